This design comes from an exercise in tuning for small area on the open sky130 flow, not from production work. In this exercise RTL edits were held to simulation tests only and were not proved equivalent to the original. Runs are listed by start time; runs that overlapped did not see each other's results, and the first one shown may already differ from the original design. Some runs may be left out. An edit can pass the tests and still lose a function that they never use. Power and IR drop assume default switching activity.

### design/flow/run.sh
#!/bin/bash
# synth_recipe.tcl (not shown) runs the flow's synth.tcl, then flattens the netlist and writes it again
# the make line also repeats each setting of config.mk as NAME=value (left out here)
make -C /OpenROAD-flow-scripts/flow DESIGN_CONFIG=/design/flow/config.mk WORK_HOME=/design/flow/orfs CLKGATE_MAP_FILE= SYNTH_SCRIPT=/design/flow/synth_recipe.tcl finish
### design/flow/config.mk
export PLATFORM = sky130hd
export DESIGN_NAME = sd_channel
export DESIGN_NICKNAME = sd_channel
export VERILOG_FILES = /design/flow/design.v
export SDC_FILE = /design/flow/constraint.sdc
export NUM_CORES = 4
export LEC_CHECK = 0
export CAP_MARGIN = 20
export CORE_MARGIN = 2
export CORE_UTILIZATION = 40
export SLEW_MARGIN = 20
### design/flow/constraint.sdc
create_clock -name core_clock -period 12.0 [get_ports {clk}]
set_input_delay 2.4000 -clock core_clock [delete_from_list [all_inputs] [get_ports {clk}]]
set_output_delay 2.4000 -clock core_clock [all_outputs]
set_load 0.01 [all_outputs]
### design/flow/design.v
module sd_div #(
    parameter W  = 48,    
    parameter QB = 25     
) (
    input  wire          clk,
    input  wire          rst,
    input  wire          start,
    input  wire [W-1:0]  a,
    input  wire [W-1:0]  d,
    output reg           done,
    output wire [QB:0]   q
);
    reg [W:0]    rem;
    reg [W-1:0]  div;
    reg [QB:0]   quo;
    reg [5:0]    step;
    reg          busy;
    wire [W:0]   rem2  = busy ? {rem[W-1:0], 1'b0} : {1'b0, a};
    wire         ge    = rem2 >= {1'b0, (busy ? div : d)};
    wire [W:0]   rem_n = ge ? rem2 - {1'b0, (busy ? div : d)} : rem2;
    wire [QB+1:0] q_inc = {1'b0, quo} + 1'b1;
    assign q = q_inc[QB+1:1];
    always @(posedge clk) begin
        if (rst) begin
            busy <= 1'b0;
            done <= 1'b0;
            step <= 6'd0;
            rem  <= {(W+1){1'b0}};
            div  <= {W{1'b0}};
            quo  <= {(QB+1){1'b0}};
        end else begin
            done <= 1'b0;
            if (start && !busy) begin
                div  <= d;
                rem  <= rem_n;
                quo  <= {{QB{1'b0}}, ge};
                step <= 6'd1;
                busy <= 1'b1;
            end else if (busy) begin
                rem  <= rem_n;
                quo  <= {quo[QB-1:0], ge};
                if (step == QB) begin
                    busy <= 1'b0;
                    done <= 1'b1;
                end
                step <= step + 6'd1;
            end
        end
    end
endmodule
module sd_channel (
    input  wire        clk,
    input  wire        rst,             
    input  wire        en,              
    input  wire [2:0]  cfg_order,       
    input  wire [8:0]  cfg_decim,       
    input  wire [6:0]  cfg_len,         
    input  wire        cfg_fen,         
    input  wire [5:0]  cfg_fr,          
    input  wire [3:0]  cfg_fcnt,        
    input  wire [15:0] cfg_fast_hi,     
    input  wire [15:0] cfg_fast_lo,     
    input  wire        sd_valid,        
    input  wire        sd_bit,
    input  wire        clr_stuck,       
    input  wire        clr_fast_trip,   
    output reg         res_valid,
    output reg  [31:0] res_value,       
    output reg  [7:0]  res_qual,        
    output reg  [15:0] res_count,       
    output reg         fast_valid,
    output reg  [15:0] fast_value,      
    output reg         stat_stuck,
    output reg         stat_fast_trip
);
    localparam W  = 48;    
    localparam FW = 17;    
    wire clr  = rst || !en;
    wire take = en && sd_valid;
    wire x_p  = sd_bit;                         
    reg [63:0] hist;           
    reg [10:0] nbits;          
    reg [7:0]  run;            
    reg [10:0] settle_cnt;     
    reg signed [7:0] bsum;     
    wire        first    = (nbits == 11'd0);
    wire        same     = !first && (sd_bit == hist[0]);
    wire [7:0]  run_n    = first ? 8'd1 : same ? ((run == 8'd128) ? 8'd128 : run + 8'd1) : 8'd1;
    wire        stuck_n  = (run_n == 8'd128);
    wire        stuck_end = !first && !same && (run == 8'd128);
    wire [10:0] settle_n = (first || stuck_end) ? 11'd1 :
                           (settle_cnt == 11'h7FF) ? settle_cnt : settle_cnt + 11'd1;
    wire [10:0] settle_need = cfg_order * cfg_decim + {4'd0, cfg_len};
    wire        settling_n  = settle_n < settle_need;
    wire [5:0]  old_idx  = cfg_len[5:0] - 6'd1;
    wire        old_in   = (cfg_len != 7'd0) && (nbits >= {4'd0, cfg_len});
    wire signed [7:0] x_new = x_p ? 8'sd1 : -8'sd1;
    wire signed [7:0] x_old = !old_in ? 8'sd0 : (hist[old_idx] ? 8'sd1 : -8'sd1);
    wire signed [7:0] bsum_n = bsum + x_new - x_old;
    wire signed [7:0] bx     = (cfg_len == 7'd0) ? x_new : bsum_n;
    always @(posedge clk) begin
        if (clr) begin
            hist       <= 64'd0;
            nbits      <= 11'd0;
            run        <= 8'd0;
            settle_cnt <= 11'd0;
            bsum       <= 8'sd0;
        end else if (take) begin
            hist       <= {hist[62:0], sd_bit};
            nbits      <= (nbits == 11'h7FF) ? nbits : nbits + 11'd1;
            run        <= run_n;
            settle_cnt <= settle_n;
            bsum       <= bsum_n;
        end
    end
    reg [W-1:0] dmain;
    reg [15:0]  dfast;
    reg [2:0]   dsteps;
    reg [1:0]   fsteps;
    always @(posedge clk) begin
        if (clr) begin
            dmain  <= (cfg_len == 7'd0) ? {{(W-1){1'b0}}, 1'b1} : {{(W-7){1'b0}}, cfg_len};
            dfast  <= {10'd0, cfg_fr};
            dsteps <= 3'd0;
            fsteps <= 2'd0;
        end else begin
            if (dsteps != cfg_order) begin
                dmain  <= dmain * cfg_decim;
                dsteps <= dsteps + 3'd1;
            end
            if (fsteps != 2'd2) begin
                dfast  <= dfast * cfg_fr;
                fsteps <= fsteps + 2'd1;
            end
        end
    end
    reg signed [7:0] bsum_r;
    reg [W-1:0] integ [1:5];
    reg [6:1]   iv;                
    reg [8:0]   dcnt;              
    reg         win_end;           
    reg         w_settle, w_stuck;
    integer     k;
    always @(posedge clk) begin
        if (clr) begin
            for (k = 1; k <= 5; k = k + 1) integ[k] <= {W{1'b0}};
            iv       <= 6'd0;
            dcnt     <= 9'd0;
            win_end  <= 1'b0;
            w_settle <= 1'b0;
            w_stuck  <= 1'b0;
        end else begin
            iv <= {iv[5:1], take};
            if (take) begin
                if (dcnt == cfg_decim - 9'd1) begin
                    dcnt     <= 9'd0;
                    win_end  <= 1'b1;
                    w_settle <= settling_n;
                    w_stuck  <= stuck_n;
                end else begin
                    dcnt     <= dcnt + 9'd1;
                    win_end  <= 1'b0;
                end
            end
            if (iv[1]) integ[1] <= integ[1] + {{(W-8){bsum_r[7]}}, bsum_r};
            for (k = 2; k <= 5; k = k + 1)
                if (iv[k]) integ[k] <= integ[k] + integ[k-1];
        end
    end
    always @(posedge clk) begin
        if (clr)       bsum_r <= 8'sd0;
        else if (take) bsum_r <= bx;
    end
    reg [W-1:0] comb_d [1:5];
    reg [W-1:0] cval;
    reg [2:0]   cstage;            
    reg         c_settle, c_stuck;
    reg         div_go;
    wire comb_start = iv[6] && win_end;
    always @(posedge clk) begin
        if (clr) begin
            for (k = 1; k <= 5; k = k + 1) comb_d[k] <= {W{1'b0}};
            cval     <= {W{1'b0}};
            cstage   <= 3'd0;
            c_settle <= 1'b0;
            c_stuck  <= 1'b0;
            div_go   <= 1'b0;
        end else begin
            div_go <= 1'b0;
            if (comb_start) begin
                cval     <= integ[cfg_order];
                cstage   <= 3'd1;
                c_settle <= w_settle;
                c_stuck  <= w_stuck;
            end else if (cstage != 3'd0) begin
                cval           <= cval - comb_d[cstage];
                comb_d[cstage] <= cval;
                if (cstage == cfg_order) begin
                    cstage <= 3'd0;
                    div_go <= 1'b1;
                end else begin
                    cstage <= cstage + 3'd1;
                end
            end
        end
    end
    reg          m_neg, m_settle, m_stuck;
    reg [W-1:0]  m_mag;
    wire         m_done;
    wire [25:0]  m_q;
    always @(posedge clk) begin
        if (clr) begin
            m_neg    <= 1'b0;
            m_mag    <= {W{1'b0}};
            m_settle <= 1'b0;
            m_stuck  <= 1'b0;
        end else if (div_go) begin
            m_neg    <= cval[W-1];
            m_mag    <= cval[W-1] ? -cval : cval;
            m_settle <= c_settle;
            m_stuck  <= c_stuck;
        end
    end
    reg m_start;
    always @(posedge clk) begin
        if (clr) m_start <= 1'b0;
        else     m_start <= div_go;
    end
    sd_div #(.W(W), .QB(25)) u_mdiv (
        .clk(clk), .rst(clr), .start(m_start),
        .a(m_mag), .d(dmain), .done(m_done), .q(m_q)
    );
    wire [31:0] m_q32 = {6'd0, m_q};
    always @(posedge clk) begin
        if (rst) begin
            res_valid <= 1'b0;
            res_value <= 32'd0;
            res_qual  <= 8'd0;
            res_count <= 16'd0;
        end else begin
            res_valid <= 1'b0;
            if (en && m_done) begin
                res_valid <= 1'b1;
                res_value <= m_neg ? -m_q32 : m_q32;
                res_qual  <= {1'b0, m_stuck, 3'b000, m_settle, 1'b0, m_settle | m_stuck};
                res_count <= res_count + 16'd1;
            end
        end
    end
    wire fclr = clr || !cfg_fen;
    reg [FW-1:0] fi1, fi2, fi3, fd1, fd2, fd3;
    reg [5:0]    fdcnt;
    reg [1:0]    fidx;             
    reg          f_go, f_cmp;
    reg [FW-1:0] fy;
    wire [FW-1:0] fx    = x_p ? {{(FW-1){1'b0}}, 1'b1} : {FW{1'b1}};
    wire [FW-1:0] fi1_n = fi1 + fx;
    wire [FW-1:0] fi2_n = fi2 + fi1_n;
    wire [FW-1:0] fi3_n = fi3 + fi2_n;
    wire [FW-1:0] fc1   = fi3_n - fd1;
    wire [FW-1:0] fc2   = fc1 - fd2;
    wire [FW-1:0] fc3   = fc2 - fd3;
    always @(posedge clk) begin
        if (fclr) begin
            fi1 <= 0; fi2 <= 0; fi3 <= 0;
            fd1 <= 0; fd2 <= 0; fd3 <= 0;
            fdcnt <= 6'd0;
            fidx  <= 2'd0;
            f_go  <= 1'b0;
            f_cmp <= 1'b0;
            fy    <= 0;
        end else begin
            f_go <= 1'b0;
            if (take) begin
                fi1 <= fi1_n;
                fi2 <= fi2_n;
                fi3 <= fi3_n;
                if (fdcnt == cfg_fr - 6'd1) begin
                    fdcnt <= 6'd0;
                    fd1   <= fi3_n;
                    fd2   <= fc1;
                    fd3   <= fc2;
                    fy    <= fc3;
                    f_go  <= 1'b1;
                    f_cmp <= (fidx == 2'd2) && !stuck_n;
                    if (fidx != 2'd2) fidx <= fidx + 2'd1;
                end else begin
                    fdcnt <= fdcnt + 6'd1;
                end
            end
        end
    end
    reg          f_neg, f_start, f_cmp_r;
    reg [15:0]   f_mag;
    wire         f_done;
    wire [16:0]  f_q;
    always @(posedge clk) begin
        if (fclr) begin
            f_neg   <= 1'b0;
            f_mag   <= 16'd0;
            f_cmp_r <= 1'b0;
            f_start <= 1'b0;
        end else begin
            f_start <= f_go;
            if (f_go) begin
                f_neg   <= fy[FW-1];
                f_mag   <= fy[FW-1] ? 16'd0 - fy[15:0] : fy[15:0];
                f_cmp_r <= f_cmp;
            end
        end
    end
    sd_div #(.W(16), .QB(16)) u_fdiv (
        .clk(clk), .rst(fclr), .start(f_start),
        .a(f_mag), .d(dfast), .done(f_done), .q(f_q)
    );
    wire signed [16:0] f_val17 = f_neg ? -$signed(f_q) : $signed(f_q);
    wire signed [15:0] f_val   = (f_val17 > 17'sd32767) ? 16'sh7FFF : f_val17[15:0];
    wire beyond = (f_val > $signed(cfg_fast_hi)) || (f_val < $signed(cfg_fast_lo));
    reg [3:0] tcnt;                
    reg       trip_ev;
    wire [3:0] tcnt_n = (f_cmp_r && beyond) ? ((tcnt == 4'd8) ? tcnt : tcnt + 4'd1) : 4'd0;
    always @(posedge clk) begin
        if (rst) begin
            fast_valid <= 1'b0;
            fast_value <= 16'd0;
        end else begin
            fast_valid <= !fclr && f_done;
            if (!fclr && f_done) fast_value <= f_val;
        end
    end
    always @(posedge clk) begin
        if (fclr) begin
            tcnt    <= 4'd0;
            trip_ev <= 1'b0;
        end else begin
            trip_ev <= 1'b0;
            if (f_done) begin
                tcnt    <= tcnt_n;
                trip_ev <= (tcnt_n != 4'd0) && (tcnt_n >= cfg_fcnt);
            end
        end
    end
    always @(posedge clk) begin
        if (rst) begin
            stat_stuck     <= 1'b0;
            stat_fast_trip <= 1'b0;
        end else begin
            stat_stuck     <= (stat_stuck & ~clr_stuck) | (take & stuck_n);
            stat_fast_trip <= (stat_fast_trip & ~clr_fast_trip) | (fast_valid & trip_ev);
        end
    end
endmodule
==> results.cfg, run 1 <==
[run_status]
outcome = finished clean

[routing]
initialDrtViolationCount = 5108
dr.pass1.iters = 6
wire_per_inst_um = 18.7
vias_per_cell = 5.59
route.final.wire_length_um = 259000
drc = 0
ant_nets = 0
num_vias = 77094

[cts]
clk_latency_ps = 820
clockBufferDepth = 3
post_cts_buffers = 0
cts_tree = built
cts_made_buffers = 159
cts-root-buf = clkbuf_16
cts_max_level = 4
path_clk_slew_ps = 60
cts_resized = 0
cts_hold_buf = 0
cts.sinks = 1338

[sta]
tns_ps = 0
slew_headroom = 0.286
post-route-period-util = 0.859
drv_slew = 0
rsz0062_at_grt = false
setup_viol = 0
post-route-min-period_ps = 10310
fmax_mhz = 97.0
hold_viol = 0
tightestPinTransition_ps = 1060
skew_ps = 42.3

[finish]
multi_input_area_sq_um = 59400
syn2layout_area_growth_pct = 9.84
fin_util = 0.441
fillCellCount = 23111
seq_area_sq_um = 31200
num-nets-final = 11555
drive_gt1_frac = 0.0547

[synthesis]
ys_ff_latch = 1338
yosysTopAreaCellShare = 0.189
avgSynthCellArea_sq_um = 8.90
yosysTopAreaCell = dfxtp_1
async_reset_ff_frac = 0
yosysUniqueCellTypes = 98
synthFlopType = dfxtp_1
syn_inst = 10708
yosysWarnings = 52
synth-edff-count = 438
yosysSeqAreaShare = 0.327
synth_top_cells_by_count = nand2_1 (1044), nor2_1 (902), dfxtp_1 (900)
synth_most_common_cell = nand2_1
synth_area_sq_um = 95300
yosys-top-cells-area = dfxtp_1 (19%), edfxtp_1 (14%), ha_1 (8.2%)

[critical_path]
path_depth = 39
cp_top_family = compound AO/OA/AOI/OAI gates
worstPathArrival_ps = 11010
cp_num_buf_inv = 4
cp_slowest_cell = clkdlybuf4s50_1
critPathKind = in -> reg
required_ps = 12700
start_kind = input port
path_max_fanout = 6
max_stage_delay_ps = 660
r2r_cells = 37
worstSetupEndpointType = flop

[grt]
antenna_found_initial = 3
grtUsageTotal = 0.208
grt_pass1_wl_um = 415000
grt_max_degree = 248
grt-ovfl-total = 0
grt_pass1_vias = 76202

[placement]
io_buffers = 139
dpl.hpwl_um = 180000
globalplace.congestion = 0.877

[worst_hold_path]
hold_class = reg -> reg
hold_path_depth = 2

[floorplanning]
die_h_um = 492
initial_core_util = 0.401
io_pins = 145
rows = 179
coreArea_sq_um = 237000
dieArea_sq_um = 242000
die_width_um = 492

[power]
p_leak_uw = 0.0439
powerDensity_nw_per_um2 = 147
total_power_uw = 15400
peakVddDrop_v = 0.000169

[flow_run]
max_cap_viol_count = 0
[report_power, final]
| part | internal [uW] | total (uW) | switching, uW |
|---|---|---|---|
| clock network | 2840 | 4920 | 2080 |
| registers | 4820 | 5080 | 260 |
| logic | 2200 | 5350 | 3140 |
[cell families (layout without fill, tap and decap cells)]
group	Yosys count	after routing	synth area share
other	1	6	0.0000394
AND/OR/NAND/NOR	3327	3327	0.167
XOR/XNOR	649	649	0.0599
AO/OA/AOI/OAI	2539	2539	0.172
multiplexers	568	568	0.0627
adder cells (fa/ha/maj)	991	991	0.159
buffers and inverters	1295	1209	0.0515
flip-flops	1338	1338	0.327
[routing by layer]
metal / global-route usage / part of all wire / wire length, um / vias to the layer above
met5: 0 / 0.000050 / 13 / -
met4: 0.0644 / 0.029 / 7430 / 2
met3: 0.0293 / 0.048 / 12400 / 384
met2: 0.349 / 0.47 / 122000 / 1720
met1: 0.277 / 0.45 / 117000 / 37582
li1: - / - / - / 37406
[stage by stage]
| stage | hold WS, ps | instance area (sq um) | cells | worst slack, ps |
|---|---|---|---|---|
| after floorplan | 417 | 95300 | 10712 | 2050 |
| after global placement | 438 | 99300 | 13499 | 855 |
| after detailed placement | 444 | 99300 | 13499 | 962 |
| after CTS | 452 | 105000 | 13791 | 1790 |
| after global routing | 470 | 105000 | 13793 | 1050 |
| final | 450 | 105000 | 13794 | 1690 |
[state kept, by name (all words and copies together), names as in the netlist, 26 cells and up]
register / count
res_value: 32
comb_d: 384
cval: 48
m_mag: 48
u_mdiv.quo: 26
u_mdiv.div: 48
hist: 64
dmain: 48
u_mdiv.rem: 48
integ: 240
[final timing paths]
check	from	endpoint	slack [ps]
max	sd_bit	fy[16]	1690
min	u_mdiv.rem[31]	u_mdiv.rem[31]	450
max reg2reg	fi1[1]	fy[16]	3820
min reg2reg	u_mdiv.rem[31]	u_mdiv.rem[31]	450
[worst min-delay path, cell delays in order (launching register included)]
cell and delay (ps):
dfxtp_1 300, nand2_1 50, a21oi_1 50
[placed cells by master (no fill, tap or decap), drive strengths merged, types with 53 or more instances in the layout]
master,instances
clkbuf,215
clkinv,53
nand2b,100
nor2b,82
mux2,70
o21ai,487
nand4,78
xor2,267
nor2,903
a211oi,177
ha,622
o211ai,58
xnor2,380
a31oi,76
fa,369
clkdlybuf4s50,131
nand2,1045
edfxtp,438
o21a,91
a22o,56
nand3,154
inv,659
and4,69
a21oi,701
a22oi,244
dfxtp,900
mux2i,482
or3,68
buf,133
and2,209
and3,349
nor3,147
a21o,264
o21bai,66
[layout make-up]
class | count | share of cell area
Antenna cell | 1 | 0.0000239
Timing Repair Buffer | 264 | 0.0224
Tap cell | 3167 | 0.0379
Sequential cell | 1338 | 0.298
Multi-Input combinational cell | 8079 | 0.567
Clock inverter | 77 | 0.00767
Clock buffer | 215 | 0.0432
Inverter | 653 | 0.0234
==> run 2, diff against run 1 <==
==> design/flow/design.v (replaced) <==
module sd_div #(
    parameter W  = 48,    
    parameter DG = 6,     
    parameter DW = 47,    
    parameter QW = 25,    
    parameter MW = 9,     
    parameter IW = 7      
) (
    input  wire          clk,
    input  wire          clr,
    input  wire [IW-1:0] ival,
    input  wire [MW-1:0] mval,
    input  wire [2:0]    nmul,
    input  wire          ld,       
    input  wire [DG-1:0] dig,
    input  wire          sgn,      
    input  wire          go,       
    output wire          last,     
    output reg  [QW-1:0] q,
    output reg           neg
);
    localparam S_INIT = 2'd0, S_MUL = 2'd1, S_IDLE = 2'd2, S_DIV = 2'd3;
    reg [1:0]    st;
    reg [4:0]    cnt;
    reg [2:0]    mcnt;
    reg [W-1:0]  rem;
    reg [DW-1:0] dv;
    function [3:0] msb1;
        input [MW-1:0] v;
        integer i;
        begin
            msb1 = 4'd0;
            for (i = 1; i < MW; i = i + 1)
                if (v[i]) msb1 = i - 1;
        end
    endfunction
    wire         div  = (st == S_DIV) | go;
    wire         sub  = div & ~neg;
    wire [W-1:0] rem2 = {rem[W-2:0], 1'b0};
    wire [W-1:0] bop  = {{(W-DW){1'b0}}, dv} ^ {W{sub}};
    wire [W:0]   sum  = {1'b0, rem2} + {1'b0, bop} + {{W{1'b0}}, sub};
    wire [W-1:0] alu  = sum[W-1:0];
    wire         zero = ~|alu;
    wire         mbit = mval[cnt[3:0]];
    wire         acc  = (st == S_MUL) ? mbit : neg ? (alu[W-1] | zero) : sum[W];
    wire [8*DG-1:0] ivx  = {{(8*DG-IW){1'b0}}, ival};
    wire [8*DG-1:0] ivs  = ivx >> (cnt[2:0] * DG);
    wire [DG-1:0]   idig = ivs[DG-1:0];
    wire            ild  = (st == S_INIT);
    wire [DG-1:0]   ldig = ild ? idig : dig;
    wire            lsg  = ild ? 1'b0 : sgn;
    wire [W-1:0] rem_ld;
    generate
        if (W > 8 * DG) begin : g_ext
            assign rem_ld = {{(W-8*DG){lsg}}, ldig, rem[8*DG-1:DG]};
        end else begin : g_noext
            assign rem_ld = {ldig, rem[W-1:DG]};
        end
    endgenerate
    wire [W-1:0] rem_n = (ld | ild) ? rem_ld : acc ? alu : rem2;
    assign last = (st == S_DIV) & (cnt == 5'd0);
    always @(posedge clk) begin
        rem <= rem_n;
        q   <= {q[QW-2:0], acc};
        if (ld) neg <= lsg;
        if (clr) begin
            st   <= S_INIT;
            cnt  <= 5'd0;
            mcnt <= 3'd0;
        end else begin
            case (st)
                S_INIT: begin
                    cnt <= cnt + 5'd1;
                    if (cnt == 5'd7) begin
                        dv  <= rem_n[DW-1:0];
                        st  <= S_MUL;
                        cnt <= {1'b0, msb1(mval)};
                    end
                end
                S_MUL: begin
                    cnt <= cnt - 5'd1;
                    if (cnt == 5'd0) begin
                        dv   <= rem_n[DW-1:0];
                        mcnt <= mcnt + 3'd1;
                        cnt  <= {1'b0, msb1(mval)};
                        if (mcnt + 3'd1 == nmul) st <= S_IDLE;
                    end
                end
                S_IDLE: begin
                    if (go) begin
                        st  <= S_DIV;
                        cnt <= QW - 2;
                    end
                end
                default: begin
                    cnt <= cnt - 5'd1;
                    if (cnt == 5'd0) st <= S_IDLE;
                end
            endcase
        end
    end
endmodule
module sd_channel (
    input  wire        clk,
    input  wire        rst,             
    input  wire        en,              
    input  wire [2:0]  cfg_order,       
    input  wire [8:0]  cfg_decim,       
    input  wire [6:0]  cfg_len,         
    input  wire        cfg_fen,         
    input  wire [5:0]  cfg_fr,          
    input  wire [3:0]  cfg_fcnt,        
    input  wire [15:0] cfg_fast_hi,     
    input  wire [15:0] cfg_fast_lo,     
    input  wire        sd_valid,        
    input  wire        sd_bit,
    input  wire        clr_stuck,       
    input  wire        clr_fast_trip,   
    output reg         res_valid,
    output wire [31:0] res_value,       
    output wire [7:0]  res_qual,        
    output reg  [15:0] res_count,       
    output reg         fast_valid,
    output wire [15:0] fast_value,      
    output reg         stat_stuck,
    output reg         stat_fast_trip
);
    wire clr  = rst | ~en;
    wire fclr = clr | ~cfg_fen;
    wire take = en & sd_valid & ~rst;
    reg [2:0] ph;
    always @(posedge clk) ph <= rst ? 3'd0 : ph + 3'd1;
    wire ph0 = (ph == 3'd0);
    wire ph1 = (ph == 3'd1);
    wire ph7 = (ph == 3'd7);
    reg [63:0] hist;           
    reg [6:0]  nb;             
    reg [7:0]  run;            
    reg [10:0] settle_cnt;     
    reg [7:0]  bsum;           
    wire        first    = (nb == 7'd0);
    wire        same     = !first && (sd_bit == hist[0]);
    wire [7:0]  run_n    = same ? ((run == 8'd128) ? 8'd128 : run + 8'd1) : 8'd1;
    wire        stuck_n  = (run_n == 8'd128);
    wire        stuck_end = !first && !same && (run == 8'd128);
    wire [10:0] settle_n = (first || stuck_end) ? 11'd1 :
                           (settle_cnt == 11'h7FF) ? settle_cnt : settle_cnt + 11'd1;
    wire [10:0] settle_need = cfg_order * cfg_decim + {4'd0, cfg_len};
    wire        settling_n  = settle_n < settle_need;
    wire [5:0]  old_idx  = cfg_len[5:0] - 6'd1;
    wire        old_in   = (cfg_len != 7'd0) && (nb >= cfg_len);
    wire        x_old    = hist[old_idx];
    wire [7:0]  bdelta   = !old_in ? (sd_bit ? 8'd1 : 8'hFF) :
                           (sd_bit == x_old) ? 8'd0 : (sd_bit ? 8'd2 : 8'hFE);
    wire [7:0]  bsum_n   = (cfg_len == 7'd0) ? (sd_bit ? 8'd1 : 8'hFF) : bsum + bdelta;
    always @(posedge clk) begin
        if (take) hist <= {hist[62:0], sd_bit};
        if (clr) begin
            nb         <= 7'd0;
            run        <= 8'd0;
            settle_cnt <= 11'd0;
            bsum       <= 8'd0;
        end else if (take) begin
            nb         <= nb + {6'd0, ~nb[6]};
            run        <= run_n;
            settle_cnt <= settle_n;
            bsum       <= bsum_n;
        end
    end
    reg [8:0] dcnt;            
    reg [5:0] fdcnt;           
    reg [1:0] fidx;            
    wire      wend  = (dcnt == cfg_decim - 9'd1);
    wire      fwend = (fdcnt == cfg_fr - 6'd1);
    reg pend, winp, fwinp;     
    reg upd, cw, fcw;          
    reg wq_settle, wq_stuck;   
    reg fwq_cmp;               
    reg bsgn, xr;              
    always @(posedge clk) begin
        if (clr) begin
            dcnt <= 9'd0;
            pend <= 1'b0;
            upd  <= 1'b0;
            cw   <= 1'b0;
            fcw  <= 1'b0;
        end else begin
            if (take) dcnt <= wend ? 9'd0 : dcnt + 9'd1;
            if (ph7) begin
                upd  <= pend | take;
                cw   <= take ? wend : pend & winp;
                fcw  <= take ? (fwend & cfg_fen) : pend & fwinp;
                pend <= 1'b0;
            end else if (take) begin
                pend <= 1'b1;
            end
        end
        if (take) begin
            winp  <= wend;
            fwinp <= fwend & cfg_fen;
        end
        if (take & wend) begin
            wq_settle <= settling_n;
            wq_stuck  <= stuck_n;
        end
        if (ph1) bsgn <= bsum[7];
        if (ph0) xr   <= hist[0];
    end
    always @(posedge clk) begin
        if (fclr) begin
            fdcnt <= 6'd0;
            fidx  <= 2'd0;
        end else if (take) begin
            fdcnt <= fwend ? 6'd0 : fdcnt + 6'd1;
            if (fwend) begin
                fwq_cmp <= (fidx == 2'd2) && !stuck_n;
                if (fidx != 2'd2) fidx <= fidx + 2'd1;
            end
        end
    end
    reg zf, zc, fzf, fzc;
    always @(posedge clk) begin
        if (clr) zf <= 1'b1; else if (ph7 & zc) zf <= 1'b0;
        zc <= clr ? 1'b0 : ph7 ? 1'b1 : zc;
        if (fclr) fzf <= 1'b1; else if (ph7 & fzc) fzf <= 1'b0;
        fzc <= fclr ? 1'b0 : ph7 ? 1'b1 : fzc;
    end
    reg [47:0] ir1, ir2, ir3, ir4, ir5;
    reg [47:0] cr1, cr2, cr3, cr4, cr5;
    reg [5:1]  icy;            
    reg [5:1]  cby;            
    wire [5:0] bdig = ph0 ? bsum[5:0] : ph1 ? {{4{bsum[7]}}, bsum[7:6]} : {6{bsgn}};
    wire [5:0] ba   = upd ? bdig : 6'd0;
    wire [5:0] io1 = zf ? 6'd0 : ir1[5:0];
    wire [5:0] io2 = zf ? 6'd0 : ir2[5:0];
    wire [5:0] io3 = zf ? 6'd0 : ir3[5:0];
    wire [5:0] io4 = zf ? 6'd0 : ir4[5:0];
    wire [5:0] io5 = zf ? 6'd0 : ir5[5:0];
    wire [5:0] co1 = zf ? 6'd0 : cr1[5:0];
    wire [5:0] co2 = zf ? 6'd0 : cr2[5:0];
    wire [5:0] co3 = zf ? 6'd0 : cr3[5:0];
    wire [5:0] co4 = zf ? 6'd0 : cr4[5:0];
    wire [5:0] co5 = zf ? 6'd0 : cr5[5:0];
    wire [5:0] s1, s2, s3, s4, s5;
    wire [5:1] ic;
    assign {ic[1], s1} = io1 + ba + {5'd0, icy[1] & ~ph0};
    wire [5:0] a2 = (cfg_order == 3'd4) ? ba : upd ? s1 : 6'd0;
    assign {ic[2], s2} = io2 + a2 + {5'd0, icy[2] & ~ph0};
    wire [5:0] a3 = (cfg_order == 3'd3) ? ba : upd ? s2 : 6'd0;
    assign {ic[3], s3} = io3 + a3 + {5'd0, icy[3] & ~ph0};
    wire [5:0] a4 = (cfg_order == 3'd2) ? ba : upd ? s3 : 6'd0;
    assign {ic[4], s4} = io4 + a4 + {5'd0, icy[4] & ~ph0};
    wire [5:0] a5 = (cfg_order == 3'd1) ? ba : upd ? s4 : 6'd0;
    assign {ic[5], s5} = io5 + a5 + {5'd0, icy[5] & ~ph0};
    wire [5:0] c1, c2, c3, c4, c5;
    wire [5:1] cc;
    assign {cc[1], c1} = {1'b0, s5} + {1'b0, ~co1} + {6'd0, cby[1] | ph0};
    assign {cc[2], c2} = {1'b0, c1} + {1'b0, ~co2} + {6'd0, cby[2] | ph0};
    assign {cc[3], c3} = {1'b0, c2} + {1'b0, ~co3} + {6'd0, cby[3] | ph0};
    assign {cc[4], c4} = {1'b0, c3} + {1'b0, ~co4} + {6'd0, cby[4] | ph0};
    assign {cc[5], c5} = {1'b0, c4} + {1'b0, ~co5} + {6'd0, cby[5] | ph0};
    wire cwu = cw & upd;
    wire w1 = cwu;
    wire w2 = cwu & (cfg_order >= 3'd2);
    wire w3 = cwu & (cfg_order >= 3'd3);
    wire w4 = cwu & (cfg_order >= 3'd4);
    wire w5 = cwu & (cfg_order >= 3'd5);
    always @(posedge clk) begin
        ir1 <= {s1, ir1[47:6]};
        ir2 <= {s2, ir2[47:6]};
        ir3 <= {s3, ir3[47:6]};
        ir4 <= {s4, ir4[47:6]};
        ir5 <= {s5, ir5[47:6]};
        cr1 <= {w1 ? s5 : co1, cr1[47:6]};
        cr2 <= {w2 ? c1 : co2, cr2[47:6]};
        cr3 <= {w3 ? c2 : co3, cr3[47:6]};
        cr4 <= {w4 ? c3 : co4, cr4[47:6]};
        cr5 <= {w5 ? c4 : co5, cr5[47:6]};
        icy <= ic;
        cby <= cc;
    end
    wire        m_last;
    wire [24:0] m_q;
    wire        m_neg;
    reg         m_go;
    always @(posedge clk) m_go <= cwu & ph7 & ~clr;
    sd_div #(.W(48), .DG(6), .DW(47), .QW(25), .MW(9), .IW(7)) u_mdiv (
        .clk(clk), .clr(clr),
        .ival((cfg_len == 7'd0) ? 7'd1 : cfg_len), .mval(cfg_decim), .nmul(cfg_order),
        .ld(cwu), .dig(c5), .sgn(c5[5]), .go(m_go),
        .last(m_last), .q(m_q), .neg(m_neg)
    );
    assign res_value = ({32{m_neg}} ^ {8'd0, m_q[24:1]}) + {31'd0, m_q[0] ^ m_neg};
    reg q_settle, q_stuck;
    assign res_qual = {1'b0, q_stuck, 3'b000, q_settle, 1'b0, q_settle | q_stuck};
    always @(posedge clk) begin
        if (m_last) begin
            q_settle <= wq_settle;
            q_stuck  <= wq_stuck;
        end
        if (rst) begin
            res_valid <= 1'b0;
            res_count <= 16'd0;
        end else begin
            res_valid <= m_last & ~clr;
            if (m_last & ~clr) res_count <= res_count + 16'd1;
        end
    end
    reg [15:0] fi1, fi2, fi3, fd1, fd2, fd3;
    reg [3:1]  ficy, fdcy;
    wire [1:0] xdig = ph0 ? {~hist[0], 1'b1} : {2{~xr}};
    wire [1:0] fa1  = upd ? xdig : 2'd0;
    wire [1:0] fio1 = fzf ? 2'd0 : fi1[1:0];
    wire [1:0] fio2 = fzf ? 2'd0 : fi2[1:0];
    wire [1:0] fio3 = fzf ? 2'd0 : fi3[1:0];
    wire [1:0] fdo1 = fzf ? 2'd0 : fd1[1:0];
    wire [1:0] fdo2 = fzf ? 2'd0 : fd2[1:0];
    wire [1:0] fdo3 = fzf ? 2'd0 : fd3[1:0];
    wire [1:0] fs1, fs2, fs3, fc1, fc2, fc3;
    wire [3:1] fic, fcc;
    assign {fic[1], fs1} = fio1 + fa1 + {1'b0, ficy[1] & ~ph0};
    assign {fic[2], fs2} = fio2 + (upd ? fs1 : 2'd0) + {1'b0, ficy[2] & ~ph0};
    assign {fic[3], fs3} = fio3 + (upd ? fs2 : 2'd0) + {1'b0, ficy[3] & ~ph0};
    assign {fcc[1], fc1} = {1'b0, fs3} + {1'b0, ~fdo1} + {2'd0, fdcy[1] | ph0};
    assign {fcc[2], fc2} = {1'b0, fc1} + {1'b0, ~fdo2} + {2'd0, fdcy[2] | ph0};
    assign {fcc[3], fc3} = {1'b0, fc2} + {1'b0, ~fdo3} + {2'd0, fdcy[3] | ph0};
    wire fcwu = fcw & upd;
    always @(posedge clk) begin
        fi1 <= {fs1, fi1[15:2]};
        fi2 <= {fs2, fi2[15:2]};
        fi3 <= {fs3, fi3[15:2]};
        fd1 <= {fcwu ? fs3 : fdo1, fd1[15:2]};
        fd2 <= {fcwu ? fc1 : fdo2, fd2[15:2]};
        fd3 <= {fcwu ? fc2 : fdo3, fd3[15:2]};
        ficy <= fic;
        fdcy <= fcc;
    end
    reg fz;
    always @(posedge clk) fz <= (ph0 | fz) & (fc3 == 2'd0);
    wire f_sgn = fc3[1] & ~(ph7 & (ph0 | fz) & ~fc3[0] & xr);
    wire        f_last;
    wire [15:0] f_q;
    wire        f_neg;
    reg         f_go;
    always @(posedge clk) f_go <= fcwu & ph7 & ~fclr;
    sd_div #(.W(17), .DG(2), .DW(16), .QW(16), .MW(6), .IW(6)) u_fdiv (
        .clk(clk), .clr(fclr),
        .ival(cfg_fr), .mval(cfg_fr), .nmul(3'd2),
        .ld(fcwu), .dig(fc3), .sgn(f_sgn), .go(f_go),
        .last(f_last), .q(f_q), .neg(f_neg)
    );
    wire [15:0] f_sum = ({16{f_neg}} ^ {1'b0, f_q[15:1]}) + {15'd0, f_q[0] ^ f_neg};
    assign fast_value = (~f_neg & (&f_q)) ? 16'h7FFF : f_sum;
    wire beyond = ($signed(fast_value) > $signed(cfg_fast_hi)) ||
                  ($signed(fast_value) < $signed(cfg_fast_lo));
    reg  [3:0] tcnt;           
    wire [3:0] tcnt_n = (fwq_cmp && beyond) ? ((tcnt == 4'd8) ? tcnt : tcnt + 4'd1) : 4'd0;
    wire       trips  = (tcnt_n != 4'd0) && (tcnt_n >= cfg_fcnt);
    always @(posedge clk) begin
        if (fclr) tcnt <= 4'd0;
        else if (fast_valid) tcnt <= tcnt_n;
        if (rst) fast_valid <= 1'b0;
        else     fast_valid <= f_last & ~fclr;
    end
    always @(posedge clk) begin
        if (rst) begin
            stat_stuck     <= 1'b0;
            stat_fast_trip <= 1'b0;
        end else begin
            stat_stuck     <= (stat_stuck & ~clr_stuck) | (take & stuck_n);
            stat_fast_trip <= (stat_fast_trip & ~clr_fast_trip) | (fast_valid & trips);
        end
    end
endmodule
==> results.cfg, run 2 <==
[run_status]
outcome = finished clean

[finish]
largest_reg_flops = 64
fillCellCount = 8793
syn2layout_area_growth_pct = 15.2
top_register = hist
final_common_cell = dfxtp_1
final_cell_mix = dfxtp_1 (805), nand2_1 (254), nor2_1 (231), ha_1 (223), a21oi_1 (188)
drive_gt1_frac = 0.0718
num-nets-final = 4064

[power]
peakVddDrop_v = 0.000189
total_power_uw = 7060
powerDensity_nw_per_um2 = 159
p_leak_uw = 0.0181

[sta]
rsz0062_at_grt = false
fmax_mhz = 93.6
hold_viol = 0
slew_headroom = 0.283
tightestPinTransition_ps = 1060
drv_slew = 0
setup_viol = 0
post-route-min-period_ps = 10680
tns_ps = 0
post-route-period-util = 0.890
skew_ps = 42.3

[synthesis]
yosysWarnings = 3
syn_inst = 3607
ys_ff_latch = 944
synth_area_sq_um = 38500
synth_most_common_cell = dfxtp_1
synth_top_cells_by_count = dfxtp_1 (806), nand2_1 (255), nor2_1 (235)
synth-edff-count = 138
async_reset_ff_frac = 0
yosysSeqAreaShare = 0.527
yosys-top-cells-area = dfxtp_1 (42%), edfxtp_1 (11%), ha_1 (7.2%)
avgSynthCellArea_sq_um = 10.7
yosysUniqueCellTypes = 89
yosysTopAreaCellShare = 0.419
yosysTopAreaCell = dfxtp_1
synthFlopType = dfxtp_1

[routing]
vias_per_cell = 4.95
met3_length_um = 4120
ant_nets = 0
route.final.wire_length_um = 80600
wl_met1_um = 40000
drc = 0
dr.pass1.iters = 5
wire_per_inst_um = 15.9
initialDrtViolationCount = 1594
top_layer = met5
num_vias = 25107
dr_wl_met2_um = 34200

[critical_path]
start_kind = input port
required_ps = 12520
path_max_fanout = 12
max_stage_delay_ps = 610
worstSetupEndpointType = flop
critPathKind = in -> reg
worstPathArrival_ps = 11200
cp_slowest_cell = fa_1
critPathMostFrequentCell = fa_1

[worst_hold_path]
hold_class = reg -> reg

[floorplanning]
die_h_um = 314
initial_core_util = 0.405
dieArea_sq_um = 98800
io_pins = 145
rows = 113
coreArea_sq_um = 95200
die_width_um = 314

[placement]
dpl.hpwl_um = 57500
io_buffers = 139
globalplace.congestion = 0.898

[cts]
cts-root-buf = clkbuf_16
cts_made_buffers = 95
cts.sinks = 944
cts_resized = 0
cts_max_level = 3
cts_tree = built
cts_hold_buf = 0
clk_latency_ps = 680
path_clk_slew_ps = 60
post_cts_buffers = 0
clockBufferDepth = 3

[grt]
grt_pass1_vias = 24345
grt_pass1_wl_um = 130000
grtUsageTotal = 0.164
grt_max_degree = 86
antenna_found_initial = 10
grt-ovfl-total = 0

[flow_run]
max_cap_viol_count = 0
[run 2: changes by cell type in the layout (fill, tap and decap cells not counted), moves of 241 or more]
cell,before,now
edfxtp_1,438,138
a21oi_1,698,188
nand2_1,1037,254
a22oi_1,244,3
and3_1,347,25
nor2_1,898,231
o21ai_0,477,174
ha_1,622,223
fa_1,369,48
mux2i_1,482,86
inv_1,650,164
[run 2: critical path: cells and delay by family]
family	cells	cell delay, ps
fa+ha+maj	10	4460
compound gates	10	1640
xor+xnor	5	1140
simple gates	7	1010
buf+inv	2	570
[run 2: area by class of cell]
cell class / count / area [sq um] / share of cell area
antenna: 1 / 2.50 / 0.0000564
clock buffer: 128 / 2700 / 0.0609
clock inverter: 48 / 597 / 0.0134
inverter: 168 / 631 / 0.0142
multi-input combinational: 2354 / 17000 / 0.384
sequential: 944 / 20300 / 0.457
tap: 1265 / 1580 / 0.0357
timing repair buffer: 161 / 1550 / 0.0350
[run 2: final timing paths]
path | start | end | slack (ps) | cells past startpoint
max reg2reg | ph[0] | u_mdiv.rem[47] | 1830 | 37
min reg2reg | fd1[10] | fd1[8] | 290 | 0
min | fd1[10] | fd1[8] | 290 | 0
max | cfg_order[0] | u_mdiv.rem[47] | 1320 | 34
[run 2: report_power, final]
group	switching, uW	total [uW]	internal [uW]
registers	50.0	3310	3260
clock network	1270	3040	1780
logic	397	711	315
total	1710	7060	5350
[run 2: stage by stage]
step	utilization	instance area, sq um	setup WS [ps]	hold slack, ps	instances
6_report	0.466	44400	1320	294	5069
5_1_grt	0.466	44400	502	301	5068
4_1_cts	0.466	44400	1320	290	5068
3_5_place_dp	0.432	41100	618	312	4892
3_3_place_gp	0.432	41100	775	310	4892
2_1_floorplan	-	38500	1710	310	3611
[run 2: layer usage]
| metal | track usage | vias up |
|---|---|---|
| met5 | 0 | - |
| met4 | 0.0514 | 14 |
| met3 | 0.0350 | 147 |
| met2 | 0.243 | 423 |
| met1 | 0.237 | 11811 |
| li1 | - | 12712 |
[run 2: kinds of logic (layout without fill, tap and decap cells)]
logic type                 Yosys count  count (layout)  share of synthesized area
AOI/OAI and AO/OA                  677             677                      0.108
xor gates and xnor gates           317             317                     0.0721
adders and majority gates          271             271                     0.0974
buffers and inverters              313             505                     0.0327
DFF                                944             944                      0.527
muxes                              120             120                     0.0387
other                                1               6                  0.0000974
and+or+nand+nor                    964             964                      0.124
==> run 3, diff against run 2 <==
==> design/flow/design.v (replaced) <==
module sd_rca #(
    parameter W = 8
) (
    input  wire [W-1:0] a,
    input  wire [W-1:0] b,
    input  wire         ci,
    output wire [W-1:0] s,
    output wire         co
);
    wire [W:0] c;
    assign c[0] = ci;
    genvar i;
    generate
        for (i = 0; i < W; i = i + 1) begin : g_bit
            assign s[i]   = a[i] ^ b[i] ^ c[i];
            assign c[i+1] = (a[i] & b[i]) | (c[i] & (a[i] ^ b[i]));
        end
    endgenerate
    assign co = c[W];
endmodule
module sd_inc #(
    parameter W = 8
) (
    input  wire [W-1:0] a,
    input  wire         ci,
    output wire [W-1:0] s,
    output wire         co
);
    wire [W:0] c;
    assign c[0] = ci;
    genvar i;
    generate
        for (i = 0; i < W; i = i + 1) begin : g_bit
            assign s[i]   = a[i] ^ c[i];
            assign c[i+1] = a[i] & c[i];
        end
    endgenerate
    assign co = c[W];
endmodule
module sd_cla48 (
    input  wire [47:0] a,
    input  wire [47:0] b,
    input  wire        ci,
    output wire [47:0] s
);
    wire [47:0] p = a ^ b;
    wire [47:0] g = a & b;
    wire [12:0] bc;
    wire [47:0] c;
    assign bc[0] = ci;
    genvar j, i;
    generate
        for (j = 0; j < 12; j = j + 1) begin : g_blk
            wire [3:0] pp = p[4*j+3:4*j];
            wire [3:0] gg = g[4*j+3:4*j];
            wire bp = &pp;
            wire bg = gg[3] | (pp[3] & gg[2]) | (pp[3] & pp[2] & gg[1]) |
                      (pp[3] & pp[2] & pp[1] & gg[0]);
            assign bc[j+1] = bg | (bp & bc[j]);
            assign c[4*j] = bc[j];
            for (i = 0; i < 3; i = i + 1) begin : g_in
                assign c[4*j+i+1] = gg[i] | (pp[i] & c[4*j+i]);
            end
        end
    endgenerate
    assign s = p ^ c;
endmodule
module sd_mdiv (
    input  wire        clk,
    input  wire        clr,
    input  wire [6:0]  ival,      
    input  wire [8:0]  mval,      
    input  wire [2:0]  nmul,      
    input  wire        ld,        
    input  wire [5:0]  dig,
    input  wire        go,        
    output wire        last,      
    output reg  [24:0] q,
    output reg         neg
);
    localparam S_INIT = 3'd0, S_MUL = 3'd1, S_IDLE = 3'd2, S_DIV = 3'd3, S_FIN = 3'd4;
    reg [2:0]  st;
    reg [4:0]  cnt;
    reg [2:0]  mcnt;
    reg [47:0] rem;
    reg [46:0] dv;
    wire [3:0] mtop = mval[8] ? 4'd7 : mval[7] ? 4'd6 : mval[6] ? 4'd5 :
                      mval[5] ? 4'd4 : mval[4] ? 4'd3 : mval[3] ? 4'd2 : 4'd1;
    wire       mbit = mval[cnt[3:0]];
    wire       ild  = (st == S_INIT);
    wire       mul  = (st == S_MUL);
    wire       dvs  = (st == S_DIV) | go;
    wire       zr   = ~|rem;
    wire       sub  = dvs & ~rem[47] & (~neg | ~zr);
    wire       bon  = mul ? mbit : ~sub;       
    wire [47:0] bop = {sub, {47{bon}} & dv | {47{sub}} & ~dv};
    wire [47:0] alu;
    sd_cla48 u_alu (.a({rem[46:0], 1'b0}), .b(bop), .ci(sub), .s(alu));
    wire [5:0] idig = (cnt[2:0] == 3'd0) ? ival[5:0] :
                      (cnt[2:0] == 3'd1) ? {5'd0, ival[6]} : 6'd0;
    wire [47:0] rem_n = (ld | ild) ? {ild ? idig : dig, rem[47:6]} : alu;
    assign last = (st == S_FIN);
    always @(posedge clk) begin
        rem <= rem_n;
        q   <= {q[23:0], neg ? (rem[47] | zr) : ~rem[47]};
        if (ld) neg <= dig[5];
        if (clr) begin
            st   <= S_INIT;
            cnt  <= 5'd0;
            mcnt <= 3'd0;
        end else begin
            case (st)
                S_INIT: begin
                    cnt <= cnt + 5'd1;
                    if (cnt[2:0] == 3'd7) begin
                        dv  <= rem_n[46:0];
                        st  <= S_MUL;
                        cnt <= {1'b0, mtop};
                    end
                end
                S_MUL: begin
                    cnt <= cnt - 5'd1;
                    if (cnt == 5'd0) begin
                        dv   <= alu[46:0];
                        mcnt <= mcnt + 3'd1;
                        cnt  <= {1'b0, mtop};
                        if (mcnt + 3'd1 == nmul) st <= S_IDLE;
                    end
                end
                S_IDLE: begin
                    if (go) begin
                        st  <= S_DIV;
                        cnt <= 5'd23;
                    end
                end
                S_DIV: begin
                    cnt <= cnt - 5'd1;
                    if (cnt == 5'd0) st <= S_FIN;
                end
                default: st <= S_IDLE;
            endcase
        end
    end
endmodule
module sd_fdiv (
    input  wire        clk,
    input  wire        clr,
    input  wire [5:0]  fr,
    input  wire        ld,        
    input  wire [1:0]  dig,
    input  wire        sgn,       
    input  wire        go,        
    output wire        last,      
    output reg  [15:0] q,
    output reg         neg
);
    localparam S_INIT = 2'd0, S_MUL = 2'd1, S_IDLE = 2'd2, S_DIV = 2'd3;
    reg [1:0]  st;
    reg [3:0]  cnt;
    reg        mcnt;
    reg [16:0] rem;
    reg [15:0] dv;
    wire [2:0] mtop = fr[5] ? 3'd4 : fr[4] ? 3'd3 : fr[3] ? 3'd2 : 3'd1;
    wire       mbit = fr[cnt[2:0]];
    wire        ild  = (st == S_INIT);
    wire        mul  = (st == S_MUL);
    wire        sub  = ~mul & ~neg;
    wire [16:0] rem2 = {rem[15:0], 1'b0};
    wire [16:0] alu;
    wire        co;
    sd_rca #(.W(17)) u_alu (.a(rem2), .b({1'b0, dv} ^ {17{sub}}), .ci(sub), .s(alu), .co(co));
    wire        acc  = mul ? mbit : neg ? (alu[16] | ~|alu) : co;
    wire [1:0]  idig = (cnt[2:0] == 3'd0) ? fr[1:0] : (cnt[2:0] == 3'd1) ? fr[3:2] :
                       (cnt[2:0] == 3'd2) ? fr[5:4] : 2'd0;
    wire [16:0] rem_n = (ld | ild) ? {~ild & sgn, ild ? idig : dig, rem[15:2]} :
                        acc ? alu : rem2;
    assign last = (st == S_DIV) & (cnt == 4'd0);
    always @(posedge clk) begin
        rem <= rem_n;
        q   <= {q[14:0], acc};
        if (ld) neg <= sgn;
        if (clr) begin
            st   <= S_INIT;
            cnt  <= 4'd0;
            mcnt <= 1'b0;
        end else begin
            case (st)
                S_INIT: begin
                    cnt <= cnt + 4'd1;
                    if (cnt[2:0] == 3'd7) begin
                        dv  <= rem_n[15:0];
                        st  <= S_MUL;
                        cnt <= {1'b0, mtop};
                    end
                end
                S_MUL: begin
                    cnt <= cnt - 4'd1;
                    if (cnt == 4'd0) begin
                        dv   <= rem_n[15:0];
                        mcnt <= 1'b1;
                        cnt  <= {1'b0, mtop};
                        if (mcnt) st <= S_IDLE;
                    end
                end
                S_IDLE: begin
                    if (go) begin
                        st  <= S_DIV;
                        cnt <= 4'd14;
                    end
                end
                default: begin
                    cnt <= cnt - 4'd1;
                    if (cnt == 4'd0) st <= S_IDLE;
                end
            endcase
        end
    end
endmodule
module sd_channel (
    input  wire        clk,
    input  wire        rst,             
    input  wire        en,              
    input  wire [2:0]  cfg_order,       
    input  wire [8:0]  cfg_decim,       
    input  wire [6:0]  cfg_len,         
    input  wire        cfg_fen,         
    input  wire [5:0]  cfg_fr,          
    input  wire [3:0]  cfg_fcnt,        
    input  wire [15:0] cfg_fast_hi,     
    input  wire [15:0] cfg_fast_lo,     
    input  wire        sd_valid,        
    input  wire        sd_bit,
    input  wire        clr_stuck,       
    input  wire        clr_fast_trip,   
    output reg         res_valid,
    output wire [31:0] res_value,       
    output wire [7:0]  res_qual,        
    output reg  [15:0] res_count,       
    output reg         fast_valid,
    output wire [15:0] fast_value,      
    output reg         stat_stuck,
    output reg         stat_fast_trip
);
    wire clr  = rst | ~en;
    wire fclr = clr | ~cfg_fen;
    wire take = en & sd_valid & ~rst;
    reg  [2:0] ph;
    wire [2:0] ph_n;
    sd_inc #(.W(3)) u_ph (.a(ph), .ci(1'b1), .s(ph_n), .co());
    always @(posedge clk) ph <= ph_n;
    wire ph0 = (ph == 3'd0);
    wire ph1 = (ph == 3'd1);
    wire ph7 = (ph == 3'd7);
    reg        xnew;           
    reg        fst;            
    reg [6:0]  run;            
    reg [10:0] sc;             
    wire        same     = ~fst & (sd_bit == xnew);
    wire        run_sat  = &run;
    wire [6:0]  run_inc;
    sd_inc #(.W(7)) u_run (.a(run), .ci(~run_sat), .s(run_inc), .co());
    wire [6:0]  run_n    = same ? run_inc : 7'd0;
    wire        stuck_n  = &run_n;
    wire        stuck_end = ~fst & ~same & run_sat;
    wire        sc_sat   = &sc;
    wire [10:0] sc_inc;
    sd_inc #(.W(11)) u_sc (.a(sc), .ci(~sc_sat), .s(sc_inc), .co());
    wire [10:0] sc_n     = (fst | stuck_end) ? 11'd1 : sc_inc;
    wire [10:0] kr_a = cfg_order[2] ? {cfg_decim, 2'b00} :
                       cfg_order[1] ? {1'b0, cfg_decim, 1'b0} : 11'd0;
    wire [10:0] kr_b = cfg_order[0] ? {2'b00, cfg_decim} : 11'd0;
    wire [10:0] kr, need;
    sd_rca #(.W(11)) u_kr   (.a(kr_a), .b(kr_b), .ci(1'b0), .s(kr), .co());
    sd_rca #(.W(11)) u_need (.a(kr), .b({4'd0, cfg_len}), .ci(1'b0), .s(need), .co());
    wire        sc_ge;
    sd_rca #(.W(11)) u_scmp (.a(sc_n), .b(~need), .ci(1'b1), .s(), .co(sc_ge));
    wire        settling_n = ~sc_ge;
    always @(posedge clk) begin
        if (take) begin
            xnew <= sd_bit;
            run  <= run_n;
        end
        if (clr)       fst <= 1'b1;
        else if (take) fst <= 1'b0;
        if (take) sc <= sc_n;
    end
    reg  [8:0] dcnt;           
    reg  [5:0] fdcnt;          
    reg  [1:0] fidx;           
    reg  [6:0] nbl;            
    wire [8:0] dcnt_inc;
    wire [5:0] fdcnt_inc;
    wire [6:0] nbl_dec;
    sd_inc #(.W(9)) u_dcnt  (.a(dcnt), .ci(1'b1), .s(dcnt_inc), .co());
    sd_inc #(.W(6)) u_fdcnt (.a(fdcnt), .ci(1'b1), .s(fdcnt_inc), .co());
    sd_rca #(.W(7)) u_nbl   (.a(nbl), .b(7'h7F), .ci(1'b0), .s(nbl_dec), .co());
    wire       wend  = (dcnt_inc == cfg_decim);
    wire       fwend = (fdcnt_inc == cfg_fr);
    wire       nbl_z = ~|nbl;
    reg pend;                  
    reg p_we, p_ws, p_fwe, p_fws, p_old;    
    reg upd;                   
    reg cw, ws, fcw, fws;      
    reg wq_settle, wq_stuck;   
    reg fwq_cmp;               
    reg xr;                    
    always @(posedge clk) begin
        if (clr) begin
            dcnt <= 9'd0;
            nbl  <= cfg_len;
            pend <= 1'b0;
            upd  <= 1'b0;
        end else begin
            if (take) begin
                dcnt <= wend ? 9'd0 : dcnt_inc;
                if (~nbl_z) nbl <= nbl_dec;
            end
            if (take) pend <= 1'b1;
            else if (ph7) pend <= 1'b0;
            if (ph7) upd <= pend;
        end
        if (take) begin
            p_we  <= wend;
            p_ws  <= ~|dcnt;
            p_fwe <= fwend & cfg_fen;
            p_fws <= ~|fdcnt;
            p_old <= nbl_z;
        end
        if (ph7) begin
            cw  <= p_we;
            ws  <= pend & p_ws;
            fcw <= p_fwe;
            fws <= pend & p_fws;
        end
        if (take & wend) begin
            wq_settle <= settling_n;
            wq_stuck  <= stuck_n;
        end
        if (ph0) xr <= xnew;
    end
    always @(posedge clk) begin
        if (fclr) begin
            fdcnt <= 6'd0;
            fidx  <= 2'd0;
        end else if (take) begin
            fdcnt <= fwend ? 6'd0 : fdcnt_inc;
            if (fwend) begin
                fwq_cmp <= fidx[1] & ~stuck_n;
                fidx    <= {fidx[1] | fidx[0], ~fidx[1] & ~fidx[0]};
            end
        end
    end
    reg zf, zc, fzf, fzc;
    always @(posedge clk) begin
        if (clr) zf <= 1'b1; else if (ph7 & zc) zf <= 1'b0;
        zc <= clr ? 1'b0 : ph7 ? 1'b1 : zc;
        if (fclr) fzf <= 1'b1; else if (ph7 & fzc) fzf <= 1'b0;
        fzc <= fclr ? 1'b0 : ph7 ? 1'b1 : fzc;
    end
    reg [63:0] hr;
    reg        hc;             
    reg        xo;             
    reg [7:0]  bsum;           
    wire [5:0] old_idx = cfg_len[5:0] - 6'd1;
    wire [7:0] hn      = upd ? {hr[6:0], ph0 ? xnew : hc} : hr[7:0];
    always @(posedge clk) begin
        hr <= {hn, hr[63:8]};
        hc <= hr[7];
        if (upd && ph == old_idx[5:3]) xo <= hn[old_idx[2:0]];
    end
    wire       bchg   = ~p_old | (xnew ^ xo);
    wire       btwo   = p_old;
    wire [7:0] bdelta = ~bchg ? 8'd0 : xnew ? {6'd0, btwo, ~btwo} : {6'h3F, 1'b1, ~btwo};
    wire [7:0] bsum_a;
    sd_rca #(.W(8)) u_bsum (.a(bsum), .b(bdelta), .ci(1'b0), .s(bsum_a), .co());
    wire [7:0] bsum_n = (cfg_len == 7'd0) ? {{7{~xnew}}, 1'b1} : bsum_a;
    always @(posedge clk) begin
        if (clr) bsum <= 8'd0;
        else if (upd & ph0) bsum <= bsum_n;
    end
    reg [47:0] ir1, ir2, ir3, ir4, ir5;
    reg [47:0] cr2, cr3, cr4, cr5;
    reg [5:1]  icy;            
    reg [5:2]  cby;            
    wire [5:0] bdig = ph0 ? bsum_n[5:0] : ph1 ? {{4{bsum[7]}}, bsum[7:6]} : {6{bsum[7]}};
    wire k1  = ~cfg_order[2] & ~cfg_order[1];                    
    wire kle2 = ~cfg_order[2] & ~(cfg_order[1] & cfg_order[0]);   
    wire kle3 = ~cfg_order[2];                                    
    wire kle4 = ~(cfg_order[2] & cfg_order[0]);                   
    wire m1 = zf | kle4;
    wire m2 = zf | kle3;
    wire m3 = zf | kle2;
    wire m4 = zf | k1;
    wire m5 = zf | ws;
    wire n2 = zf | k1;
    wire n3 = zf | kle2;
    wire n4 = zf | kle3;
    wire n5 = zf | kle4;
    wire [5:0] io1 = ir1[5:0] & {6{~m1}};
    wire [5:0] io2 = ir2[5:0] & {6{~m2}};
    wire [5:0] io3 = ir3[5:0] & {6{~m3}};
    wire [5:0] io4 = ir4[5:0] & {6{~m4}};
    wire [5:0] io5 = ir5[5:0] & {6{~m5}};
    wire [5:0] cn2 = cr2[5:0] | {6{n2}};    
    wire [5:0] cn3 = cr3[5:0] | {6{n3}};
    wire [5:0] cn4 = cr4[5:0] | {6{n4}};
    wire [5:0] cn5 = cr5[5:0] | {6{n5}};
    wire [5:0] s1, s2, s3, s4, s5;
    wire [5:1] ic;
    sd_rca #(.W(6)) u_i1 (.a(io1), .b(bdig & {6{upd}}), .ci(icy[1] & ~ph0), .s(s1), .co(ic[1]));
    sd_rca #(.W(6)) u_i2 (.a(io2), .b(s1 & {6{upd}}),   .ci(icy[2] & ~ph0), .s(s2), .co(ic[2]));
    sd_rca #(.W(6)) u_i3 (.a(io3), .b(s2 & {6{upd}}),   .ci(icy[3] & ~ph0), .s(s3), .co(ic[3]));
    sd_rca #(.W(6)) u_i4 (.a(io4), .b(s3 & {6{upd}}),   .ci(icy[4] & ~ph0), .s(s4), .co(ic[4]));
    sd_rca #(.W(6)) u_i5 (.a(io5), .b(s4 & {6{upd}}),   .ci(icy[5] & ~ph0), .s(s5), .co(ic[5]));
    wire [5:0] c2, c3, c4, c5;
    wire [5:2] cc;
    sd_rca #(.W(6)) u_c2 (.a(s5), .b(cn2), .ci(cby[2] | ph0), .s(c2), .co(cc[2]));
    sd_rca #(.W(6)) u_c3 (.a(c2), .b(cn3), .ci(cby[3] | ph0), .s(c3), .co(cc[3]));
    sd_rca #(.W(6)) u_c4 (.a(c3), .b(cn4), .ci(cby[4] | ph0), .s(c4), .co(cc[4]));
    sd_rca #(.W(6)) u_c5 (.a(c4), .b(cn5), .ci(cby[5] | ph0), .s(c5), .co(cc[5]));
    wire cwu = cw & upd;
    always @(posedge clk) begin
        ir1 <= {s1, ir1[47:6]};
        ir2 <= {s2, ir2[47:6]};
        ir3 <= {s3, ir3[47:6]};
        ir4 <= {s4, ir4[47:6]};
        ir5 <= {s5, ir5[47:6]};
        cr2 <= {cwu ? ~s5 : cn2, cr2[47:6]};
        cr3 <= {cwu ? ~c2 : cn3, cr3[47:6]};
        cr4 <= {cwu ? ~c3 : cn4, cr4[47:6]};
        cr5 <= {cwu ? ~c4 : cn5, cr5[47:6]};
        icy <= ic;
        cby <= cc;
    end
    wire        m_last;
    wire [24:0] m_q;
    wire        m_neg;
    reg         m_go;
    always @(posedge clk) m_go <= cwu & ph7 & ~clr;
    sd_mdiv u_mdiv (
        .clk(clk), .clr(clr),
        .ival({cfg_len[6:1], cfg_len[0] | ~|cfg_len}), .mval(cfg_decim), .nmul(cfg_order),
        .ld(cwu), .dig(c5), .go(m_go),
        .last(m_last), .q(m_q), .neg(m_neg)
    );
    wire [23:0] rv_lo;
    wire        rv_co;
    sd_inc #(.W(24)) u_rv (.a(m_q[24:1] ^ {24{m_neg}}), .ci(m_q[0] ^ m_neg), .s(rv_lo), .co(rv_co));
    assign res_value = {{7{m_neg & ~rv_co}}, rv_co ^ m_neg, rv_lo};
    reg q_settle, q_stuck;
    assign res_qual = {1'b0, q_stuck, 3'b000, q_settle, 1'b0, q_settle | q_stuck};
    wire [15:0] rc_inc;
    sd_inc #(.W(16)) u_rc (.a(res_count), .ci(1'b1), .s(rc_inc), .co());
    always @(posedge clk) begin
        if (ph7 & pend & p_we) begin      
            q_settle <= wq_settle;
            q_stuck  <= wq_stuck;
        end
        if (rst) begin
            res_valid <= 1'b0;
            res_count <= 16'd0;
        end else begin
            res_valid <= m_last & ~clr;
            if (m_last & ~clr) res_count <= rc_inc;
        end
    end
    reg [15:0] fi1, fi2, fi3, fd2, fd3;
    reg [3:1]  ficy;
    reg [3:2]  fdcy;
    wire [1:0] xdig = ph0 ? {~xnew, 1'b1} : {2{~xr}};
    wire [1:0] fio1 = fi1[1:0] & {2{~fzf}};
    wire [1:0] fio2 = fi2[1:0] & {2{~fzf}};
    wire [1:0] fio3 = fi3[1:0] & {2{~(fzf | fws)}};
    wire [1:0] fdn2 = fd2[1:0] | {2{fzf}};    
    wire [1:0] fdn3 = fd3[1:0] | {2{fzf}};
    wire [1:0] fs1, fs2, fs3, fc2, fc3;
    wire [3:1] fic;
    wire [3:2] fcc;
    sd_rca #(.W(2)) u_fi1 (.a(fio1), .b(xdig & {2{upd}}), .ci(ficy[1] & ~ph0), .s(fs1), .co(fic[1]));
    sd_rca #(.W(2)) u_fi2 (.a(fio2), .b(fs1 & {2{upd}}),  .ci(ficy[2] & ~ph0), .s(fs2), .co(fic[2]));
    sd_rca #(.W(2)) u_fi3 (.a(fio3), .b(fs2 & {2{upd}}),  .ci(ficy[3] & ~ph0), .s(fs3), .co(fic[3]));
    sd_rca #(.W(2)) u_fc2 (.a(fs3),  .b(fdn2), .ci(fdcy[2] | ph0), .s(fc2), .co(fcc[2]));
    sd_rca #(.W(2)) u_fc3 (.a(fc2),  .b(fdn3), .ci(fdcy[3] | ph0), .s(fc3), .co(fcc[3]));
    wire fcwu = fcw & upd;
    always @(posedge clk) begin
        fi1 <= {fs1, fi1[15:2]};
        fi2 <= {fs2, fi2[15:2]};
        fi3 <= {fs3, fi3[15:2]};
        fd2 <= {fcwu ? ~fs3 : fdn2, fd2[15:2]};
        fd3 <= {fcwu ? ~fc2 : fdn3, fd3[15:2]};
        ficy <= fic;
        fdcy <= fcc;
    end
    reg fz;
    always @(posedge clk) fz <= (ph0 | fz) & ~|fc3;
    wire f_sgn = fc3[1] & ~(fz & ~fc3[0] & xr);
    wire        f_last;
    wire [15:0] f_q;
    wire        f_neg;
    reg         f_go;
    always @(posedge clk) f_go <= fcwu & ph7 & ~fclr;
    sd_fdiv u_fdiv (
        .clk(clk), .clr(fclr), .fr(cfg_fr),
        .ld(fcwu), .dig(fc3), .sgn(f_sgn), .go(f_go),
        .last(f_last), .q(f_q), .neg(f_neg)
    );
    wire [14:0] fv_lo;
    wire        fv_co;
    sd_inc #(.W(15)) u_fv (.a(f_q[15:1] ^ {15{f_neg}}), .ci(f_q[0] ^ f_neg), .s(fv_lo), .co(fv_co));
    assign fast_value = (~f_neg & fv_co) ? 16'h7FFF : {fv_co ^ f_neg, fv_lo};
    wire gt_hi, lt_lo;
    sd_rca #(.W(16)) u_ghi (.a({~fast_value[15], fast_value[14:0]}), .b({cfg_fast_hi[15], ~cfg_fast_hi[14:0]}),
                            .ci(1'b0), .s(), .co(gt_hi));
    sd_rca #(.W(16)) u_llo (.a({~cfg_fast_lo[15], cfg_fast_lo[14:0]}), .b({fast_value[15], ~fast_value[14:0]}),
                            .ci(1'b0), .s(), .co(lt_lo));
    wire beyond = gt_hi | lt_lo;
    reg  [3:0] tcnt;           
    wire [3:0] tcnt_i;
    sd_inc #(.W(4)) u_tc (.a(tcnt), .ci(~tcnt[3]), .s(tcnt_i), .co());
    wire [3:0] tcnt_n = (fwq_cmp & beyond) ? tcnt_i : 4'd0;
    wire       t_ge;
    sd_rca #(.W(4)) u_tcmp (.a(tcnt_n), .b(~cfg_fcnt), .ci(1'b1), .s(), .co(t_ge));
    wire       trips  = (|tcnt_n) & t_ge;
    always @(posedge clk) begin
        if (fclr) tcnt <= 4'd0;
        else if (fast_valid) tcnt <= tcnt_n;
        if (rst) fast_valid <= 1'b0;
        else     fast_valid <= f_last & ~fclr;
    end
    always @(posedge clk) begin
        if (rst) begin
            stat_stuck     <= 1'b0;
            stat_fast_trip <= 1'b0;
        end else begin
            stat_stuck     <= (stat_stuck & ~clr_stuck) | (take & stuck_n);
            stat_fast_trip <= (stat_fast_trip & ~clr_fast_trip) | (fast_valid & trips);
        end
    end
endmodule
==> results.cfg, run 3 <==
[cts]
cts_resized = 0
cts_hold_buf = 0
cts_max_level = 3
cts.sinks = 883
path_clk_slew_ps = 70
cts_made_buffers = 88
cts_tree = built
clk_latency_ps = 650
post_cts_buffers = 0
clockBufferDepth = 3
cts-root-buf = clkbuf_16

[placement]
globalplace.congestion = 0.825
dpl.hpwl_um = 44500
placed_cell_area_sq_um = 35400
io_buffers = 139

[critical_path]
worstSetupEndpointType = flop
r2r_cells = 28
worstPathArrival_ps = 11610
max_stage_delay_ps = 580
rrSetupSlack_ps = 2300
critPathKind = in -> reg
critPathMostFrequentCell = fa_1
required_ps = 12520
worstReg2RegStart = u_fdiv.neg
path_max_fanout = 3
start_kind = input port
cp_slowest_cell = fa_1
r2r_end = u_fdiv.dv[15]

[finish]
final_common_cell = dfxtp_1
largest_reg_flops = 64
drive_gt1_frac = 0.0781
seq_area_sq_um = 18700
fillCellCount = 7421
syn2layout_area_growth_pct = 17.2
final_cell_mix = dfxtp_1 (775), nand2_1 (278), inv_1 (204), ha_1 (203), nor2_1 (181)
multi_input_area_sq_um = 12900
final_area_sq_um = 38500
top_register = hr
num-nets-final = 3446

[routing]
ant_nets = 0
wire_per_inst_um = 15.3
dr.pass1.iters = 5
initialDrtViolationCount = 1104
drc = 0
vias_per_cell = 4.71
route.final.wire_length_um = 64200
num_vias = 19701

[grt]
grt_pass1_wl_um = 105000
grt-ovfl-total = 0
grt_max_degree = 84
grtUsageTotal = 0.154
grt_pass1_vias = 19527
antenna_found_initial = 1

[floorplanning]
rows = 105
die_h_um = 291
coreArea_sq_um = 81700
initial_core_util = 0.402
die_width_um = 291
io_pins = 145
dieArea_sq_um = 84500

[worst_hold_path]
hold_path_depth = 0
hold_class = reg -> reg
min_to = fi1[8]
hp-start = fi1[10]

[synthesis]
synth_area_sq_um = 32900
syn_inst = 2891
yosysTopAreaCell = dfxtp_1
yosysSeqAreaShare = 0.571
synth_top_cells_by_count = dfxtp_1 (776), nand2_1 (278), inv_1 (204)
ys_ff_latch = 883
yosysTopAreaCellShare = 0.473
async_reset_ff_frac = 0
synth_most_common_cell = dfxtp_1
synthFlopType = dfxtp_1
yosysUniqueCellTypes = 72
synth-edff-count = 107
yosys-top-cells-area = dfxtp_1 (47%), edfxtp_1 (9.8%), fa_1 (8.2%)
avgSynthCellArea_sq_um = 11.4
yosysWarnings = 3

[sta]
slew_headroom = 0.300
fmax_mhz = 90.2
holdWs_ps = 299
skew_ps = 38.7
hold_viol = 0
drv_slew = 0
setup_viol = 0
tns_ps = 0
tightestPinTransition_ps = 1050
post-route-min-period_ps = 11090
rsz0062_at_grt = false
post-route-period-util = 0.924

[power]
p_leak_uw = 0.0161
peakVddDrop_v = 0.000124
powerDensity_nw_per_um2 = 164

[run_status]
outcome = finished clean

[flow_run]
max_cap_viol_count = 0
==> run 3: worst max-delay path, delay by kind of cell <==
family	cells	cell delay (ps)
buffers and inverters	4	660
AOI/OAI and AO/OA	2	190
and+or+nand+nor	9	1500
adders and majority gates	15	6840
==> run 3: area by class of cell <==
cell class                      instances  share of cell area
Sequential cell                       883               0.487
Multi-Input combinational cell       1688               0.334
Clock buffer                          122              0.0671
Timing Repair Buffer                  172              0.0426
Tap cell                             1070              0.0348
Inverter                              207              0.0202
Clock inverter                         41              0.0145
Antenna cell                            1           0.0000650
==> run 3: kinds of logic after synthesis <==
family,synth area share
AOI/OAI and AO/OA,0.0834
xor gates and xnor gates,0.0304
adders and majority gates,0.159
buffers and inverters,0.0393
DFF,0.571
muxes,0.0157
other,0.000114
and+or+nand+nor,0.102
==> run 3: per-stage QoR <==
stage	total power, uW	util	setup WS, ps	cells
final	6320	0.471	909	4184
after global routing	6580	0.471	360	4184
after CTS	6390	0.471	926	4183
after detailed placement	3510	0.433	258	4020
after global placement	3510	0.433	372	4020
after floorplan	3370	-	1190	2895
==> run 3: report_power, final <==
group	internal [uW]	switching, uW
registers	3030	34.9
logic	180	207
clock network	1690	1180
==> run 3: worst max-delay path by stage <==
stage / startpoint / to / cells past startpoint
after CTS: cfg_len[0] / u_mdiv.rem[47] / 30
after global placement: cfg_len[0] / u_mdiv.rem[47] / 30
final: cfg_len[1] / u_mdiv.rem[47] / 30
after detailed placement: cfg_len[1] / u_mdiv.rem[47] / 30
after global routing: cfg_len[0] / u_mdiv.rem[47] / 36
after floorplan: cfg_len[0] / u_mdiv.rem[47] / 31
==> run 3: routing by layer <==
layer  wire, um  vias up  GRT usage
li1           -     9898          -
met1      31900     9363      0.222
met2      28000      355      0.237
met3       3000       85     0.0258
met4       1200        0     0.0455
met5          0        -          0
==> run 4, diff against run 3 <==
--- a/design/flow/config.mk
+++ b/design/flow/config.mk
@@ -7,5 +7,6 @@
 export LEC_CHECK = 0
-export CAP_MARGIN = 20
+export CAP_MARGIN = 0
 export CORE_MARGIN = 2
 export CORE_UTILIZATION = 40
-export SLEW_MARGIN = 20
+export CTS_BUF_LIST = sky130_fd_sc_hd__clkbuf_4 sky130_fd_sc_hd__clkbuf_8
+export SLEW_MARGIN = 0
==> results.cfg, run 4 <==
[run_status]
outcome = finished clean

[placement]
dpl.hpwl_um = 44500
globalplace.congestion = 0.825
io_buffers = 139
placed_cell_area_sq_um = 35400
pre_cts_slack_ps = 258

[synthesis]
async_reset_ff_frac = 0
yosysUniqueCellTypes = 72
yosysWarnings = 3
yosysSeqAreaShare = 0.571
synth_most_common_cell = dfxtp_1
syn_inst = 2891
synth-edff-count = 107
avgSynthCellArea_sq_um = 11.4
synth_top_cells_by_count = dfxtp_1 (776), nand2_1 (278), inv_1 (204)
yosysTopAreaCell = dfxtp_1
yosys-top-cells-area = dfxtp_1 (47%), edfxtp_1 (9.8%), fa_1 (8.2%)
synth_area_sq_um = 32900
yosysTopAreaCellShare = 0.473
synthFlopType = dfxtp_1
ys_ff_latch = 883

[critical_path]
crit_path_start = cfg_len[1]
critPathKind = in -> reg
critPathMostFrequentCell = fa_1
max_stage_delay_ps = 570
cp_slowest_cell = fa_1
crit_path_end = u_mdiv.rem[47]
r2r_cells = 28
worstPathArrival_ps = 11590
worstReg2RegStart = u_fdiv.neg
worstSetupEndpointType = flop
rrSetupSlack_ps = 2280
required_ps = 12660
start_kind = input port
path_max_fanout = 3
r2r_end = u_fdiv.dv[15]

[finish]
largest_reg_flops = 64
seq_area_sq_um = 18700
final_cell_mix = dfxtp_1 (775), nand2_1 (278), inv_1 (204), ha_1 (203), nor2_1 (181)
syn2layout_area_growth_pct = 17.5
fillCellCount = 7433
final_common_cell = dfxtp_1
multi_input_area_sq_um = 12900
final_area_sq_um = 38600
top_register = hr
num-nets-final = 3501
drive_gt1_frac = 0.109

[flow_run]
max_cap_viol_count = 0

[grt]
antenna_found_initial = 3
grt_max_degree = 84
grtUsageTotal = 0.157
grt_pass1_vias = 20059
grt-ovfl-total = 0
grt_pass1_wl_um = 106000

[cts]
cts_max_level = 4
clk_latency_ps = 820
post_cts_buffers = 0
cts_resized = 0
cts_made_buffers = 143
cts.sinks = 883
path_clk_slew_ps = 60
clockBufferDepth = 3
cts_hold_buf = 0
cts-root-buf = clkbuf_8
cts_tree = built

[sta]
slew_headroom = 0.298
post-route-period-util = 0.911
tns_ps = 0
drv_slew = 0
skew_ps = 57.7
layout_setup_ws_ps = 1070
hold_viol = 0
rsz0062_at_grt = false
fmax_mhz = 91.5
post-route-min-period_ps = 10930
setup_viol = 0
tightestPinTransition_ps = 1050

[power]
total_power_uw = 6280
powerDensity_nw_per_um2 = 163
peakVddDrop_v = 0.0000896
p_leak_uw = 0.0163

[floorplanning]
die_width_um = 291
coreArea_sq_um = 81700
die_h_um = 291
io_pins = 145
rows = 105
dieArea_sq_um = 84500
initial_core_util = 0.402

[routing]
initialDrtViolationCount = 1071
route.final.wire_length_um = 64600
drc = 0
num_vias = 19960
dr.pass1.iters = 5
wire_per_inst_um = 15.1
ant_nets = 0
vias_per_cell = 4.66

[worst_hold_path]
hold_class = reg -> reg
-- run 4: critical path: cells and delay by family --
family	cells	cell delay (ps)
adders and majority gates	15	6790
and+or+nand+nor	9	1510
buffers and inverters	4	650
AOI/OAI and AO/OA	2	190
-- run 4: final cells by class --
class                           count  area share
Timing Repair Buffer              172      0.0424
Tap cell                         1070      0.0347
Multi-Input combinational cell   1688       0.333
Sequential cell                   883       0.485
Antenna cell                        3    0.000194
Clock inverter                     37      0.0135
Inverter                          207      0.0201
Clock buffer                      220      0.0705
-- run 4: worst min-delay path by stage --
stage | start | end | slack, ps | cells past startpoint
after floorplan | cr2[6] | cr2[0] | 310 | 0
after global placement | cr3[16] | cr3[10] | 310 | 0
after detailed placement | cr2[34] | cr2[28] | 310 | 0
after CTS | ir1[15] | ir1[9] | 300 | 0
after global routing | ir5[27] | ir5[21] | 310 | 0
final | ir1[15] | ir1[9] | 300 | 0
-- run 4: kinds of logic (layout without fill, tap and decap cells) --
group                      Yosys count  count (layout)  share of synthesized area
DFF                                883             883                      0.571
and+or+nand+nor                    723             723                      0.102
AOI/OAI and AO/OA                  466             466                     0.0834
adders and majority gates          337             337                      0.159
buffers and inverters              324             636                     0.0393
xor gates and xnor gates           114             114                     0.0304
muxes                               43              43                     0.0157
other                                1               8                   0.000114
-- run 4: metrics by stage --
| stage | instances | utilization | hold slack, ps |
|---|---|---|---|
| 5_1_grt | 4280 | 0.473 | 309 |
| 3_3_place_gp | 4020 | 0.433 | 310 |
| 3_5_place_dp | 4020 | 0.433 | 312 |
| 2_1_floorplan | 2895 | - | 310 |
| 6_report | 4280 | 0.473 | 297 |
| 4_1_cts | 4277 | 0.473 | 297 |
-- run 4: report_power, final --
part | leakage (uW) | internal [uW] | switching [uW]
sequential | 0.00728 | 3030 | 34.9
combinational | 0.00728 | 180 | 207
clock | 0.00172 | 1620 | 1210
-- run 4: per-layer routing --
layer	track usage	share of wire
met2	0.237	0.44
met1	0.221	0.49
met5	0	0
met4	0.0516	0.018
met3	0.0363	0.048
==> run 5, diff against run 4 <==
--- a/design/flow/design.v
+++ b/design/flow/design.v
@@ -77,3 +77,4 @@
     output wire        last,      
-    output reg  [24:0] q,
+    output wire        pre,       
+    output reg  [24:0] q,         
     output reg         neg
@@ -102,5 +103,6 @@
     assign last = (st == S_FIN);
+    assign pre  = (st == S_DIV) & (cnt == 5'd7);
     always @(posedge clk) begin
         rem <= rem_n;
-        q   <= {q[23:0], neg ? (rem[47] | zr) : ~rem[47]};
+        q   <= {q[23:0], ~(rem[47] | (neg & zr))};    
         if (ld) neg <= dig[5];
@@ -153,3 +155,3 @@
     output wire        last,      
-    output reg  [15:0] q,
+    output reg  [15:0] q,         
     output reg         neg
@@ -179,3 +181,3 @@
         rem <= rem_n;
-        q   <= {q[14:0], acc};
+        q   <= {q[14:0], acc ^ neg};
         if (ld) neg <= sgn;
@@ -237,3 +239,3 @@
     output wire [7:0]  res_qual,        
-    output reg  [15:0] res_count,       
+    output wire [15:0] res_count,       
     output reg         fast_valid,
@@ -434,3 +436,3 @@
     end
-    wire        m_last;
+    wire        m_last, m_pre;
     wire [24:0] m_q;
@@ -443,3 +445,3 @@
         .ld(cwu), .dig(c5), .go(m_go),
-        .last(m_last), .q(m_q), .neg(m_neg)
+        .last(m_last), .pre(m_pre), .q(m_q), .neg(m_neg)
     );
@@ -447,3 +449,3 @@
     wire        rv_co;
-    sd_inc #(.W(24)) u_rv (.a(m_q[24:1] ^ {24{m_neg}}), .ci(m_q[0] ^ m_neg), .s(rv_lo), .co(rv_co));
+    sd_inc #(.W(24)) u_rv (.a(m_q[24:1]), .ci(m_q[0]), .s(rv_lo), .co(rv_co));
     assign res_value = {{7{m_neg & ~rv_co}}, rv_co ^ m_neg, rv_lo};
@@ -451,4 +453,20 @@
     assign res_qual = {1'b0, q_stuck, 3'b000, q_settle, 1'b0, q_settle | q_stuck};
-    wire [15:0] rc_inc;
-    sd_inc #(.W(16)) u_rc (.a(res_count), .ci(1'b1), .s(rc_inc), .co());
+    reg  [15:0] rcr;
+    reg         rcy;           
+    reg         ri;            
+    reg         rcz, rcc;      
+    wire        ph2  = (ph == 3'd2);
+    wire [1:0]  rch  = rcr[1:0] & {2{~rcz}};
+    wire        rcin = ri & (ph2 | rcy);
+    wire [1:0]  rcs;
+    wire        rco;
+    sd_inc #(.W(2)) u_rc (.a(rch), .ci(rcin), .s(rcs), .co(rco));
+    assign res_count = rcr;
+    always @(posedge clk) begin
+        rcr <= {rcs, rcr[15:2]};
+        rcy <= rco;
+        ri  <= m_pre ? 1'b1 : ph1 ? 1'b0 : ri;
+        if (rst) rcz <= 1'b1; else if (ph1 & rcc) rcz <= 1'b0;
+        rcc <= rst ? 1'b0 : ph1 ? 1'b1 : rcc;
+    end
     always @(posedge clk) begin
@@ -458,9 +476,4 @@
         end
-        if (rst) begin
-            res_valid <= 1'b0;
-            res_count <= 16'd0;
-        end else begin
-            res_valid <= m_last & ~clr;
-            if (m_last & ~clr) res_count <= rc_inc;
-        end
+        if (rst) res_valid <= 1'b0;
+        else     res_valid <= m_last & ~clr;
     end
@@ -508,3 +521,3 @@
     wire        fv_co;
-    sd_inc #(.W(15)) u_fv (.a(f_q[15:1] ^ {15{f_neg}}), .ci(f_q[0] ^ f_neg), .s(fv_lo), .co(fv_co));
+    sd_inc #(.W(15)) u_fv (.a(f_q[15:1]), .ci(f_q[0]), .s(fv_lo), .co(fv_co));
     assign fast_value = (~f_neg & fv_co) ? 16'h7FFF : {fv_co ^ f_neg, fv_lo};
--- a/design/flow/config.mk
+++ b/design/flow/config.mk
@@ -7,6 +7,5 @@
 export LEC_CHECK = 0
-export CAP_MARGIN = 0
+export CAP_MARGIN = 20
 export CORE_MARGIN = 2
 export CORE_UTILIZATION = 40
-export CTS_BUF_LIST = sky130_fd_sc_hd__clkbuf_4 sky130_fd_sc_hd__clkbuf_8
-export SLEW_MARGIN = 0
+export SLEW_MARGIN = 20
==> results.cfg, run 5 <==
[run_status]
outcome = finished clean

[cts]
path_clk_slew_ps = 60
clk_latency_ps = 640
cts-root-buf = clkbuf_16
cts_max_level = 3
cts_tree = built
cts.sinks = 887
cts_hold_buf = 0
cts_made_buffers = 86
post_cts_buffers = 0
clockBufferDepth = 3
cts_resized = 0

[critical_path]
path_max_fanout = 3
worstSetupEndpointType = flop
max_stage_delay_ps = 580
crit_path_end = u_mdiv.rem[47]
r2r_cells = 35
worstPathArrival_ps = 11700
rrSetupSlack_ps = 2050
crit_path_start = cfg_len[0]
critPathMostFrequentCell = fa_1
required_ps = 12560
worstReg2RegStart = ph[0]
cp_slowest_cell = fa_1
critPathKind = in -> reg
start_kind = input port
r2r_end = u_mdiv.rem[47]

[routing]
drc = 0
vias_per_cell = 4.73
num_vias = 19263
wire_per_inst_um = 16.2
ant_nets = 0
initialDrtViolationCount = 1134
dr.pass1.iters = 6
route.final.wire_length_um = 66000

[placement]
post-place-cells = 3910
globalplace.congestion = 0.854
dpl.hpwl_um = 47400
io_buffers = 139
placed_cell_area_sq_um = 34500

[synthesis]
yosysUniqueCellTypes = 81
synth_area_sq_um = 32100
synthFlopType = dfxtp_1
synth_top_cells_by_count = dfxtp_1 (780), nand2_1 (255), inv_1 (244)
yosysTopAreaCell = dfxtp_1
ys_ff_latch = 887
synth-edff-count = 107
syn_inst = 2792
yosysWarnings = 3
yosysSeqAreaShare = 0.587
async_reset_ff_frac = 0
avgSynthCellArea_sq_um = 11.5
yosys-top-cells-area = dfxtp_1 (49%), edfxtp_1 (10%), fa_1 (8.4%)
yosysTopAreaCellShare = 0.487
synth_most_common_cell = dfxtp_1

[finish]
final_area_sq_um = 37600
seq_area_sq_um = 18800
num-nets-final = 3344
syn2layout_area_growth_pct = 17.1
fillCellCount = 7112
final_common_cell = dfxtp_1
multi_input_area_sq_um = 11800
fin_util = 0.475
drive_gt1_frac = 0.0861
largest_reg_flops = 64
final_cell_mix = dfxtp_1 (780), nand2_1 (255), inv_1 (243), nor2_1 (198), ha_1 (193)
fin_cells = 4071
n_antenna_cell = 0
top_register = hr

[sta]
rsz0062_at_grt = false
hold_viol = 0
drv_slew = 0
slew_headroom = 0.328
setup_viol = 0
tns_ps = 0
skew_ps = 17.6
post-route-min-period_ps = 11140
post-route-period-util = 0.929
fmax_mhz = 89.7
tightestPinTransition_ps = 998

[grt]
grt_max_degree = 80
antenna_found_initial = 0
grt-ovfl-total = 0
grt_pass1_wl_um = 106000
grtUsageTotal = 0.161
grt_pass1_vias = 19676

[worst_hold_path]
hold_class = reg -> reg

[floorplanning]
rows = 103
initial_core_util = 0.405
die_width_um = 287
io_pins = 145
dieArea_sq_um = 82500
die_h_um = 287
coreArea_sq_um = 79100

[power]
powerDensity_nw_per_um2 = 165
p_leak_uw = 0.0158
peakVddDrop_v = 0.000110

[flow_run]
max_cap_viol_count = 0
run 5: cell count changes in the layout (fill, tap and decap cells not counted), moves of 16 or more:
cell,delta
or2_2,+16
inv_1,+39
clkbuf_16,+90
nand2_1,-23
o21a_1,-34
clkbuf_4,-49
xor2_1,-38
nand2b_1,-17
a21oi_1,-19
clkbuf_8,-161
nor2_1,+17
run 5: final cells by class:
type	instances	area share
clock buffers	111	0.0647
clock inverters	50	0.0155
inverters	247	0.0247
multi-input cells	1555	0.315
flip-flops and latches	887	0.501
well taps	1050	0.0350
repair buffers	171	0.0436
run 5: how the worst min path moves through the flow:
stage,endpoint,cells after the start,start
after floorplan,cr2[0],0,cr2[6]
after global placement,ir4[22],0,ir4[28]
after detailed placement,cr2[13],0,cr2[19]
after CTS,cr3[26],0,cr3[32]
after global routing,cr3[26],0,cr3[32]
final,cr3[14],0,cr3[20]
run 5: logic make-up after synthesis:
| logic type | share of synthesized area |
|---|---|
| mux | 0.0142 |
| flops | 0.587 |
| simple gates | 0.102 |
| buf+inv | 0.0456 |
| compound gates | 0.0723 |
| other cells | 0.000117 |
| fa+ha+maj | 0.159 |
| xor+xnor | 0.0199 |
run 5: power by group:
group / switching [uW] / internal (uW) / leakage, uW / total, uW
combinational: 195 / 167 / 0.00705 / 362
clock: 1180 / 1600 / 0.00148 / 2780
sequential: 33.3 / 3040 / 0.00731 / 3070
run 5: worst max-delay path, delay by kind of cell:
family / cells / cell delay, ps
AO/OA/AOI/OAI: 2 / 190
adder cells (fa/ha/maj): 15 / 6820
buffers and inverters: 10 / 1270
AND/OR/NAND/NOR: 9 / 1010
run 5: per-layer routing:
layer  global-route usage  vias up  wire (um)
li1                     -     9516          -
met1                0.222     9290      31100
met2                0.259      361      30300
met3               0.0273       96       3300
met4               0.0499        0       1360
met5                    0        -          0
run 5: through the flow:
step	worst slack [ps]	hold WS (ps)	total power, uW
after floorplan	1400	310	3360
after global placement	267	310	3490
after detailed placement	178	312	3500
after CTS	840	309	6300
after global routing	325	304	6470
final	856	311	6220
==> run 6, diff against run 5 <==
--- a/design/flow/config.mk
+++ b/design/flow/config.mk
@@ -10,2 +10,3 @@
 export CORE_UTILIZATION = 40
+export CTS_CLUSTER_SIZE = 22
 export SLEW_MARGIN = 20
==> results.cfg, run 6 <==
[synthesis]
synthFlopType = dfxtp_1
avgSynthCellArea_sq_um = 11.5
yosysWarnings = 3
yosys-top-cells-area = dfxtp_1 (49%), edfxtp_1 (10%), fa_1 (8.4%)
synth_most_common_cell = dfxtp_1
async_reset_ff_frac = 0
synth-edff-count = 107
yosysTopAreaCellShare = 0.487
synth_top_cells_by_count = dfxtp_1 (780), nand2_1 (255), inv_1 (244)
yosysTopAreaCell = dfxtp_1
yosysSeqAreaShare = 0.587
synth_area_sq_um = 32100
ys_ff_latch = 887
syn_inst = 2792
yosysUniqueCellTypes = 81

[cts]
post_cts_buffers = 0
cts_max_level = 3
clockBufferDepth = 3
path_clk_slew_ps = 60
cts.sinks = 887
cts_tree = built
cts_made_buffers = 86
cts_hold_buf = 0
clk_latency_ps = 640
cts_resized = 0
cts-root-buf = clkbuf_16

[placement]
pre_cts_slack_ps = 178
placed_cell_area_sq_um = 34500
globalplace.congestion = 0.854
dpl.hpwl_um = 47400
io_buffers = 139
post-place-cells = 3910

[sta]
post-route-min-period_ps = 11140
post-route-period-util = 0.929
layout_setup_ws_ps = 856
skew_ps = 17.6
drv_slew = 0
slew_headroom = 0.328
fmax_mhz = 89.7
setup_viol = 0
hold_viol = 0
tns_ps = 0
tightestPinTransition_ps = 998
rsz0062_at_grt = false

[power]
p_sw_frac = 0.227
p_comb_frac = 0.058
peakVddDrop_v = 0.000110
total_power_uw = 6220
powerDensity_nw_per_um2 = 165
power_frac_seq = 0.494
p_switching_uw = 1410
p_leak_uw = 0.0158
clkPwrFrac = 0.448
intPower_uw = 4800

[finish]
fin_cells = 4071
fillCellCount = 7112
final_common_cell = dfxtp_1
drive_gt1_frac = 0.0861
largest_reg_flops = 64
num-nets-final = 3344
final_cell_mix = dfxtp_1 (780), nand2_1 (255), inv_1 (243), nor2_1 (198), ha_1 (193)
syn2layout_area_growth_pct = 17.1
top_register = hr
final_area_sq_um = 37600
n_antenna_cell = 0

[grt]
grt_pass1_wl_um = 106000
grt-ovfl-total = 0
grt_max_degree = 80
grtUsageTotal = 0.161
grt_pass1_vias = 19676
antenna_found_initial = 0

[routing]
initialDrtViolationCount = 1134
ant_nets = 0
route.final.wire_length_um = 66000
vias_per_cell = 4.73
drc = 0
dr.pass1.iters = 6
num_vias = 19263
wire_per_inst_um = 16.2

[critical_path]
cp_slowest_cell = fa_1
r2r_cells = 35
r2r_end = u_mdiv.rem[47]
worstPathArrival_ps = 11700
required_ps = 12560
start_kind = input port
critPathKind = in -> reg
worstSetupEndpointType = flop
rrSetupSlack_ps = 2050
critPathMostFrequentCell = fa_1
path_max_fanout = 3
crit_path_start = cfg_len[0]
worstReg2RegStart = ph[0]
max_stage_delay_ps = 580

[worst_hold_path]
hold_class = reg -> reg
min_to = cr3[14]
hp-start = cr3[20]
hold_path_depth = 0

[floorplanning]
rows = 103
die_width_um = 287
initial_core_util = 0.405
coreArea_sq_um = 79100
dieArea_sq_um = 82500
io_pins = 145
die_h_um = 287

[flow_run]
max_cap_viol_count = 0

[run_status]
outcome = finished clean
==> run 6: cell counts in the layout (fill, tap and decap cells not counted) <==
Identical to the previous run, type by type.
==> run 6: how the worst max path moves through the flow <==
stage,end,slack (ps)
2_1_floorplan,u_mdiv.rem[47],1400
3_3_place_gp,u_mdiv.rem[47],270
3_5_place_dp,u_mdiv.rem[47],180
4_1_cts,u_mdiv.rem[47],840
5_1_grt,u_mdiv.rem[47],320
6_report,u_mdiv.rem[47],860
==> run 6: layout make-up <==
type                    count  area (sq um)  area share
inverters                 247           930      0.0247
flip-flops and latches    887         18800       0.501
well taps                1050          1310      0.0350
repair buffers            171          1640      0.0436
clock inverters            50           581      0.0155
multi-input cells        1555         11800       0.315
clock buffers             111          2430      0.0647
==> run 6: stage by stage <==
step / util / hold slack (ps)
after floorplan: - / 310
after global placement: 0.436 / 310
after detailed placement: 0.437 / 312
after CTS: 0.475 / 309
after global routing: 0.475 / 304
final: 0.475 / 311
==> run 6: power by group through the flow <==
stage               combinational, uW  sequential (uW)  clock [uW]
finish                            362             3070        2780
global route                      413             3070        2990
CTS                               368             3070        2860
detailed placement                364             3140           0
global placement                  352             3140           0
floorplan                         237             3120           0
==> run 6: metal layers <==
layer / share of wire / GRT usage / up-vias / wire, um
met4: 0.021 / 0.0499 / 0 / 1360
met1: 0.47 / 0.222 / 9290 / 31100
met5: 0 / 0 / - / 0
met2: 0.46 / 0.259 / 361 / 30300
li1: - / - / 9516 / -
met3: 0.050 / 0.0273 / 96 / 3300
==> run 6: cell families after synthesis <==
| kind of cell | share of synthesized area |
|---|---|
| DFF | 0.587 |
| and+or+nand+nor | 0.102 |
| AOI/OAI and AO/OA | 0.0723 |
| buffers and inverters | 0.0456 |
| adders and majority gates | 0.159 |
| xor gates and xnor gates | 0.0199 |
| muxes | 0.0142 |
| other | 0.000117 |
==> run 6: critical path, delay by kind of cell <==
kind / cells / cell delay [ps]
simple gates: 9 / 1010
buf+inv: 10 / 1270
compound gates: 2 / 190
fa+ha+maj: 15 / 6820
==> run 7, diff against run 6 <==
--- a/design/flow/config.mk
+++ b/design/flow/config.mk
@@ -10,3 +10,3 @@
 export CORE_UTILIZATION = 40
-export CTS_CLUSTER_SIZE = 22
+export CTS_CLUSTER_SIZE = 28
 export SLEW_MARGIN = 20
==> results.cfg, run 7 <==
[placement]
post-place-cells = 3910
io_buffers = 139
dpl.hpwl_um = 47400
pre_cts_slack_ps = 178
globalplace.congestion = 0.854

[finish]
drive_gt1_frac = 0.0861
fillCellCount = 7112
top_register = hr
num-nets-final = 3344
final_common_cell = dfxtp_1
final_cell_mix = dfxtp_1 (780), nand2_1 (255), inv_1 (243), nor2_1 (198), ha_1 (193)
largest_reg_flops = 64
fin_util = 0.475
n_antenna_cell = 0
multi_input_area_sq_um = 11800
fin_cells = 4071
syn2layout_area_growth_pct = 17.1
seq_area_sq_um = 18800

[synthesis]
synth-edff-count = 107
yosysTopAreaCellShare = 0.487
synth_most_common_cell = dfxtp_1
ys_ff_latch = 887
yosysTopAreaCell = dfxtp_1
synth_top_cells_by_count = dfxtp_1 (780), nand2_1 (255), inv_1 (244)
yosysUniqueCellTypes = 81
async_reset_ff_frac = 0
synthFlopType = dfxtp_1
synth_area_sq_um = 32100
yosysWarnings = 3
syn_inst = 2792
yosys-top-cells-area = dfxtp_1 (49%), edfxtp_1 (10%), fa_1 (8.4%)
avgSynthCellArea_sq_um = 11.5
yosysSeqAreaShare = 0.587

[floorplanning]
die_h_um = 287
dieArea_sq_um = 82500
die_width_um = 287
io_pins = 145
rows = 103
coreArea_sq_um = 79100
initial_core_util = 0.405

[worst_hold_path]
min_to = cr3[14]
hold_class = reg -> reg
hold_path_depth = 0
hp-start = cr3[20]

[grt]
grtUsageTotal = 0.161
grt-ovfl-total = 0
antenna_found_initial = 0
grt_max_degree = 80
grt_pass1_wl_um = 106000
grt_pass1_vias = 19676

[critical_path]
cp_slowest_cell = fa_1
max_stage_delay_ps = 580
path_max_fanout = 3
required_ps = 12560
worstSetupEndpointType = flop
r2r_cells = 35
worstPathArrival_ps = 11700
start_kind = input port
r2r_end = u_mdiv.rem[47]
critPathMostFrequentCell = fa_1
critPathKind = in -> reg
rrSetupSlack_ps = 2050
worstReg2RegStart = ph[0]

[sta]
slew_headroom = 0.328
layout_setup_ws_ps = 856
drv_slew = 0
setup_viol = 0
tns_ps = 0
fmax_mhz = 89.7
rsz0062_at_grt = false
post-route-min-period_ps = 11140
skew_ps = 17.6
post-route-period-util = 0.929
hold_viol = 0
tightestPinTransition_ps = 998

[flow_run]
max_cap_viol_count = 0

[cts]
cts_resized = 0
clk_latency_ps = 640
clockBufferDepth = 3
cts-root-buf = clkbuf_16
cts.sinks = 887
cts_made_buffers = 86
path_clk_slew_ps = 60
cts_hold_buf = 0
post_cts_buffers = 0
cts_max_level = 3
cts_tree = built

[routing]
drc = 0
vias_per_cell = 4.73
wire_per_inst_um = 16.2
dr.pass1.iters = 6
initialDrtViolationCount = 1134
num_vias = 19263
ant_nets = 0
route.final.wire_length_um = 66000

[power]
powerDensity_nw_per_um2 = 165
peakVddDrop_v = 0.000110
total_power_uw = 6220
p_leak_uw = 0.0158

[run_status]
outcome = finished clean
[run 7: cell type report]
| type | count | share of cell area |
|---|---|---|
| sequential | 887 | 0.501 |
| multi-input combinational | 1555 | 0.315 |
| clock buffer | 111 | 0.0647 |
| timing repair buffer | 171 | 0.0436 |
| tap | 1050 | 0.0350 |
| inverter | 247 | 0.0247 |
| clock inverter | 50 | 0.0155 |
[run 7: power by group]
part	leakage, uW	total (uW)	switching [uW]	internal (uW)
Sequential	0.00731	3070	33.3	3040
Clock	0.00148	2780	1180	1600
Combinational	0.00705	362	195	167
Total	0.0158	6220	1410	4800
[run 7: kinds of logic after synthesis]
group	count (synthesis)	share of synthesized area
AOI/OAI and AO/OA	403	0.0723
xor gates and xnor gates	73	0.0199
adders and majority gates	327	0.159
buffers and inverters	354	0.0456
DFF	887	0.587
muxes	37	0.0142
other	1	0.000117
and+or+nand+nor	710	0.102
[run 7: critical path: cells and delay by family]
family | cells | cell delay (ps)
fa+ha+maj | 15 | 6820
buf+inv | 10 | 1270
compound gates | 2 | 190
simple gates | 9 | 1010
[run 7: how the worst max path moves through the flow]
stage	startpoint	slack [ps]	to	cells past startpoint
6_report	cfg_len[0]	860	u_mdiv.rem[47]	36
4_1_cts	cfg_len[3]	840	u_mdiv.rem[47]	35
3_5_place_dp	cfg_len[3]	180	u_mdiv.rem[47]	35
3_3_place_gp	cfg_len[3]	270	u_mdiv.rem[47]	35
5_1_grt	cfg_len[3]	320	u_mdiv.rem[47]	35
2_1_floorplan	cfg_len[0]	1400	u_mdiv.rem[47]	28
[run 7: metal layers]
metal,part of all wire,track usage
met5,0,0
met4,0.021,0.0499
met3,0.050,0.0273
met2,0.46,0.259
met1,0.47,0.222
[run 7: stage by stage]
stage               instance area [sq um]  hold WS [ps]
finish                              37600           311
global route                        37600           304
CTS                                 37600           309
detailed placement                  34500           312
global placement                    34500           310
floorplan                           32100           310
==> run 8, diff against run 7 <==
--- a/design/flow/design.v
+++ b/design/flow/design.v
@@ -99,4 +99,4 @@
     sd_cla48 u_alu (.a({rem[46:0], 1'b0}), .b(bop), .ci(sub), .s(alu));
-    wire [5:0] idig = (cnt[2:0] == 3'd0) ? ival[5:0] :
-                      (cnt[2:0] == 3'd1) ? {5'd0, ival[6]} : 6'd0;
+    wire [5:0] idig = (cnt[2:0] == 3'd7) ? ival[5:0] :
+                      (cnt[2:0] == 3'd6) ? {5'd0, ival[6]} : 6'd0;
     wire [47:0] rem_n = (ld | ild) ? {ild ? idig : dig, rem[47:6]} : alu;
@@ -110,3 +110,3 @@
             st   <= S_INIT;
-            cnt  <= 5'd0;
+            cnt  <= 5'd7;
             mcnt <= 3'd0;
@@ -115,4 +115,4 @@
                 S_INIT: begin
-                    cnt <= cnt + 5'd1;
-                    if (cnt[2:0] == 3'd7) begin
+                    cnt <= cnt - 5'd1;
+                    if (cnt[2:0] == 3'd0) begin
                         dv  <= rem_n[46:0];
@@ -174,4 +174,4 @@
     wire        acc  = mul ? mbit : neg ? (alu[16] | ~|alu) : co;
-    wire [1:0]  idig = (cnt[2:0] == 3'd0) ? fr[1:0] : (cnt[2:0] == 3'd1) ? fr[3:2] :
-                       (cnt[2:0] == 3'd2) ? fr[5:4] : 2'd0;
+    wire [1:0]  idig = (cnt[2:0] == 3'd7) ? fr[1:0] : (cnt[2:0] == 3'd6) ? fr[3:2] :
+                       (cnt[2:0] == 3'd5) ? fr[5:4] : 2'd0;
     wire [16:0] rem_n = (ld | ild) ? {~ild & sgn, ild ? idig : dig, rem[15:2]} :
@@ -185,3 +185,3 @@
             st   <= S_INIT;
-            cnt  <= 4'd0;
+            cnt  <= 4'd7;
             mcnt <= 1'b0;
@@ -190,4 +190,4 @@
                 S_INIT: begin
-                    cnt <= cnt + 4'd1;
-                    if (cnt[2:0] == 3'd7) begin
+                    cnt <= cnt - 4'd1;
+                    if (cnt[2:0] == 3'd0) begin
                         dv  <= rem_n[15:0];
@@ -277,4 +277,3 @@
     wire        sc_ge;
-    sd_rca #(.W(11)) u_scmp (.a(sc_n), .b(~need), .ci(1'b1), .s(), .co(sc_ge));
-    wire        settling_n = ~sc_ge;
+    sd_rca #(.W(11)) u_scmp (.a(sc), .b(~need), .ci(1'b1), .s(), .co(sc_ge));
     always @(posedge clk) begin
@@ -302,8 +301,12 @@
     reg pend;                  
-    reg p_we, p_ws, p_fwe, p_fws, p_old;    
+    reg p_old;                 
     reg upd;                   
     reg cw, ws, fcw, fws;      
-    reg wq_settle, wq_stuck;   
     reg fwq_cmp;               
     reg xr;                    
+    reg q_settle, q_stuck;     
+    wire d_end = ~|dcnt;
+    wire d_beg = (dcnt == 9'd1);
+    wire f_end = ~|fdcnt;
+    wire f_beg = (fdcnt == 6'd1);
     always @(posedge clk) begin
@@ -323,18 +326,12 @@
         end
-        if (take) begin
-            p_we  <= wend;
-            p_ws  <= ~|dcnt;
-            p_fwe <= fwend & cfg_fen;
-            p_fws <= ~|fdcnt;
-            p_old <= nbl_z;
-        end
+        if (take) p_old <= nbl_z;
         if (ph7) begin
-            cw  <= p_we;
-            ws  <= pend & p_ws;
-            fcw <= p_fwe;
-            fws <= pend & p_fws;
+            cw  <= d_end;
+            ws  <= pend & d_beg;
+            fcw <= f_end & cfg_fen;
+            fws <= pend & f_beg;
         end
-        if (take & wend) begin
-            wq_settle <= settling_n;
-            wq_stuck  <= stuck_n;
+        if (ph7 & pend & d_end) begin     
+            q_settle <= ~sc_ge;
+            q_stuck  <= &run;
         end
@@ -354,3 +351,3 @@
     end
-    reg zf, zc, fzf, fzc;
+    reg zf, zc;
     always @(posedge clk) begin
@@ -358,4 +355,2 @@
         zc <= clr ? 1'b0 : ph7 ? 1'b1 : zc;
-        if (fclr) fzf <= 1'b1; else if (ph7 & fzc) fzf <= 1'b0;
-        fzc <= fclr ? 1'b0 : ph7 ? 1'b1 : fzc;
     end
@@ -451,3 +446,2 @@
     assign res_value = {{7{m_neg & ~rv_co}}, rv_co ^ m_neg, rv_lo};
-    reg q_settle, q_stuck;
     assign res_qual = {1'b0, q_stuck, 3'b000, q_settle, 1'b0, q_settle | q_stuck};
@@ -472,6 +466,2 @@
     always @(posedge clk) begin
-        if (ph7 & pend & p_we) begin      
-            q_settle <= wq_settle;
-            q_stuck  <= wq_stuck;
-        end
         if (rst) res_valid <= 1'b0;
@@ -483,7 +473,7 @@
     wire [1:0] xdig = ph0 ? {~xnew, 1'b1} : {2{~xr}};
-    wire [1:0] fio1 = fi1[1:0] & {2{~fzf}};
-    wire [1:0] fio2 = fi2[1:0] & {2{~fzf}};
-    wire [1:0] fio3 = fi3[1:0] & {2{~(fzf | fws)}};
-    wire [1:0] fdn2 = fd2[1:0] | {2{fzf}};    
-    wire [1:0] fdn3 = fd3[1:0] | {2{fzf}};
+    wire [1:0] fio1 = fi1[1:0] & {2{~zf}};
+    wire [1:0] fio2 = fi2[1:0] & {2{~zf}};
+    wire [1:0] fio3 = fi3[1:0] & {2{~(zf | fws)}};
+    wire [1:0] fdn2 = fd2[1:0] | {2{zf}};    
+    wire [1:0] fdn3 = fd3[1:0] | {2{zf}};
     wire [1:0] fs1, fs2, fs3, fc2, fc3;
@@ -535,3 +525,3 @@
     sd_rca #(.W(4)) u_tcmp (.a(tcnt_n), .b(~cfg_fcnt), .ci(1'b1), .s(), .co(t_ge));
-    wire       trips  = (|tcnt_n) & t_ge;
+    wire       trips  = t_ge;            
     always @(posedge clk) begin
--- a/design/flow/config.mk
+++ b/design/flow/config.mk
@@ -10,3 +10,2 @@
 export CORE_UTILIZATION = 40
-export CTS_CLUSTER_SIZE = 28
 export SLEW_MARGIN = 20
==> results.cfg, run 8 <==
[run_status]
outcome = finished clean

[grt]
grtUsageTotal = 0.159
grt_pass1_vias = 19772
antenna_found_initial = 3
grt-ovfl-total = 0
grt_max_degree = 78
grt_pass1_wl_um = 105000

[finish]
fillCellCount = 7002
largest_reg_flops = 64
drive_gt1_frac = 0.0794
final_cell_mix = dfxtp_1 (777), nor2_1 (243), inv_1 (242), nand2_1 (198), ha_1 (193)
fin_cells = 4036
top_register = hr
fin_util = 0.472
syn2layout_area_growth_pct = 17.4
final_common_cell = dfxtp_1
num-nets-final = 3308

[routing]
num_vias = 19012
ant_nets = 0
route.final.wire_length_um = 64100
wire_per_inst_um = 15.9
dr.pass1.iters = 5
drc = 0
initialDrtViolationCount = 1122
vias_per_cell = 4.71

[floorplanning]
die_h_um = 285
io_pins = 145
initial_core_util = 0.402
coreArea_sq_um = 78700
rows = 103
die_width_um = 285
dieArea_sq_um = 81500

[synthesis]
yosysTopAreaCellShare = 0.491
yosys-top-cells-area = dfxtp_1 (49%), edfxtp_1 (9.6%), fa_1 (8.5%)
avgSynthCellArea_sq_um = 11.5
synthFlopType = dfxtp_1
syn_inst = 2749
async_reset_ff_frac = 0
synth_area_sq_um = 31700
synth_top_cells_by_count = dfxtp_1 (778), nor2_1 (245), inv_1 (242)
yosysSeqAreaShare = 0.587
synth_most_common_cell = dfxtp_1
yosysTopAreaCell = dfxtp_1
ys_ff_latch = 879
synth-edff-count = 101
yosysUniqueCellTypes = 78
yosysWarnings = 3

[cts]
cts-root-buf = clkbuf_16
clk_latency_ps = 640
clockBufferDepth = 3
cts.sinks = 879
cts_tree = built
cts_max_level = 3
cts_made_buffers = 85
cts_resized = 0
path_clk_slew_ps = 60
post_cts_buffers = 0
cts_hold_buf = 0

[critical_path]
critPathKind = in -> reg
required_ps = 12510
path_max_fanout = 4
max_stage_delay_ps = 570
worstPathArrival_ps = 11530
critPathMostFrequentCell = fa_1
cp_top_family = adder cells
cp_slowest_cell = fa_1
worstSetupEndpointType = flop
start_kind = input port
cp_num_buf_inv = 4

[power]
total_power_uw = 6130
powerDensity_nw_per_um2 = 165
peakVddDrop_v = 0.000116
p_leak_uw = 0.0157

[sta]
post-route-period-util = 0.918
fmax_mhz = 90.8
rsz0062_at_grt = false
slew_headroom = 0.256
hold_viol = 0
setup_viol = 0
tightestPinTransition_ps = 1120
drv_slew = 0
post-route-min-period_ps = 11010
tns_ps = 0
skew_ps = 38.8
holdWs_ps = 321

[flow_run]
max_cap_viol_count = 0

[placement]
dpl.hpwl_um = 45900
io_buffers = 139
globalplace.congestion = 0.825
post-place-cells = 3875

[worst_hold_path]
hold_class = reg -> reg
-- run 8: cell count changes after synthesis, moves of 6 or more --
cell	before	now
a21oi_1	128	156
and3_1	9	16
buf_1	6	12
edfxtp_1	107	101
nand2_1	255	198
nand4_1	26	17
nor2_1	199	245
nor3_1	39	33
o211ai_1	1	7
o21ai_0	172	121
xnor2_1	44	51
xor2_1	29	17
-- run 8: path summary, 6_finish.rpt --
path,slack [ps],cells past startpoint,endpoint,start
max,990,29,u_mdiv.rem[47],cfg_len[6]
min,320,0,hr[20],hr[28]
max reg2reg,2420,28,u_mdiv.rem[47],xnew
min reg2reg,320,0,hr[20],hr[28]
-- run 8: cell type report --
cell class / instances / area [sq um] / area share
Antenna cell: 2 / 5.00 / 0.000135
Clock buffer: 127 / 2470 / 0.0665
Clock inverter: 32 / 459 / 0.0123
Inverter: 243 / 912 / 0.0245
Multi-Input combinational cell: 1533 / 11800 / 0.317
Sequential cell: 879 / 18600 / 0.500
Tap cell: 1050 / 1310 / 0.0353
Timing Repair Buffer: 170 / 1620 / 0.0437
-- run 8: metal layers --
| metal | vias up | part of all wire | global-route usage |
|---|---|---|---|
| li1 | 9388 | - | - |
| met2 | 411 | 0.48 | 0.266 |
| met5 | - | 0.00019 | 0 |
| met4 | 2 | 0.024 | 0.0479 |
| met3 | 108 | 0.040 | 0.0270 |
| met1 | 9103 | 0.46 | 0.211 |
-- run 8: metrics by stage --
stage	setup WS (ps)	area [sq um]
6_report	987	37200
4_1_cts	952	37200
3_3_place_gp	474	34300
3_5_place_dp	333	34300
5_1_grt	617	37200
2_1_floorplan	1380	31700
-- run 8: cells by family after synthesis --
group / Yosys count / share of synthesized area
buf+inv: 341 / 0.0422
fa+ha+maj: 327 / 0.161
xor+xnor: 68 / 0.0188
flops: 879 / 0.587
simple gates: 697 / 0.102
mux: 37 / 0.0147
other cells: 1 / 0.000118
compound gates: 399 / 0.0746
-- run 8: power by group --
part	switching [uW]	total [uW]	internal [uW]
sequential	33.3	3040	3010
combinational	190	360	169
clock	1130	2730	1600
==> run 9, diff against run 8 <==
--- a/design/flow/config.mk
+++ b/design/flow/config.mk
@@ -10,2 +10,4 @@
 export CORE_UTILIZATION = 40
+export CTS_CLUSTER_DIAMETER = 60
+export CTS_CLUSTER_SIZE = 40
 export SLEW_MARGIN = 20
==> results.cfg, run 9 <==
[floorplanning]
die_h_um = 285
io_pins = 145
dieArea_sq_um = 81500
die_width_um = 285
coreArea_sq_um = 78700
initial_core_util = 0.402
rows = 103

[run_status]
outcome = finished clean

[sta]
hold_viol = 0
setup_viol = 0
post-route-period-util = 0.915
rsz0062_at_grt = false
skew_ps = 47.1
slew_headroom = 0.279
post-route-min-period_ps = 10980
fmax_mhz = 91.1
drv_slew = 0
tightestPinTransition_ps = 1080
tns_ps = 0

[critical_path]
cp_top_family = adder cells
critPathKind = in -> reg
path_max_fanout = 4
worstSetupEndpointType = flop
cp_num_buf_inv = 4
worstPathArrival_ps = 11510
max_stage_delay_ps = 570
start_kind = input port
critPathMostFrequentCell = fa_1
required_ps = 12530
cp_slowest_cell = fa_1

[synthesis]
yosysTopAreaCellShare = 0.491
async_reset_ff_frac = 0
avgSynthCellArea_sq_um = 11.5
synth_area_sq_um = 31700
yosysSeqAreaShare = 0.587
yosysTopAreaCell = dfxtp_1
synth_most_common_cell = dfxtp_1
syn_inst = 2749
synthFlopType = dfxtp_1
synth_top_cells_by_count = dfxtp_1 (778), nor2_1 (245), inv_1 (242)
ys_ff_latch = 879
yosysWarnings = 3
yosysUniqueCellTypes = 78
synth-edff-count = 101
yosys-top-cells-area = dfxtp_1 (49%), edfxtp_1 (9.6%), fa_1 (8.5%)

[cts]
cts_max_level = 2
clockBufferDepth = 3
cts.sinks = 879
cts_made_buffers = 53
cts-root-buf = clkbuf_16
clk_latency_ps = 640
cts_resized = 0
path_clk_slew_ps = 120
post_cts_buffers = 0
cts_hold_buf = 0
cts_tree = built

[routing]
drc = 0
route.final.wire_length_um = 63000
dr.pass1.iters = 5
num_vias = 18778
initialDrtViolationCount = 1101
ant_nets = 0
vias_per_cell = 4.72
wire_per_inst_um = 15.8

[worst_hold_path]
hold_class = reg -> reg

[grt]
grt_max_degree = 78
antenna_found_initial = 1
grtUsageTotal = 0.156
grt-ovfl-total = 0
grt_pass1_vias = 19426
grt_pass1_wl_um = 103000

[power]
peakVddDrop_v = 0.000102
power_frac_seq = 0.541
p_comb_frac = 0.064
intPower_uw = 4210
p_switching_uw = 1410
clkPwrFrac = 0.396
p_leak_uw = 0.0153
p_sw_frac = 0.251
powerDensity_nw_per_um2 = 154

[placement]
placed_cell_area_sq_um = 34300
dpl.hpwl_um = 45900
io_buffers = 139
globalplace.congestion = 0.825

[finish]
num-nets-final = 3276
final_cell_mix = dfxtp_1 (777), nor2_1 (243), inv_1 (242), nand2_1 (198), ha_1 (193)
seq_area_sq_um = 18600
largest_reg_flops = 64
top_register = hr
fillCellCount = 7072
multi_input_area_sq_um = 11800
drive_gt1_frac = 0.0694
syn2layout_area_growth_pct = 15.1
final_common_cell = dfxtp_1
final_area_sq_um = 36500

[flow_run]
max_cap_viol_count = 0
==> run 9: cell counts after synthesis <==
Identical to the previous run, type by type.
==> run 9: power groups by stage <==
stage	Combinational (uW)	Clock [uW]	Sequential, uW
3_3_place_gp	347	0	3110
5_1_grt	411	2410	3040
4_1_cts	364	2290	3040
3_5_place_dp	360	0	3110
6_report	359	2220	3040
2_1_floorplan	236	0	3090
==> run 9: final cells by class <==
type | instances | share of cell area
inverter | 243 | 0.0250
clock inverter | 44 | 0.0227
antenna | 1 | 0.0000686
timing repair buffer | 170 | 0.0445
sequential | 879 | 0.510
tap | 1050 | 0.0360
multi-input combinational | 1533 | 0.323
clock buffer | 56 | 0.0384
==> run 9: metal layers <==
layer,GRT usage,vias up,share of wire
met5,0,-,0.00019
met1,0.208,9029,0.46
met2,0.265,363,0.48
met4,0.0397,2,0.021
li1,-,9296,-
met3,0.0234,88,0.039
==> run 9: kinds of logic (layout without fill, tap and decap cells) <==
| group | after synthesis | after routing | synth area share |
|---|---|---|---|
| AND/OR/NAND/NOR | 697 | 697 | 0.102 |
| other | 1 | 6 | 0.000118 |
| AO/OA/AOI/OAI | 399 | 399 | 0.0746 |
| adder cells (fa/ha/maj) | 327 | 327 | 0.161 |
| XOR/XNOR | 68 | 68 | 0.0188 |
| flip-flops | 879 | 879 | 0.587 |
| multiplexers | 37 | 37 | 0.0147 |
| buffers and inverters | 341 | 513 | 0.0422 |
==> run 9: path summary, 6_finish.rpt <==
| kind | depth (start not counted) | slack, ps | to | startpoint |
|---|---|---|---|---|
| setup / recovery | 29 | 1020 | u_mdiv.rem[47] | cfg_len[6] |
| hold / removal | 0 | 310 | ir1[38] | ir1[44] |
| setup reg to reg | 28 | 2480 | u_mdiv.rem[47] | xnew |
| hold reg to reg | 0 | 310 | ir1[38] | ir1[44] |
==> run 9: metrics by stage <==
stage          setup slack (ps)  power (uW)  utilization  std cells  hold slack (ps)
2_1_floorplan              1380        3330            -       2753              310
5_1_grt                     648        5860        0.463       3975              317
4_1_cts                     977        5690        0.463       3975              312
3_3_place_gp                474        3450        0.435       3875              310
6_report                   1020        5620        0.463       3976              309
3_5_place_dp                333        3470        0.435       3875              312
==> run 9: worst register-to-register path, delay by kind of cell (launching register included) <==
| kind | cells | cell delay (ps) |
|---|---|---|
| buffers and inverters | 3 | 300 |
| muxes | 1 | 200 |
| and+or+nand+nor | 9 | 1710 |
| AOI/OAI and AO/OA | 2 | 220 |
| adders and majority gates | 13 | 6360 |
| DFF | 1 | 620 |
==> run 10, diff against run 9 <==
--- a/design/flow/config.mk
+++ b/design/flow/config.mk
@@ -10,4 +10,4 @@
 export CORE_UTILIZATION = 40
-export CTS_CLUSTER_DIAMETER = 60
-export CTS_CLUSTER_SIZE = 40
+export CTS_CLUSTER_DIAMETER = 50
+export CTS_CLUSTER_SIZE = 35
 export SLEW_MARGIN = 20
==> results.cfg, run 10 <==
[critical_path]
cp_slowest_cell = fa_1
path_max_fanout = 4
crit_path_start = cfg_len[6]
worstSetupEndpointType = flop
worstPathArrival_ps = 11510
required_ps = 12500
max_stage_delay_ps = 570
critPathKind = in -> reg
start_kind = input port
worstReg2RegStart = xnew
critPathMostFrequentCell = fa_1

[floorplanning]
initial_core_util = 0.402
io_pins = 145
die_width_um = 285
dieArea_sq_um = 81500
rows = 103
die_h_um = 285
coreArea_sq_um = 78700

[finish]
drive_gt1_frac = 0.0806
n_antenna_cell = 0
num-nets-final = 3298
fin_util = 0.470
syn2layout_area_growth_pct = 16.7
final_common_cell = dfxtp_1
largest_reg_flops = 64
final_cell_mix = dfxtp_1 (777), nor2_1 (243), inv_1 (242), nand2_1 (198), ha_1 (193)
top_register = hr

[grt]
grt_pass1_vias = 19709
grt_max_degree = 78
antenna_found_initial = 1
grt-ovfl-total = 0
grtUsageTotal = 0.158
grt_pass1_wl_um = 104000

[cts]
cts.sinks = 879
cts-root-buf = clkbuf_16
path_clk_slew_ps = 100
cts_made_buffers = 75
clockBufferDepth = 3
post_cts_buffers = 0
cts_hold_buf = 0
cts_resized = 0
clk_latency_ps = 640
cts_max_level = 3
cts_tree = built

[routing]
initialDrtViolationCount = 1114
dr.pass1.iters = 6
route.final.wire_length_um = 63900
num_vias = 18907
wire_per_inst_um = 15.9
vias_per_cell = 4.71
ant_nets = 0
drc = 0

[run_status]
outcome = finished clean

[placement]
dpl.hpwl_um = 45900
globalplace.congestion = 0.825
io_buffers = 139

[synthesis]
synth-edff-count = 101
synth_most_common_cell = dfxtp_1
synth-adder-area-share = 0.161
synth_area_sq_um = 31700
avgSynthCellArea_sq_um = 11.5
yosysTopAreaCellShare = 0.491
ys_ff_latch = 879
yosysWarnings = 3
async_reset_ff_frac = 0
synth_comb_area_leader = adder cells
synthMuxAreaShare = 0.0147
yosysTopAreaCell = dfxtp_1
synth_compound_area_frac = 0.0746
synth_simple_gate_area_share = 0.102
yosysUniqueCellTypes = 78
synthXorXnorAreaFrac = 0.0188
yosysSeqAreaShare = 0.587
syn_inst = 2749
yosys-top-cells-area = dfxtp_1 (49%), edfxtp_1 (9.6%), fa_1 (8.5%)
synthFlopType = dfxtp_1
synth_top_cells_by_count = dfxtp_1 (778), nor2_1 (245), inv_1 (242)

[flow_run]
max_cap_viol_count = 0

[sta]
setup_viol = 0
post-route-min-period_ps = 11010
tightestPinTransition_ps = 1080
post-route-period-util = 0.917
fmax_mhz = 90.8
tns_ps = 0
skew_ps = 42.4
holdWs_ps = 297
rsz0062_at_grt = false
slew_headroom = 0.276
drv_slew = 0
hold_viol = 0

[worst_hold_path]
hp-start = cr2[19]
hold_class = reg -> reg

[power]
powerDensity_nw_per_um2 = 162
p_leak_uw = 0.0155
peakVddDrop_v = 0.0000950
==> run 10: area by class of cell <==
class / instances / area [sq um]
fillers: 7052 / 41800
flip-flops and latches: 879 / 18600
multi-input cells: 1533 / 11800
clock buffers: 82 / 1970
repair buffers: 170 / 1620
well taps: 1050 / 1310
inverters: 243 / 912
clock inverters: 58 / 757
==> run 10: power by group <==
| group | internal, uW | leakage [uW] | switching (uW) | total [uW] |
|---|---|---|---|---|
| Sequential | 3010 | 0.00726 | 33.4 | 3040 |
| Clock | 1360 | 0.00131 | 1220 | 2590 |
| Combinational | 169 | 0.00698 | 190 | 359 |
==> run 10: through the flow <==
step                      setup slack (ps)  std cells  total power (uW)  cell area [sq um]
after global placement                 474       3875              3450              34300
final                                  991       4015              5990              37000
after CTS                              950       4015              6060              37000
after global routing                   605       4015              6230              37000
after floorplan                       1380       2753              3330              31700
after detailed placement               333       3875              3470              34300
==> run 10: critical path, delay by kind of cell <==
kind | cells | cell delay, ps
buffers and inverters | 4 | 850
adder cells (fa/ha/maj) | 14 | 6630
AO/OA/AOI/OAI | 2 | 220
AND/OR/NAND/NOR | 9 | 1400
==> run 10: kinds of logic after synthesis <==
logic type                 after synthesis
DFF                                    879
and+or+nand+nor                        697
AOI/OAI and AO/OA                      399
buffers and inverters                  341
adders and majority gates              327
xor gates and xnor gates                68
muxes                                   37
other                                    1
==> run 10: worst paths after layout <==
| kind | end | slack (ps) | cells past startpoint |
|---|---|---|---|
| max | u_mdiv.rem[47] | 990 | 29 |
| min | cr2[13] | 300 | 0 |
| max reg2reg | u_mdiv.rem[47] | 2450 | 28 |
| min reg2reg | cr2[13] | 300 | 0 |
==> run 10: routing by layer <==
layer,global-route usage,part of all wire,up-vias
met5,0,0.00019,-
met4,0.0469,0.023,2
met3,0.0293,0.041,91
met2,0.266,0.48,383
met1,0.209,0.46,9064
li1,-,-,9367
==> run 11, diff against run 10 <==
--- a/design/flow/config.mk
+++ b/design/flow/config.mk
@@ -10,4 +10,4 @@
 export CORE_UTILIZATION = 40
-export CTS_CLUSTER_DIAMETER = 50
-export CTS_CLUSTER_SIZE = 35
+export CTS_CLUSTER_DIAMETER = 90
+export CTS_CLUSTER_SIZE = 30
 export SLEW_MARGIN = 20
==> results.cfg, run 11 <==
[routing]
vias_per_cell = 4.72
num_vias = 18575
initialDrtViolationCount = 1168
dr.pass1.iters = 5
route.final.wire_length_um = 62900
wire_per_inst_um = 16.0
ant_nets = 0
drc = 0

[critical_path]
start_kind = input port
path_max_fanout = 4
r2r_cells = 28
max_stage_delay_ps = 570
crit_path_start = cfg_len[6]
worstSetupEndpointType = flop
path_depth = 29
crit_path_end = u_mdiv.rem[47]
worstReg2RegStart = xnew
required_ps = 12490
critPathKind = in -> reg
cp_num_buf_inv = 4
rrSetupSlack_ps = 2450
worstPathArrival_ps = 11530
r2r_end = u_mdiv.rem[47]
cp_slowest_cell = fa_1
cp_top_family = adder cells
critPathMostFrequentCell = fa_1

[sta]
tightestPinTransition_ps = 1090
fmax_mhz = 90.6
skew_ps = 33.0
post-route-min-period_ps = 11040
setup_viol = 0
rsz0062_at_grt = false
hold_viol = 0
drv_slew = 0
layout_setup_ws_ps = 959
holdWs_ps = 321
post-route-period-util = 0.920
tns_ps = 0
slew_headroom = 0.275

[grt]
grt_max_degree = 78
grtUsageTotal = 0.155
grt_pass1_vias = 19151
grt-ovfl-total = 0
grt_pass1_wl_um = 102000
antenna_found_initial = 2

[synthesis]
ys_ff_latch = 879
syn_inst = 2749
yosysSeqAreaShare = 0.587
synth_most_common_cell = dfxtp_1
yosys-top-cells-area = dfxtp_1 (49%), edfxtp_1 (9.6%), fa_1 (8.5%)
yosysWarnings = 3
synthFlopType = dfxtp_1
yosysTopAreaCellShare = 0.491
async_reset_ff_frac = 0
yosysUniqueCellTypes = 78
synth-edff-count = 101
synth_top_cells_by_count = dfxtp_1 (778), nor2_1 (245), inv_1 (242)
synth_area_sq_um = 31700
avgSynthCellArea_sq_um = 11.5
yosysTopAreaCell = dfxtp_1

[power]
p_leak_uw = 0.0148
powerDensity_nw_per_um2 = 141
peakVddDrop_v = 0.0000932

[cts]
cts_max_level = 2
clk_latency_ps = 610
cts_hold_buf = 0
post_cts_buffers = 0
path_clk_slew_ps = 110
cts.sinks = 879
cts_tree = built
clockBufferDepth = 3
cts_made_buffers = 39
cts_resized = 0
cts-root-buf = clkbuf_16

[floorplanning]
coreArea_sq_um = 78700
die_h_um = 285
dieArea_sq_um = 81500
io_pins = 145
initial_core_util = 0.402
die_width_um = 285
rows = 103

[flow_run]
max_cap_viol_count = 0

[finish]
final_common_cell = dfxtp_1
final_cell_mix = dfxtp_1 (777), nor2_1 (243), inv_1 (242), nand2_1 (198), ha_1 (193)
fin_cells = 3938
top_register = hr
largest_reg_flops = 64
n_antenna_cell = 0
fin_util = 0.451
drive_gt1_frac = 0.0551
num-nets-final = 3262
syn2layout_area_growth_pct = 12.1

[placement]
pre_cts_slack_ps = 333
io_buffers = 139
globalplace.congestion = 0.825
post-place-cells = 3875
dpl.hpwl_um = 45900

[run_status]
outcome = finished clean

[worst_hold_path]
hold_class = reg -> reg
run 11: cell counts after synthesis:
Identical to the previous run, type by type.
run 11: how the worst min path moves through the flow:
stage,startpoint,endpoint,slack [ps],cells after the start
after detailed placement,cr2[17],cr2[11],310,0
after global placement,ir3[29],ir3[23],310,0
final,cr4[24],cr4[18],320,0
after floorplan,cr2[6],cr2[0],310,0
after global routing,cr5[41],cr5[35],320,0
after CTS,cr4[24],cr4[18],320,0
run 11: kinds of logic after synthesis:
group / synth area share
fa+ha+maj: 0.161
simple gates: 0.102
xor+xnor: 0.0188
other cells: 0.000118
compound gates: 0.0746
buf+inv: 0.0422
mux: 0.0147
flops: 0.587
run 11: stage by stage:
stage          area [sq um]  total power [uW]
2_1_floorplan         31700              3330
3_3_place_gp          34300              3450
3_5_place_dp          34300              3470
4_1_cts               35500              5070
5_1_grt               35500              5230
6_report              35500              5000
run 11: area by class of cell:
type	instances	area, sq um
Clock inverter	15	214
Fill cell	7186	43200
Timing Repair Buffer	170	1620
Sequential cell	879	18600
Multi-Input combinational cell	1533	11800
Inverter	243	912
Clock buffer	48	1050
Tap cell	1050	1310
run 11: report_power, final:
| part | internal, uW | total (uW) | switching [uW] |
|---|---|---|---|
| registers | 3010 | 3040 | 33.3 |
| logic | 169 | 359 | 189 |
| clock network | 665 | 1600 | 940 |
| total | 3840 | 5000 | 1160 |
run 11: layer usage:
layer	vias up	global-route usage	part of all wire
met2	349	0.264	0.48
met3	85	0.0219	0.037
met5	-	0	0.00019
met4	2	0.0363	0.018
li1	9245	-	-
met1	8894	0.208	0.47
==> run 12, diff against run 11 <==
--- a/design/flow/config.mk
+++ b/design/flow/config.mk
@@ -7,2 +7,3 @@
 export LEC_CHECK = 0
+export ABC_AREA = 0
 export CAP_MARGIN = 20
@@ -10,3 +11,3 @@
 export CORE_UTILIZATION = 40
-export CTS_CLUSTER_DIAMETER = 90
+export CTS_CLUSTER_DIAMETER = 120
 export CTS_CLUSTER_SIZE = 30
==> results.cfg, run 12 <==
[cts]
clk_latency_ps = 610
cts_made_buffers = 35
cts-root-buf = clkbuf_16
cts_tree = built
cts_max_level = 2
post_cts_buffers = 0
clockBufferDepth = 3
cts_hold_buf = 0
cts.sinks = 879
path_clk_slew_ps = 110
cts_resized = 0

[synthesis]
synth_simple_gate_area_share = 0.102
synth_top_cells_by_count = dfxtp_1 (778), nor2_1 (245), inv_1 (242)
avgSynthCellArea_sq_um = 11.5
yosys-top-cells-area = dfxtp_1 (49%), edfxtp_1 (9.6%), fa_1 (8.5%)
synth_comb_area_leader = adder cells
yosysTopAreaCellShare = 0.491
yosysWarnings = 3
yosysTopAreaCell = dfxtp_1
syn_inst = 2749
synth_most_common_cell = dfxtp_1
synth-edff-count = 101
synth_compound_area_frac = 0.0746
async_reset_ff_frac = 0
yosysUniqueCellTypes = 78
ys_ff_latch = 879
synthFlopType = dfxtp_1
yosysSeqAreaShare = 0.587
synth_area_sq_um = 31700
synth-adder-area-share = 0.161
synthMuxAreaShare = 0.0147
synthXorXnorAreaFrac = 0.0188

[grt]
grt_pass1_wl_um = 102000
antenna_found_initial = 2
grt_pass1_vias = 19089
grt-ovfl-total = 0
grtUsageTotal = 0.154
grt_max_degree = 78

[critical_path]
r2r_cells = 28
worstReg2RegStart = xnew
path_max_fanout = 4
critPathMostFrequentCell = fa_1
start_kind = input port
worstSetupEndpointType = flop
max_stage_delay_ps = 570
r2r_end = u_mdiv.rem[47]
critPathKind = in -> reg
cp_slowest_cell = fa_1
required_ps = 12490
rrSetupSlack_ps = 2420
worstPathArrival_ps = 11530

[power]
p_leak_uw = 0.0147
powerDensity_nw_per_um2 = 137
peakVddDrop_v = 0.0000855

[sta]
drv_slew = 0
rsz0062_at_grt = false
holdWs_ps = 313
post-route-min-period_ps = 11050
slew_headroom = 0.279
fmax_mhz = 90.5
tns_ps = 0
tightestPinTransition_ps = 1080
setup_viol = 0
skew_ps = 35.8
post-route-period-util = 0.921
hold_viol = 0

[floorplanning]
dieArea_sq_um = 81500
io_pins = 145
coreArea_sq_um = 78700
initial_core_util = 0.402
rows = 103
die_width_um = 285
die_h_um = 285

[routing]
vias_per_cell = 4.73
dr.pass1.iters = 5
ant_nets = 0
route.final.wire_length_um = 62600
wire_per_inst_um = 15.9
drc = 0
initialDrtViolationCount = 1084
num_vias = 18595

[worst_hold_path]
hold_class = reg -> reg
hp-start = ir1[11]
hold_path_depth = 0
min_to = ir1[5]

[placement]
dpl.hpwl_um = 45900
io_buffers = 139
globalplace.congestion = 0.825

[finish]
num-nets-final = 3258
largest_reg_flops = 64
top_register = hr
n_antenna_cell = 0
final_common_cell = dfxtp_1
final_cell_mix = dfxtp_1 (777), nor2_1 (243), inv_1 (242), nand2_1 (198), ha_1 (193)
drive_gt1_frac = 0.0493
syn2layout_area_growth_pct = 11.3
fin_util = 0.448

[flow_run]
max_cap_viol_count = 0

[run_status]
outcome = finished clean
run 12: cell count changes in the layout (fill, tap and decap cells not counted), moves of 2 or more:
cell,change
inv_12,-3
inv_8,-2
clkinv_4,-2
inv_6,-2
clkbuf_16,-6
clkbuf_1,+7
run 12: routing by layer:
layer,track usage,part of all wire
met1,0.208,0.47
met2,0.265,0.48
met3,0.0193,0.035
met4,0.0339,0.018
met5,0,0.00019
run 12: worst max-delay path by stage:
stage                from        endpoint  slack, ps  cells after the start
3_3_place_gp   cfg_len[6]  u_mdiv.rem[47]        470                     29
3_5_place_dp   cfg_len[6]  u_mdiv.rem[47]        330                     29
4_1_cts        cfg_len[6]  u_mdiv.rem[47]        930                     29
6_report       cfg_len[6]  u_mdiv.rem[47]        950                     29
2_1_floorplan  cfg_len[0]  u_mdiv.rem[47]       1380                     28
5_1_grt        cfg_len[6]  u_mdiv.rem[47]        590                     29
run 12: worst max-delay path: cells and delay by family:
kind | cells | cell delay (ps)
adder cells (fa/ha/maj) | 14 | 6630
AND/OR/NAND/NOR | 9 | 1410
buffers and inverters | 4 | 850
AO/OA/AOI/OAI | 2 | 220
run 12: layout make-up:
type                            instances  area, sq um
Sequential cell                       879        18600
Fill cell                            7206        43500
Inverter                              243          912
Tap cell                             1050         1310
Timing Repair Buffer                  170         1620
Clock inverter                          4         85.1
Multi-Input combinational cell       1533        11800
Clock buffer                           49          928
run 12: power breakdown:
group	internal [uW]	switching, uW
sequential	3010	33.2
clock	562	874
combinational	169	190
total	3740	1100
run 12: stage by stage:
| stage | instances | total power [uW] | worst slack, ps | cell area, sq um |
|---|---|---|---|---|
| after CTS | 3928 | 4900 | 928 | 35300 |
| after floorplan | 2753 | 3330 | 1380 | 31700 |
| after global routing | 3928 | 5050 | 588 | 35300 |
| after global placement | 3875 | 3450 | 474 | 34300 |
| final | 3928 | 4830 | 953 | 35300 |
| after detailed placement | 3875 | 3470 | 333 | 34300 |
run 12: cells by family (layout without fill, tap and decap cells):
| kind of cell | after synthesis | in the layout |
|---|---|---|
| AO/OA/AOI/OAI | 399 | 399 |
| buffers and inverters | 341 | 466 |
| multiplexers | 37 | 37 |
| XOR/XNOR | 68 | 68 |
| AND/OR/NAND/NOR | 697 | 697 |
| adder cells (fa/ha/maj) | 327 | 327 |
| other | 1 | 5 |
| flip-flops | 879 | 879 |
==> run 13, diff against run 12 <==
--- a/design/flow/config.mk
+++ b/design/flow/config.mk
@@ -7,3 +7,3 @@
 export LEC_CHECK = 0
-export ABC_AREA = 0
+export ABC_AREA = 1
 export CAP_MARGIN = 20
@@ -11,3 +11,3 @@
 export CORE_UTILIZATION = 40
-export CTS_CLUSTER_DIAMETER = 120
+export CTS_CLUSTER_DIAMETER = 90
 export CTS_CLUSTER_SIZE = 30
==> results.cfg, run 13 <==
[run_status]
outcome = finished clean

[synthesis]
yosys-top-cells-area = dfxtp_1 (49%), edfxtp_1 (9.6%), fa_1 (8.5%)
async_reset_ff_frac = 0
avgSynthCellArea_sq_um = 10.8
synth-edff-count = 101
yosysWarnings = 3
synth_top_cells_by_count = dfxtp_1 (778), nand2_1 (472), inv_1 (408)
yosysSeqAreaShare = 0.591
ys_ff_latch = 879
synthFlopType = dfxtp_1
yosysTopAreaCell = dfxtp_1
synth_most_common_cell = dfxtp_1
syn_inst = 2919
yosysUniqueCellTypes = 54
synth_area_sq_um = 31500
yosysTopAreaCellShare = 0.495

[grt]
use_met2 = 0.223
grt_use_met1 = 0.211
grt_max_degree = 83
grt_pass1_vias = 17742
antenna_found_initial = 4
grtUsageTotal = 0.145
busiest_layer = met2
grt_pass1_wl_um = 94400
use_met3 = 0.0191
grt-ovfl-total = 0

[sta]
hold_viol = 0
rsz0062_at_grt = false
tns_ps = 0
post-route-min-period_ps = 11070
tightestPinTransition_ps = 921
drv_slew = 0
fmax_mhz = 90.4
setup_viol = 0
slew_headroom = 0.385
post-route-period-util = 0.922
skew_ps = 47.2

[cts]
cts_tree = built
cts_made_buffers = 40
post_cts_buffers = 0
clk_latency_ps = 620
path_clk_slew_ps = 120
cts_max_level = 2
clockBufferDepth = 3
cts_hold_buf = 0
cts_resized = 0
cts-root-buf = clkbuf_16
cts.sinks = 879

[critical_path]
path_max_fanout = 9
max_stage_delay_ps = 570
cp_num_buf_inv = 10
worstReg2RegStart = u_fdiv.st[0]
crit_path_start = cfg_len[0]
required_ps = 12510
critPathKind = in -> reg
worstSetupEndpointType = flop
cp_top_family = adder cells
start_kind = input port
worstPathArrival_ps = 11580
critPathMostFrequentCell = fa_1
cp_slowest_cell = fa_1

[power]
powerDensity_nw_per_um2 = 144
p_leak_uw = 0.0155
peakVddDrop_v = 0.000107

[finish]
fillCellCount = 7262
top_register = hr
num-nets-final = 3456
largest_reg_flops = 64
final_common_cell = dfxtp_1
final_cell_mix = dfxtp_1 (778), nand2_1 (472), inv_1 (407), o21ai_0 (240), ha_1 (193)
syn2layout_area_growth_pct = 12.5
fin_cells = 4124
drive_gt1_frac = 0.0454

[routing]
ant_nets = 0
drc = 0
num_vias = 18582
route.final.wire_length_um = 58400
dr.pass1.iters = 5
wire_per_inst_um = 14.2
vias_per_cell = 4.51
initialDrtViolationCount = 990

[worst_hold_path]
hp-start = fi2[4]
hold_class = reg -> reg

[placement]
post-place-cells = 4058
dpl.hpwl_um = 42000
globalplace.congestion = 0.808
io_buffers = 139

[floorplanning]
coreArea_sq_um = 77700
dieArea_sq_um = 81000
io_pins = 145
die_width_um = 285
rows = 102
initial_core_util = 0.405
die_h_um = 285

[flow_run]
max_cap_viol_count = 0
[run 13: power by group]
group,internal (uW),switching [uW],leakage (uW),total (uW)
Clock,684,952,0.000631,1640
Combinational,188,228,0.00766,416
Sequential,3020,35.3,0.00725,3050
[run 13: metal layers]
layer,vias up,share of wire,wire length [um]
li1,9527,-,-
met1,8739,0.50,29300
met2,257,0.44,25700
met3,59,0.037,2170
met4,0,0.020,1180
met5,-,0,0
[run 13: final timing paths]
path                                       end  slack [ps]  cells after the start
worst max-delay path            u_mdiv.rem[47]         930                     35
worst min-delay path                    fi2[2]         300                      0
worst max register to register    u_fdiv.dv[4]        2260                     30
worst min register to register          fi2[2]         300                      0
[run 13: kinds of logic (layout without fill, tap and decap cells)]
group,after synthesis,after routing,synth area share
other,1,8,0.000119
AND/OR/NAND/NOR,751,751,0.0970
flip-flops,879,879,0.591
buffers and inverters,501,659,0.0613
AO/OA/AOI/OAI,397,397,0.0714
XOR/XNOR,63,63,0.0175
adder cells (fa/ha/maj),327,327,0.162
[run 13: area by class of cell]
class / count / area, sq um / area share
clock buffers: 49 / 1080 / 0.0304
multi-input cells: 1543 / 11000 / 0.310
diodes: 3 / 7.51 / 0.000212
flip-flops and latches: 879 / 18600 / 0.525
well taps: 1040 / 1300 / 0.0367
repair buffers: 176 / 1670 / 0.0471
inverters: 420 / 1580 / 0.0445
clock inverters: 14 / 220 / 0.00621
[run 13: metrics by stage]
stage	setup WS, ps	total power [uW]	utilization	instance area (sq um)	hold WS (ps)
after floorplan	1030	3390	-	31500	310
after global placement	399	3530	0.439	34100	310
after detailed placement	264	3540	0.439	34100	312
after CTS	949	5170	0.456	35400	307
after global routing	434	5340	0.456	35400	316
final	933	5110	0.456	35400	299
==> run 14, diff against run 13 <==
--- a/design/flow/config.mk
+++ b/design/flow/config.mk
@@ -10,3 +10,3 @@
 export CORE_MARGIN = 2
-export CORE_UTILIZATION = 40
+export CORE_UTILIZATION = 60
 export CTS_CLUSTER_DIAMETER = 90
==> results.cfg, run 14 <==
[run_status]
outcome = finished clean

[placement]
globalplace.congestion = 0.845
io_buffers = 139
pre_cts_slack_ps = 166
dpl.hpwl_um = 43000
placed_cell_area_sq_um = 33700

[routing]
dr_wl_met2_um = 27400
wl_met1_um = 28100
met3_length_um = 2370
num_vias = 18922
initialDrtViolationCount = 1050
ant_nets = 0
dr.pass1.iters = 6
vias_per_cell = 5.03
wire_per_inst_um = 15.8
route.final.wire_length_um = 59300
drc = 0
top_layer = met4

[cts]
cts_hold_buf = 0
cts.sinks = 879
cts-root-buf = clkbuf_16
path_clk_slew_ps = 100
clockBufferDepth = 3
cts_tree = built
cts_resized = 0
clk_latency_ps = 600
cts_max_level = 2
cts_made_buffers = 39
post_cts_buffers = 0

[grt]
grt_pass1_vias = 19154
grtUsageTotal = 0.225
grt-ovfl-total = 0
antenna_found_initial = 0
grt_max_degree = 83
grt_pass1_wl_um = 96300

[sta]
rsz0062_at_grt = false
tns_ps = 0
layout_setup_ws_ps = 731
setup_viol = 0
post-route-min-period_ps = 11270
drv_slew = 0
fmax_mhz = 88.7
post-route-period-util = 0.939
holdWs_ps = 314
skew_ps = 36.6
slew_headroom = 0.296
tightestPinTransition_ps = 1050
hold_viol = 0

[floorplanning]
die_width_um = 233
initial_core_util = 0.610
rows = 83
coreArea_sq_um = 51600
dieArea_sq_um = 54300
io_pins = 145
die_h_um = 233

[finish]
final_cell_mix = dfxtp_1 (778), nand2_1 (472), inv_1 (407), o21ai_0 (241), ha_1 (193)
drive_gt1_frac = 0.0464
final_common_cell = dfxtp_1
top_register = hr
num-nets-final = 3462
largest_reg_flops = 64
syn2layout_area_growth_pct = 11.0
n_antenna_cell = 0
final_area_sq_um = 35000

[power]
intPower_uw = 3870
p_switching_uw = 1170
p_comb_frac = 0.084
peakVddDrop_v = 0.000170
p_leak_uw = 0.0155
power_frac_seq = 0.605
p_sw_frac = 0.233
clkPwrFrac = 0.311
powerDensity_nw_per_um2 = 144

[synthesis]
synth_top_cells_by_count = dfxtp_1 (778), nand2_1 (472), inv_1 (408)
synth_area_sq_um = 31500
synth_most_common_cell = dfxtp_1
yosysWarnings = 3
yosysSeqAreaShare = 0.591
async_reset_ff_frac = 0
avgSynthCellArea_sq_um = 10.8
yosysTopAreaCell = dfxtp_1
yosysUniqueCellTypes = 54
yosys-top-cells-area = dfxtp_1 (49%), edfxtp_1 (9.6%), fa_1 (8.5%)
synth-edff-count = 101
ys_ff_latch = 879
syn_inst = 2919
yosysTopAreaCellShare = 0.495
synthFlopType = dfxtp_1

[critical_path]
worstSetupEndpointType = flop
critPathMostFrequentCell = fa_1
cp_num_buf_inv = 10
r2r_cells = 34
required_ps = 12490
max_stage_delay_ps = 570
path_max_fanout = 9
cp_slowest_cell = clkdlybuf4s50_1
rrSetupSlack_ps = 2150
worstPathArrival_ps = 11760
start_kind = input port
worstReg2RegStart = ph[0]
critPathKind = in -> reg
cp_top_family = adder cells
r2r_end = u_mdiv.rem[47]

[worst_hold_path]
hold_path_depth = 0
hold_class = reg -> reg
hp-start = hr[23]
min_to = hr[15]

[flow_run]
max_cap_viol_count = 0
-- run 14: cell counts after synthesis --
No cell type changed its count.
-- run 14: through the flow --
step | power (uW) | instances | utilization
3_5_place_dp | 3540 | 3705 | 0.654
4_1_cts | 5100 | 3761 | 0.677
2_1_floorplan | 3390 | 2923 | -
5_1_grt | 5260 | 3761 | 0.677
3_3_place_gp | 3530 | 3705 | 0.654
6_report | 5050 | 3761 | 0.677
-- run 14: metal layers --
metal  GRT usage  vias to the layer above
met3      0.0273                       82
met2       0.373                      345
li1            -                     9503
met5           0                        -
met4      0.0639                        0
met1       0.313                     8992
-- run 14: logic make-up after synthesis --
kind of cell | Yosys count | share of synthesized area
buf+inv | 501 | 0.0613
fa+ha+maj | 327 | 0.162
other cells | 1 | 0.000119
compound gates | 397 | 0.0714
simple gates | 751 | 0.0970
xor+xnor | 63 | 0.0175
flops | 879 | 0.591
-- run 14: layout make-up --
type / instances / area, sq um
clock buffer: 44 / 1040
clock inverter: 12 / 183
fill: 3958 / 16700
inverter: 420 / 1580
multi-input combinational: 1543 / 11000
sequential: 879 / 18600
tap: 680 / 851
timing repair buffer: 183 / 1720
-- run 14: worst max-delay path by stage --
| stage | start | to | slack, ps | cells after the start |
|---|---|---|---|---|
| finish | cfg_len[0] | u_mdiv.rem[47] | 730 | 35 |
| global route | cfg_order[2] | u_mdiv.rem[47] | 230 | 33 |
| CTS | cfg_len[0] | u_mdiv.rem[47] | 750 | 35 |
| detailed placement | cfg_len[0] | u_mdiv.rem[47] | 170 | 35 |
| global placement | cfg_len[0] | u_mdiv.rem[47] | 340 | 37 |
| floorplan | cfg_len[0] | u_mdiv.rem[47] | 1030 | 33 |
-- run 14: power groups by stage --
stage / logic (uW) / registers (uW) / clock network [uW]
after floorplan: 281 / 3110 / 0
after global placement: 410 / 3120 / 0
after detailed placement: 424 / 3120 / 0
after CTS: 429 / 3050 / 1620
after global routing: 487 / 3060 / 1710
final: 424 / 3050 / 1570
==> run 15, diff against run 14 <==
--- a/design/flow/design.v
+++ b/design/flow/design.v
@@ -400,6 +400,10 @@
     wire [5:0] io5 = ir5[5:0] & {6{~m5}};
-    wire [5:0] cn2 = cr2[5:0] | {6{n2}};    
-    wire [5:0] cn3 = cr3[5:0] | {6{n3}};
-    wire [5:0] cn4 = cr4[5:0] | {6{n4}};
-    wire [5:0] cn5 = cr5[5:0] | {6{n5}};
+    wire [5:0] co2 = cr2[5:0] & {6{~n2}};
+    wire [5:0] co3 = cr3[5:0] & {6{~n3}};
+    wire [5:0] co4 = cr4[5:0] & {6{~n4}};
+    wire [5:0] co5 = cr5[5:0] & {6{~n5}};
+    wire [5:0] cn2 = ~co2;                   
+    wire [5:0] cn3 = ~co3;
+    wire [5:0] cn4 = ~co4;
+    wire [5:0] cn5 = ~co5;
     wire [5:0] s1, s2, s3, s4, s5;
@@ -424,6 +428,6 @@
         ir5 <= {s5, ir5[47:6]};
-        cr2 <= {cwu ? ~s5 : cn2, cr2[47:6]};
-        cr3 <= {cwu ? ~c2 : cn3, cr3[47:6]};
-        cr4 <= {cwu ? ~c3 : cn4, cr4[47:6]};
-        cr5 <= {cwu ? ~c4 : cn5, cr5[47:6]};
+        cr2 <= {cwu ? s5 : co2, cr2[47:6]};
+        cr3 <= {cwu ? c2 : co3, cr3[47:6]};
+        cr4 <= {cwu ? c3 : co4, cr4[47:6]};
+        cr5 <= {cwu ? c4 : co5, cr5[47:6]};
         icy <= ic;
@@ -476,4 +480,6 @@
     wire [1:0] fio3 = fi3[1:0] & {2{~(zf | fws)}};
-    wire [1:0] fdn2 = fd2[1:0] | {2{zf}};    
-    wire [1:0] fdn3 = fd3[1:0] | {2{zf}};
+    wire [1:0] fdo2 = fd2[1:0] & {2{~zf}};
+    wire [1:0] fdo3 = fd3[1:0] & {2{~zf}};
+    wire [1:0] fdn2 = ~fdo2;                 
+    wire [1:0] fdn3 = ~fdo3;
     wire [1:0] fs1, fs2, fs3, fc2, fc3;
@@ -491,4 +497,4 @@
         fi3 <= {fs3, fi3[15:2]};
-        fd2 <= {fcwu ? ~fs3 : fdn2, fd2[15:2]};
-        fd3 <= {fcwu ? ~fc2 : fdn3, fd3[15:2]};
+        fd2 <= {fcwu ? fs3 : fdo2, fd2[15:2]};
+        fd3 <= {fcwu ? fc2 : fdo3, fd3[15:2]};
         ficy <= fic;
--- a/design/flow/config.mk
+++ b/design/flow/config.mk
@@ -10,3 +10,3 @@
 export CORE_MARGIN = 2
-export CORE_UTILIZATION = 60
+export CORE_UTILIZATION = 40
 export CTS_CLUSTER_DIAMETER = 90
==> results.cfg, run 15 <==
[power]
p_leak_uw = 0.0154
powerDensity_nw_per_um2 = 142
peakVddDrop_v = 0.0000945
total_power_uw = 5040

[critical_path]
rrSetupSlack_ps = 2350
critPathKind = in -> reg
cp_num_buf_inv = 10
r2r_end = u_mdiv.rem[47]
start_kind = input port
worstReg2RegStart = ph[0]
worstSetupEndpointType = flop
path_max_fanout = 9
critPathMostFrequentCell = fa_1
cp_slowest_cell = fa_1
max_stage_delay_ps = 550
worstPathArrival_ps = 11580
crit_path_start = cfg_len[1]
crit_path_end = u_mdiv.rem[47]
cp_top_family = adder cells
required_ps = 12460
path_depth = 35
r2r_cells = 35

[cts]
cts_tree = built
cts.sinks = 879
cts_hold_buf = 0
cts-root-buf = clkbuf_16
path_clk_slew_ps = 100
post_cts_buffers = 0
cts_resized = 0
clk_latency_ps = 600
clockBufferDepth = 3
cts_made_buffers = 38
cts_max_level = 2

[flow_run]
max_cap_viol_count = 0

[synthesis]
synth_most_common_cell = dfxtp_1
yosysWarnings = 3
syn_inst = 2931
synth_top_cells_by_count = dfxtp_1 (778), nand2_1 (487), inv_1 (349)
async_reset_ff_frac = 0
yosysUniqueCellTypes = 56
yosysSeqAreaShare = 0.591
yosysTopAreaCellShare = 0.494
avgSynthCellArea_sq_um = 10.7
synthFlopType = dfxtp_1
synth-edff-count = 101
yosys-top-cells-area = dfxtp_1 (49%), edfxtp_1 (9.6%), fa_1 (8.5%)
synth_area_sq_um = 31500
yosysTopAreaCell = dfxtp_1
ys_ff_latch = 879

[floorplanning]
dieArea_sq_um = 81000
coreArea_sq_um = 77700
io_pins = 145
rows = 102
initial_core_util = 0.405
die_h_um = 285
die_width_um = 285

[placement]
globalplace.congestion = 0.819
placed_cell_area_sq_um = 34200
io_buffers = 139
dpl.hpwl_um = 42400

[routing]
ant_nets = 0
initialDrtViolationCount = 1087
num_vias = 18522
dr.pass1.iters = 7
vias_per_cell = 4.47
route.final.wire_length_um = 58500
drc = 0
wire_per_inst_um = 14.1

[finish]
seq_area_sq_um = 18600
final_cell_mix = dfxtp_1 (778), nand2_1 (487), inv_1 (349), ha_1 (193), o21ai_1 (186)
final_area_sq_um = 35400
top_register = hr
fillCellCount = 7221
n_antenna_cell = 0
drive_gt1_frac = 0.0623
multi_input_area_sq_um = 11000
fin_util = 0.456
num-nets-final = 3475
largest_reg_flops = 64
final_common_cell = dfxtp_1
syn2layout_area_growth_pct = 12.4

[sta]
tightestPinTransition_ps = 1000
post-route-period-util = 0.926
drv_slew = 0
fmax_mhz = 90.0
setup_viol = 0
hold_viol = 0
slew_headroom = 0.323
tns_ps = 0
rsz0062_at_grt = false
post-route-min-period_ps = 11110
skew_ps = 32.5

[worst_hold_path]
hold_class = reg -> reg

[grt]
grtUsageTotal = 0.146
grt_pass1_wl_um = 95200
antenna_found_initial = 1
grt_max_degree = 67
grt_pass1_vias = 18016
grt-ovfl-total = 0

[run_status]
outcome = finished clean
[run 15: metrics by stage]
step / worst slack (ps) / hold WS, ps / cells
global placement: 514 / 310 / 4079
floorplan: 867 / 310 / 2935
CTS: 907 / 324 / 4140
detailed placement: 317 / 312 / 4079
finish: 886 / 320 / 4140
global route: 435 / 324 / 4140
[run 15: logic make-up after synthesis]
| logic type | Yosys count | share of synthesized area |
|---|---|---|
| AND/OR/NAND/NOR | 744 | 0.0953 |
| XOR/XNOR | 69 | 0.0192 |
| multiplexers | 1 | 0.000318 |
| other | 1 | 0.000119 |
| adder cells (fa/ha/maj) | 327 | 0.162 |
| buffers and inverters | 503 | 0.0616 |
| AO/OA/AOI/OAI | 407 | 0.0710 |
| flip-flops | 879 | 0.591 |
[run 15: worst min-delay path by stage]
stage          startpoint  endpoint  cells past startpoint
5_1_grt            ir1[6]    ir1[0]                      0
3_5_place_dp      cr2[17]   cr2[11]                      0
3_3_place_gp      ir3[25]   ir3[19]                      0
4_1_cts           ir2[16]   ir2[10]                      0
2_1_floorplan      cr2[6]    cr2[0]                      0
6_report          cr3[38]   cr3[32]                      0
[run 15: final cells by class]
type / count / share of cell area
inverter: 425 / 0.0450
clock buffer: 50 / 0.0302
clock inverter: 11 / 0.00385
sequential: 879 / 0.525
tap: 1040 / 0.0367
timing repair buffer: 182 / 0.0484
multi-input combinational: 1553 / 0.310
[run 15: report_power, final]
part	leakage (uW)	total, uW	internal [uW]	switching (uW)
clock	0.000587	1560	658	897
sequential	0.00724	3050	3020	32.5
combinational	0.00760	436	196	240
[run 15: routing by layer]
metal | part of all wire | wire length [um] | GRT usage | vias to the layer above
met5 | 0 | 0 | 0 | -
met4 | 0.015 | 850 | 0.0316 | 0
met3 | 0.034 | 1960 | 0.0199 | 53
met2 | 0.44 | 26000 | 0.229 | 240
met1 | 0.51 | 29700 | 0.215 | 8653
li1 | - | - | - | 9576
==> run 16, diff against run 15 <==
--- a/design/flow/config.mk
+++ b/design/flow/config.mk
@@ -11,4 +11,4 @@
 export CORE_UTILIZATION = 40
-export CTS_CLUSTER_DIAMETER = 90
-export CTS_CLUSTER_SIZE = 30
+export CTS_CLUSTER_DIAMETER = 110
+export CTS_CLUSTER_SIZE = 26
 export SLEW_MARGIN = 20
==> results.cfg, run 16 <==
[finish]
final_cell_mix = dfxtp_1 (778), nand2_1 (487), inv_1 (349), ha_1 (193), o21ai_1 (186)
final_area_sq_um = 35300
syn2layout_area_growth_pct = 12.2
num-nets-final = 3477
top_register = hr
n_antenna_cell = 0
fin_util = 0.455
largest_reg_flops = 64
fin_cells = 4138
drive_gt1_frac = 0.0597
final_common_cell = dfxtp_1
fillCellCount = 7234

[synthesis]
avgSynthCellArea_sq_um = 10.7
ys_ff_latch = 879
async_reset_ff_frac = 0
yosysTopAreaCell = dfxtp_1
synth-edff-count = 101
yosysSeqAreaShare = 0.591
yosysUniqueCellTypes = 56
synth_top_cells_by_count = dfxtp_1 (778), nand2_1 (487), inv_1 (349)
yosysTopAreaCellShare = 0.494
syn_inst = 2931
synthFlopType = dfxtp_1
yosysWarnings = 3
yosys-top-cells-area = dfxtp_1 (49%), edfxtp_1 (9.6%), fa_1 (8.5%)
synth_most_common_cell = dfxtp_1
synth_area_sq_um = 31500

[critical_path]
start_kind = input port
critPathMostFrequentCell = fa_1
required_ps = 12450
worstSetupEndpointType = flop
max_stage_delay_ps = 570
path_max_fanout = 9
critPathKind = in -> reg
cp_slowest_cell = fa_1
worstPathArrival_ps = 11580

[sta]
post-route-min-period_ps = 11120
setup_viol = 0
hold_viol = 0
slew_headroom = 0.318
post-route-period-util = 0.927
fmax_mhz = 89.9
tns_ps = 0
skew_ps = 34.4
drv_slew = 0
holdWs_ps = 312
tightestPinTransition_ps = 1010
rsz0062_at_grt = false

[power]
peakVddDrop_v = 0.0000857
powerDensity_nw_per_um2 = 142
p_leak_uw = 0.0154

[placement]
placed_cell_area_sq_um = 34200
post-place-cells = 4079
io_buffers = 139
globalplace.congestion = 0.819
dpl.hpwl_um = 42400

[grt]
grtUsageTotal = 0.146
grt_max_degree = 67
grt_pass1_wl_um = 95400
grt_pass1_vias = 18047
grt-ovfl-total = 0
antenna_found_initial = 1

[routing]
drc = 0
dr.pass1.iters = 5
num_vias = 18551
ant_nets = 0
vias_per_cell = 4.48
initialDrtViolationCount = 1045
wire_per_inst_um = 14.2
route.final.wire_length_um = 58700

[cts]
cts_resized = 0
clk_latency_ps = 590
cts_max_level = 2
post_cts_buffers = 0
cts_hold_buf = 0
cts.sinks = 879
clockBufferDepth = 3
path_clk_slew_ps = 100
cts-root-buf = clkbuf_16
cts_made_buffers = 40
cts_tree = built

[floorplanning]
rows = 102
dieArea_sq_um = 81000
initial_core_util = 0.405
die_width_um = 285
coreArea_sq_um = 77700
die_h_um = 285
io_pins = 145

[flow_run]
max_cap_viol_count = 0

[worst_hold_path]
hold_class = reg -> reg

[run_status]
outcome = finished clean
run 16: final cells by class:
class / count / area, sq um / share of cell area
sequential: 879 / 18600 / 0.526
inverter: 425 / 1600 / 0.0451
clock buffer: 56 / 1100 / 0.0312
multi-input combinational: 1553 / 11000 / 0.311
tap: 1040 / 1300 / 0.0368
timing repair buffer: 182 / 1710 / 0.0485
clock inverter: 3 / 32.5 / 0.000920
run 16: final timing paths:
kind,startpoint,endpoint,slack (ps),cells past startpoint
setup / recovery,cfg_len[1],u_mdiv.rem[47],880,35
hold reg to reg,fd3[12],fd3[10],310,0
hold / removal,fd3[12],fd3[10],310,0
setup reg to reg,ph[0],u_mdiv.rem[47],2340,35
run 16: logic make-up (layout without fill, tap and decap cells):
family                     after synthesis  after routing  synth area share
DFF                                    879            879             0.591
and+or+nand+nor                        744            744            0.0953
buffers and inverters                  503            666            0.0616
AOI/OAI and AO/OA                      407            407            0.0710
adders and majority gates              327            327             0.162
xor gates and xnor gates                69             69            0.0192
other                                    1              5          0.000119
muxes                                    1              1          0.000318
run 16: worst max-delay path: cells and delay by family:
family / cells / cell delay [ps]
compound gates: 3 / 440
fa+ha+maj: 15 / 6720
buf+inv: 10 / 1340
mux: 1 / 100
simple gates: 6 / 570
run 16: per-layer routing:
layer  wire length, um  share of wire  up-vias  GRT usage
met2             26000           0.44      250      0.230
met4               829          0.014        0     0.0304
met1             29700           0.50     8686      0.214
met5                 0              0        -          0
li1                  -              -     9565          -
met3              2210          0.038       50     0.0215
run 16: through the flow:
step                total power (uW)  setup WS (ps)
global route                    5260            430
detailed placement              3560            317
CTS                             5080            880
global placement                3550            514
floorplan                       3410            867
finish                          5020            878
run 16: report_power, final:
| part | switching, uW | internal, uW |
|---|---|---|
| Combinational | 240 | 196 |
| Sequential | 32.6 | 3020 |
| Clock | 876 | 653 |
| Total | 1150 | 3870 |
==> run 17, diff against run 16 <==
--- a/design/flow/config.mk
+++ b/design/flow/config.mk
@@ -11,4 +11,4 @@
 export CORE_UTILIZATION = 40
-export CTS_CLUSTER_DIAMETER = 110
-export CTS_CLUSTER_SIZE = 26
+export CTS_CLUSTER_DIAMETER = 80
+export CTS_CLUSTER_SIZE = 34
 export SLEW_MARGIN = 20
==> results.cfg, run 17 <==
[synthesis]
yosys-top-cells-area = dfxtp_1 (49%), edfxtp_1 (9.6%), fa_1 (8.5%)
yosysSeqAreaShare = 0.591
avgSynthCellArea_sq_um = 10.7
yosysUniqueCellTypes = 56
synth_most_common_cell = dfxtp_1
synth-edff-count = 101
synth_area_sq_um = 31500
synth_top_cells_by_count = dfxtp_1 (778), nand2_1 (487), inv_1 (349)
syn_inst = 2931
yosysTopAreaCell = dfxtp_1
yosysWarnings = 3
async_reset_ff_frac = 0
ys_ff_latch = 879
synthFlopType = dfxtp_1
yosysTopAreaCellShare = 0.494

[routing]
dr_wl_met2_um = 25900
dr.pass1.iters = 5
ant_nets = 0
top_layer = met4
initialDrtViolationCount = 1084
met3_length_um = 2360
vias_per_cell = 4.49
drc = 0
route.final.wire_length_um = 58600
wire_per_inst_um = 14.1
num_vias = 18607
wl_met1_um = 29500

[power]
clkPwrFrac = 0.334
p_sw_frac = 0.246
peakVddDrop_v = 0.0000832
p_leak_uw = 0.0156
p_comb_frac = 0.083
powerDensity_nw_per_um2 = 147
intPower_uw = 3950
p_switching_uw = 1290
power_frac_seq = 0.582

[grt]
grt_max_degree = 67
grt_pass1_vias = 18064
antenna_found_initial = 1
grt-ovfl-total = 0
grt_pass1_wl_um = 95400
grtUsageTotal = 0.146

[placement]
dpl.hpwl_um = 42400
pre_cts_slack_ps = 317
globalplace.congestion = 0.819
post-place-cells = 4079
io_buffers = 139

[finish]
syn2layout_area_growth_pct = 13.4
final_cell_mix = dfxtp_1 (778), nand2_1 (487), inv_1 (349), ha_1 (193), o21ai_1 (186)
fin_cells = 4147
top_register = hr
n_antenna_cell = 0
final_common_cell = dfxtp_1
largest_reg_flops = 64
drive_gt1_frac = 0.0657
fin_util = 0.459
num-nets-final = 3478

[cts]
clk_latency_ps = 620
cts_resized = 0
cts_max_level = 2
cts-root-buf = clkbuf_16
cts_tree = built
cts_made_buffers = 41
path_clk_slew_ps = 110
cts_hold_buf = 0
post_cts_buffers = 0
clockBufferDepth = 3
cts.sinks = 879

[worst_hold_path]
hold_class = reg -> reg
hp-start = fi3[11]

[sta]
tightestPinTransition_ps = 1030
tns_ps = 0
drv_slew = 0
layout_setup_ws_ps = 911
hold_viol = 0
post-route-min-period_ps = 11090
skew_ps = 57.6
fmax_mhz = 90.2
holdWs_ps = 288
rsz0062_at_grt = false
post-route-period-util = 0.924
slew_headroom = 0.309
setup_viol = 0

[critical_path]
critPathKind = in -> reg
crit_path_start = cfg_len[1]
worstReg2RegStart = ph[0]
path_max_fanout = 9
max_stage_delay_ps = 550
start_kind = input port
worstSetupEndpointType = flop
critPathMostFrequentCell = fa_1
cp_slowest_cell = fa_1
worstPathArrival_ps = 11580
required_ps = 12490

[floorplanning]
coreArea_sq_um = 77700
initial_core_util = 0.405
dieArea_sq_um = 81000
io_pins = 145
die_width_um = 285
die_h_um = 285
rows = 102

[run_status]
outcome = finished clean

[flow_run]
max_cap_viol_count = 0
## run 17: cell counts after synthesis
No cell type changed its count.
## run 17: final timing paths
kind | to | slack [ps] | cells after the start
worst max register to register | u_mdiv.rem[47] | 2350 | 35
worst min-delay path | fi3[9] | 290 | 0
worst min register to register | fi3[9] | 290 | 0
worst max-delay path | u_mdiv.rem[47] | 910 | 35
## run 17: worst max-delay path, delay by kind of cell
kind,cells,cell delay [ps]
buffers and inverters,10,1360
and+or+nand+nor,6,580
AOI/OAI and AO/OA,3,440
adders and majority gates,15,6720
muxes,1,90
## run 17: routing by layer
layer / global-route usage / vias up
met2: 0.230 / 273
li1: - / 9581
met4: 0.0304 / 0
met3: 0.0213 / 54
met5: 0 / -
met1: 0.214 / 8699
## run 17: layout make-up
| class | instances | area [sq um] |
|---|---|---|
| Inverter | 425 | 1600 |
| Clock buffer | 46 | 1090 |
| Fill cell | 7191 | 42000 |
| Timing Repair Buffer | 182 | 1710 |
| Tap cell | 1040 | 1300 |
| Sequential cell | 879 | 18600 |
| Multi-Input combinational cell | 1553 | 11000 |
| Clock inverter | 22 | 413 |
## run 17: power by group through the flow
stage | combinational (uW) | sequential, uW | clock (uW)
floorplan | 299 | 3110 | 0
finish | 436 | 3050 | 1750
global route | 509 | 3060 | 1920
detailed placement | 440 | 3120 | 0
global placement | 434 | 3120 | 0
CTS | 444 | 3050 | 1820
## run 17: through the flow
stage / cell area [sq um] / total power (uW)
floorplan: 31500 / 3410
global placement: 34200 / 3550
detailed placement: 34200 / 3560
CTS: 35700 / 5310
global route: 35700 / 5490
finish: 35700 / 5240
## run 17: kinds of logic after synthesis
| family | count (synthesis) | synth area share |
|---|---|---|
| compound gates | 407 | 0.0710 |
| other cells | 1 | 0.000119 |
| simple gates | 744 | 0.0953 |
| xor+xnor | 69 | 0.0192 |
| fa+ha+maj | 327 | 0.162 |
| buf+inv | 503 | 0.0616 |
| flops | 879 | 0.591 |
| mux | 1 | 0.000318 |
==> run 18, diff against run 17 <==
--- a/design/flow/design.v
+++ b/design/flow/design.v
@@ -81,4 +81,4 @@
 );
-    localparam S_INIT = 3'd0, S_MUL = 3'd1, S_IDLE = 3'd2, S_DIV = 3'd3, S_FIN = 3'd4;
-    reg [2:0]  st;
+    localparam S_INIT = 2'd0, S_MUL = 2'd1, S_IDLE = 2'd2, S_DIV = 2'd3;
+    reg [1:0]  st;
     reg [4:0]  cnt;
@@ -92,5 +92,3 @@
     wire       mul  = (st == S_MUL);
-    wire       dvs  = (st == S_DIV) | go;
-    wire       zr   = ~|rem;
-    wire       sub  = dvs & ~rem[47] & (~neg | ~zr);
+    wire       sub  = (st == S_DIV) ? q[0] : ~mul & ~neg;
     wire       bon  = mul ? mbit : ~sub;       
@@ -102,7 +100,8 @@
     wire [47:0] rem_n = (ld | ild) ? {ild ? idig : dig, rem[47:6]} : alu;
-    assign last = (st == S_FIN);
-    assign pre  = (st == S_DIV) & (cnt == 5'd7);
+    wire       qb   = neg ? (alu[47] | ~|alu) : ~alu[47];
+    assign last = (st == S_DIV) & (cnt == 5'd0);
+    assign pre  = (st == S_DIV) & (cnt == 5'd8);
     always @(posedge clk) begin
         rem <= rem_n;
-        q   <= {q[23:0], ~(rem[47] | (neg & zr))};    
+        q   <= {q[23:0], qb ^ neg};
         if (ld) neg <= dig[5];
@@ -137,7 +136,6 @@
                 end
-                S_DIV: begin
+                default: begin
                     cnt <= cnt - 5'd1;
-                    if (cnt == 5'd0) st <= S_FIN;
+                    if (cnt == 5'd0) st <= S_IDLE;
                 end
-                default: st <= S_IDLE;
             endcase
@@ -168,12 +166,11 @@
     wire        mul  = (st == S_MUL);
-    wire        sub  = ~mul & ~neg;
-    wire [16:0] rem2 = {rem[15:0], 1'b0};
+    wire        sub  = (st == S_DIV) ? q[0] : ~mul & ~neg;
+    wire        bon  = mul ? mbit : ~sub;      
+    wire [16:0] bop  = {sub, {16{bon}} & dv | {16{sub}} & ~dv};
     wire [16:0] alu;
-    wire        co;
-    sd_rca #(.W(17)) u_alu (.a(rem2), .b({1'b0, dv} ^ {17{sub}}), .ci(sub), .s(alu), .co(co));
-    wire        acc  = mul ? mbit : neg ? (alu[16] | ~|alu) : co;
+    sd_rca #(.W(17)) u_alu (.a({rem[15:0], 1'b0}), .b(bop), .ci(sub), .s(alu), .co());
+    wire        qb   = neg ? (alu[16] | ~|alu) : ~alu[16];
     wire [1:0]  idig = (cnt[2:0] == 3'd7) ? fr[1:0] : (cnt[2:0] == 3'd6) ? fr[3:2] :
                        (cnt[2:0] == 3'd5) ? fr[5:4] : 2'd0;
-    wire [16:0] rem_n = (ld | ild) ? {~ild & sgn, ild ? idig : dig, rem[15:2]} :
-                        acc ? alu : rem2;
+    wire [16:0] rem_n = (ld | ild) ? {~ild & sgn, ild ? idig : dig, rem[15:2]} : alu;
     assign last = (st == S_DIV) & (cnt == 4'd0);
@@ -181,3 +178,3 @@
         rem <= rem_n;
-        q   <= {q[14:0], acc ^ neg};
+        q   <= {q[14:0], qb ^ neg};
         if (ld) neg <= sgn;
@@ -455,5 +452,4 @@
     reg         rcz, rcc;      
-    wire        ph2  = (ph == 3'd2);
     wire [1:0]  rch  = rcr[1:0] & {2{~rcz}};
-    wire        rcin = ri & (ph2 | rcy);
+    wire        rcin = ri & (ph1 | rcy);
     wire [1:0]  rcs;
@@ -465,5 +461,5 @@
         rcy <= rco;
-        ri  <= m_pre ? 1'b1 : ph1 ? 1'b0 : ri;
-        if (rst) rcz <= 1'b1; else if (ph1 & rcc) rcz <= 1'b0;
-        rcc <= rst ? 1'b0 : ph1 ? 1'b1 : rcc;
+        ri  <= m_pre ? 1'b1 : ph0 ? 1'b0 : ri;
+        if (rst) rcz <= 1'b1; else if (ph0 & rcc) rcz <= 1'b0;
+        rcc <= rst ? 1'b0 : ph0 ? 1'b1 : rcc;
     end
--- a/design/flow/config.mk
+++ b/design/flow/config.mk
@@ -11,4 +11,4 @@
 export CORE_UTILIZATION = 40
-export CTS_CLUSTER_DIAMETER = 80
-export CTS_CLUSTER_SIZE = 34
+export CTS_CLUSTER_DIAMETER = 90
+export CTS_CLUSTER_SIZE = 30
 export SLEW_MARGIN = 20
==> results.cfg, run 18 <==
[grt]
grt-ovfl-total = 0
grt_max_degree = 92
grtUsageTotal = 0.154
grt_pass1_vias = 18698
antenna_found_initial = 2
grt_pass1_wl_um = 97700

[placement]
globalplace.congestion = 0.897
io_buffers = 139
dpl.hpwl_um = 44900

[sta]
drv_slew = 0
tightestPinTransition_ps = 893
post-route-min-period_ps = 11180
fmax_mhz = 89.4
slew_headroom = 0.400
hold_viol = 0
skew_ps = 39.1
setup_viol = 0
post-route-period-util = 0.932
rsz0062_at_grt = false
tns_ps = 0

[power]
p_switching_uw = 1220
total_power_uw = 5120
peakVddDrop_v = 0.0000912
p_comb_frac = 0.092
clkPwrFrac = 0.310
intPower_uw = 3910
p_sw_frac = 0.237
power_frac_seq = 0.598
p_leak_uw = 0.0151
powerDensity_nw_per_um2 = 147

[critical_path]
cp_slowest_cell = fa_1
worstSetupEndpointType = flop
path_max_fanout = 10
worstPathArrival_ps = 11680
critPathKind = in -> reg
required_ps = 12490
start_kind = input port
critPathMostFrequentCell = fa_1
max_stage_delay_ps = 550

[synthesis]
ys_ff_latch = 878
synthFlopType = dfxtp_1
avgSynthCellArea_sq_um = 11.1
yosysTopAreaCellShare = 0.502
yosysTopAreaCell = dfxtp_1
synth_area_sq_um = 31000
yosysWarnings = 3
synth_most_common_cell = dfxtp_1
syn_inst = 2800
yosysSeqAreaShare = 0.600
synth_top_cells_by_count = dfxtp_1 (777), nand2_1 (409), inv_1 (361)
yosys-top-cells-area = dfxtp_1 (50%), edfxtp_1 (9.8%), fa_1 (8.6%)
yosysUniqueCellTypes = 51
async_reset_ff_frac = 0
synth-edff-count = 101

[finish]
drive_gt1_frac = 0.0458
largest_reg_flops = 64
final_common_cell = dfxtp_1
n_antenna_cell = 0
final_cell_mix = dfxtp_1 (777), nand2_1 (409), inv_1 (358), nor2_1 (202), ha_1 (192)
num-nets-final = 3343
top_register = hr
syn2layout_area_growth_pct = 12.7

[floorplanning]
dieArea_sq_um = 79700
coreArea_sq_um = 77100
initial_core_util = 0.402
io_pins = 145
die_width_um = 282
rows = 102
die_h_um = 282

[cts]
post_cts_buffers = 0
cts-root-buf = clkbuf_16
cts_max_level = 2
cts_resized = 0
path_clk_slew_ps = 110
clk_latency_ps = 610
cts_made_buffers = 39
cts_tree = built
cts_hold_buf = 0
clockBufferDepth = 3
cts.sinks = 878

[routing]
drc = 0
initialDrtViolationCount = 1039
ant_nets = 0
num_vias = 18383
wire_per_inst_um = 15.2
dr.pass1.iters = 6
route.final.wire_length_um = 60800
vias_per_cell = 4.58

[worst_hold_path]
hold_class = reg -> reg

[run_status]
outcome = finished clean

[flow_run]
max_cap_viol_count = 0
[run 18: layout make-up]
type	instances	area, sq um
well taps	1040	1300
multi-input cells	1479	10700
inverters	372	1400
repair buffers	179	1710
clock inverters	13	195
clock buffers	49	1030
flip-flops and latches	878	18600
fillers	7222	42200
[run 18: worst paths after layout]
check / start / depth (start not counted) / slack (ps) / end
max: cfg_len[0] / 33 / 820 / u_mdiv.rem[47]
min: cr2[35] / 0 / 300 / cr2[29]
max reg2reg: ph[0] / 33 / 2190 / u_mdiv.rem[47]
min reg2reg: cr2[35] / 0 / 300 / cr2[29]
[run 18: stage by stage]
| step | hold slack (ps) | std cells | utilization | setup slack [ps] | instance area (sq um) |
|---|---|---|---|---|---|
| 2_1_floorplan | 310 | 2804 | - | 917 | 31000 |
| 3_3_place_gp | 310 | 3946 | 0.437 | 386 | 33700 |
| 3_5_place_dp | 312 | 3946 | 0.437 | 145 | 33700 |
| 4_1_cts | 306 | 4008 | 0.453 | 802 | 34900 |
| 5_1_grt | 303 | 4010 | 0.453 | 363 | 34900 |
| 6_report | 302 | 4010 | 0.453 | 818 | 34900 |
[run 18: logic make-up (layout without fill, tap and decap cells)]
group / Yosys count / count (layout) / synth area share
other cells: 1 / 5 / 0.000121
flops: 878 / 878 / 0.600
simple gates: 700 / 700 / 0.0907
compound gates: 382 / 382 / 0.0697
xor+xnor: 52 / 52 / 0.0147
fa+ha+maj: 325 / 325 / 0.163
buf+inv: 447 / 613 / 0.0559
mux: 15 / 15 / 0.00541
[run 18: worst max-delay path, delay by kind of cell]
kind                       cells  cell delay [ps]
AOI/OAI and AO/OA              3              510
adders and majority gates     15             6850
buffers and inverters          8             1220
muxes                          1              100
and+or+nand+nor                6              560
[run 18: metal layers]
layer / up-vias / track usage / wire length (um)
met1: 8778 / 0.211 / 28700
met5: - / 0 / 18
li1: 9208 / - / -
met3: 68 / 0.0249 / 2720
met2: 325 / 0.256 / 28300
met4: 4 / 0.0347 / 1030
[run 18: power groups by stage]
stage	Combinational [uW]	Clock, uW	Sequential [uW]
after floorplan	292	0	3120
after global placement	460	0	3130
after detailed placement	473	0	3130
after CTS	477	1650	3070
after global routing	544	1740	3070
final	469	1590	3070
==> run 19, diff against run 18 <==
--- a/design/flow/design.v
+++ b/design/flow/design.v
@@ -248,3 +248,3 @@
     sd_inc #(.W(3)) u_ph (.a(ph), .ci(1'b1), .s(ph_n), .co());
-    always @(posedge clk) ph <= ph_n;
+    always @(posedge clk) ph <= rst ? 3'd0 : ph_n;
     wire ph0 = (ph == 3'd0);
==> results.cfg, run 19 <==
[routing]
top_layer = met4
wl_met1_um = 29000
route.final.wire_length_um = 63600
dr.pass1.iters = 6
num_vias = 18511
drc = 0
initialDrtViolationCount = 1142
wire_per_inst_um = 15.9
ant_nets = 0
vias_per_cell = 4.62
met3_length_um = 3330
dr_wl_met2_um = 29900

[floorplanning]
die_h_um = 283
io_pins = 145
coreArea_sq_um = 77100
dieArea_sq_um = 79800
die_width_um = 283
rows = 102
initial_core_util = 0.403

[power]
total_power_uw = 5040
p_comb_frac = 0.090
clkPwrFrac = 0.304
powerDensity_nw_per_um2 = 145
power_frac_seq = 0.606
intPower_uw = 3850
peakVddDrop_v = 0.0000867
p_switching_uw = 1200
p_sw_frac = 0.237
p_leak_uw = 0.0151

[grt]
grt_pass1_wl_um = 100000
grt-ovfl-total = 0
grt_pass1_vias = 18935
antenna_found_initial = 1
grt_max_degree = 98
grtUsageTotal = 0.161

[placement]
globalplace.congestion = 0.871
io_buffers = 139
dpl.hpwl_um = 47500

[synthesis]
syn_inst = 2809
synth_top_cells_by_count = dfxtp_1 (777), nand2_1 (395), inv_1 (377)
async_reset_ff_frac = 0
yosys-top-cells-area = dfxtp_1 (50%), edfxtp_1 (9.8%), fa_1 (8.6%)
ys_ff_latch = 878
yosysUniqueCellTypes = 51
yosysTopAreaCellShare = 0.501
synth_most_common_cell = dfxtp_1
synth-edff-count = 101
synthFlopType = dfxtp_1
yosysWarnings = 3
avgSynthCellArea_sq_um = 11.0
yosysSeqAreaShare = 0.599
yosysTopAreaCell = dfxtp_1
synth_area_sq_um = 31000

[critical_path]
critPathKind = in -> reg
path_max_fanout = 3
cp_slowest_cell = fa_1
worstPathArrival_ps = 11690
critPathMostFrequentCell = fa_1
cp_num_buf_inv = 8
required_ps = 12490
max_stage_delay_ps = 550
cp_top_family = adder cells
start_kind = input port
worstSetupEndpointType = flop

[finish]
syn2layout_area_growth_pct = 12.2
top_register = hr
final_cell_mix = dfxtp_1 (777), nand2_1 (395), inv_1 (375), nor2_1 (200), ha_1 (192)
num-nets-final = 3341
final_common_cell = dfxtp_1
largest_reg_flops = 64
fillCellCount = 7131
drive_gt1_frac = 0.0445

[cts]
cts_tree = built
cts_resized = 0
cts-root-buf = clkbuf_16
path_clk_slew_ps = 110
cts_max_level = 2
clk_latency_ps = 630
post_cts_buffers = 0
cts_made_buffers = 38
cts.sinks = 878
clockBufferDepth = 3
cts_hold_buf = 0

[sta]
setup_viol = 0
tightestPinTransition_ps = 998
drv_slew = 0
post-route-period-util = 0.933
rsz0062_at_grt = false
fmax_mhz = 89.3
slew_headroom = 0.328
tns_ps = 0
hold_viol = 0
post-route-min-period_ps = 11200
skew_ps = 42.9

[flow_run]
max_cap_viol_count = 0

[worst_hold_path]
hold_class = reg -> reg

[run_status]
outcome = finished clean
run 19: cell type report:
type	count	area, sq um	share of cell area
antenna	1	2.50	0.0000719
clock buffer	42	987	0.0284
clock inverter	14	158	0.00453
inverter	382	1430	0.0412
multi-input combinational	1476	10700	0.307
sequential	878	18600	0.534
tap	1040	1300	0.0374
timing repair buffer	171	1640	0.0471
run 19: worst reg2reg max path, delay by kind of cell, from the launching register on:
kind | cells | cell delay (ps)
buffers and inverters | 11 | 1170
DFF | 1 | 330
muxes | 1 | 90
adders and majority gates | 14 | 6320
AOI/OAI and AO/OA | 3 | 880
and+or+nand+nor | 7 | 650
run 19: metrics by stage:
stage                     setup WS, ps  area, sq um  hold WS [ps]  cells   util
final                              801        34800           298   4004  0.452
after floorplan                    917        31000           310   2813      -
after global routing               327        34800           315   4003  0.452
after global placement             337        33600           309   3946  0.436
after CTS                          794        34800           294   4002  0.451
after detailed placement           164        33600           312   3946  0.436
run 19: final timing paths:
kind                                  from             end  slack, ps  cells past startpoint
worst max register to register       ph[1]  u_mdiv.rem[47]       2430                     36
worst min-delay path               fd3[14]         fd3[12]        300                      0
worst min register to register     fd3[14]         fd3[12]        300                      0
worst max-delay path            cfg_len[3]  u_mdiv.rem[47]        800                     33
run 19: power groups by stage:
stage	clock network (uW)	logic (uW)	registers, uW
final	1530	452	3060
after floorplan	0	281	3110
after detailed placement	0	454	3130
after global routing	1690	519	3070
after global placement	0	444	3120
after CTS	1590	459	3060
run 19: cells by family (layout without fill, tap and decap cells):
| group | after synthesis | in the layout | synth area share |
|---|---|---|---|
| DFF | 878 | 878 | 0.599 |
| muxes | 15 | 15 | 0.00540 |
| buffers and inverters | 459 | 609 | 0.0571 |
| and+or+nand+nor | 692 | 692 | 0.0910 |
| xor gates and xnor gates | 46 | 46 | 0.0130 |
| adders and majority gates | 325 | 325 | 0.163 |
| other | 1 | 6 | 0.000121 |
| AOI/OAI and AO/OA | 393 | 393 | 0.0711 |
run 19: routing by layer:
metal	track usage	up-vias
met2	0.275	396
met1	0.210	8842
met4	0.0445	0
li1	-	9203
met5	0	-
met3	0.0253	70

[port drivers added, routing unchanged]
In the flow no input, the clock included, has a driving cell. The finished layouts below were timed again as built, in two steps.
Step 1 (the two cells are an assumption about what drives the block):
set clk [get_ports {clk}]
set_driving_cell -lib_cell sky130_fd_sc_hd__clkbuf_16 $clk
set_driving_cell -lib_cell sky130_fd_sc_hd__buf_2 [delete_from_list [all_inputs] $clk]
Step 2 times the ports against the registers' clock, not the clock port: input delays grow and output delays shrink by t, the midpoint of the rising clock arrivals with the driver on.
Three values: ideal, step 1, step 2; two values: the first two.
run | t, ns | setup slack, ns | worst setup path at the end | latest minus earliest clock arrival (ns)
run 1 | 0.895 | 1.686 / 1.747 / 0.852 | input to register | 0.042 / 0.042
run 2 | 0.729 | 1.316 / 1.357 / 0.628 | input to register | 0.046 / 0.046
run 3 | 0.696 | 0.909 / 0.938 / 0.243 | input to register | 0.052 / 0.051
run 4 | 0.844 | 1.068 / 1.094 / 0.250 | input to register | 0.077 / 0.076
run 5 | 0.689 | 0.856 / 0.881 / 0.192 | input to register | 0.022 / 0.022
run 6 | 0.689 | 0.856 / 0.881 / 0.192 | input to register | 0.022 / 0.022
run 7 | 0.689 | 0.856 / 0.881 / 0.192 | input to register | 0.022 / 0.022
run 8 | 0.675 | 0.987 / 0.965 / 0.290 | input to register | 0.039 / 0.038
run 9 | 0.682 | 1.025 / 1.005 / 0.323 | input to register | 0.047 / 0.048
run 10 | 0.674 | 0.991 / 0.969 / 0.295 | input to register | 0.047 / 0.046
run 11 | 0.653 | 0.959 / 0.936 / 0.284 | input to register | 0.034 / 0.035
run 12 | 0.653 | 0.953 / 0.934 / 0.282 | input to register | 0.038 / 0.037
run 13 | 0.657 | 0.933 / 0.970 / 0.313 | input to register | 0.050 / 0.050
run 14 | 0.643 | 0.731 / 0.767 / 0.124 | input to register | 0.040 / 0.040
run 15 | 0.641 | 0.886 / 0.924 / 0.282 | input to register | 0.035 / 0.035
run 16 | 0.641 | 0.878 / 0.919 / 0.278 | input to register | 0.039 / 0.039
run 17 | 0.657 | 0.911 / 0.951 / 0.294 | input to register | 0.058 / 0.057
run 18 | 0.651 | 0.818 / 0.833 / 0.182 | input to register | 0.044 / 0.044
run 19 | 0.665 | 0.801 / 0.834 / 0.169 | input to register | 0.047 / 0.047
After both steps every run listed still meets setup and hold. For run 1, which loses most, drivers alone change the setup slack by +0.061 ns; drivers and shift together by -0.834 ns.
